Source: an optimization exercise on an open RTL-to-GDS flow (aim: small area and a short achievable clock period). Production flows keep margins and buffers that such runs may drop. At most, simulation tests tie the RTL to the original design; equivalence was not proved. Order is by start time. A run may have started before the one above it ended, and the first run may already hold edits. The series may have gaps, and a smaller design here may also do less where the tests do not look. For run 1, only the layout was checked, not whether the RTL still works.

==> flow/design.v <==
module cvu (
    input  wire        clk,
    input  wire        rst,           
    input  wire [1:0]  cfg_poly,      
    input  wire        cfg_guard,     
    input  wire [31:0] cfg_xor,       
    input  wire        in_valid,
    input  wire        in_first,      
    input  wire        in_last,       
    input  wire [5:0]  in_words,      
    input  wire [63:0] in_guard,      
    input  wire [2:0]  in_nbytes,     
    input  wire [63:0] in_data,       
    input  wire        sw_we,
    input  wire [1:0]  sw_addr,       
    input  wire [31:0] sw_wdata,
    output reg  [31:0] cvrun,
    output wire [31:0] cvres,
    output reg         lostf,
    output reg         matchf,
    output reg         misf,
    output reg  [15:0] cvlost,
    output wire        busy
);
    localparam DEPTH = 32;
    function [31:0] fold;
        input [31:0] v_in;
        input [63:0] data;
        input [2:0]  nb;
        input [1:0]  poly;
        reg   [31:0] v;
        reg   [31:0] p;
        integer i, j;
        begin
            case (poly)
                2'd0:    p = 32'h82F63B78;
                2'd1:    p = 32'hEDB88320;
                default: p = 32'h00008408;
            endcase
            v = (poly == 2'd2) ? {16'd0, v_in[15:0]} : v_in;
            for (i = 0; i < 8; i = i + 1) begin
                if (i <= nb) begin
                    v[7:0] = v[7:0] ^ data[8*i +: 8];
                    for (j = 0; j < 8; j = j + 1)
                        v = (v >> 1) ^ (v[0] ? p : 32'd0);
                end
            end
            fold = v;
        end
    endfunction
    reg [63:0] buf_data  [0:DEPTH-1];
    reg [2:0]  buf_nb    [0:DEPTH-1];
    reg        buf_last  [0:DEPTH-1];
    reg [1:0]  buf_poly  [0:DEPTH-1];
    reg [5:0]  wp, rp;                
    reg        in_acc;                
    reg [1:0]  in_poly;               
    wire [5:0] occ  = wp - rp;
    wire [6:0] need = {1'b0, in_words} + (cfg_guard ? 7'd1 : 7'd0);
    wire [6:0] room = DEPTH - {1'b0, occ};
    wire start  = in_valid && in_first;
    wire admit  = start && (need <= room);
    wire lose   = start && !admit;
    wire take   = in_valid && !in_first && in_acc;
    wire gword  = admit && cfg_guard;
    reg [31:0] acc;
    reg        mid_item;              
    reg        pend_run, pend_exp;
    reg [31:0] pend_run_d, pend_exp_d;
    wire        apply_run = pend_run && !mid_item;
    wire        apply_exp = pend_exp && !mid_item;
    wire        nonempty  = (occ != 6'd0);
    wire        pop       = nonempty && !apply_run;
    wire [4:0]  ri       = rp[4:0];
    wire [31:0] acc_next = fold(acc, buf_data[ri], buf_nb[ri], buf_poly[ri]);
    wire [31:0] res_full = cvrun ^ cfg_xor;
    assign cvres = (cfg_poly == 2'd2) ? {16'd0, res_full[15:0]} : res_full;
    assign busy  = nonempty || mid_item || pend_run || pend_exp;
    wire clr = sw_we && (sw_addr == 2'd2);
    always @(posedge clk) begin
        if (gword) begin
            buf_data[wp[4:0]] <= in_guard;
            buf_nb[wp[4:0]]   <= 3'd7;
            buf_last[wp[4:0]] <= 1'b0;
            buf_poly[wp[4:0]] <= cfg_poly;
            buf_data[wp[4:0] + 5'd1] <= in_data;
            buf_nb[wp[4:0] + 5'd1]   <= in_nbytes;
            buf_last[wp[4:0] + 5'd1] <= in_last;
            buf_poly[wp[4:0] + 5'd1] <= cfg_poly;
        end else if (admit) begin
            buf_data[wp[4:0]] <= in_data;
            buf_nb[wp[4:0]]   <= in_nbytes;
            buf_last[wp[4:0]] <= in_last;
            buf_poly[wp[4:0]] <= cfg_poly;
        end else if (take) begin
            buf_data[wp[4:0]] <= in_data;
            buf_nb[wp[4:0]]   <= in_nbytes;
            buf_last[wp[4:0]] <= in_last;
            buf_poly[wp[4:0]] <= in_poly;
        end
    end
    always @(posedge clk) begin
        if (rst) begin
            wp         <= 6'd0;
            rp         <= 6'd0;
            in_acc     <= 1'b0;
            in_poly    <= 2'd0;
            acc        <= 32'd0;
            cvrun      <= 32'd0;
            mid_item   <= 1'b0;
            pend_run   <= 1'b0;
            pend_exp   <= 1'b0;
            pend_run_d <= 32'd0;
            pend_exp_d <= 32'd0;
            lostf      <= 1'b0;
            matchf     <= 1'b0;
            misf       <= 1'b0;
            cvlost     <= 16'd0;
        end else begin
            if (gword)
                wp <= wp + 6'd2;
            else if (admit || take)
                wp <= wp + 6'd1;
            if (start) begin
                in_acc  <= admit;
                in_poly <= cfg_poly;
            end
            if (apply_run) begin
                acc   <= pend_run_d;
                cvrun <= pend_run_d;
            end else if (pop) begin
                rp  <= rp + 6'd1;
                acc <= acc_next;
                if (buf_last[ri]) begin
                    cvrun    <= acc_next;
                    mid_item <= 1'b0;
                end else begin
                    mid_item <= 1'b1;
                end
            end
            if (sw_we && sw_addr == 2'd0) begin
                pend_run   <= 1'b1;
                pend_run_d <= sw_wdata;
            end else if (apply_run) begin
                pend_run   <= 1'b0;
            end
            if (sw_we && sw_addr == 2'd1) begin
                pend_exp   <= 1'b1;
                pend_exp_d <= sw_wdata;
            end else if (apply_exp) begin
                pend_exp   <= 1'b0;
            end
            if (lose)
                lostf <= 1'b1;
            else if (clr && sw_wdata[0])
                lostf <= 1'b0;
            if (apply_exp && pend_exp_d == cvres)
                matchf <= 1'b1;
            else if (clr && sw_wdata[1])
                matchf <= 1'b0;
            if (apply_exp && pend_exp_d != cvres)
                misf <= 1'b1;
            else if (clr && sw_wdata[2])
                misf <= 1'b0;
            if (lose)
                cvlost <= cvlost + 16'd1;
        end
    end
endmodule
==> flow/run.sh <==
#!/bin/bash
# synth_recipe.tcl (not shown) runs the flow's synth.tcl, then flattens the netlist and writes it again
# the make line also repeats each setting of config.mk as NAME=value (left out here)
make -C /OpenROAD-flow-scripts/flow DESIGN_CONFIG=/design/flow/config.mk WORK_HOME=/design/flow/orfs CLKGATE_MAP_FILE= SYNTH_SCRIPT=/design/flow/synth_recipe.tcl finish
==> flow/config.mk <==
export PLATFORM = sky130hd
export DESIGN_NAME = cvu
export DESIGN_NICKNAME = cvu
export VERILOG_FILES = /design/flow/design.v
export SDC_FILE = /design/flow/constraint.sdc
export NUM_CORES = 4
export LEC_CHECK = 0
export CAP_MARGIN = 20
export CORE_MARGIN = 2
export CORE_UTILIZATION = 40
export SLEW_MARGIN = 20
==> flow/constraint.sdc <==
create_clock -name core_clock -period 20.0 [get_ports {clk}]
set_input_delay 4.0000 -clock core_clock [delete_from_list [all_inputs] [get_ports {clk}]]
set_output_delay 4.0000 -clock core_clock [all_outputs]
set_load 0.01 [all_outputs]
==> results of run 1 <==
## final cells by class
type	count	area (sq um)	share of cell area (%)
flip-flops and latches	2410	70700	43.6
multi-input cells	7320	70400	43.5
clock buffers	353	7360	4.54
repair buffers	696	6190	3.82
well taps	4794	6000	3.70
clock inverters	136	1130	0.700
inverters	44	165	0.102
diodes	31	77.6	0.0479
## metrics by stage
step,hold WS [ps],instances,area (sq um),util [%],setup slack [ps]
6_report,459,15800,162000,44.7,859
5_1_grt,482,15800,162000,44.7,25.5
4_1_cts,459,15700,162000,44.7,271
3_5_place_dp,451,15300,153000,42.3,345
3_3_place_gp,449,15300,153000,42.3,468
2_1_floorplan,432,10900,146000,-,4040
## Yosys cell counts (all sizes together) (39+ instances only)
cell / n / area, sq um
buf: 302 / 1950
a22oi: 74 / 556
o21ai: 274 / 1390
nand2: 581 / 2190
o211ai: 45 / 338
inv: 43 / 161
mux2i: 296 / 3040
nor2: 566 / 2180
and2: 69 / 437
nor3: 116 / 618
a21oi: 438 / 2210
and3: 57 / 359
a31oi: 39 / 263
mux2: 2162 / 24400
or3: 53 / 332
dfxtp: 170 / 3400
mux4: 623 / 14000
xnor3: 53 / 1200
nor2b: 43 / 272
a211oi: 71 / 543
nand3: 134 / 696
xor2: 228 / 2140
or2: 120 / 751
edfxtp: 2240 / 67300
xnor2: 746 / 6800
clkbuf: 844 / 3310
## layer usage
metal	vias to the layer above	track usage, %
met1	50900	36.7
met3	1123	4.98
met2	4976	46.7
met4	28	13.1
met5	-	0
li1	41100	-
## critical path: cells and delay by family, from the launching register on
kind | cells | cell delay (ps)
AO/OA/AOI/OAI | 15 | 5320
XOR/XNOR | 16 | 5350
flip-flops | 1 | 570
buffers and inverters | 8 | 2010
AND/OR/NAND/NOR | 17 | 4060
multiplexers | 5 | 1540
## state kept, by name (all words and copies together), names as in the netlist, 2 cells and up, named ones only
register and count:
buf_data 2048, buf_nb 96, buf_poly 64, acc 32, buf_last 32, cvrun 32
pend_exp_d 32, pend_run_d 32, cvlost 16, rp 6, wp 6, in_poly 2
## logic make-up after synthesis
kind of cell	after synthesis	synth area share, %
compound gates	1279	5.70
simple gates	1904	6.26
mux	3081	28.5
flops	2410	48.6
buf+inv	1193	3.75
fa+ha+maj	24	0.212
xor+xnor	1032	7.04
## worst min path at each step
stage,start,endpoint,slack [ps],cells past startpoint
2_1_floorplan,pend_run_d[2],pend_run_d[2],430,2
3_3_place_gp,pend_run_d[10],pend_run_d[10],450,2
3_5_place_dp,pend_run_d[28],pend_run_d[28],450,2
4_1_cts,pend_run_d[28],pend_run_d[28],460,2
5_1_grt,pend_run_d[4],pend_run_d[4],480,2
6_report,pend_run_d[10],pend_run_d[10],460,2
## timing repair
action | 4_1_cts | 5_1_grt
endpoints found under the setup margin | 0 | 64
resized for setup | 0 | 23
setup buffers | 0 | 6
hold endpoints to repair | 0 | 0
==> metrics.md, run 1 <==
| Metric | Value |
|---|---|
| Yosys warning count | 1 |
| Cells after Synth | 10900 |
| Most common cell after layout, fill and taps aside | edfxtp_1 |
| Clk slew on worst S/H paths | 60 ps |
| Via density | about 6.2 |
| Via Count | just under 100k |
| Area Growth Syn to Fin | 11.4% |
| Clock root buffer | clkbuf_16 |
| Final period util | 95.7% |
| # H-tree levels | 5 |
| Post-synthesis cell area | 0.146 sq mm |
| Worst setup EP type | register |
| Worst Path Arrival | 19970 ps |
| Most common cell on crit path | xnor2_1 |
| Final global-route overflow total | 0 |
| Post-synth EDFFs | 2240 |
| Die X | around 600 microns |
| Pre-antenna DRT Iters | 6 |
| Core area | between 0.3 and 0.4 sq mm |
| Initial DRC count | roughly 12000 |
| Top FF cell, synth | edfxtp_1 |
| Maximum Capacitance Violations | 0 |
| Final hold vios | 0 |
| Buffers on Ports | 295 |
| Number of buffers created by CTS | 274 |
| Tightest Pin Transition | 1270 ps |
| Fin. max-slew vios | 0 |
| Drt drc | 0 |
| Fin Setup TNS | 0 ps |
| Metal3 WL | 46.7 mm |
| Routed length on met2 | 256 mm |
| Initial antenna violation count | 63 |
| Post-synthesis sequential area ratio | 48.6% |
| Skew-Pair Late Insertion Delay | 950 ps |
| Slowest CP cell | o311ai_0 |
| Uppermost layer routed | met5 |
| Commonest cells after routing, fill and taps aside | edfxtp_1, mux2_2, xnor2_1 |
| Critical Path Sink | cvrun[1] |
| Largest net degree at the start of global routing | 89 |
| Hold crit path type | register to register |
| Status | timing/DRC/antenna clean |
| Starting density of the core | 40.2% |
| RSZ-0062 raised after global routing | no |
| WS Path Type | register to register |
| Share of cells above drive strength 1 | 36.1% |
| Antenna viol nets, final | 0 |
| Slew HR | 13.5% |
| Gr usage total | 28.4% |
| Cells on worst reg2reg path | 61 |
| CTS tree | built |
| Met1 Wirelength | ~210 mm |
| CP peak stage delay | 650 ps |
| Critical R2R Capture | cvrun[1] |
| Startpoint types | register |
| Syn Area/Cell | between 10 and 15 sq um |
| Crit path max fanout | 53 |
| Async S/R FF share, synth | 0% |
| Minimum clock period | around 19000 ps |
| CTS Hold Bufs | 0 |
| Vias in the first global route | 97200 |
| Fillers | 32500 |
| Die Footprint | between 0.3 and 0.4 sq mm |
| #FFs+latches synth | 2410 |
| R2r setup slk | 860 ps |
| Nets | between 10000 and 15000 |
| Cell variety after synth | about 140 |
| WL/cell | 34.0 microns |
| Top Ports | 296 |
| Worst Path Required | 20830 ps |
| Die Y-Extent | 607 microns |
| Syn nets | 11200 |
| Clk_skew | 77.7 ps |
| First-pass GRT wire length | 750 mm |
| Fmax | 52.2 MHz |
| Final setup fails | 0 |
| Clock sink count | 2410 |
| FP Rows | 221 |
| Final WL | 537 mm |
| Clk buf depth | 4 |
| Placer Congestion | around 0.95 |
| Hpwl dp | 320 mm |
Power of run 1 is left out: the tool's default activity adds up to more than one toggle a clock period on the data nets, which glitch-free logic cannot reach.
==> inputs of run 2 (changes only) <==
--- a/flow/design.v
+++ b/flow/design.v
@@ -24,33 +24,22 @@
 );
     localparam DEPTH = 32;
-    function [31:0] fold;
-        input [31:0] v_in;
+    localparam W     = 70;            
+    function [31:0] crc8;
         input [63:0] data;
-        input [2:0]  nb;
-        input [1:0]  poly;
+        input [31:0] p;
         reg   [31:0] v;
-        reg   [31:0] p;
         integer i, j;
         begin
-            case (poly)
-                2'd0:    p = 32'h82F63B78;
-                2'd1:    p = 32'hEDB88320;
-                default: p = 32'h00008408;
-            endcase
-            v = (poly == 2'd2) ? {16'd0, v_in[15:0]} : v_in;
+            v = 32'd0;
             for (i = 0; i < 8; i = i + 1) begin
-                if (i <= nb) begin
-                    v[7:0] = v[7:0] ^ data[8*i +: 8];
-                    for (j = 0; j < 8; j = j + 1)
-                        v = (v >> 1) ^ (v[0] ? p : 32'd0);
-                end
+                v[7:0] = v[7:0] ^ data[8*i +: 8];
+                for (j = 0; j < 8; j = j + 1)
+                    v = (v >> 1) ^ (v[0] ? p : 32'd0);
             end
-            fold = v;
+            crc8 = v;
         end
     endfunction
-    reg [63:0] buf_data  [0:DEPTH-1];
-    reg [2:0]  buf_nb    [0:DEPTH-1];
-    reg        buf_last  [0:DEPTH-1];
-    reg [1:0]  buf_poly  [0:DEPTH-1];
+    reg [W-1:0] bank0 [0:DEPTH/2-1];    
+    reg [W-1:0] bank1 [0:DEPTH/2-1];    
     reg [5:0]  wp, rp;                
     reg        in_acc;                
@@ -64,4 +53,19 @@
     wire take   = in_valid && !in_first && in_acc;
     wire gword  = admit && cfg_guard;
+    wire put    = admit || take;
+    wire [1:0]   bpoly  = in_first ? cfg_poly : in_poly;
+    wire [W-1:0] w_beat = {bpoly, in_last, in_nbytes, in_data};
+    wire [W-1:0] w_grd  = {cfg_poly, 1'b0, 3'd7, in_guard};
+    wire [W-1:0] din0   = (gword && !wp[0]) ? w_grd : w_beat;
+    wire [W-1:0] din1   = (gword &&  wp[0]) ? w_grd : w_beat;
+    wire [3:0] wrow   = wp[4:1];
+    wire [3:0] wrow1  = wrow + 4'd1;
+    wire       we0    = put && (!wp[0] || gword);
+    wire [3:0] row0   = wp[0] ? wrow1 : wrow;
+    wire       we1    = put && (wp[0] || gword);
+    always @(posedge clk) begin
+        if (we0) bank0[row0] <= din0;
+        if (we1) bank1[wrow] <= din1;
+    end
     reg [31:0] acc;
     reg        mid_item;              
@@ -72,32 +76,30 @@
     wire        nonempty  = (occ != 6'd0);
     wire        pop       = nonempty && !apply_run;
-    wire [4:0]  ri       = rp[4:0];
-    wire [31:0] acc_next = fold(acc, buf_data[ri], buf_nb[ri], buf_poly[ri]);
+    wire [W-1:0] head  = rp[0] ? bank1[rp[4:1]] : bank0[rp[4:1]];
+    wire [63:0]  hdata = head[63:0];
+    wire [2:0]   hnb   = head[66:64];
+    wire         hlast = head[67];
+    wire [1:0]   hpoly = head[69:68];
+    wire [31:0] vm  = (hpoly == 2'd2) ? {16'd0, acc[15:0]} : acc;
+    wire [63:0] mx  = hdata ^ {32'd0, vm};
+    wire [63:0] mal = mx << {~hnb, 3'b000};
+    reg  [31:0] vsh;
+    always @(*) begin
+        case (hnb)
+            3'd0:    vsh = {8'd0,  vm[31:8]};
+            3'd1:    vsh = {16'd0, vm[31:16]};
+            3'd2:    vsh = {24'd0, vm[31:24]};
+            default: vsh = 32'd0;
+        endcase
+    end
+    wire [31:0] c0 = crc8(mal, 32'h82F63B78);
+    wire [31:0] c1 = crc8(mal, 32'hEDB88320);
+    wire [31:0] c2 = crc8(mal, 32'h00008408);
+    wire [31:0] cs = (hpoly == 2'd0) ? c0 : (hpoly == 2'd1) ? c1 : c2;
+    wire [31:0] acc_next = cs ^ vsh;
     wire [31:0] res_full = cvrun ^ cfg_xor;
     assign cvres = (cfg_poly == 2'd2) ? {16'd0, res_full[15:0]} : res_full;
     assign busy  = nonempty || mid_item || pend_run || pend_exp;
     wire clr = sw_we && (sw_addr == 2'd2);
-    always @(posedge clk) begin
-        if (gword) begin
-            buf_data[wp[4:0]] <= in_guard;
-            buf_nb[wp[4:0]]   <= 3'd7;
-            buf_last[wp[4:0]] <= 1'b0;
-            buf_poly[wp[4:0]] <= cfg_poly;
-            buf_data[wp[4:0] + 5'd1] <= in_data;
-            buf_nb[wp[4:0] + 5'd1]   <= in_nbytes;
-            buf_last[wp[4:0] + 5'd1] <= in_last;
-            buf_poly[wp[4:0] + 5'd1] <= cfg_poly;
-        end else if (admit) begin
-            buf_data[wp[4:0]] <= in_data;
-            buf_nb[wp[4:0]]   <= in_nbytes;
-            buf_last[wp[4:0]] <= in_last;
-            buf_poly[wp[4:0]] <= cfg_poly;
-        end else if (take) begin
-            buf_data[wp[4:0]] <= in_data;
-            buf_nb[wp[4:0]]   <= in_nbytes;
-            buf_last[wp[4:0]] <= in_last;
-            buf_poly[wp[4:0]] <= in_poly;
-        end
-    end
     always @(posedge clk) begin
         if (rst) begin
@@ -120,5 +122,5 @@
             if (gword)
                 wp <= wp + 6'd2;
-            else if (admit || take)
+            else if (put)
                 wp <= wp + 6'd1;
             if (start) begin
@@ -132,5 +134,5 @@
                 rp  <= rp + 6'd1;
                 acc <= acc_next;
-                if (buf_last[ri]) begin
+                if (hlast) begin
                     cvrun    <= acc_next;
                     mid_item <= 1'b0;
==> run 2 against run 1 <==
  * Still clean
  * Synthesized cell count down 36%
  * Via count down 34%
  * Global-route usage down 4.8 points
  * Cell count down 29%
  * Maximum frequency up 30%
  * Wire length down 34%
  * Setup slack better by 4400 ps
  * Register-to-register slack better by 4400 ps
  * Largest cell class unchanged
==> metrics.md, run 2 <==
| Metric | Value |
|---|---|
| Most common cell on crit path | xnor3_1 |
| Fillers | 24500 (-25%) |
| Fin Setup TNS | 0 ps (unchanged) |
| Clock sink count | 2409 (-0.041%) |
| Clock root buffer | clkbuf_16 |
| Final global-route overflow total | 0 (unchanged) |
| # H-tree levels | 5 (unchanged) |
| Minimum clock period | 14780 ps (-4360 ps) |
| Worst Path Arrival | 15560 ps (-4410 ps) |
| Nets | 7551 (-31%) |
| Hold crit path type | register to register |
| CTS tree | built |
| Crit path max fanout | 52 (-1.9%) |
| Synth area leader | edfxtp_1 |
| Syn Area/Cell | 16.6 sq um (+25%) |
| Starting density of the core | 40.3% (+0.12 points) |
| Count leader, synth | edfxtp_1 |
| Top FF cell, synth | edfxtp_1 |
| Maximum Capacitance Violations | 0 (unchanged) |
| R2r setup slk | 5220 ps (+4360 ps) |
| Share of the synthesized area in the top cell type | 58.4% (+12 points) |
| First-pass GRT wire length | 494 mm (-34%) |
| Die Footprint | 0.292 sq mm (-21%) |
| Post-synth EDFFs | 2240 (unchanged) |
| Post-CTS sizing | 0 (unchanged) |
| Synth top area cells | edfxtp_1, mux4_2, xnor2_1, xnor3_1, mux2i_1 |
| Most frequent cells after synthesis | edfxtp_1, xnor2_1, nand2_1 |
| Core area | 0.286 sq mm (-21%) |
| Final setup fails | 0 (unchanged) |
| Final period util | 73.9% (-22 points) |
| #FFs+latches synth | 2409 (-0.041%) |
| Yosys warning count | 1 (unchanged) |
| Critical R2R Capture | cvrun[19] |
| Post-synthesis cell area | 0.115 sq mm (-21%) |
| CTS Hold Bufs | 0 (unchanged) |
| Clk_skew | 63.7 ps (-14.1 ps) |
| Tightest Pin Transition | 1160 ps (-109 ps) |
| Top Ports | 296 (unchanged) |
| Slowest CP cell | buf_4 |
| Clk slew on worst S/H paths | 60 ps (about the same) |
| Area Growth Syn to Fin | 13.7% |
| Hpwl dp | 219 mm (-31%) |
| Die X | 540 microns (-11%) |
| Worst setup EP type | register |
| WHS Endpoint | pend_run_d[19] |
| WS Path Type | register to register |
| Hold path depth | 2 (unchanged) |
| Cells on worst reg2reg path | 33 (-46%) |
| Worst Path Required | 20780 ps (-50 ps) |
| Vias in the first global route | 64200 (-34%) |
| Initial antenna violation count | 14 (-78%) |
| WL/cell | 31.2 microns (-8.3%) |
| Final hold vios | 0 (unchanged) |
| Initial DRC count | 6923 (-43%) |
| Skew-Pair Late Insertion Delay | 890 ps (-60 ps) |
| Fin. max-slew vios | 0 (unchanged) |
| Status | timing/DRC/antenna clean |
| Async S/R FF share, synth | 0% (unchanged) |
| Final WL | 352 mm (-34%) |
| Via Count | 64700 (-34%) |
| RSZ-0062 raised after global routing | no |
| Cell variety after synth | 91 (-35%) |
| Pre-antenna DRT Iters | 6 (unchanged) |
| Share of cells above drive strength 1 | 17.5% (-19 points) |
| Buffers on Ports | 295 (unchanged) |
| Largest net degree at the start of global routing | 113 (+27%) |
| Syn nets | 7172 (-36%) |
| Number of buffers created by CTS | 263 (-4.0%) |
| Gr usage total | 23.7% (-4.8 points) |
| Startpoint types | register |
| Fmax | 67.7 MHz (+30%) |
| Cells after Synth | 6937 (-36%) |
| CP peak stage delay | 840 ps (+190 ps) |
| Via density | 5.73 (-7.8%) |
| HP Start | pend_run_d[19] |
| Slew HR | 22.4% (+8.9 points) |
| Placer Congestion | 0.945 (about the same) |
| FP Rows | 196 (-11%) |
| Antenna viol nets, final | 0 (unchanged) |
| Clk buf depth | 4 (unchanged) |
| Most common cell after layout, fill and taps aside | edfxtp_1 |
| Die Y-Extent | 540 microns (-11%) |
| Commonest cells after routing, fill and taps aside | edfxtp_1, xnor2_1, nand2_1 |
| Total setup buffers inserted after CTS | 0 (unchanged) |
| Post-synthesis sequential area ratio | 61.4% (+13 points) |
| Drt drc | 0 (unchanged) |
## run 2: cell count changes in the layout (fill, tap and decap cells not counted), sizes merged, moves of 108 or more
| cell | previous run | this run |
|---|---|---|
| nor2 | 566 | 267 |
| a21oi | 438 | 262 |
| o21ai | 274 | 91 |
| mux2 | 2162 | 90 |
| xnor3 | 53 | 240 |
| buf | 432 | 168 |
| mux4 | 623 | 515 |
| xnor2 | 746 | 854 |
## run 2: worst max path at each step
stage	from	endpoint	slack, ps	cells after the start
finish	register	cvrun[19]	5220	33
global route	register	cvrun[19]	4600	33
CTS	register	cvrun[17]	5310	33
detailed placement	register	cvrun[6]	5340	33
global placement	register	cvrun[19]	5610	33
floorplan	cfg_guard	bank1[3][0]	7940	17
## run 2: worst max-delay path: cells and delay by family, from the launching register on
kind / cells / cell delay, ps
AO/OA/AOI/OAI: 3 / 800
multiplexers: 2 / 620
buffers and inverters: 3 / 1970
XOR/XNOR: 20 / 8690
flip-flops: 1 / 800
AND/OR/NAND/NOR: 5 / 1620
## run 2: stage by stage
step | setup slack [ps] | hold slack, ps | instance area [sq um] | utilization (%) | std cells
4_1_cts | 5310 | 457 | 131000 | 45.8 | 11300
3_5_place_dp | 5340 | 448 | 123000 | 42.9 | 10800
6_report | 5220 | 459 | 131000 | 45.8 | 11300
3_3_place_gp | 5610 | 445 | 123000 | 42.9 | 10800
5_1_grt | 4600 | 473 | 131000 | 45.8 | 11300
2_1_floorplan | 7940 | 436 | 115000 | - | 6937
## run 2: cells by family (layout without fill, tap and decap cells)
logic type      count (synthesis)  after routing  synth area share, %
other cells                     0              5                    0
mux                           962            962                 14.1
simple gates                 1072           1072                 3.99
fa+ha+maj                      23             23                0.257
buf+inv                       371            951                 1.79
compound gates                640            640                 3.45
xor+xnor                     1460           1460                 15.1
flops                        2409           2409                 61.4
## run 2: area by class of cell
class	instances	area, sq um	area share, %
inverters	23	86.3	0.0660
multi-input cells	4157	42800	32.7
well taps	3762	4710	3.60
flip-flops and latches	2409	70700	54.0
diodes	5	12.5	0.00956
repair buffers	462	4390	3.36
clock inverters	135	1200	0.915
clock buffers	331	7000	5.35
## run 2: per-layer routing
metal	vias to the layer above	global-route usage, %	wire length [microns]
met4	6	7.41	11300
met2	2701	38.6	168000
met5	-	0	45
met1	34200	32.8	148000
met3	443	3.37	24400
li1	27300	-	-
Power of run 2 is left out for the same reason.
==> inputs of run 3 (changes only) <==
--- a/flow/design.v
+++ b/flow/design.v
@@ -24,18 +24,225 @@
 );
     localparam DEPTH = 32;
-    localparam W     = 70;            
-    function [31:0] crc8;
-        input [63:0] data;
-        input [31:0] p;
-        reg   [31:0] v;
-        integer i, j;
-        begin
-            v = 32'd0;
-            for (i = 0; i < 8; i = i + 1) begin
-                v[7:0] = v[7:0] ^ data[8*i +: 8];
-                for (j = 0; j < 8; j = j + 1)
-                    v = (v >> 1) ^ (v[0] ? p : 32'd0);
-            end
-            crc8 = v;
+    localparam W     = 38;            
+    function [31:0] crc8_p0;
+        input [63:0] d;
+        begin
+            crc8_p0[0] = ^(d & 64'h1f91caf6386f2c25);
+            crc8_p0[1] = ^(d & 64'h3f2395ec70de584b);
+            crc8_p0[2] = ^(d & 64'h7e472bd8e1bcb097);
+            crc8_p0[3] = ^(d & 64'hfc8e57b1c379612e);
+            crc8_p0[4] = ^(d & 64'he68d6595be9dee78);
+            crc8_p0[5] = ^(d & 64'hd28b01dd4554f0d5);
+            crc8_p0[6] = ^(d & 64'hba87c94cb2c6cd8e);
+            crc8_p0[7] = ^(d & 64'h6a9e586f5de2b738);
+            crc8_p0[8] = ^(d & 64'hd53cb0debbc56e71);
+            crc8_p0[9] = ^(d & 64'hb5e8ab4b4fe5f0c6);
+            crc8_p0[10] = ^(d & 64'h74409c60a7a4cda9);
+            crc8_p0[11] = ^(d & 64'he88138c14f499b53);
+            crc8_p0[12] = ^(d & 64'hce93bb74a6fc1a83);
+            crc8_p0[13] = ^(d & 64'h82b6bc1f75971923);
+            crc8_p0[14] = ^(d & 64'h1afcb2c8d3411e63);
+            crc8_p0[15] = ^(d & 64'h35f96591a6823cc6);
+            crc8_p0[16] = ^(d & 64'h6bf2cb234d04798c);
+            crc8_p0[17] = ^(d & 64'hd7e596469a08f318);
+            crc8_p0[18] = ^(d & 64'hb05ae67b0c7eca15);
+            crc8_p0[19] = ^(d & 64'h7f2406002092b80f);
+            crc8_p0[20] = ^(d & 64'hfe480c004125701f);
+            crc8_p0[21] = ^(d & 64'he301d2f6ba25cc1b);
+            crc8_p0[22] = ^(d & 64'hd9926f1b4c24b412);
+            crc8_p0[23] = ^(d & 64'hacb514c0a0264400);
+            crc8_p0[24] = ^(d & 64'h46fbe3777823a425);
+            crc8_p0[25] = ^(d & 64'h8df7c6eef047484a);
+            crc8_p0[26] = ^(d & 64'h047e472bd8e1bcb0);
+            crc8_p0[27] = ^(d & 64'h08fc8e57b1c37961);
+            crc8_p0[28] = ^(d & 64'h11f91caf6386f2c2);
+            crc8_p0[29] = ^(d & 64'h23f2395ec70de584);
+            crc8_p0[30] = ^(d & 64'h47e472bd8e1bcb09);
+            crc8_p0[31] = ^(d & 64'h8fc8e57b1c379612);
+        end
+    endfunction
+    function [31:0] lmap_p0;
+        input [63:0] d;
+        begin
+            lmap_p0[0] = ^(d & 64'h7b3d7f4100000001);
+            lmap_p0[1] = ^(d & 64'hf67afe8200000002);
+            lmap_p0[2] = ^(d & 64'hecf5fd0400000004);
+            lmap_p0[3] = ^(d & 64'hd9ebfa0800000008);
+            lmap_p0[4] = ^(d & 64'hc8ea8b5100000010);
+            lmap_p0[5] = ^(d & 64'heae869e300000020);
+            lmap_p0[6] = ^(d & 64'haeedac8700000040);
+            lmap_p0[7] = ^(d & 64'h26e6264f00000080);
+            lmap_p0[8] = ^(d & 64'h4dcc4c9e00000100);
+            lmap_p0[9] = ^(d & 64'he0a5e67d00000200);
+            lmap_p0[10] = ^(d & 64'hba76b3bb00000400);
+            lmap_p0[11] = ^(d & 64'h74ed677600000800);
+            lmap_p0[12] = ^(d & 64'h92e7b1ad00001000);
+            lmap_p0[13] = ^(d & 64'h5ef21c1b00002000);
+            lmap_p0[14] = ^(d & 64'hc6d9477700004000);
+            lmap_p0[15] = ^(d & 64'h8db28eee00008000);
+            lmap_p0[16] = ^(d & 64'h1b651ddc00010000);
+            lmap_p0[17] = ^(d & 64'h36ca3bb800020000);
+            lmap_p0[18] = ^(d & 64'h16a9083100040000);
+            lmap_p0[19] = ^(d & 64'h566f6f2300080000);
+            lmap_p0[20] = ^(d & 64'hacdede4600100000);
+            lmap_p0[21] = ^(d & 64'h2280c3cd00200000);
+            lmap_p0[22] = ^(d & 64'h3e3cf8db00400000);
+            lmap_p0[23] = ^(d & 64'h07448ef700800000);
+            lmap_p0[24] = ^(d & 64'h75b462af01000000);
+            lmap_p0[25] = ^(d & 64'heb68c55e02000000);
+            lmap_p0[26] = ^(d & 64'hadecf5fd04000000);
+            lmap_p0[27] = ^(d & 64'h5bd9ebfa08000000);
+            lmap_p0[28] = ^(d & 64'hb7b3d7f410000000);
+            lmap_p0[29] = ^(d & 64'h6f67afe820000000);
+            lmap_p0[30] = ^(d & 64'hdecf5fd040000000);
+            lmap_p0[31] = ^(d & 64'hbd9ebfa080000000);
+        end
+    endfunction
+    function [31:0] crc8_p1;
+        input [63:0] d;
+        begin
+            crc8_p1[0] = ^(d & 64'h04d101df481b4e5a);
+            crc8_p1[1] = ^(d & 64'h09a203be90369cb5);
+            crc8_p1[2] = ^(d & 64'h1344077d206d396b);
+            crc8_p1[3] = ^(d & 64'h26880efa40da72d7);
+            crc8_p1[4] = ^(d & 64'h4d101df481b4e5af);
+            crc8_p1[5] = ^(d & 64'h9a203be90369cb5e);
+            crc8_p1[6] = ^(d & 64'h3091760d4ec8d8e6);
+            crc8_p1[7] = ^(d & 64'h6122ec1a9d91b1cd);
+            crc8_p1[8] = ^(d & 64'hc245d8353b23639a);
+            crc8_p1[9] = ^(d & 64'h805ab1b53e5d896e);
+            crc8_p1[10] = ^(d & 64'h046462b534a05c86);
+            crc8_p1[11] = ^(d & 64'h08c8c56a6940b90c);
+            crc8_p1[12] = ^(d & 64'h11918ad4d2817218);
+            crc8_p1[13] = ^(d & 64'h232315a9a502e430);
+            crc8_p1[14] = ^(d & 64'h46462b534a05c860);
+            crc8_p1[15] = ^(d & 64'h8c8c56a6940b90c0);
+            crc8_p1[16] = ^(d & 64'h1dc9ac92600c6fda);
+            crc8_p1[17] = ^(d & 64'h3b935924c018dfb5);
+            crc8_p1[18] = ^(d & 64'h7726b2498031bf6a);
+            crc8_p1[19] = ^(d & 64'hee4d649300637ed5);
+            crc8_p1[20] = ^(d & 64'hd84bc8f948ddb3f0);
+            crc8_p1[21] = ^(d & 64'hb446902dd9a029bb);
+            crc8_p1[22] = ^(d & 64'h6c5c2184fb5b1d2c);
+            crc8_p1[23] = ^(d & 64'hd8b84309f6b63a59);
+            crc8_p1[24] = ^(d & 64'hb5a187cca5773ae8);
+            crc8_p1[25] = ^(d & 64'h6f920e4602f53b8a);
+            crc8_p1[26] = ^(d & 64'hdf241c8c05ea7715);
+            crc8_p1[27] = ^(d & 64'hba9938c743cfa071);
+            crc8_p1[28] = ^(d & 64'h71e37051cf840eb8);
+            crc8_p1[29] = ^(d & 64'he3c6e0a39f081d70);
+            crc8_p1[30] = ^(d & 64'hc35cc098760b74bb);
+            crc8_p1[31] = ^(d & 64'h826880efa40da72d);
+        end
+    endfunction
+    function [31:0] lmap_p1;
+        input [63:0] d;
+        begin
+            lmap_p1[0] = ^(d & 64'hc8851aab00000001);
+            lmap_p1[1] = ^(d & 64'h910a355600000002);
+            lmap_p1[2] = ^(d & 64'h22146aac00000004);
+            lmap_p1[3] = ^(d & 64'h4428d55800000008);
+            lmap_p1[4] = ^(d & 64'h8851aab000000010);
+            lmap_p1[5] = ^(d & 64'h10a3556000000020);
+            lmap_p1[6] = ^(d & 64'he9c3b06b00000040);
+            lmap_p1[7] = ^(d & 64'hd38760d600000080);
+            lmap_p1[8] = ^(d & 64'ha70ec1ac00000100);
+            lmap_p1[9] = ^(d & 64'h869899f300000200);
+            lmap_p1[10] = ^(d & 64'hc5b4294d00000400);
+            lmap_p1[11] = ^(d & 64'h8b68529a00000800);
+            lmap_p1[12] = ^(d & 64'h16d0a53400001000);
+            lmap_p1[13] = ^(d & 64'h2da14a6800002000);
+            lmap_p1[14] = ^(d & 64'h5b4294d000004000);
+            lmap_p1[15] = ^(d & 64'hb68529a000008000);
+            lmap_p1[16] = ^(d & 64'ha58f49eb00010000);
+            lmap_p1[17] = ^(d & 64'h4b1e93d600020000);
+            lmap_p1[18] = ^(d & 64'h963d27ac00040000);
+            lmap_p1[19] = ^(d & 64'h2c7a4f5800080000);
+            lmap_p1[20] = ^(d & 64'h9071841b00100000);
+            lmap_p1[21] = ^(d & 64'he866129d00200000);
+            lmap_p1[22] = ^(d & 64'h18493f9100400000);
+            lmap_p1[23] = ^(d & 64'h30927f2200800000);
+            lmap_p1[24] = ^(d & 64'ha9a1e4ef01000000);
+            lmap_p1[25] = ^(d & 64'h9bc6d37502000000);
+            lmap_p1[26] = ^(d & 64'h378da6ea04000000);
+            lmap_p1[27] = ^(d & 64'ha79e577f08000000);
+            lmap_p1[28] = ^(d & 64'h87b9b45510000000);
+            lmap_p1[29] = ^(d & 64'h0f7368aa20000000);
+            lmap_p1[30] = ^(d & 64'hd663cbff40000000);
+            lmap_p1[31] = ^(d & 64'h64428d5580000000);
+        end
+    endfunction
+    function [31:0] crc8_p2;
+        input [63:0] d;
+        begin
+            crc8_p2[0] = ^(d & 64'h11303471a041b343);
+            crc8_p2[1] = ^(d & 64'h226068e340836687);
+            crc8_p2[2] = ^(d & 64'h44c0d1c68106cd0f);
+            crc8_p2[3] = ^(d & 64'h8981a38d020d9a1f);
+            crc8_p2[4] = ^(d & 64'h0233736ba45a877d);
+            crc8_p2[5] = ^(d & 64'h0466e6d748b50efb);
+            crc8_p2[6] = ^(d & 64'h08cdcdae916a1df6);
+            crc8_p2[7] = ^(d & 64'h119b9b5d22d43bed);
+            crc8_p2[8] = ^(d & 64'h233736ba45a877db);
+            crc8_p2[9] = ^(d & 64'h466e6d748b50efb6);
+            crc8_p2[10] = ^(d & 64'h8cdcdae916a1df6c);
+            crc8_p2[11] = ^(d & 64'h088981a38d020d9a);
+            crc8_p2[12] = ^(d & 64'h111303471a041b34);
+            crc8_p2[13] = ^(d & 64'h2226068e34083668);
+            crc8_p2[14] = ^(d & 64'h444c0d1c68106cd0);
+            crc8_p2[15] = ^(d & 64'h88981a38d020d9a1);
+            crc8_p2[16] = 1'b0;
+            crc8_p2[17] = 1'b0;
+            crc8_p2[18] = 1'b0;
+            crc8_p2[19] = 1'b0;
+            crc8_p2[20] = 1'b0;
+            crc8_p2[21] = 1'b0;
+            crc8_p2[22] = 1'b0;
+            crc8_p2[23] = 1'b0;
+            crc8_p2[24] = 1'b0;
+            crc8_p2[25] = 1'b0;
+            crc8_p2[26] = 1'b0;
+            crc8_p2[27] = 1'b0;
+            crc8_p2[28] = 1'b0;
+            crc8_p2[29] = 1'b0;
+            crc8_p2[30] = 1'b0;
+            crc8_p2[31] = 1'b0;
+        end
+    endfunction
+    function [31:0] lmap_p2;
+        input [63:0] d;
+        begin
+            lmap_p2[0] = ^(d & 64'h6428675194210001);
+            lmap_p2[1] = ^(d & 64'hc850cea328420002);
+            lmap_p2[2] = ^(d & 64'h90a19d4650840004);
+            lmap_p2[3] = ^(d & 64'h21433a8ca1080008);
+            lmap_p2[4] = ^(d & 64'h26ae1248d6310010);
+            lmap_p2[5] = ^(d & 64'h4d5c2491ac620020);
+            lmap_p2[6] = ^(d & 64'h9ab8492358c40040);
+            lmap_p2[7] = ^(d & 64'h35709246b1880080);
+            lmap_p2[8] = ^(d & 64'h6ae1248d63100100);
+            lmap_p2[9] = ^(d & 64'hd5c2491ac6200200);
+            lmap_p2[10] = ^(d & 64'hab8492358c400400);
+            lmap_p2[11] = ^(d & 64'h3321433a8ca10800);
+            lmap_p2[12] = ^(d & 64'h6642867519421000);
+            lmap_p2[13] = ^(d & 64'hcc850cea32842000);
+            lmap_p2[14] = ^(d & 64'h990a19d465084000);
+            lmap_p2[15] = ^(d & 64'h321433a8ca108000);
+            lmap_p2[16] = 1'b0;
+            lmap_p2[17] = 1'b0;
+            lmap_p2[18] = 1'b0;
+            lmap_p2[19] = 1'b0;
+            lmap_p2[20] = 1'b0;
+            lmap_p2[21] = 1'b0;
+            lmap_p2[22] = 1'b0;
+            lmap_p2[23] = 1'b0;
+            lmap_p2[24] = 1'b0;
+            lmap_p2[25] = 1'b0;
+            lmap_p2[26] = 1'b0;
+            lmap_p2[27] = 1'b0;
+            lmap_p2[28] = 1'b0;
+            lmap_p2[29] = 1'b0;
+            lmap_p2[30] = 1'b0;
+            lmap_p2[31] = 1'b0;
         end
     endfunction
@@ -55,6 +262,16 @@
     wire put    = admit || take;
     wire [1:0]   bpoly  = in_first ? cfg_poly : in_poly;
-    wire [W-1:0] w_beat = {bpoly, in_last, in_nbytes, in_data};
-    wire [W-1:0] w_grd  = {cfg_poly, 1'b0, 3'd7, in_guard};
+    reg  [63:0]  dmask;
+    integer k;
+    always @(*)
+        for (k = 0; k < 8; k = k + 1)
+            dmask[8*k +: 8] = (k <= in_nbytes) ? 8'hFF : 8'h00;
+    wire [63:0]  dm     = in_data & dmask;
+    wire [31:0]  dr     = (bpoly == 2'd0) ? lmap_p0(dm) :
+                          (bpoly == 2'd1) ? lmap_p1(dm) : lmap_p2(dm);
+    wire [31:0]  gr     = (cfg_poly == 2'd0) ? lmap_p0(in_guard) :
+                          (cfg_poly == 2'd1) ? lmap_p1(in_guard) : lmap_p2(in_guard);
+    wire [W-1:0] w_beat = {bpoly, in_last, in_nbytes, dr};
+    wire [W-1:0] w_grd  = {cfg_poly, 1'b0, 3'd7, gr};
     wire [W-1:0] din0   = (gword && !wp[0]) ? w_grd : w_beat;
     wire [W-1:0] din1   = (gword &&  wp[0]) ? w_grd : w_beat;
@@ -77,25 +294,23 @@
     wire        pop       = nonempty && !apply_run;
     wire [W-1:0] head  = rp[0] ? bank1[rp[4:1]] : bank0[rp[4:1]];
-    wire [63:0]  hdata = head[63:0];
-    wire [2:0]   hnb   = head[66:64];
-    wire         hlast = head[67];
-    wire [1:0]   hpoly = head[69:68];
+    wire [31:0]  hr    = head[31:0];
+    wire [2:0]   hnb   = head[34:32];
+    wire         hlast = head[35];
+    wire [1:0]   hpoly = head[37:36];
     wire [31:0] vm  = (hpoly == 2'd2) ? {16'd0, acc[15:0]} : acc;
-    wire [63:0] mx  = hdata ^ {32'd0, vm};
-    wire [63:0] mal = mx << {~hnb, 3'b000};
-    reg  [31:0] vsh;
+    wire [31:0] u   = vm ^ hr;
+    wire [63:0] mal = {32'd0, u} << {~hnb, 3'b000};
+    reg  [31:0] ush;
     always @(*) begin
         case (hnb)
-            3'd0:    vsh = {8'd0,  vm[31:8]};
-            3'd1:    vsh = {16'd0, vm[31:16]};
-            3'd2:    vsh = {24'd0, vm[31:24]};
-            default: vsh = 32'd0;
+            3'd0:    ush = {8'd0,  u[31:8]};
+            3'd1:    ush = {16'd0, u[31:16]};
+            3'd2:    ush = {24'd0, u[31:24]};
+            default: ush = 32'd0;
         endcase
     end
-    wire [31:0] c0 = crc8(mal, 32'h82F63B78);
-    wire [31:0] c1 = crc8(mal, 32'hEDB88320);
-    wire [31:0] c2 = crc8(mal, 32'h00008408);
-    wire [31:0] cs = (hpoly == 2'd0) ? c0 : (hpoly == 2'd1) ? c1 : c2;
-    wire [31:0] acc_next = cs ^ vsh;
+    wire [31:0] cs = (hpoly == 2'd0) ? crc8_p0(mal) :
+                     (hpoly == 2'd1) ? crc8_p1(mal) : crc8_p2(mal);
+    wire [31:0] acc_next = cs ^ ush;
     wire [31:0] res_full = cvrun ^ cfg_xor;
     assign cvres = (cfg_poly == 2'd2) ? {16'd0, res_full[15:0]} : res_full;
==> run 3 against run 2 <==
  * Setup slack gained 5100 ps
  * First-iteration DRC count rose by 2.5%
  * Clock skew shrank 25 ps
  * Critical path depth is 11 lower
  * Sequential cell count is 1024 lower
  * Area after synthesis down 27%
  * Design area shrank 27%
  * Maximum frequency grew 53%
  * Hold slack gained 5.4 ps
  * Non-clock buffer count is 89 higher
  * Via count is 8.7% lower
  * Sequential share of layout area decreased by 12 points
==> metrics.md, run 3 <==
| Metric | Value |
|---|---|
| Gr usage total | 30.5% (+6.8 points) |
| WS Path Type | register to register |
| Buffers on Ports | 295 (unchanged) |
| Fin. max-slew vios | 0 (unchanged) |
| Die X | 463 microns (-14%) |
| Via density | 5.77 (+0.65%) |
| Cell variety after synth | 112 (+23%) |
| Hpwl dp | 246 mm (+12%) |
| Fillers | 19100 (-22%) |
| Clk slew on worst S/H paths | 60 ps (about the same) |
| Final hold vios | 0 (unchanged) |
| R2r setup slk | 10320 ps (+5100 ps) |
| Starting density of the core | 40.3% (-0.041 points) |
| Mux contribution to synthesized area | 9.54% (-4.5 points) |
| Synth area leader | edfxtp_1 |
| Syn Area/Cell | 12.0 sq um (-28%) |
| Critical R2R Capture | cvrun[26] |
| Final instance area | 0.0959 sq mm (-27%) |
| Top FF cell, synth | edfxtp_1 |
| Post-CTS sizing | 0 (unchanged) |
| Tightest Pin Transition | 1230 ps (+69.7 ps) |
| Area Growth Syn to Fin | 13.7% (about the same) |
| Initial DRC count | 7097 (+2.5%) |
| Vias in the first global route | 57800 (-10%) |
| Async S/R FF share, synth | 0% (unchanged) |
| Maximum Capacitance Violations | 0 (unchanged) |
| Top Ports | 296 (unchanged) |
| Commonest cells after routing, fill and taps aside | xnor2_1, edfxtp_1, nand2_1 |
| Final global-route overflow total | 0 (unchanged) |
| WL/cell | 32.7 microns (+4.9%) |
| Post-synthesis cell area | 0.0844 sq mm (-27%) |
| Status | timing/DRC/antenna clean |
| Initial antenna violation count | 9 (-5) |
| Cells on worst reg2reg path | 22 (-33%) |
| RSZ-0062 raised after global routing | no |
| Count leader, synth | xnor2_1 |
| Post-synthesis sequential area ratio | 47.3% (-14 points) |
| CTS tree | built |
| Drt drc | 0 (unchanged) |
| Syn nets | 7291 (+1.7%) |
| WHS Endpoint | pend_run_d[31] |
| CTS Hold Bufs | 0 (unchanged) |
| Worst setup EP type | register |
| Post-synthesis simple-gate area fraction | 7.60% (+3.6 points) |
| Number of buffers created by CTS | 136 (-48%) |
| Slew HR | 15.4% (-7.0 points) |
| Fin Setup TNS | 0 ps (unchanged) |
| Skew-Pair Late Insertion Delay | 780 ps (-110 ps) |
| Multi-input gate area | 0.0429 sq mm (+0.33%) |
| Final setup fails | 0 (unchanged) |
| Largest family of logic cells by synthesized area | XOR/XNOR gates |
| XOR/XNOR Fraction of Synth Area | 25.6% (+11 points) |
| Final WL | 335 mm (-4.8%) |
| Compound-gate portion of the synthesized area | 7.03% (+3.6 points) |
| Total setup buffers inserted after CTS | 0 (unchanged) |
| FP Rows | 168 (-14%) |
| Worst Path Required | 20630 ps (-150 ps) |
| Clock root buffer | clkbuf_16 |
| Placer Congestion | 1.08 (+15%) |
| Sequential cell area | 0.0399 sq mm (-44%) |
| Worst Path Arrival | 10310 ps (-5250 ps) |
| Clk_skew | 38.8 ps (-24.9 ps) |
| Share of the synthesized area in the top cell type | 43.3% (-15 points) |
| Minimum clock period | 9680 ps (-5100 ps) |
| HP Start | pend_run_d[31] |
| Crit path max fanout | 95 (+83%) |
| Pre-antenna DRT Iters | 8 (+2) |
| First-pass GRT wire length | 463 mm (-6.4%) |
| Most common cell after layout, fill and taps aside | xnor2_1 |
| Share of cells above drive strength 1 | 11.1% (-6.4 points) |
| Clk buf depth | 3 (-1) |
| # H-tree levels | 4 (-1) |
| Hold crit path type | register to register |
| Nets | 7555 (+0.053%) |
| Startpoint types | register |
| Die Y-Extent | 463 microns (-14%) |
| Clock sink count | 1385 (-43%) |
| Hold path depth | 2 (unchanged) |
| Placed cell area | 0.0913 sq mm (-26%) |
| Post-synth EDFFs | 1216 (-46%) |
| Yosys warning count | 1 (unchanged) |
| Fmax | 103 MHz (+53%) |
| Adder-cell area share of the yosys netlist | 0.350% (+0.094 points) |
| Antenna viol nets, final | 0 (unchanged) |
| Final period util | 48.4% (-26 points) |
| Largest net degree at the start of global routing | 96 (-15%) |
| Core area | 0.210 sq mm (-27%) |
| Cells after Synth | 7056 (+1.7%) |
| #FFs+latches synth | 1385 (-43%) |
| Most frequent cells after synthesis | xnor2_1, edfxtp_1, nand2_1 |
| Via Count | 59100 (-8.7%) |
| Die Footprint | 0.215 sq mm (-27%) |
| Synth top area cells | edfxtp_1, xnor2_1, mux2i_1, xor2_1, dfxtp_1 |
run 3: cell types whose count changed in the layout (fill, tap and decap cells not counted), moves of 41 or more:
| cell | before | now |
|---|---|---|
| edfxtp_1 | 2240 | 1216 |
| xnor3_1 | 220 | 139 |
| xor2_1 | 307 | 541 |
| clkbuf_16 | 269 | 136 |
| o21ai_0 | 69 | 122 |
| mux2_2 | 87 | 33 |
| nor2_1 | 231 | 401 |
| mux2i_1 | 353 | 477 |
| nand3_1 | 54 | 132 |
| buf_4 | 153 | 255 |
| xnor2_1 | 810 | 1458 |
| a22oi_1 | 133 | 174 |
| mux4_2 | 515 | 118 |
run 3: critical path, cell delays in order (launching register included):
cell	delay, ps
dfxtp_4	700
buf_4	560
buf_4	640
buf_12	520
buf_4	820
mux2i_1	170
a22oi_1	170
a21oi_1	100
nor4_1	670
xnor2_2	190
buf_4	250
xnor2_1	580
mux2i_2	190
buf_4	250
xnor2_1	400
nand2_1	200
xnor3_1	450
xor2_1	620
xnor3_1	320
a221oi_1	980
nor2_1	140
mux2i_1	180
nor2_1	50
run 3: layout make-up:
| cell class | count | area share, % |
|---|---|---|
| Multi-Input combinational cell | 5215 | 44.8 |
| Sequential cell | 1385 | 41.6 |
| Timing Repair Buffer | 551 | 5.08 |
| Clock buffer | 169 | 3.73 |
| Tap cell | 2805 | 3.66 |
| Clock inverter | 75 | 1.04 |
| Inverter | 31 | 0.121 |
| Antenna cell | 7 | 0.0183 |
run 3: per-stage QoR:
step                      setup WS, ps  util (%)  hold WS (ps)  instances
after floorplan                  10620         -           430       7056
after global placement           10040      43.5           446       9985
after detailed placement         10230      43.6           447       9986
after CTS                        10510      45.7           456      10200
after global routing             10030      45.8           475      10200
final                            10320      45.8           464      10200
run 3: worst max path at each step:
stage,from,endpoint,cells past startpoint
CTS,register,cvrun[26],23
global route,register,cvrun[26],22
detailed placement,in_nbytes[1],bank1[15][14],13
floorplan,cfg_guard,bank1[3][0],15
global placement,in_nbytes[1],bank1[13][4],10
finish,register,cvrun[26],22
run 3: kinds of logic after synthesis:
logic type / count (synthesis)
xor gates and xnor gates: 2191
and+or+nand+nor: 1450
DFF: 1385
AOI/OAI and AO/OA: 902
muxes: 649
buffers and inverters: 456
adders and majority gates: 23
run 3: layer usage:
metal / up-vias / GRT usage, % / share of wire [%]
met5: - / 0 / 0.012
met4: 6 / 20.8 / 8.1
met3: 779 / 4.44 / 7.1
met2: 3111 / 48.5 / 46
met1: 29600 / 38.5 / 39
li1: 25600 / - / -
Power of run 3 is left out for the same reason.
==> inputs of run 4 (changes only) <==
==> flow/design.v (replaced) <==
module cvu (
    input  wire        clk,
    input  wire        rst,           
    input  wire [1:0]  cfg_poly,      
    input  wire        cfg_guard,     
    input  wire [31:0] cfg_xor,       
    input  wire        in_valid,
    input  wire        in_first,      
    input  wire        in_last,       
    input  wire [5:0]  in_words,      
    input  wire [63:0] in_guard,      
    input  wire [2:0]  in_nbytes,     
    input  wire [63:0] in_data,       
    input  wire        sw_we,
    input  wire [1:0]  sw_addr,       
    input  wire [31:0] sw_wdata,
    output reg  [31:0] cvrun,
    output wire [31:0] cvres,
    output reg         lostf,
    output reg         matchf,
    output reg         misf,
    output reg  [15:0] cvlost,
    output wire        busy
);
    localparam DEPTH = 32;
    localparam W     = 38;            
    reg [W-1:0] bank0 [0:DEPTH/2-1];    
    reg [W-1:0] bank1 [0:DEPTH/2-1];    
    reg [5:0]  wp, rp;                
    reg        in_acc;                
    reg [1:0]  in_poly;               
    wire [5:0] occ  = wp - rp;
    wire [6:0] room = DEPTH - {1'b0, occ};
    wire fit0   = {1'b0, in_words} <= room;
    wire fit1   = {1'b0, in_words} <  room;
    wire start  = in_valid && in_first;
    wire admit  = start && (cfg_guard ? fit1 : fit0);
    wire lose   = start && !admit;
    wire take   = in_valid && !in_first && in_acc;
    wire gword  = admit && cfg_guard;
    wire put    = admit || take;
    wire [1:0]   bpoly  = in_first ? cfg_poly : in_poly;
    reg  [63:0]  dmask;
    integer k;
    always @(*)
        for (k = 0; k < 8; k = k + 1)
            dmask[8*k +: 8] = (k <= in_nbytes) ? 8'hFF : 8'h00;
    wire [63:0]  dm     = in_data & dmask;
    wire ld_t0 = dm[55] ^ dm[63];
    wire ld_t1 = dm[42] ^ dm[58];
    wire ld_t2 = dm[37] ^ dm[41];
    wire ld_t3 = dm[38] ^ dm[40];
    wire ld_t4 = dm[39] ^ dm[57];
    wire ld_t5 = dm[35] ^ dm[53];
    wire ld_t6 = dm[36] ^ dm[54];
    wire ld_t7 = dm[43] ^ dm[59];
    wire ld_t8 = dm[45] ^ dm[61];
    wire ld_t9 = dm[33] ^ dm[46];
    wire ld_t10 = dm[34] ^ dm[47];
    wire ld_t11 = dm[44] ^ dm[49];
    wire ld_t12 = dm[48] ^ dm[60];
    wire ld_t13 = dm[32] ^ dm[50];
    wire ld_t14 = dm[51] ^ ld_t1;
    wire ld_t15 = dm[56] ^ ld_t0;
    wire ld_t16 = dm[62] ^ ld_t3;
    wire ld_t17 = dm[52] ^ ld_t2;
    wire ld_t18 = ld_t4 ^ ld_t8;
    wire ld_t19 = dm[60] ^ ld_t11;
    wire ld_t20 = ld_t5 ^ ld_t6;
    wire ld_t21 = dm[39] ^ ld_t7;
    wire ld_t22 = dm[61] ^ ld_t10;
    wire ld_t23 = dm[43] ^ dm[58];
    wire ld_t24 = dm[51] ^ dm[56];
    wire ld_t25 = dm[52] ^ ld_t7;
    wire ld_t26 = ld_t4 ^ ld_t12;
    wire ld_t27 = dm[33] ^ dm[38];
    wire ld_t28 = dm[41] ^ ld_t11;
    wire ld_t29 = dm[48] ^ dm[54];
    wire ld_t30 = dm[50] ^ ld_t14;
    wire ld_t31 = dm[62] ^ ld_t9;
    wire ld_t32 = dm[26] ^ dm[31];
    wire ld_t33 = dm[28] ^ dm[53];
    wire ld_t34 = dm[32] ^ dm[37];
    wire ld_t35 = dm[46] ^ ld_t3;
    wire ld_t36 = dm[57] ^ ld_t13;
    wire ld_t37 = dm[63] ^ ld_t20;
    wire ld_t38 = ld_t6 ^ ld_t16;
    wire ld_t39 = dm[21] ^ ld_t32;
    wire ld_t40 = dm[22] ^ dm[27];
    wire ld_t41 = dm[29] ^ dm[56];
    wire ld_t42 = dm[34] ^ dm[55];
    wire ld_t43 = dm[36] ^ dm[44];
    wire ld_t44 = dm[38] ^ ld_t5;
    wire ld_t45 = dm[39] ^ ld_t13;
    wire ld_t46 = dm[40] ^ dm[45];
    wire ld_t47 = dm[42] ^ ld_t12;
    wire ld_t48 = dm[47] ^ ld_t17;
    wire ld_t49 = dm[49] ^ ld_t1;
    wire ld_t50 = dm[59] ^ dm[62];
    wire ld_t51 = ld_t0 ^ ld_t10;
    wire ld_t52 = ld_t10 ^ ld_t15;
    wire ld_t53 = dm[25] ^ dm[30];
    wire ld_t54 = dm[32] ^ dm[41];
    wire ld_t55 = dm[32] ^ dm[57];
    wire ld_t56 = dm[34] ^ dm[36];
    wire ld_t57 = dm[35] ^ dm[40];
    wire ld_t58 = dm[46] ^ ld_t8;
    wire ld_t59 = dm[47] ^ dm[51];
    wire ld_t60 = dm[50] ^ ld_t18;
    wire ld_t61 = dm[56] ^ ld_t2;
    wire ld_t62 = ld_t0 ^ ld_t9;
    wire ld_t63 = dm[1] ^ dm[63];
    wire ld_t64 = dm[11] ^ ld_t9;
    wire ld_t65 = dm[16] ^ dm[61];
    wire ld_t66 = dm[17] ^ ld_t6;
    wire ld_t67 = dm[18] ^ dm[23];
    wire ld_t68 = dm[19] ^ dm[24];
    wire ld_t69 = dm[20] ^ ld_t53;
    wire ld_t70 = dm[29] ^ ld_t21;
    wire ld_t71 = dm[33] ^ dm[52];
    wire ld_t72 = dm[33] ^ ld_t13;
    wire ld_t73 = dm[34] ^ ld_t17;
    wire ld_t74 = dm[35] ^ dm[48];
    wire ld_t75 = dm[35] ^ dm[55];
    wire ld_t76 = dm[37] ^ dm[49];
    wire ld_t77 = dm[40] ^ ld_t19;
    wire ld_t78 = dm[41] ^ dm[44];
    wire ld_t79 = dm[42] ^ ld_t9;
    wire ld_t80 = dm[45] ^ dm[52];
    wire ld_t81 = dm[46] ^ ld_t7;
    wire ld_t82 = dm[48] ^ ld_t44;
    wire ld_t83 = dm[49] ^ ld_t31;
    wire ld_t84 = dm[51] ^ dm[55];
    wire ld_t85 = dm[53] ^ dm[54];
    wire ld_t86 = dm[54] ^ ld_t5;
    wire ld_t87 = dm[58] ^ dm[60];
    wire ld_t88 = dm[59] ^ ld_t24;
    wire ld_t89 = dm[59] ^ ld_t52;
    wire ld_t90 = dm[62] ^ ld_t1;
    wire ld_t91 = dm[62] ^ ld_t2;
    wire ld_t92 = ld_t2 ^ ld_t36;
    wire ld_t93 = ld_t3 ^ ld_t56;
    wire ld_t94 = ld_t5 ^ ld_t16;
    wire ld_t95 = ld_t6 ^ ld_t21;
    wire ld_t96 = ld_t8 ^ ld_t42;
    wire ld_t97 = ld_t11 ^ ld_t15;
    wire ld_t98 = ld_t15 ^ ld_t23;
    wire ld_t99 = ld_t29 ^ ld_t41;
    wire ld_t100 = dm[0] ^ ld_t16;
    wire ld_t101 = dm[2] ^ dm[43];
    wire ld_t102 = dm[3] ^ ld_t28;
    wire ld_t103 = dm[6] ^ ld_t29;
    wire ld_t104 = dm[7] ^ ld_t27;
    wire ld_t105 = dm[8] ^ ld_t42;
    wire ld_t106 = dm[10] ^ dm[59];
    wire ld_t107 = dm[12] ^ dm[37];
    wire ld_t108 = dm[13] ^ dm[55];
    wire ld_t109 = dm[14] ^ ld_t19;
    wire ld_t110 = dm[15] ^ ld_t17;
    wire ld_t111 = dm[19] ^ ld_t14;
    wire ld_t112 = dm[23] ^ dm[43];
    wire ld_t113 = dm[24] ^ ld_t5;
    wire ld_t114 = dm[27] ^ ld_t9;
    wire ld_t115 = dm[28] ^ dm[50];
    wire ld_t116 = dm[30] ^ ld_t26;
    wire ld_t117 = dm[30] ^ ld_t33;
    wire ld_t118 = dm[31] ^ dm[43];
    wire ld_t119 = dm[32] ^ dm[42];
    wire ld_t120 = dm[32] ^ ld_t37;
    wire ld_t121 = dm[33] ^ ld_t19;
    wire ld_t122 = dm[35] ^ ld_t8;
    wire ld_t123 = dm[36] ^ dm[57];
    wire ld_t124 = dm[36] ^ ld_t33;
    wire ld_t125 = dm[37] ^ ld_t0;
    wire ld_t126 = dm[37] ^ ld_t35;
    wire ld_t127 = dm[38] ^ ld_t22;
    wire ld_t128 = dm[40] ^ ld_t12;
    wire ld_t129 = dm[40] ^ ld_t25;
    wire ld_t130 = dm[42] ^ dm[56];
    wire ld_t131 = dm[43] ^ ld_t85;
    wire ld_t132 = dm[44] ^ dm[50];
    wire ld_t133 = dm[44] ^ ld_t47;
    wire ld_t134 = dm[45] ^ ld_t15;
    wire ld_t135 = dm[45] ^ ld_t24;
    wire ld_t136 = dm[47] ^ ld_t14;
    wire ld_t137 = dm[47] ^ ld_t27;
    wire ld_t138 = dm[48] ^ ld_t14;
    wire ld_t139 = dm[50] ^ ld_t4;
    wire ld_t140 = dm[51] ^ ld_t34;
    wire ld_t141 = dm[53] ^ ld_t7;
    wire ld_t142 = dm[53] ^ ld_t12;
    wire ld_t143 = dm[53] ^ ld_t47;
    wire ld_t144 = dm[56] ^ ld_t31;
    wire ld_t145 = dm[57] ^ dm[60];
    wire ld_t146 = dm[58] ^ ld_t76;
    wire ld_t147 = dm[60] ^ ld_t57;
    wire ld_t148 = dm[63] ^ ld_t24;
    wire ld_t149 = ld_t0 ^ ld_t38;
    wire ld_t150 = ld_t1 ^ ld_t6;
    wire ld_t151 = ld_t2 ^ ld_t23;
    wire ld_t152 = ld_t7 ^ ld_t26;
    wire ld_t153 = ld_t8 ^ ld_t77;
    wire ld_t154 = ld_t8 ^ ld_t89;
    wire ld_t155 = ld_t9 ^ ld_t25;
    wire ld_t156 = ld_t10 ^ ld_t16;
    wire ld_t157 = ld_t10 ^ ld_t150;
    wire ld_t158 = ld_t13 ^ ld_t51;
    wire ld_t159 = ld_t14 ^ ld_t39;
    wire ld_t160 = ld_t17 ^ ld_t97;
    wire ld_t161 = ld_t18 ^ ld_t19;
    wire ld_t162 = ld_t18 ^ ld_t72;
    wire ld_t163 = ld_t20 ^ ld_t25;
    wire ld_t164 = ld_t22 ^ ld_t35;
    wire ld_t165 = ld_t23 ^ ld_t34;
    wire ld_t166 = ld_t26 ^ ld_t46;
    wire ld_t167 = ld_t28 ^ ld_t30;
    wire ld_t168 = ld_t31 ^ ld_t63;
    wire ld_t169 = ld_t37 ^ ld_t88;
    wire ld_t170 = ld_t39 ^ ld_t65;
    wire ld_t171 = ld_t40 ^ ld_t66;
    wire ld_t172 = ld_t43 ^ ld_t59;
    wire ld_t173 = ld_t45 ^ ld_t50;
    wire ld_t174 = ld_t55 ^ ld_t138;
    wire ld_t175 = ld_t58 ^ ld_t100;
    wire ld_t176 = ld_t62 ^ ld_t140;
    wire ld_t177 = ld_t67 ^ ld_t117;
    wire [31:0] ld_p0;
    assign ld_p0[0] = (((ld_t24 ^ ld_t78) ^ ld_t143) ^ ((ld_t25 ^ ld_t36) ^ ld_t175));
    assign ld_p0[1] = ((ld_t136 ^ ld_t161) ^ (ld_t168 ^ ((dm[41] ^ dm[52]) ^ ld_t131)));
    assign ld_p0[2] = (((ld_t29 ^ ld_t132) ^ ld_t129) ^ (((dm[2] ^ dm[53]) ^ ld_t51) ^ (ld_t58 ^ ld_t90)));
    assign ld_p0[3] = ((ld_t102 ^ ld_t134) ^ ((ld_t59 ^ ld_t81) ^ (ld_t86 ^ (dm[62] ^ ld_t12))));
    assign ld_p0[4] = (ld_t149 ^ ((ld_t54 ^ ld_t59) ^ ((dm[4] ^ dm[49]) ^ ld_t141)));
    assign ld_p0[5] = ((ld_t18 ^ (dm[5] ^ ld_t7)) ^ (ld_t176 ^ (ld_t85 ^ ld_t16)));
    assign ld_p0[6] = ((ld_t103 ^ ld_t141) ^ (ld_t162 ^ (ld_t14 ^ ld_t51)));
    assign ld_p0[7] = ((ld_t96 ^ ld_t104) ^ ((dm[41] ^ ld_t36) ^ (ld_t49 ^ ld_t86)));
    assign ld_p0[8] = ((ld_t30 ^ ld_t95) ^ (ld_t144 ^ (dm[35] ^ ld_t105)));
    assign ld_p0[9] = (((dm[42] ^ (dm[9] ^ dm[36])) ^ ld_t82) ^ (ld_t158 ^ (ld_t58 ^ ld_t91)));
    assign ld_p0[10] = ((ld_t48 ^ ld_t77) ^ (ld_t162 ^ (ld_t106 ^ ld_t37)));
    assign ld_p0[11] = ((ld_t30 ^ ld_t38) ^ ((ld_t2 ^ ld_t64) ^ (ld_t96 ^ ld_t142)));
    assign ld_p0[12] = ((ld_t86 ^ (ld_t11 ^ ld_t107)) ^ (ld_t158 ^ ld_t166));
    assign ld_p0[13] = ((ld_t90 ^ (ld_t55 ^ ld_t108)) ^ (ld_t121 ^ ld_t163));
    assign ld_p0[14] = ((ld_t38 ^ ld_t73) ^ ((dm[14] ^ ld_t62) ^ ld_t174));
    assign ld_p0[15] = (((ld_t5 ^ ld_t27) ^ ld_t52) ^ (ld_t110 ^ (ld_t21 ^ ld_t49)));
    assign ld_p0[16] = ((ld_t20 ^ (ld_t3 ^ ld_t130)) ^ ((ld_t132 ^ (dm[16] ^ dm[34])) ^ ld_t152));
    assign ld_p0[17] = ((ld_t66 ^ ld_t151) ^ ((ld_t57 ^ ld_t84) ^ ld_t161));
    assign ld_p0[18] = ((ld_t123 ^ ld_t142) ^ (ld_t165 ^ (dm[18] ^ ld_t84)));
    assign ld_p0[19] = ((ld_t83 ^ ld_t92) ^ (ld_t111 ^ (ld_t131 ^ (ld_t12 ^ ld_t46))));
    assign ld_p0[20] = ((ld_t62 ^ ld_t127) ^ (((dm[20] ^ dm[54]) ^ ld_t25) ^ ld_t167));
    assign ld_p0[21] = (ld_t164 ^ ((dm[21] ^ ld_t4) ^ (ld_t54 ^ ld_t75)));
    assign ld_p0[22] = (((dm[22] ^ ld_t13) ^ ld_t155) ^ ((ld_t87 ^ ld_t18) ^ (ld_t44 ^ ld_t172)));
    assign ld_p0[23] = ((ld_t61 ^ (ld_t4 ^ ld_t13)) ^ ((ld_t27 ^ ld_t112) ^ ld_t157));
    assign ld_p0[24] = ((ld_t113 ^ ld_t144) ^ ((ld_t87 ^ ld_t17) ^ (ld_t45 ^ ld_t96)));
    assign ld_p0[25] = (ld_t169 ^ (((dm[25] ^ dm[57]) ^ ld_t16) ^ (ld_t22 ^ ld_t79)));
    assign ld_p0[26] = (ld_t154 ^ ((ld_t20 ^ ld_t45) ^ (ld_t126 ^ ((dm[26] ^ dm[44]) ^ ld_t14))));
    assign ld_p0[27] = ((ld_t48 ^ ld_t152) ^ ((ld_t75 ^ ld_t114) ^ (ld_t135 ^ ld_t38)));
    assign ld_p0[28] = ((ld_t124 ^ ld_t164) ^ ((ld_t1 ^ ld_t26) ^ ld_t160));
    assign ld_p0[29] = ((ld_t60 ^ ld_t94) ^ ((ld_t7 ^ ld_t49) ^ (ld_t99 ^ (dm[47] ^ ld_t2))));
    assign ld_p0[30] = ((ld_t81 ^ ld_t116) ^ (ld_t149 ^ ld_t167));
    assign ld_p0[31] = ((ld_t48 ^ (dm[31] ^ ld_t15)) ^ (ld_t153 ^ (ld_t21 ^ ld_t30)));
    wire [31:0] ld_p1;
    assign ld_p1[0] = ((ld_t72 ^ ld_t91) ^ ((ld_t0 ^ ld_t74) ^ ((dm[0] ^ dm[44]) ^ ld_t21)));
    assign ld_p1[1] = ((ld_t93 ^ ld_t135) ^ ((dm[42] ^ ld_t63) ^ ld_t121));
    assign ld_p1[2] = (ld_t73 ^ ((ld_t101 ^ (dm[35] ^ dm[46])) ^ ld_t60));
    assign ld_p1[3] = (ld_t136 ^ ((ld_t43 ^ (dm[3] ^ dm[46])) ^ ld_t94));
    assign ld_p1[4] = (ld_t95 ^ (((dm[4] ^ dm[45]) ^ (dm[48] ^ dm[63])) ^ ld_t48));
    assign ld_p1[5] = (ld_t143 ^ ((ld_t11 ^ (dm[5] ^ dm[55])) ^ ld_t126));
    assign ld_p1[6] = ((ld_t137 ^ (ld_t34 ^ ld_t50)) ^ (ld_t97 ^ (ld_t103 ^ ld_t122)));
    assign ld_p1[7] = (((dm[50] ^ ld_t56) ^ ld_t83) ^ (ld_t134 ^ ((dm[7] ^ dm[38]) ^ ld_t26)));
    assign ld_p1[8] = ((ld_t146 ^ ld_t148) ^ ((ld_t57 ^ (dm[8] ^ dm[46])) ^ (ld_t22 ^ ld_t139)));
    assign ld_p1[9] = ((ld_t172 ^ (dm[9] ^ ld_t0)) ^ ((ld_t3 ^ ld_t4) ^ (ld_t71 ^ ld_t165)));
    assign ld_p1[10] = (((dm[10] ^ dm[34]) ^ (ld_t13 ^ ld_t80)) ^ (ld_t94 ^ ld_t98));
    assign ld_p1[11] = ((ld_t64 ^ (ld_t4 ^ ld_t78)) ^ ld_t169);
    assign ld_p1[12] = (ld_t157 ^ ((ld_t46 ^ ld_t107) ^ (ld_t145 ^ (dm[52] ^ dm[55]))));
    assign ld_p1[13] = ((ld_t61 ^ ld_t81) ^ ((ld_t108 ^ (dm[58] ^ dm[61])) ^ ld_t82));
    assign ld_p1[14] = (((dm[38] ^ dm[47]) ^ (ld_t4 ^ ld_t6)) ^ ((ld_t50 ^ ld_t130) ^ ld_t109));
    assign ld_p1[15] = ((ld_t125 ^ ld_t128) ^ ((dm[15] ^ ld_t23) ^ ld_t60));
    assign ld_p1[16] = (((ld_t9 ^ ld_t65) ^ (ld_t74 ^ ld_t76)) ^ (ld_t98 ^ (ld_t45 ^ (dm[51] ^ ld_t3))));
    assign ld_p1[17] = ((ld_t139 ^ (ld_t71 ^ (dm[17] ^ dm[36]))) ^ (ld_t156 ^ (ld_t28 ^ ld_t88)));
    assign ld_p1[18] = (((ld_t5 ^ (dm[18] ^ dm[63])) ^ ld_t30) ^ (ld_t73 ^ ld_t166));
    assign ld_p1[19] = ((ld_t35 ^ (dm[61] ^ (dm[41] ^ dm[49]))) ^ (ld_t111 ^ ld_t163));
    assign ld_p1[20] = ((ld_t47 ^ (ld_t71 ^ (dm[20] ^ dm[47]))) ^ ld_t120);
    assign ld_p1[21] = ((ld_t28 ^ (dm[61] ^ (dm[21] ^ dm[34]))) ^ (ld_t37 ^ ld_t173));
    assign ld_p1[22] = (((dm[22] ^ dm[51]) ^ (ld_t46 ^ ld_t54)) ^ (ld_t95 ^ ld_t133));
    assign ld_p1[23] = (ld_t153 ^ ((dm[55] ^ ld_t112) ^ (ld_t17 ^ ld_t79)));
    assign ld_p1[24] = ((ld_t82 ^ (ld_t79 ^ (ld_t34 ^ (dm[24] ^ dm[39])))) ^ ld_t154);
    assign ld_p1[25] = (((dm[25] ^ ld_t6) ^ ld_t92) ^ ((ld_t19 ^ ld_t35) ^ ld_t89));
    assign ld_p1[26] = (((dm[26] ^ ld_t12) ^ ld_t30) ^ ((ld_t75 ^ ld_t18) ^ (ld_t61 ^ ld_t137)));
    assign ld_p1[27] = ((ld_t114 ^ ((dm[35] ^ dm[61]) ^ ld_t14)) ^ ((ld_t36 ^ ld_t93) ^ ld_t160));
    assign ld_p1[28] = (ld_t174 ^ (ld_t52 ^ ((dm[38] ^ ld_t33) ^ (ld_t43 ^ ld_t80))));
    assign ld_p1[29] = ((ld_t146 ^ (dm[45] ^ ld_t4)) ^ (ld_t155 ^ (ld_t5 ^ ld_t99)));
    assign ld_p1[30] = ((ld_t116 ^ ld_t156) ^ ((ld_t151 ^ (dm[49] ^ ld_t9)) ^ ld_t120));
    assign ld_p1[31] = ((ld_t22 ^ ld_t49) ^ ((dm[32] ^ ld_t118) ^ ld_t38));
    wire [31:0] ld_p2;
    assign ld_p2[0] = (ld_t175 ^ (ld_t159 ^ (ld_t124 ^ (dm[16] ^ ld_t54))));
    assign ld_p2[1] = ((ld_t48 ^ ld_t70) ^ (ld_t168 ^ ((dm[17] ^ dm[54]) ^ (ld_t40 ^ ld_t119))));
    assign ld_p2[2] = (((dm[33] ^ ld_t3) ^ ld_t133) ^ (ld_t177 ^ (ld_t101 ^ ld_t51)));
    assign ld_p2[3] = ((ld_t122 ^ (ld_t68 ^ ld_t118)) ^ (ld_t102 ^ ((dm[34] ^ dm[39]) ^ ld_t99)));
    assign ld_p2[4] = (((ld_t115 ^ (dm[4] ^ dm[57])) ^ ld_t170) ^ ((ld_t28 ^ ld_t44) ^ (ld_t69 ^ (dm[58] ^ ld_t84))));
    assign ld_p2[5] = ((ld_t159 ^ ld_t171) ^ (ld_t173 ^ (ld_t80 ^ (dm[5] ^ ld_t41))));
    assign ld_p2[6] = ((ld_t129 ^ ld_t176) ^ (ld_t177 ^ (ld_t145 ^ (dm[6] ^ ld_t40))));
    assign ld_p2[7] = (((ld_t68 ^ ld_t78) ^ (ld_t87 ^ (dm[23] ^ dm[31]))) ^ (((dm[52] ^ dm[54]) ^ ld_t22) ^ (ld_t104 ^ (ld_t33 ^ ld_t41))));
    assign ld_p2[8] = (((dm[29] ^ ld_t29) ^ (ld_t50 ^ ld_t119)) ^ ((ld_t18 ^ ld_t69) ^ (ld_t105 ^ ld_t113)));
    assign ld_p2[9] = ((ld_t83 ^ ld_t98) ^ ((ld_t53 ^ ld_t39) ^ (ld_t147 ^ (dm[9] ^ ld_t6))));
    assign ld_p2[10] = (((ld_t32 ^ ld_t40) ^ (ld_t43 ^ ld_t106)) ^ (ld_t92 ^ (ld_t15 ^ ld_t22)));
    assign ld_p2[11] = (((ld_t5 ^ ld_t123) ^ ld_t170) ^ (((dm[23] ^ dm[27]) ^ ld_t61) ^ (ld_t64 ^ ld_t128)));
    assign ld_p2[12] = ((ld_t127 ^ ld_t171) ^ (((dm[12] ^ dm[24]) ^ ld_t49) ^ (ld_t91 ^ (dm[28] ^ ld_t55))));
    assign ld_p2[13] = (((ld_t74 ^ ld_t115) ^ ld_t70) ^ (((dm[13] ^ dm[25]) ^ ld_t90) ^ (ld_t125 ^ (ld_t27 ^ ld_t67))));
    assign ld_p2[14] = (((ld_t68 ^ (dm[26] ^ dm[30])) ^ ld_t70) ^ (ld_t109 ^ (ld_t93 ^ ld_t148)));
    assign ld_p2[15] = (((dm[44] ^ (dm[27] ^ dm[31])) ^ ld_t60) ^ (ld_t110 ^ (ld_t69 ^ ld_t147)));
    assign ld_p2[16] = 1'b0;
    assign ld_p2[17] = 1'b0;
    assign ld_p2[18] = 1'b0;
    assign ld_p2[19] = 1'b0;
    assign ld_p2[20] = 1'b0;
    assign ld_p2[21] = 1'b0;
    assign ld_p2[22] = 1'b0;
    assign ld_p2[23] = 1'b0;
    assign ld_p2[24] = 1'b0;
    assign ld_p2[25] = 1'b0;
    assign ld_p2[26] = 1'b0;
    assign ld_p2[27] = 1'b0;
    assign ld_p2[28] = 1'b0;
    assign ld_p2[29] = 1'b0;
    assign ld_p2[30] = 1'b0;
    assign ld_p2[31] = 1'b0;
    wire lg_t0 = in_guard[55] ^ in_guard[63];
    wire lg_t1 = in_guard[42] ^ in_guard[58];
    wire lg_t2 = in_guard[37] ^ in_guard[41];
    wire lg_t3 = in_guard[38] ^ in_guard[40];
    wire lg_t4 = in_guard[39] ^ in_guard[57];
    wire lg_t5 = in_guard[35] ^ in_guard[53];
    wire lg_t6 = in_guard[36] ^ in_guard[54];
    wire lg_t7 = in_guard[43] ^ in_guard[59];
    wire lg_t8 = in_guard[45] ^ in_guard[61];
    wire lg_t9 = in_guard[33] ^ in_guard[46];
    wire lg_t10 = in_guard[34] ^ in_guard[47];
    wire lg_t11 = in_guard[44] ^ in_guard[49];
    wire lg_t12 = in_guard[48] ^ in_guard[60];
    wire lg_t13 = in_guard[32] ^ in_guard[50];
    wire lg_t14 = in_guard[51] ^ lg_t1;
    wire lg_t15 = in_guard[56] ^ lg_t0;
    wire lg_t16 = in_guard[62] ^ lg_t3;
    wire lg_t17 = in_guard[52] ^ lg_t2;
    wire lg_t18 = lg_t4 ^ lg_t8;
    wire lg_t19 = in_guard[60] ^ lg_t11;
    wire lg_t20 = lg_t5 ^ lg_t6;
    wire lg_t21 = in_guard[39] ^ lg_t7;
    wire lg_t22 = in_guard[61] ^ lg_t10;
    wire lg_t23 = in_guard[43] ^ in_guard[58];
    wire lg_t24 = in_guard[51] ^ in_guard[56];
    wire lg_t25 = in_guard[52] ^ lg_t7;
    wire lg_t26 = lg_t4 ^ lg_t12;
    wire lg_t27 = in_guard[33] ^ in_guard[38];
    wire lg_t28 = in_guard[41] ^ lg_t11;
    wire lg_t29 = in_guard[48] ^ in_guard[54];
    wire lg_t30 = in_guard[50] ^ lg_t14;
    wire lg_t31 = in_guard[62] ^ lg_t9;
    wire lg_t32 = in_guard[26] ^ in_guard[31];
    wire lg_t33 = in_guard[28] ^ in_guard[53];
    wire lg_t34 = in_guard[32] ^ in_guard[37];
    wire lg_t35 = in_guard[46] ^ lg_t3;
    wire lg_t36 = in_guard[57] ^ lg_t13;
    wire lg_t37 = in_guard[63] ^ lg_t20;
    wire lg_t38 = lg_t6 ^ lg_t16;
    wire lg_t39 = in_guard[21] ^ lg_t32;
    wire lg_t40 = in_guard[22] ^ in_guard[27];
    wire lg_t41 = in_guard[29] ^ in_guard[56];
    wire lg_t42 = in_guard[34] ^ in_guard[55];
    wire lg_t43 = in_guard[36] ^ in_guard[44];
    wire lg_t44 = in_guard[38] ^ lg_t5;
    wire lg_t45 = in_guard[39] ^ lg_t13;
    wire lg_t46 = in_guard[40] ^ in_guard[45];
    wire lg_t47 = in_guard[42] ^ lg_t12;
    wire lg_t48 = in_guard[47] ^ lg_t17;
    wire lg_t49 = in_guard[49] ^ lg_t1;
    wire lg_t50 = in_guard[59] ^ in_guard[62];
    wire lg_t51 = lg_t0 ^ lg_t10;
    wire lg_t52 = lg_t10 ^ lg_t15;
    wire lg_t53 = in_guard[25] ^ in_guard[30];
    wire lg_t54 = in_guard[32] ^ in_guard[41];
    wire lg_t55 = in_guard[32] ^ in_guard[57];
    wire lg_t56 = in_guard[34] ^ in_guard[36];
    wire lg_t57 = in_guard[35] ^ in_guard[40];
    wire lg_t58 = in_guard[46] ^ lg_t8;
    wire lg_t59 = in_guard[47] ^ in_guard[51];
    wire lg_t60 = in_guard[50] ^ lg_t18;
    wire lg_t61 = in_guard[56] ^ lg_t2;
    wire lg_t62 = lg_t0 ^ lg_t9;
    wire lg_t63 = in_guard[1] ^ in_guard[63];
    wire lg_t64 = in_guard[11] ^ lg_t9;
    wire lg_t65 = in_guard[16] ^ in_guard[61];
    wire lg_t66 = in_guard[17] ^ lg_t6;
    wire lg_t67 = in_guard[18] ^ in_guard[23];
    wire lg_t68 = in_guard[19] ^ in_guard[24];
    wire lg_t69 = in_guard[20] ^ lg_t53;
    wire lg_t70 = in_guard[29] ^ lg_t21;
    wire lg_t71 = in_guard[33] ^ in_guard[52];
    wire lg_t72 = in_guard[33] ^ lg_t13;
    wire lg_t73 = in_guard[34] ^ lg_t17;
    wire lg_t74 = in_guard[35] ^ in_guard[48];
    wire lg_t75 = in_guard[35] ^ in_guard[55];
    wire lg_t76 = in_guard[37] ^ in_guard[49];
    wire lg_t77 = in_guard[40] ^ lg_t19;
    wire lg_t78 = in_guard[41] ^ in_guard[44];
    wire lg_t79 = in_guard[42] ^ lg_t9;
    wire lg_t80 = in_guard[45] ^ in_guard[52];
    wire lg_t81 = in_guard[46] ^ lg_t7;
    wire lg_t82 = in_guard[48] ^ lg_t44;
    wire lg_t83 = in_guard[49] ^ lg_t31;
    wire lg_t84 = in_guard[51] ^ in_guard[55];
    wire lg_t85 = in_guard[53] ^ in_guard[54];
    wire lg_t86 = in_guard[54] ^ lg_t5;
    wire lg_t87 = in_guard[58] ^ in_guard[60];
    wire lg_t88 = in_guard[59] ^ lg_t24;
    wire lg_t89 = in_guard[59] ^ lg_t52;
    wire lg_t90 = in_guard[62] ^ lg_t1;
    wire lg_t91 = in_guard[62] ^ lg_t2;
    wire lg_t92 = lg_t2 ^ lg_t36;
    wire lg_t93 = lg_t3 ^ lg_t56;
    wire lg_t94 = lg_t5 ^ lg_t16;
    wire lg_t95 = lg_t6 ^ lg_t21;
    wire lg_t96 = lg_t8 ^ lg_t42;
    wire lg_t97 = lg_t11 ^ lg_t15;
    wire lg_t98 = lg_t15 ^ lg_t23;
    wire lg_t99 = lg_t29 ^ lg_t41;
    wire lg_t100 = in_guard[0] ^ lg_t16;
    wire lg_t101 = in_guard[2] ^ in_guard[43];
    wire lg_t102 = in_guard[3] ^ lg_t28;
    wire lg_t103 = in_guard[6] ^ lg_t29;
    wire lg_t104 = in_guard[7] ^ lg_t27;
    wire lg_t105 = in_guard[8] ^ lg_t42;
    wire lg_t106 = in_guard[10] ^ in_guard[59];
    wire lg_t107 = in_guard[12] ^ in_guard[37];
    wire lg_t108 = in_guard[13] ^ in_guard[55];
    wire lg_t109 = in_guard[14] ^ lg_t19;
    wire lg_t110 = in_guard[15] ^ lg_t17;
    wire lg_t111 = in_guard[19] ^ lg_t14;
    wire lg_t112 = in_guard[23] ^ in_guard[43];
    wire lg_t113 = in_guard[24] ^ lg_t5;
    wire lg_t114 = in_guard[27] ^ lg_t9;
    wire lg_t115 = in_guard[28] ^ in_guard[50];
    wire lg_t116 = in_guard[30] ^ lg_t26;
    wire lg_t117 = in_guard[30] ^ lg_t33;
    wire lg_t118 = in_guard[31] ^ in_guard[43];
    wire lg_t119 = in_guard[32] ^ in_guard[42];
    wire lg_t120 = in_guard[32] ^ lg_t37;
    wire lg_t121 = in_guard[33] ^ lg_t19;
    wire lg_t122 = in_guard[35] ^ lg_t8;
    wire lg_t123 = in_guard[36] ^ in_guard[57];
    wire lg_t124 = in_guard[36] ^ lg_t33;
    wire lg_t125 = in_guard[37] ^ lg_t0;
    wire lg_t126 = in_guard[37] ^ lg_t35;
    wire lg_t127 = in_guard[38] ^ lg_t22;
    wire lg_t128 = in_guard[40] ^ lg_t12;
    wire lg_t129 = in_guard[40] ^ lg_t25;
    wire lg_t130 = in_guard[42] ^ in_guard[56];
    wire lg_t131 = in_guard[43] ^ lg_t85;
    wire lg_t132 = in_guard[44] ^ in_guard[50];
    wire lg_t133 = in_guard[44] ^ lg_t47;
    wire lg_t134 = in_guard[45] ^ lg_t15;
    wire lg_t135 = in_guard[45] ^ lg_t24;
    wire lg_t136 = in_guard[47] ^ lg_t14;
    wire lg_t137 = in_guard[47] ^ lg_t27;
    wire lg_t138 = in_guard[48] ^ lg_t14;
    wire lg_t139 = in_guard[50] ^ lg_t4;
    wire lg_t140 = in_guard[51] ^ lg_t34;
    wire lg_t141 = in_guard[53] ^ lg_t7;
    wire lg_t142 = in_guard[53] ^ lg_t12;
    wire lg_t143 = in_guard[53] ^ lg_t47;
    wire lg_t144 = in_guard[56] ^ lg_t31;
    wire lg_t145 = in_guard[57] ^ in_guard[60];
    wire lg_t146 = in_guard[58] ^ lg_t76;
    wire lg_t147 = in_guard[60] ^ lg_t57;
    wire lg_t148 = in_guard[63] ^ lg_t24;
    wire lg_t149 = lg_t0 ^ lg_t38;
    wire lg_t150 = lg_t1 ^ lg_t6;
    wire lg_t151 = lg_t2 ^ lg_t23;
    wire lg_t152 = lg_t7 ^ lg_t26;
    wire lg_t153 = lg_t8 ^ lg_t77;
    wire lg_t154 = lg_t8 ^ lg_t89;
    wire lg_t155 = lg_t9 ^ lg_t25;
    wire lg_t156 = lg_t10 ^ lg_t16;
    wire lg_t157 = lg_t10 ^ lg_t150;
    wire lg_t158 = lg_t13 ^ lg_t51;
    wire lg_t159 = lg_t14 ^ lg_t39;
    wire lg_t160 = lg_t17 ^ lg_t97;
    wire lg_t161 = lg_t18 ^ lg_t19;
    wire lg_t162 = lg_t18 ^ lg_t72;
    wire lg_t163 = lg_t20 ^ lg_t25;
    wire lg_t164 = lg_t22 ^ lg_t35;
    wire lg_t165 = lg_t23 ^ lg_t34;
    wire lg_t166 = lg_t26 ^ lg_t46;
    wire lg_t167 = lg_t28 ^ lg_t30;
    wire lg_t168 = lg_t31 ^ lg_t63;
    wire lg_t169 = lg_t37 ^ lg_t88;
    wire lg_t170 = lg_t39 ^ lg_t65;
    wire lg_t171 = lg_t40 ^ lg_t66;
    wire lg_t172 = lg_t43 ^ lg_t59;
    wire lg_t173 = lg_t45 ^ lg_t50;
    wire lg_t174 = lg_t55 ^ lg_t138;
    wire lg_t175 = lg_t58 ^ lg_t100;
    wire lg_t176 = lg_t62 ^ lg_t140;
    wire lg_t177 = lg_t67 ^ lg_t117;
    wire [31:0] lg_p0;
    assign lg_p0[0] = (((lg_t24 ^ lg_t78) ^ lg_t143) ^ ((lg_t25 ^ lg_t36) ^ lg_t175));
    assign lg_p0[1] = ((lg_t136 ^ lg_t161) ^ (lg_t168 ^ ((in_guard[41] ^ in_guard[52]) ^ lg_t131)));
    assign lg_p0[2] = (((lg_t29 ^ lg_t132) ^ lg_t129) ^ (((in_guard[2] ^ in_guard[53]) ^ lg_t51) ^ (lg_t58 ^ lg_t90)));
    assign lg_p0[3] = ((lg_t102 ^ lg_t134) ^ ((lg_t59 ^ lg_t81) ^ (lg_t86 ^ (in_guard[62] ^ lg_t12))));
    assign lg_p0[4] = (lg_t149 ^ ((lg_t54 ^ lg_t59) ^ ((in_guard[4] ^ in_guard[49]) ^ lg_t141)));
    assign lg_p0[5] = ((lg_t18 ^ (in_guard[5] ^ lg_t7)) ^ (lg_t176 ^ (lg_t85 ^ lg_t16)));
    assign lg_p0[6] = ((lg_t103 ^ lg_t141) ^ (lg_t162 ^ (lg_t14 ^ lg_t51)));
    assign lg_p0[7] = ((lg_t96 ^ lg_t104) ^ ((in_guard[41] ^ lg_t36) ^ (lg_t49 ^ lg_t86)));
    assign lg_p0[8] = ((lg_t30 ^ lg_t95) ^ (lg_t144 ^ (in_guard[35] ^ lg_t105)));
    assign lg_p0[9] = (((in_guard[42] ^ (in_guard[9] ^ in_guard[36])) ^ lg_t82) ^ (lg_t158 ^ (lg_t58 ^ lg_t91)));
    assign lg_p0[10] = ((lg_t48 ^ lg_t77) ^ (lg_t162 ^ (lg_t106 ^ lg_t37)));
    assign lg_p0[11] = ((lg_t30 ^ lg_t38) ^ ((lg_t2 ^ lg_t64) ^ (lg_t96 ^ lg_t142)));
    assign lg_p0[12] = ((lg_t86 ^ (lg_t11 ^ lg_t107)) ^ (lg_t158 ^ lg_t166));
    assign lg_p0[13] = ((lg_t90 ^ (lg_t55 ^ lg_t108)) ^ (lg_t121 ^ lg_t163));
    assign lg_p0[14] = ((lg_t38 ^ lg_t73) ^ ((in_guard[14] ^ lg_t62) ^ lg_t174));
    assign lg_p0[15] = (((lg_t5 ^ lg_t27) ^ lg_t52) ^ (lg_t110 ^ (lg_t21 ^ lg_t49)));
    assign lg_p0[16] = ((lg_t20 ^ (lg_t3 ^ lg_t130)) ^ ((lg_t132 ^ (in_guard[16] ^ in_guard[34])) ^ lg_t152));
    assign lg_p0[17] = ((lg_t66 ^ lg_t151) ^ ((lg_t57 ^ lg_t84) ^ lg_t161));
    assign lg_p0[18] = ((lg_t123 ^ lg_t142) ^ (lg_t165 ^ (in_guard[18] ^ lg_t84)));
    assign lg_p0[19] = ((lg_t83 ^ lg_t92) ^ (lg_t111 ^ (lg_t131 ^ (lg_t12 ^ lg_t46))));
    assign lg_p0[20] = ((lg_t62 ^ lg_t127) ^ (((in_guard[20] ^ in_guard[54]) ^ lg_t25) ^ lg_t167));
    assign lg_p0[21] = (lg_t164 ^ ((in_guard[21] ^ lg_t4) ^ (lg_t54 ^ lg_t75)));
    assign lg_p0[22] = (((in_guard[22] ^ lg_t13) ^ lg_t155) ^ ((lg_t87 ^ lg_t18) ^ (lg_t44 ^ lg_t172)));
    assign lg_p0[23] = ((lg_t61 ^ (lg_t4 ^ lg_t13)) ^ ((lg_t27 ^ lg_t112) ^ lg_t157));
    assign lg_p0[24] = ((lg_t113 ^ lg_t144) ^ ((lg_t87 ^ lg_t17) ^ (lg_t45 ^ lg_t96)));
    assign lg_p0[25] = (lg_t169 ^ (((in_guard[25] ^ in_guard[57]) ^ lg_t16) ^ (lg_t22 ^ lg_t79)));
    assign lg_p0[26] = (lg_t154 ^ ((lg_t20 ^ lg_t45) ^ (lg_t126 ^ ((in_guard[26] ^ in_guard[44]) ^ lg_t14))));
    assign lg_p0[27] = ((lg_t48 ^ lg_t152) ^ ((lg_t75 ^ lg_t114) ^ (lg_t135 ^ lg_t38)));
    assign lg_p0[28] = ((lg_t124 ^ lg_t164) ^ ((lg_t1 ^ lg_t26) ^ lg_t160));
    assign lg_p0[29] = ((lg_t60 ^ lg_t94) ^ ((lg_t7 ^ lg_t49) ^ (lg_t99 ^ (in_guard[47] ^ lg_t2))));
    assign lg_p0[30] = ((lg_t81 ^ lg_t116) ^ (lg_t149 ^ lg_t167));
    assign lg_p0[31] = ((lg_t48 ^ (in_guard[31] ^ lg_t15)) ^ (lg_t153 ^ (lg_t21 ^ lg_t30)));
    wire [31:0] lg_p1;
    assign lg_p1[0] = ((lg_t72 ^ lg_t91) ^ ((lg_t0 ^ lg_t74) ^ ((in_guard[0] ^ in_guard[44]) ^ lg_t21)));
    assign lg_p1[1] = ((lg_t93 ^ lg_t135) ^ ((in_guard[42] ^ lg_t63) ^ lg_t121));
    assign lg_p1[2] = (lg_t73 ^ ((lg_t101 ^ (in_guard[35] ^ in_guard[46])) ^ lg_t60));
    assign lg_p1[3] = (lg_t136 ^ ((lg_t43 ^ (in_guard[3] ^ in_guard[46])) ^ lg_t94));
    assign lg_p1[4] = (lg_t95 ^ (((in_guard[4] ^ in_guard[45]) ^ (in_guard[48] ^ in_guard[63])) ^ lg_t48));
    assign lg_p1[5] = (lg_t143 ^ ((lg_t11 ^ (in_guard[5] ^ in_guard[55])) ^ lg_t126));
    assign lg_p1[6] = ((lg_t137 ^ (lg_t34 ^ lg_t50)) ^ (lg_t97 ^ (lg_t103 ^ lg_t122)));
    assign lg_p1[7] = (((in_guard[50] ^ lg_t56) ^ lg_t83) ^ (lg_t134 ^ ((in_guard[7] ^ in_guard[38]) ^ lg_t26)));
    assign lg_p1[8] = ((lg_t146 ^ lg_t148) ^ ((lg_t57 ^ (in_guard[8] ^ in_guard[46])) ^ (lg_t22 ^ lg_t139)));
    assign lg_p1[9] = ((lg_t172 ^ (in_guard[9] ^ lg_t0)) ^ ((lg_t3 ^ lg_t4) ^ (lg_t71 ^ lg_t165)));
    assign lg_p1[10] = (((in_guard[10] ^ in_guard[34]) ^ (lg_t13 ^ lg_t80)) ^ (lg_t94 ^ lg_t98));
    assign lg_p1[11] = ((lg_t64 ^ (lg_t4 ^ lg_t78)) ^ lg_t169);
    assign lg_p1[12] = (lg_t157 ^ ((lg_t46 ^ lg_t107) ^ (lg_t145 ^ (in_guard[52] ^ in_guard[55]))));
    assign lg_p1[13] = ((lg_t61 ^ lg_t81) ^ ((lg_t108 ^ (in_guard[58] ^ in_guard[61])) ^ lg_t82));
    assign lg_p1[14] = (((in_guard[38] ^ in_guard[47]) ^ (lg_t4 ^ lg_t6)) ^ ((lg_t50 ^ lg_t130) ^ lg_t109));
    assign lg_p1[15] = ((lg_t125 ^ lg_t128) ^ ((in_guard[15] ^ lg_t23) ^ lg_t60));
    assign lg_p1[16] = (((lg_t9 ^ lg_t65) ^ (lg_t74 ^ lg_t76)) ^ (lg_t98 ^ (lg_t45 ^ (in_guard[51] ^ lg_t3))));
    assign lg_p1[17] = ((lg_t139 ^ (lg_t71 ^ (in_guard[17] ^ in_guard[36]))) ^ (lg_t156 ^ (lg_t28 ^ lg_t88)));
    assign lg_p1[18] = (((lg_t5 ^ (in_guard[18] ^ in_guard[63])) ^ lg_t30) ^ (lg_t73 ^ lg_t166));
    assign lg_p1[19] = ((lg_t35 ^ (in_guard[61] ^ (in_guard[41] ^ in_guard[49]))) ^ (lg_t111 ^ lg_t163));
    assign lg_p1[20] = ((lg_t47 ^ (lg_t71 ^ (in_guard[20] ^ in_guard[47]))) ^ lg_t120);
    assign lg_p1[21] = ((lg_t28 ^ (in_guard[61] ^ (in_guard[21] ^ in_guard[34]))) ^ (lg_t37 ^ lg_t173));
    assign lg_p1[22] = (((in_guard[22] ^ in_guard[51]) ^ (lg_t46 ^ lg_t54)) ^ (lg_t95 ^ lg_t133));
    assign lg_p1[23] = (lg_t153 ^ ((in_guard[55] ^ lg_t112) ^ (lg_t17 ^ lg_t79)));
    assign lg_p1[24] = ((lg_t82 ^ (lg_t79 ^ (lg_t34 ^ (in_guard[24] ^ in_guard[39])))) ^ lg_t154);
    assign lg_p1[25] = (((in_guard[25] ^ lg_t6) ^ lg_t92) ^ ((lg_t19 ^ lg_t35) ^ lg_t89));
    assign lg_p1[26] = (((in_guard[26] ^ lg_t12) ^ lg_t30) ^ ((lg_t75 ^ lg_t18) ^ (lg_t61 ^ lg_t137)));
    assign lg_p1[27] = ((lg_t114 ^ ((in_guard[35] ^ in_guard[61]) ^ lg_t14)) ^ ((lg_t36 ^ lg_t93) ^ lg_t160));
    assign lg_p1[28] = (lg_t174 ^ (lg_t52 ^ ((in_guard[38] ^ lg_t33) ^ (lg_t43 ^ lg_t80))));
    assign lg_p1[29] = ((lg_t146 ^ (in_guard[45] ^ lg_t4)) ^ (lg_t155 ^ (lg_t5 ^ lg_t99)));
    assign lg_p1[30] = ((lg_t116 ^ lg_t156) ^ ((lg_t151 ^ (in_guard[49] ^ lg_t9)) ^ lg_t120));
    assign lg_p1[31] = ((lg_t22 ^ lg_t49) ^ ((in_guard[32] ^ lg_t118) ^ lg_t38));
    wire [31:0] lg_p2;
    assign lg_p2[0] = (lg_t175 ^ (lg_t159 ^ (lg_t124 ^ (in_guard[16] ^ lg_t54))));
    assign lg_p2[1] = ((lg_t48 ^ lg_t70) ^ (lg_t168 ^ ((in_guard[17] ^ in_guard[54]) ^ (lg_t40 ^ lg_t119))));
    assign lg_p2[2] = (((in_guard[33] ^ lg_t3) ^ lg_t133) ^ (lg_t177 ^ (lg_t101 ^ lg_t51)));
    assign lg_p2[3] = ((lg_t122 ^ (lg_t68 ^ lg_t118)) ^ (lg_t102 ^ ((in_guard[34] ^ in_guard[39]) ^ lg_t99)));
    assign lg_p2[4] = (((lg_t115 ^ (in_guard[4] ^ in_guard[57])) ^ lg_t170) ^ ((lg_t28 ^ lg_t44) ^ (lg_t69 ^ (in_guard[58] ^ lg_t84))));
    assign lg_p2[5] = ((lg_t159 ^ lg_t171) ^ (lg_t173 ^ (lg_t80 ^ (in_guard[5] ^ lg_t41))));
    assign lg_p2[6] = ((lg_t129 ^ lg_t176) ^ (lg_t177 ^ (lg_t145 ^ (in_guard[6] ^ lg_t40))));
    assign lg_p2[7] = (((lg_t68 ^ lg_t78) ^ (lg_t87 ^ (in_guard[23] ^ in_guard[31]))) ^ (((in_guard[52] ^ in_guard[54]) ^ lg_t22) ^ (lg_t104 ^ (lg_t33 ^ lg_t41))));
    assign lg_p2[8] = (((in_guard[29] ^ lg_t29) ^ (lg_t50 ^ lg_t119)) ^ ((lg_t18 ^ lg_t69) ^ (lg_t105 ^ lg_t113)));
    assign lg_p2[9] = ((lg_t83 ^ lg_t98) ^ ((lg_t53 ^ lg_t39) ^ (lg_t147 ^ (in_guard[9] ^ lg_t6))));
    assign lg_p2[10] = (((lg_t32 ^ lg_t40) ^ (lg_t43 ^ lg_t106)) ^ (lg_t92 ^ (lg_t15 ^ lg_t22)));
    assign lg_p2[11] = (((lg_t5 ^ lg_t123) ^ lg_t170) ^ (((in_guard[23] ^ in_guard[27]) ^ lg_t61) ^ (lg_t64 ^ lg_t128)));
    assign lg_p2[12] = ((lg_t127 ^ lg_t171) ^ (((in_guard[12] ^ in_guard[24]) ^ lg_t49) ^ (lg_t91 ^ (in_guard[28] ^ lg_t55))));
    assign lg_p2[13] = (((lg_t74 ^ lg_t115) ^ lg_t70) ^ (((in_guard[13] ^ in_guard[25]) ^ lg_t90) ^ (lg_t125 ^ (lg_t27 ^ lg_t67))));
    assign lg_p2[14] = (((lg_t68 ^ (in_guard[26] ^ in_guard[30])) ^ lg_t70) ^ (lg_t109 ^ (lg_t93 ^ lg_t148)));
    assign lg_p2[15] = (((in_guard[44] ^ (in_guard[27] ^ in_guard[31])) ^ lg_t60) ^ (lg_t110 ^ (lg_t69 ^ lg_t147)));
    assign lg_p2[16] = 1'b0;
    assign lg_p2[17] = 1'b0;
    assign lg_p2[18] = 1'b0;
    assign lg_p2[19] = 1'b0;
    assign lg_p2[20] = 1'b0;
    assign lg_p2[21] = 1'b0;
    assign lg_p2[22] = 1'b0;
    assign lg_p2[23] = 1'b0;
    assign lg_p2[24] = 1'b0;
    assign lg_p2[25] = 1'b0;
    assign lg_p2[26] = 1'b0;
    assign lg_p2[27] = 1'b0;
    assign lg_p2[28] = 1'b0;
    assign lg_p2[29] = 1'b0;
    assign lg_p2[30] = 1'b0;
    assign lg_p2[31] = 1'b0;
    wire [31:0]  dr     = (bpoly == 2'd0) ? ld_p0 : (bpoly == 2'd1) ? ld_p1 : ld_p2;
    wire [31:0]  gr     = (cfg_poly == 2'd0) ? lg_p0 : (cfg_poly == 2'd1) ? lg_p1 : lg_p2;
    wire [W-1:0] w_beat = {bpoly, in_last, in_nbytes, dr};
    wire [W-1:0] w_grd  = {cfg_poly, 1'b0, 3'd7, gr};
    wire [W-1:0] din0   = (gword && !wp[0]) ? w_grd : w_beat;
    wire [W-1:0] din1   = (gword &&  wp[0]) ? w_grd : w_beat;
    wire [3:0] wrow   = wp[4:1];
    wire [3:0] wrow1  = wrow + 4'd1;
    wire       we0    = put && (!wp[0] || gword);
    wire [3:0] row0   = wp[0] ? wrow1 : wrow;
    wire       we1    = put && (wp[0] || gword);
    always @(posedge clk) begin
        if (we0) bank0[row0] <= din0;
        if (we1) bank1[wrow] <= din1;
    end
    reg [31:0] acc;
    reg        mid_item;              
    reg        pend_run, pend_exp;
    reg [31:0] pend_run_d, pend_exp_d;
    wire        apply_run = pend_run && !mid_item;
    wire        apply_exp = pend_exp && !mid_item;
    wire        nonempty  = (occ != 6'd0);
    wire        pop       = nonempty && !apply_run;
    wire [W-1:0] head  = rp[0] ? bank1[rp[4:1]] : bank0[rp[4:1]];
    wire [31:0]  hr    = head[31:0];
    wire [2:0]   hnb   = head[34:32];
    wire         hlast = head[35];
    wire [1:0]   hpoly = head[37:36];
    wire [31:0] wv  = mid_item ? acc : cvrun;
    wire [31:0] vm  = (hpoly == 2'd2) ? {16'd0, wv[15:0]} : wv;
    wire [31:0] u   = vm ^ hr;
    wire [63:0] win = {32'd0, u} << {~hnb, 3'b000};
    reg  [31:0] ush;
    always @(*) begin
        case (hnb)
            3'd0:    ush = {8'd0,  u[31:8]};
            3'd1:    ush = {16'd0, u[31:16]};
            3'd2:    ush = {24'd0, u[31:24]};
            default: ush = 32'd0;
        endcase
    end
    wire cw_t0 = win[11] ^ win[34];
    wire cw_t1 = win[12] ^ win[13];
    wire cw_t2 = win[18] ^ win[38];
    wire cw_t3 = win[10] ^ win[39];
    wire cw_t4 = win[3] ^ win[8];
    wire cw_t5 = win[16] ^ win[32];
    wire cw_t6 = win[55] ^ win[59];
    wire cw_t7 = win[4] ^ win[9];
    wire cw_t8 = win[15] ^ win[35];
    wire cw_t9 = win[0] ^ win[36];
    wire cw_t10 = win[2] ^ win[40];
    wire cw_t11 = win[14] ^ win[54];
    wire cw_t12 = win[37] ^ win[46];
    wire cw_t13 = win[42] ^ win[58];
    wire cw_t14 = win[5] ^ win[31];
    wire cw_t15 = win[7] ^ win[43];
    wire cw_t16 = win[21] ^ win[41];
    wire cw_t17 = win[1] ^ win[45];
    wire cw_t18 = win[6] ^ win[22];
    wire cw_t19 = win[28] ^ win[47];
    wire cw_t20 = win[57] ^ win[61];
    wire cw_t21 = win[17] ^ win[33];
    wire cw_t22 = win[30] ^ win[52];
    wire cw_t23 = win[53] ^ win[56];
    wire cw_t24 = win[24] ^ win[44];
    wire cw_t25 = win[27] ^ win[62];
    wire cw_t26 = win[20] ^ win[49];
    wire cw_t27 = win[23] ^ win[60];
    wire cw_t28 = win[25] ^ win[63];
    wire cw_t29 = win[29] ^ win[48];
    wire cw_t30 = win[19] ^ win[26];
    wire cw_t31 = win[50] ^ win[51];
    wire cw_t32 = cw_t0 ^ cw_t2;
    wire cw_t33 = cw_t1 ^ cw_t23;
    wire cw_t34 = win[12] ^ cw_t6;
    wire cw_t35 = win[48] ^ cw_t7;
    wire cw_t36 = cw_t4 ^ cw_t10;
    wire cw_t37 = cw_t5 ^ cw_t17;
    wire cw_t38 = cw_t9 ^ cw_t16;
    wire cw_t39 = win[26] ^ win[32];
    wire cw_t40 = win[39] ^ cw_t18;
    wire cw_t41 = cw_t3 ^ cw_t14;
    wire cw_t42 = cw_t11 ^ cw_t15;
    wire cw_t43 = cw_t12 ^ cw_t21;
    wire cw_t44 = win[33] ^ win[49];
    wire cw_t45 = win[45] ^ cw_t25;
    wire cw_t46 = win[51] ^ cw_t8;
    wire cw_t47 = cw_t19 ^ cw_t28;
    wire cw_t48 = win[1] ^ win[35];
    wire cw_t49 = win[13] ^ cw_t24;
    wire cw_t50 = win[14] ^ cw_t20;
    wire cw_t51 = win[25] ^ win[55];
    wire cw_t52 = win[62] ^ cw_t13;
    wire cw_t53 = cw_t29 ^ cw_t32;
    wire cw_t54 = win[0] ^ cw_t27;
    wire cw_t55 = win[6] ^ win[11];
    wire cw_t56 = win[7] ^ cw_t3;
    wire cw_t57 = win[10] ^ cw_t8;
    wire cw_t58 = win[19] ^ win[60];
    wire cw_t59 = win[31] ^ win[44];
    wire cw_t60 = win[38] ^ win[53];
    wire cw_t61 = win[50] ^ win[57];
    wire cw_t62 = cw_t15 ^ cw_t26;
    wire cw_t63 = win[3] ^ win[16];
    wire cw_t64 = win[4] ^ win[24];
    wire cw_t65 = win[5] ^ win[43];
    wire cw_t66 = win[20] ^ win[40];
    wire cw_t67 = win[21] ^ win[63];
    wire cw_t68 = win[22] ^ cw_t6;
    wire cw_t69 = win[27] ^ win[54];
    wire cw_t70 = win[29] ^ win[42];
    wire cw_t71 = win[30] ^ win[36];
    wire cw_t72 = win[34] ^ cw_t22;
    wire cw_t73 = win[37] ^ cw_t4;
    wire cw_t74 = win[56] ^ cw_t1;
    wire cw_t75 = win[58] ^ cw_t11;
    wire cw_t76 = cw_t0 ^ cw_t31;
    wire cw_t77 = cw_t2 ^ cw_t46;
    wire cw_t78 = cw_t5 ^ cw_t12;
    wire cw_t79 = cw_t7 ^ cw_t13;
    wire cw_t80 = cw_t27 ^ cw_t51;
    wire cw_t81 = win[1] ^ cw_t52;
    wire cw_t82 = win[2] ^ win[23];
    wire cw_t83 = win[8] ^ cw_t10;
    wire cw_t84 = win[9] ^ win[47];
    wire cw_t85 = win[11] ^ win[47];
    wire cw_t86 = win[30] ^ cw_t1;
    wire cw_t87 = win[31] ^ win[46];
    wire cw_t88 = win[41] ^ cw_t18;
    wire cw_t89 = win[50] ^ cw_t20;
    wire cw_t90 = win[52] ^ cw_t9;
    wire cw_t91 = win[54] ^ cw_t41;
    wire cw_t92 = win[57] ^ cw_t60;
    wire cw_t93 = win[61] ^ cw_t14;
    wire cw_t94 = cw_t19 ^ cw_t43;
    wire cw_t95 = win[0] ^ cw_t34;
    wire cw_t96 = win[2] ^ win[59];
    wire cw_t97 = win[3] ^ win[6];
    wire cw_t98 = win[5] ^ cw_t30;
    wire cw_t99 = win[10] ^ win[15];
    wire cw_t100 = win[11] ^ cw_t24;
    wire cw_t101 = win[13] ^ cw_t42;
    wire cw_t102 = win[15] ^ win[41];
    wire cw_t103 = win[17] ^ win[29];
    wire cw_t104 = win[17] ^ cw_t13;
    wire cw_t105 = win[18] ^ win[51];
    wire cw_t106 = win[19] ^ win[59];
    wire cw_t107 = win[24] ^ cw_t33;
    wire cw_t108 = win[28] ^ win[53];
    wire cw_t109 = win[30] ^ cw_t37;
    wire cw_t110 = win[33] ^ cw_t4;
    wire cw_t111 = win[35] ^ cw_t22;
    wire cw_t112 = win[36] ^ cw_t17;
    wire cw_t113 = win[37] ^ cw_t40;
    wire cw_t114 = win[38] ^ cw_t35;
    wire cw_t115 = win[44] ^ cw_t14;
    wire cw_t116 = win[55] ^ cw_t21;
    wire cw_t117 = win[58] ^ cw_t38;
    wire cw_t118 = win[60] ^ win[63];
    wire cw_t119 = cw_t0 ^ cw_t8;
    wire cw_t120 = cw_t6 ^ cw_t39;
    wire cw_t121 = cw_t16 ^ cw_t28;
    wire cw_t122 = win[1] ^ cw_t47;
    wire cw_t123 = win[2] ^ win[27];
    wire cw_t124 = win[3] ^ cw_t54;
    wire cw_t125 = win[4] ^ win[7];
    wire cw_t126 = win[4] ^ cw_t25;
    wire cw_t127 = win[5] ^ win[54];
    wire cw_t128 = win[6] ^ win[42];
    wire cw_t129 = win[8] ^ win[43];
    wire cw_t130 = win[8] ^ win[63];
    wire cw_t131 = win[9] ^ cw_t3;
    wire cw_t132 = win[12] ^ win[32];
    wire cw_t133 = win[13] ^ cw_t5;
    wire cw_t134 = win[14] ^ win[34];
    wire cw_t135 = win[15] ^ cw_t28;
    wire cw_t136 = win[15] ^ cw_t36;
    wire cw_t137 = win[16] ^ win[25];
    wire cw_t138 = win[17] ^ cw_t61;
    wire cw_t139 = win[19] ^ cw_t48;
    wire cw_t140 = win[22] ^ cw_t30;
    wire cw_t141 = win[23] ^ cw_t1;
    wire cw_t142 = win[24] ^ cw_t76;
    wire cw_t143 = win[26] ^ cw_t107;
    wire cw_t144 = win[28] ^ cw_t34;
    wire cw_t145 = win[36] ^ cw_t66;
    wire cw_t146 = win[37] ^ cw_t41;
    wire cw_t147 = win[38] ^ cw_t4;
    wire cw_t148 = win[39] ^ win[41];
    wire cw_t149 = win[40] ^ cw_t44;
    wire cw_t150 = win[41] ^ cw_t44;
    wire cw_t151 = win[45] ^ cw_t20;
    wire cw_t152 = win[46] ^ cw_t22;
    wire cw_t153 = win[48] ^ cw_t64;
    wire cw_t154 = win[49] ^ win[50];
    wire cw_t155 = win[49] ^ cw_t39;
    wire cw_t156 = win[50] ^ cw_t56;
    wire cw_t157 = win[52] ^ win[61];
    wire cw_t158 = win[55] ^ cw_t10;
    wire cw_t159 = win[56] ^ cw_t3;
    wire cw_t160 = win[56] ^ cw_t35;
    wire cw_t161 = win[57] ^ win[62];
    wire cw_t162 = cw_t2 ^ cw_t49;
    wire cw_t163 = cw_t5 ^ cw_t21;
    wire cw_t164 = cw_t7 ^ cw_t43;
    wire cw_t165 = cw_t11 ^ cw_t63;
    wire cw_t166 = cw_t16 ^ cw_t57;
    wire cw_t167 = cw_t23 ^ cw_t45;
    wire cw_t168 = cw_t24 ^ cw_t33;
    wire cw_t169 = cw_t26 ^ cw_t37;
    wire cw_t170 = cw_t26 ^ cw_t38;
    wire cw_t171 = cw_t30 ^ cw_t44;
    wire cw_t172 = cw_t31 ^ cw_t47;
    wire cw_t173 = cw_t36 ^ cw_t68;
    wire cw_t174 = cw_t50 ^ cw_t53;
    wire cw_t175 = cw_t53 ^ cw_t84;
    wire cw_t176 = cw_t67 ^ cw_t96;
    wire cw_t177 = win[0] ^ cw_t20;
    wire cw_t178 = win[0] ^ cw_t30;
    wire cw_t179 = win[1] ^ cw_t21;
    wire cw_t180 = win[5] ^ cw_t32;
    wire cw_t181 = win[6] ^ cw_t13;
    wire cw_t182 = win[7] ^ cw_t40;
    wire cw_t183 = win[7] ^ cw_t80;
    wire cw_t184 = win[9] ^ win[37];
    wire cw_t185 = win[9] ^ cw_t137;
    wire cw_t186 = win[10] ^ cw_t71;
    wire cw_t187 = win[11] ^ cw_t22;
    wire cw_t188 = win[12] ^ cw_t0;
    wire cw_t189 = win[12] ^ cw_t106;
    wire cw_t190 = win[14] ^ win[43];
    wire cw_t191 = win[14] ^ cw_t49;
    wire cw_t192 = win[15] ^ cw_t59;
    wire cw_t193 = win[18] ^ win[23];
    wire cw_t194 = win[18] ^ cw_t10;
    wire cw_t195 = win[18] ^ cw_t42;
    wire cw_t196 = win[20] ^ cw_t9;
    wire cw_t197 = win[20] ^ cw_t81;
    wire cw_t198 = win[21] ^ cw_t15;
    wire cw_t199 = win[21] ^ cw_t24;
    wire cw_t200 = win[22] ^ cw_t14;
    wire cw_t201 = win[23] ^ win[52];
    wire cw_t202 = win[23] ^ cw_t156;
    wire cw_t203 = win[25] ^ cw_t2;
    wire cw_t204 = win[25] ^ cw_t83;
    wire cw_t205 = win[26] ^ cw_t34;
    wire cw_t206 = win[28] ^ cw_t45;
    wire cw_t207 = win[29] ^ win[33];
    wire cw_t208 = win[30] ^ cw_t19;
    wire cw_t209 = win[31] ^ win[36];
    wire cw_t210 = win[32] ^ win[45];
    wire cw_t211 = win[32] ^ cw_t80;
    wire cw_t212 = win[33] ^ win[47];
    wire cw_t213 = win[33] ^ cw_t12;
    wire cw_t214 = win[34] ^ win[63];
    wire cw_t215 = win[34] ^ cw_t25;
    wire cw_t216 = win[35] ^ cw_t7;
    wire cw_t217 = win[35] ^ cw_t66;
    wire cw_t218 = win[38] ^ cw_t70;
    wire cw_t219 = win[39] ^ cw_t29;
    wire cw_t220 = win[39] ^ cw_t31;
    wire cw_t221 = win[40] ^ cw_t23;
    wire cw_t222 = win[40] ^ cw_t73;
    wire cw_t223 = win[42] ^ cw_t118;
    wire cw_t224 = win[44] ^ win[52];
    wire cw_t225 = win[44] ^ cw_t88;
    wire cw_t226 = win[46] ^ cw_t35;
    wire cw_t227 = win[46] ^ cw_t79;
    wire cw_t228 = win[47] ^ cw_t71;
    wire cw_t229 = win[51] ^ cw_t29;
    wire cw_t230 = win[54] ^ cw_t2;
    wire cw_t231 = win[55] ^ cw_t47;
    wire cw_t232 = win[57] ^ cw_t77;
    wire cw_t233 = win[58] ^ win[61];
    wire cw_t234 = win[60] ^ cw_t33;
    wire cw_t235 = win[62] ^ cw_t55;
    wire cw_t236 = cw_t0 ^ cw_t22;
    wire cw_t237 = cw_t0 ^ cw_t69;
    wire cw_t238 = cw_t1 ^ cw_t108;
    wire cw_t239 = cw_t3 ^ cw_t75;
    wire cw_t240 = cw_t4 ^ cw_t78;
    wire cw_t241 = cw_t5 ^ cw_t61;
    wire cw_t242 = cw_t6 ^ cw_t29;
    wire cw_t243 = cw_t6 ^ cw_t40;
    wire cw_t244 = cw_t7 ^ cw_t121;
    wire cw_t245 = cw_t8 ^ cw_t62;
    wire cw_t246 = cw_t9 ^ cw_t19;
    wire cw_t247 = cw_t9 ^ cw_t56;
    wire cw_t248 = cw_t11 ^ cw_t163;
    wire cw_t249 = cw_t12 ^ cw_t25;
    wire cw_t250 = cw_t16 ^ cw_t75;
    wire cw_t251 = cw_t17 ^ cw_t111;
    wire cw_t252 = cw_t17 ^ cw_t117;
    wire cw_t253 = cw_t18 ^ cw_t27;
    wire cw_t254 = cw_t19 ^ cw_t88;
    wire cw_t255 = cw_t20 ^ cw_t68;
    wire cw_t256 = cw_t22 ^ cw_t36;
    wire cw_t257 = cw_t24 ^ cw_t116;
    wire cw_t258 = cw_t25 ^ cw_t40;
    wire cw_t259 = cw_t26 ^ cw_t92;
    wire cw_t260 = cw_t27 ^ cw_t106;
    wire cw_t261 = cw_t29 ^ cw_t49;
    wire cw_t262 = cw_t30 ^ cw_t59;
    wire cw_t263 = cw_t30 ^ cw_t135;
    wire cw_t264 = cw_t31 ^ cw_t141;
    wire cw_t265 = cw_t32 ^ cw_t74;
    wire cw_t266 = cw_t33 ^ cw_t102;
    wire cw_t267 = cw_t39 ^ cw_t112;
    wire cw_t268 = cw_t45 ^ cw_t55;
    wire cw_t269 = cw_t48 ^ cw_t154;
    wire cw_t270 = cw_t52 ^ cw_t54;
    wire cw_t271 = cw_t53 ^ cw_t94;
    wire cw_t272 = cw_t57 ^ cw_t72;
    wire cw_t273 = cw_t58 ^ cw_t110;
    wire cw_t274 = cw_t62 ^ cw_t175;
    wire cw_t275 = cw_t64 ^ cw_t86;
    wire cw_t276 = cw_t65 ^ cw_t147;
    wire cw_t277 = cw_t73 ^ cw_t93;
    wire cw_t278 = cw_t74 ^ cw_t152;
    wire cw_t279 = cw_t77 ^ cw_t158;
    wire cw_t280 = cw_t79 ^ cw_t101;
    wire cw_t281 = cw_t82 ^ cw_t131;
    wire cw_t282 = cw_t85 ^ cw_t120;
    wire cw_t283 = cw_t92 ^ cw_t100;
    wire cw_t284 = cw_t95 ^ cw_t160;
    wire cw_t285 = cw_t97 ^ cw_t145;
    wire cw_t286 = cw_t103 ^ cw_t124;
    wire cw_t287 = cw_t104 ^ cw_t157;
    wire cw_t288 = cw_t109 ^ cw_t212;
    wire cw_t289 = cw_t116 ^ cw_t139;
    wire cw_t290 = cw_t118 ^ cw_t182;
    wire cw_t291 = cw_t119 ^ cw_t148;
    wire cw_t292 = cw_t122 ^ cw_t174;
    wire cw_t293 = cw_t128 ^ cw_t168;
    wire cw_t294 = cw_t138 ^ cw_t240;
    wire cw_t295 = cw_t149 ^ cw_t166;
    wire cw_t296 = cw_t151 ^ cw_t162;
    wire cw_t297 = cw_t164 ^ cw_t210;
    wire [31:0] cw_p0;
    assign cw_p0[0] = ((((win[52] ^ win[57]) ^ cw_t68) ^ (cw_t159 ^ (cw_t58 ^ cw_t65))) ^ (cw_t271 ^ ((cw_t123 ^ (win[13] ^ win[16])) ^ cw_t117)));
    assign cw_p0[1] = (((cw_t221 ^ (win[44] ^ cw_t26)) ^ cw_t174) ^ ((cw_t113 ^ cw_t124) ^ ((cw_t48 ^ cw_t104) ^ (cw_t189 ^ cw_t208))));
    assign cw_p0[2] = (((cw_t230 ^ cw_t260) ^ cw_t252) ^ (((cw_t10 ^ (win[31] ^ win[62])) ^ cw_t245) ^ (cw_t275 ^ (cw_t89 ^ cw_t219))));
    assign cw_p0[3] = (((cw_t93 ^ cw_t121) ^ (cw_t220 ^ (cw_t26 ^ cw_t58))) ^ ((cw_t81 ^ cw_t173) ^ (cw_t191 ^ (cw_t71 ^ cw_t78))));
    assign cw_p0[4] = (((cw_t133 ^ (win[55] ^ cw_t29)) ^ (cw_t206 ^ cw_t227)) ^ ((cw_t263 ^ cw_t285) ^ ((cw_t193 ^ cw_t41) ^ (cw_t50 ^ cw_t76))));
    assign cw_p0[5] = (((cw_t153 ^ (cw_t9 ^ cw_t26)) ^ cw_t279) ^ (cw_t290 ^ ((cw_t39 ^ cw_t134) ^ (cw_t161 ^ cw_t86))));
    assign cw_p0[6] = (cw_t292 ^ (((win[17] ^ cw_t15) ^ (cw_t27 ^ cw_t87)) ^ (cw_t173 ^ (cw_t154 ^ cw_t57))));
    assign cw_p0[7] = (((cw_t155 ^ cw_t199) ^ ((win[28] ^ cw_t25) ^ cw_t164)) ^ ((cw_t255 ^ cw_t264) ^ (cw_t272 ^ cw_t276)));
    assign cw_p0[8] = (((cw_t90 ^ cw_t216) ^ (cw_t253 ^ (cw_t207 ^ (win[16] ^ win[58])))) ^ ((cw_t167 ^ cw_t172) ^ (cw_t191 ^ (cw_t32 ^ cw_t41))));
    assign cw_p0[9] = ((cw_t143 ^ cw_t279) ^ (cw_t288 ^ ((cw_t42 ^ cw_t121) ^ (cw_t253 ^ (win[27] ^ cw_t233)))));
    assign cw_p0[10] = ((cw_t277 ^ ((win[26] ^ win[29]) ^ cw_t42)) ^ ((cw_t199 ^ cw_t203) ^ ((cw_t85 ^ cw_t99) ^ cw_t270)));
    assign cw_p0[11] = ((cw_t263 ^ (cw_t100 ^ (win[61] ^ cw_t129))) ^ ((cw_t95 ^ cw_t109) ^ (cw_t114 ^ cw_t258)));
    assign cw_p0[12] = (((cw_t140 ^ (cw_t28 ^ cw_t59)) ^ cw_t252) ^ (((cw_t161 ^ cw_t201) ^ ((win[37] ^ win[40]) ^ cw_t34)) ^ cw_t274));
    assign cw_p0[13] = (((cw_t111 ^ cw_t188) ^ (cw_t246 ^ (cw_t61 ^ cw_t65))) ^ (((cw_t70 ^ cw_t130) ^ (cw_t193 ^ (win[26] ^ win[53]))) ^ (cw_t169 ^ cw_t257)));
    assign cw_p0[14] = ((cw_t283 ^ (cw_t185 ^ (win[60] ^ cw_t31))) ^ ((cw_t91 ^ cw_t95) ^ (cw_t251 ^ cw_t254)));
    assign cw_p0[15] = (((cw_t33 ^ cw_t56) ^ (cw_t80 ^ cw_t229)) ^ (((win[54] ^ cw_t10) ^ (cw_t55 ^ cw_t87)) ^ (cw_t267 ^ cw_t287)));
    assign cw_p0[16] = ((cw_t282 ^ (cw_t20 ^ cw_t150)) ^ ((cw_t249 ^ cw_t107) ^ (cw_t195 ^ cw_t256)));
    assign cw_p0[17] = ((cw_t273 ^ (cw_t215 ^ (cw_t11 ^ cw_t13))) ^ (((cw_t59 ^ cw_t61) ^ cw_t114) ^ (cw_t231 ^ cw_t266)));
    assign cw_p0[18] = (((cw_t140 ^ cw_t223) ^ ((cw_t11 ^ cw_t85) ^ (cw_t123 ^ cw_t157))) ^ (cw_t297 ^ (cw_t77 ^ cw_t170)));
    assign cw_p0[19] = ((cw_t266 ^ (cw_t89 ^ (win[11] ^ cw_t96))) ^ (cw_t197 ^ cw_t286));
    assign cw_p0[20] = ((cw_t81 ^ cw_t275) ^ ((cw_t165 ^ cw_t176) ^ (cw_t177 ^ (cw_t105 ^ (win[43] ^ win[60])))));
    assign cw_p0[21] = (cw_t292 ^ ((cw_t192 ^ cw_t213) ^ ((cw_t63 ^ cw_t38) ^ (cw_t126 ^ cw_t159))));
    assign cw_p0[22] = ((((win[18] ^ win[43]) ^ cw_t112) ^ (cw_t120 ^ cw_t126)) ^ (cw_t295 ^ (cw_t223 ^ cw_t278)));
    assign cw_p0[23] = (((cw_t3 ^ cw_t59) ^ (cw_t67 ^ (win[14] ^ win[50]))) ^ (cw_t287 ^ (cw_t242 ^ (win[53] ^ cw_t2))));
    assign cw_p0[24] = (((cw_t133 ^ cw_t158) ^ (cw_t229 ^ (win[49] ^ cw_t99))) ^ ((cw_t94 ^ cw_t117) ^ ((cw_t127 ^ cw_t45) ^ (cw_t72 ^ cw_t92))));
    assign cw_p0[25] = ((((win[31] ^ win[41]) ^ cw_t165) ^ (cw_t269 ^ (win[63] ^ cw_t13))) ^ (cw_t271 ^ ((cw_t22 ^ cw_t23) ^ cw_t243)));
    assign cw_p0[26] = (((cw_t78 ^ cw_t187) ^ (cw_t200 ^ (cw_t13 ^ cw_t69))) ^ (cw_t295 ^ ((cw_t108 ^ cw_t125) ^ cw_t264)));
    assign cw_p0[27] = (((cw_t129 ^ cw_t90) ^ (cw_t141 ^ (cw_t6 ^ cw_t14))) ^ (((cw_t60 ^ cw_t70) ^ cw_t142) ^ (cw_t248 ^ cw_t254)));
    assign cw_p0[28] = (((cw_t72 ^ cw_t179) ^ cw_t293) ^ ((cw_t219 ^ cw_t195) ^ (cw_t211 ^ (cw_t184 ^ cw_t46))));
    assign cw_p0[29] = (((cw_t42 ^ cw_t83) ^ (cw_t171 ^ (win[16] ^ cw_t23))) ^ (cw_t296 ^ ((cw_t51 ^ cw_t209) ^ cw_t272)));
    assign cw_p0[30] = (((cw_t75 ^ cw_t196) ^ (cw_t262 ^ (win[9] ^ cw_t51))) ^ (cw_t294 ^ (cw_t167 ^ cw_t291)));
    assign cw_p0[31] = (((cw_t79 ^ cw_t145) ^ cw_t232) ^ (((cw_t67 ^ cw_t69) ^ cw_t94) ^ (cw_t205 ^ ((win[10] ^ win[56]) ^ cw_t37))));
    wire [31:0] cw_p1;
    assign cw_p1[0] = ((cw_t285 ^ cw_t289) ^ ((cw_t236 ^ (win[27] ^ cw_t5)) ^ (cw_t114 ^ cw_t239)));
    assign cw_p1[1] = ((cw_t170 ^ (cw_t125 ^ cw_t119)) ^ ((cw_t194 ^ (cw_t21 ^ cw_t23)) ^ (cw_t144 ^ cw_t146)));
    assign cw_p1[2] = ((cw_t265 ^ (cw_t127 ^ cw_t38)) ^ ((cw_t241 ^ (cw_t18 ^ cw_t48)) ^ ((cw_t58 ^ cw_t70) ^ cw_t222)));
    assign cw_p1[3] = (((cw_t50 ^ cw_t79) ^ (cw_t86 ^ cw_t196)) ^ (((win[51] ^ cw_t15) ^ (cw_t82 ^ (win[38] ^ win[41]))) ^ (cw_t113 ^ cw_t289)));
    assign cw_p1[4] = (((cw_t198 ^ (win[59] ^ cw_t134)) ^ cw_t197) ^ ((cw_t136 ^ cw_t146) ^ (cw_t162 ^ ((win[23] ^ win[56]) ^ cw_t90))));
    assign cw_p1[5] = ((cw_t283 ^ (cw_t36 ^ cw_t37)) ^ (((win[59] ^ cw_t8) ^ (cw_t58 ^ cw_t190)) ^ (cw_t113 ^ cw_t244)));
    assign cw_p1[6] = ((((win[48] ^ win[61]) ^ cw_t98) ^ (cw_t119 ^ cw_t152)) ^ (((cw_t17 ^ cw_t123) ^ (cw_t132 ^ (win[14] ^ win[42]))) ^ (cw_t183 ^ cw_t225)));
    assign cw_p1[7] = (((cw_t45 ^ cw_t110) ^ (cw_t246 ^ (cw_t82 ^ cw_t87))) ^ (cw_t143 ^ ((cw_t128 ^ (win[16] ^ win[61])) ^ cw_t245)));
    assign cw_p1[8] = ((cw_t261 ^ (cw_t42 ^ cw_t215)) ^ (cw_t294 ^ ((cw_t7 ^ (win[21] ^ win[36])) ^ cw_t122)));
    assign cw_p1[9] = ((((win[29] ^ win[36]) ^ cw_t47) ^ (cw_t98 ^ cw_t237)) ^ (((cw_t105 ^ cw_t224) ^ cw_t113) ^ (cw_t136 ^ cw_t169)));
    assign cw_p1[10] = ((cw_t250 ^ cw_t267) ^ ((cw_t188 ^ (win[29] ^ cw_t12)) ^ ((cw_t82 ^ cw_t108) ^ cw_t156)));
    assign cw_p1[11] = ((cw_t173 ^ (cw_t85 ^ cw_t46)) ^ ((cw_t86 ^ cw_t213) ^ (cw_t218 ^ (win[24] ^ cw_t69))));
    assign cw_p1[12] = ((cw_t114 ^ (cw_t209 ^ cw_t72)) ^ ((cw_t74 ^ cw_t80) ^ ((cw_t19 ^ cw_t63) ^ (cw_t148 ^ cw_t190))));
    assign cw_p1[13] = ((cw_t261 ^ ((win[4] ^ win[17]) ^ cw_t50)) ^ ((cw_t155 ^ cw_t221) ^ ((win[42] ^ cw_t8) ^ cw_t146)));
    assign cw_p1[14] = ((cw_t268 ^ (cw_t102 ^ cw_t75)) ^ ((cw_t149 ^ cw_t203) ^ (cw_t241 ^ (cw_t65 ^ cw_t71))));
    assign cw_p1[15] = ((cw_t144 ^ ((win[7] ^ win[16]) ^ cw_t43)) ^ ((cw_t181 ^ cw_t220) ^ (cw_t262 ^ (cw_t102 ^ cw_t214))));
    assign cw_p1[16] = (((cw_t105 ^ cw_t159) ^ (cw_t228 ^ cw_t242)) ^ (cw_t280 ^ ((cw_t17 ^ cw_t55) ^ cw_t273)));
    assign cw_p1[17] = (((cw_t62 ^ cw_t83) ^ (cw_t115 ^ cw_t236)) ^ (cw_t284 ^ ((cw_t12 ^ cw_t58) ^ (cw_t99 ^ cw_t50))));
    assign cw_p1[18] = (((cw_t89 ^ cw_t115) ^ (cw_t147 ^ cw_t235)) ^ (((win[58] ^ cw_t84) ^ cw_t166) ^ (cw_t169 ^ cw_t234)));
    assign cw_p1[19] = (((cw_t52 ^ cw_t151) ^ (cw_t176 ^ (win[11] ^ cw_t1))) ^ (((cw_t18 ^ cw_t31) ^ cw_t226) ^ (cw_t247 ^ cw_t248)));
    assign cw_p1[20] = (((cw_t62 ^ cw_t78) ^ (cw_t228 ^ cw_t260)) ^ (((cw_t1 ^ cw_t127) ^ cw_t77) ^ (cw_t258 ^ (cw_t130 ^ cw_t35))));
    assign cw_p1[21] = ((((win[32] ^ win[58]) ^ cw_t49) ^ (cw_t54 ^ cw_t208)) ^ ((cw_t237 ^ cw_t269) ^ ((cw_t67 ^ cw_t125) ^ cw_t277)));
    assign cw_p1[22] = ((cw_t256 ^ (cw_t189 ^ (cw_t103 ^ cw_t137))) ^ (((cw_t233 ^ (win[20] ^ win[22])) ^ cw_t91) ^ (cw_t142 ^ cw_t206)));
    assign cw_p1[23] = (((cw_t120 ^ cw_t235) ^ (cw_t238 ^ (cw_t66 ^ cw_t87))) ^ (cw_t286 ^ (cw_t244 ^ (cw_t105 ^ cw_t111))));
    assign cw_p1[24] = ((cw_t175 ^ cw_t290) ^ (((win[55] ^ cw_t16) ^ (cw_t63 ^ cw_t93)) ^ ((cw_t104 ^ cw_t217) ^ cw_t143)));
    assign cw_p1[25] = ((cw_t265 ^ (cw_t62 ^ cw_t110)) ^ ((cw_t185 ^ (cw_t16 ^ cw_t201)) ^ (cw_t81 ^ cw_t255)));
    assign cw_p1[26] = (((cw_t134 ^ cw_t138) ^ (cw_t140 ^ cw_t176)) ^ ((cw_t216 ^ (cw_t3 ^ cw_t129)) ^ (cw_t168 ^ cw_t270)));
    assign cw_p1[27] = (((cw_t72 ^ cw_t135) ^ (cw_t163 ^ (cw_t65 ^ (win[4] ^ win[19])))) ^ (cw_t296 ^ (cw_t243 ^ ((win[48] ^ win[51]) ^ cw_t54))));
    assign cw_p1[28] = (((cw_t100 ^ cw_t155) ^ (cw_t186 ^ cw_t230)) ^ ((cw_t167 ^ cw_t183) ^ (cw_t226 ^ (win[3] ^ cw_t93))));
    assign cw_p1[29] = ((cw_t268 ^ (cw_t89 ^ cw_t171)) ^ (((cw_t12 ^ cw_t64) ^ (cw_t132 ^ (win[8] ^ win[56]))) ^ (cw_t91 ^ cw_t231)));
    assign cw_p1[30] = ((cw_t278 ^ (cw_t98 ^ cw_t165)) ^ (((win[4] ^ cw_t48) ^ (cw_t103 ^ cw_t161)) ^ (cw_t172 ^ cw_t247)));
    assign cw_p1[31] = (((cw_t73 ^ cw_t133) ^ (cw_t178 ^ (cw_t84 ^ cw_t207))) ^ (cw_t232 ^ ((cw_t214 ^ (win[2] ^ win[53])) ^ cw_t91)));
    wire [31:0] cw_p2;
    assign cw_p2[0] = ((cw_t234 ^ (cw_t184 ^ cw_t37)) ^ ((cw_t90 ^ cw_t192) ^ (cw_t218 ^ (win[8] ^ cw_t18))));
    assign cw_p2[1] = ((cw_t109 ^ cw_t281) ^ ((cw_t60 ^ cw_t43) ^ (cw_t177 ^ cw_t101)));
    assign cw_p2[2] = ((cw_t239 ^ cw_t257) ^ (((win[47] ^ win[62]) ^ cw_t32) ^ ((cw_t87 ^ (win[0] ^ win[1])) ^ cw_t136)));
    assign cw_p2[3] = ((cw_t291 ^ ((win[3] ^ win[19]) ^ cw_t37)) ^ ((cw_t194 ^ (win[47] ^ cw_t28)) ^ cw_t284));
    assign cw_p2[4] = (((cw_t88 ^ cw_t115) ^ (cw_t178 ^ (win[52] ^ cw_t29))) ^ (cw_t297 ^ (cw_t259 ^ (cw_t36 ^ cw_t57))));
    assign cw_p2[5] = ((cw_t202 ^ cw_t288) ^ ((cw_t170 ^ cw_t180) ^ (cw_t227 ^ (cw_t97 ^ (win[53] ^ cw_t69)))));
    assign cw_p2[6] = (((cw_t83 ^ cw_t139) ^ (cw_t153 ^ cw_t198)) ^ (((win[42] ^ cw_t18) ^ cw_t91) ^ (cw_t94 ^ (cw_t34 ^ cw_t76))));
    assign cw_p2[7] = (cw_t274 ^ ((cw_t211 ^ cw_t225) ^ ((cw_t36 ^ cw_t74) ^ (cw_t90 ^ (win[51] ^ (win[5] ^ win[35]))))));
    assign cw_p2[8] = ((cw_t202 ^ cw_t293) ^ ((cw_t171 ^ cw_t251) ^ ((cw_t35 ^ cw_t38) ^ (cw_t50 ^ cw_t73))));
    assign cw_p2[9] = (((cw_t200 ^ cw_t249) ^ cw_t280) ^ ((cw_t142 ^ cw_t204) ^ (cw_t259 ^ (cw_t99 ^ cw_t112))));
    assign cw_p2[10] = (((cw_t224 ^ cw_t78) ^ ((cw_t8 ^ cw_t55) ^ cw_t172)) ^ ((cw_t205 ^ cw_t250) ^ (cw_t276 ^ cw_t281)));
    assign cw_p2[11] = ((cw_t222 ^ cw_t282) ^ ((cw_t56 ^ cw_t153) ^ (cw_t179 ^ (win[51] ^ (win[27] ^ win[31])))));
    assign cw_p2[12] = ((cw_t180 ^ cw_t204) ^ (((win[52] ^ win[60]) ^ cw_t150) ^ ((cw_t132 ^ (win[27] ^ win[28])) ^ cw_t160)));
    assign cw_p2[13] = (((cw_t70 ^ cw_t97) ^ ((win[34] ^ win[35]) ^ cw_t89)) ^ ((cw_t98 ^ cw_t131) ^ (cw_t150 ^ cw_t238)));
    assign cw_p2[14] = ((cw_t101 ^ (win[29] ^ cw_t76)) ^ ((cw_t126 ^ cw_t181) ^ (cw_t186 ^ cw_t217)));
    assign cw_p2[15] = ((cw_t144 ^ ((win[14] ^ win[37]) ^ cw_t38)) ^ ((cw_t46 ^ cw_t115) ^ (cw_t187 ^ (cw_t15 ^ cw_t130))));
    assign cw_p2[16] = 1'b0;
    assign cw_p2[17] = 1'b0;
    assign cw_p2[18] = 1'b0;
    assign cw_p2[19] = 1'b0;
    assign cw_p2[20] = 1'b0;
    assign cw_p2[21] = 1'b0;
    assign cw_p2[22] = 1'b0;
    assign cw_p2[23] = 1'b0;
    assign cw_p2[24] = 1'b0;
    assign cw_p2[25] = 1'b0;
    assign cw_p2[26] = 1'b0;
    assign cw_p2[27] = 1'b0;
    assign cw_p2[28] = 1'b0;
    assign cw_p2[29] = 1'b0;
    assign cw_p2[30] = 1'b0;
    assign cw_p2[31] = 1'b0;
    wire [31:0] cs = (hpoly == 2'd0) ? cw_p0 : (hpoly == 2'd1) ? cw_p1 : cw_p2;
    wire [31:0] acc_next = cs ^ ush;
    wire [31:0] res_full = cvrun ^ cfg_xor;
    assign cvres = (cfg_poly == 2'd2) ? {16'd0, res_full[15:0]} : res_full;
    assign busy  = nonempty || mid_item || pend_run || pend_exp;
    wire clr = sw_we && (sw_addr == 2'd2);
    always @(posedge clk) begin
        if (pop && !apply_run)
            acc <= acc_next;
        if (sw_we && sw_addr == 2'd0)
            pend_run_d <= sw_wdata;
        if (sw_we && sw_addr == 2'd1)
            pend_exp_d <= sw_wdata;
    end
    always @(posedge clk) begin
        if (rst) begin
            wp         <= 6'd0;
            rp         <= 6'd0;
            in_acc     <= 1'b0;
            in_poly    <= 2'd0;
            cvrun      <= 32'd0;
            mid_item   <= 1'b0;
            pend_run   <= 1'b0;
            pend_exp   <= 1'b0;
            lostf      <= 1'b0;
            matchf     <= 1'b0;
            misf       <= 1'b0;
            cvlost     <= 16'd0;
        end else begin
            if (gword)
                wp <= wp + 6'd2;
            else if (put)
                wp <= wp + 6'd1;
            if (start) begin
                in_acc  <= admit;
                in_poly <= cfg_poly;
            end
            if (apply_run) begin
                cvrun <= pend_run_d;
            end else if (pop) begin
                rp  <= rp + 6'd1;
                if (hlast) begin
                    cvrun    <= acc_next;
                    mid_item <= 1'b0;
                end else begin
                    mid_item <= 1'b1;
                end
            end
            if (sw_we && sw_addr == 2'd0) begin
                pend_run   <= 1'b1;
            end else if (apply_run) begin
                pend_run   <= 1'b0;
            end
            if (sw_we && sw_addr == 2'd1) begin
                pend_exp   <= 1'b1;
            end else if (apply_exp) begin
                pend_exp   <= 1'b0;
            end
            if (lose)
                lostf <= 1'b1;
            else if (clr && sw_wdata[0])
                lostf <= 1'b0;
            if (apply_exp && pend_exp_d == cvres)
                matchf <= 1'b1;
            else if (clr && sw_wdata[1])
                matchf <= 1'b0;
            if (apply_exp && pend_exp_d != cvres)
                misf <= 1'b1;
            else if (clr && sw_wdata[2])
                misf <= 1'b0;
            if (lose)
                cvlost <= cvlost + 16'd1;
        end
    end
endmodule
==> run 4 against run 3 <==
  * First-iteration DRC count is 14% lower
  * Wire length is 2.9% lower
  * Cell count is 6.6% lower
  * Highest routed layer is now met4
==> metrics.md, run 4 <==
| Metric | Value |
|---|---|
| Post-CTS sizing | 0 (unchanged) |
| CTS Hold Bufs | 0 (unchanged) |
| Fin. max-slew vios | 0 (unchanged) |
| Area Growth Syn to Fin | 13.4% |
| Final global-route overflow total | 0 (unchanged) |
| Post-synthesis sequential area ratio | 50.2% (+2.9 points) |
| Top Ports | 296 (unchanged) |
| Fillers | 18400 (-3.8%) |
| Die Footprint | 0.207 sq mm (-3.4%) |
| Largest family of logic cells by synthesized area | XOR/XNOR gates |
| Yosys warning count | 1 (unchanged) |
| Number of buffers created by CTS | 137 (+0.74%) |
| Via Count | 55600 (-5.9%) |
| Slew HR | 21.4% (+6.0 points) |
| Multi-input gate area | 0.0391 sq mm (-8.9%) |
| Core area | 0.202 sq mm (-3.5%) |
| Post-synthesis cell area | 0.0815 sq mm (-3.4%) |
| Syn Area/Cell | 12.6 sq um (+5.3%) |
| Total setup buffers inserted after CTS | 0 (unchanged) |
| Final hold vios | 0 (unchanged) |
| Met1 usage | 40.4% (+1.9 points) |
| Clk_skew | 41.0 ps (+2.22 ps) |
| Mux contribution to synthesized area | 10.3% (+0.71 points) |
| Crit path max fanout | 50 (-47%) |
| Starting density of the core | 40.3% (about the same) |
| Cells after Synth | 6470 (-8.3%) |
| CTS tree | built |
| Adder-cell area share of the yosys netlist | 0.316% (-0.034 points) |
| GRT met3 Usage | 4.28% (-0.16 points) |
| Synth area leader | edfxtp_1 |
| Count leader, synth | xnor2_1 |
| Share of cells above drive strength 1 | 11.6% (+0.49 points) |
| Hold crit path type | register to register |
| Startpoint types | primary input |
| FP Rows | 165 (-1.8%) |
| Synth top area cells | edfxtp_1, xnor2_1, mux2i_1, xor2_1, mux4_2 |
| Sequential cell area | 0.0409 sq mm (+2.4%) |
| Async S/R FF share, synth | 0% (unchanged) |
| GR peak layer | met2 |
| Die X | 455 microns (-1.7%) |
| RSZ-0062 raised after global routing | no |
| Clock root buffer | clkbuf_16 |
| Clk buf depth | 3 (unchanged) |
| Gr usage total | 30.9% (+0.35 points) |
| Commonest cells after routing, fill and taps aside | xnor2_1, edfxtp_1, xor2_1 |
| Post-synth EDFFs | 1312 (+7.9%) |
| Final setup fails | 0 (unchanged) |
| Tightest Pin Transition | 1170 ps (-63.3 ps) |
| Via density | 5.81 (+0.75%) |
| WL/cell | 34.0 microns (+3.9%) |
| Die Y-Extent | 455 microns (-1.7%) |
| First-pass GRT wire length | 443 mm (-4.2%) |
| Final period util | 49.9% (+1.5 points) |
| R2r setup slk | 10390 ps (+70 ps) |
| Worst Path Required | 16000 ps (-4630 ps) |
| Top FF cell, synth | edfxtp_1 |
| Minimum clock period | 9980 ps (+304 ps) |
| Status | timing/DRC/antenna clean |
| Share of the synthesized area in the top cell type | 48.4% (+5.1 points) |
| Placer Congestion | 1.04 (-4.4%) |
| Post-synthesis simple-gate area fraction | 6.02% (-1.6 points) |
| Drt drc | 0 (unchanged) |
| M2 GR Usage | 48.9% (+0.44 points) |
| Clk slew on worst S/H paths | 60 ps (about the same) |
| Hold path depth | 2 (unchanged) |
| Compound-gate portion of the synthesized area | 7.03% (about the same) |
| Clock sink count | 1385 (unchanged) |
| Maximum Capacitance Violations | 0 (unchanged) |
| Antenna viol nets, final | 0 (unchanged) |
| Pre-antenna DRT Iters | 5 (-3) |
| Most common cell after layout, fill and taps aside | xnor2_1 |
| Nets | 7014 (-7.2%) |
| # H-tree levels | 4 (unchanged) |
| Final WL | 325 mm (-2.9%) |
| Largest net degree at the start of global routing | 113 (+18%) |
| Cell variety after synth | 112 (unchanged) |
| Skew-Pair Late Insertion Delay | 780 ps (about the same) |
| #FFs+latches synth | 1385 (unchanged) |
| Worst setup EP type | output pin |
| Worst Path Arrival | 5980 ps (-4330 ps) |
| Buffers on Ports | 295 (unchanged) |
| XOR/XNOR Fraction of Synth Area | 23.7% (-1.9 points) |
| Vias in the first global route | 54300 (-6.0%) |
| Fin Setup TNS | 0 ps (unchanged) |
| Initial DRC count | 6079 (-14%) |
| WS Path Type | primary input to output pin |
| Syn nets | 6702 (-8.1%) |
| Fmax | 100 MHz (-3.0%) |
| Hpwl dp | 235 mm (-4.7%) |
| Cells on worst reg2reg path | 21 (-4.5%) |
| Most frequent cells after synthesis | xnor2_1, edfxtp_1, mux2i_1 |
| Initial antenna violation count | 4 (-5) |
## run 4: cell types whose count changed after synthesis, moves of 94 or more
cell / before / now
nand2_1: 577 / 387
nor2_1: 439 / 310
a21oi_1: 301 / 207
edfxtp_1: 1216 / 1312
dfxtp_1: 169 / 73
xnor2_1: 1465 / 1569
xnor3_1: 139 / 28
## run 4: worst paths after layout
kind,start,end
worst min register to register,in_poly[1],in_poly[1]
worst max register to register,register,cvrun[8]
worst max-delay path,cfg_poly[1],cvres[23]
worst min-delay path,in_poly[1],in_poly[1]
## run 4: cell families after synthesis
group / count (synthesis)
AOI/OAI and AO/OA: 838
xor gates and xnor gates: 2116
adders and majority gates: 20
buffers and inverters: 377
DFF: 1385
muxes: 673
and+or+nand+nor: 1061
## run 4: layer usage
metal	routed length, microns	share of wire [%]
met5	0	0
met4	22400	6.9
met3	23700	7.3
met1	130000	40
met2	149000	46
## run 4: worst max-delay path, stage by stage
cell,delay [ps]
buf_2,80
buf_4,520
nor2b_2,670
nor2_1,170
clkdlybuf4s50_1,530
## run 4: area by class of cell
cell class | count | share of cell area (%)
well taps | 2672 | 3.62
clock inverters | 75 | 0.826
inverters | 35 | 0.142
flip-flops and latches | 1385 | 44.2
multi-input cells | 4708 | 42.3
diodes | 5 | 0.0135
clock buffers | 169 | 3.85
repair buffers | 515 | 5.00
## run 4: through the flow
stage | hold WS (ps) | setup slack, ps | cell area, sq um | cells | util (%)
6_report | 474 | 10020 | 92400 | 9564 | 45.7
5_1_grt | 512 | 9860 | 92400 | 9560 | 45.7
3_3_place_gp | 454 | 9680 | 87900 | 9314 | 43.4
4_1_cts | 470 | 9700 | 92200 | 9558 | 45.6
2_1_floorplan | 418 | 10550 | 81500 | 6470 | -
3_5_place_dp | 461 | 9590 | 87900 | 9314 | 43.5
Power of run 4 is left out for the same reason.
==> inputs of run 5 (changes only) <==
--- a/flow/design.v
+++ b/flow/design.v
@@ -25,6 +25,6 @@
     localparam DEPTH = 32;
     localparam W     = 38;            
-    reg [W-1:0] bank0 [0:DEPTH/2-1];    
-    reg [W-1:0] bank1 [0:DEPTH/2-1];    
+    reg [W-1:0] ent [0:DEPTH-1];
+    reg [DEPTH-1:0] rsel;             
     reg [5:0]  wp, rp;                
     reg        in_acc;                
@@ -607,13 +607,10 @@
     wire [W-1:0] din0   = (gword && !wp[0]) ? w_grd : w_beat;
     wire [W-1:0] din1   = (gword &&  wp[0]) ? w_grd : w_beat;
-    wire [3:0] wrow   = wp[4:1];
-    wire [3:0] wrow1  = wrow + 4'd1;
-    wire       we0    = put && (!wp[0] || gword);
-    wire [3:0] row0   = wp[0] ? wrow1 : wrow;
-    wire       we1    = put && (wp[0] || gword);
-    always @(posedge clk) begin
-        if (we0) bank0[row0] <= din0;
-        if (we1) bank1[wrow] <= din1;
-    end
+    wire [4:0] wp1 = wp[4:0] + 5'd1;
+    integer e;
+    always @(posedge clk)
+        for (e = 0; e < DEPTH; e = e + 1)
+            if ((put && wp[4:0] == e) || (gword && wp1 == e))
+                ent[e] <= (e % 2 == 0) ? din0 : din1;
     reg [31:0] acc;
     reg        mid_item;              
@@ -624,5 +621,11 @@
     wire        nonempty  = (occ != 6'd0);
     wire        pop       = nonempty && !apply_run;
-    wire [W-1:0] head  = rp[0] ? bank1[rp[4:1]] : bank0[rp[4:1]];
+    reg  [W-1:0] head;
+    integer h;
+    always @(*) begin
+        head = {W{1'b0}};
+        for (h = 0; h < DEPTH; h = h + 1)
+            head = head | ({W{rsel[h]}} & ent[h]);
+    end
     wire [31:0]  hr    = head[31:0];
     wire [2:0]   hnb   = head[34:32];
@@ -1057,4 +1060,5 @@
             wp         <= 6'd0;
             rp         <= 6'd0;
+            rsel       <= {{(DEPTH-1){1'b0}}, 1'b1};
             in_acc     <= 1'b0;
             in_poly    <= 2'd0;
@@ -1079,5 +1083,6 @@
                 cvrun <= pend_run_d;
             end else if (pop) begin
-                rp  <= rp + 6'd1;
+                rp   <= rp + 6'd1;
+                rsel <= {rsel[DEPTH-2:0], rsel[DEPTH-1]};
                 if (hlast) begin
                     cvrun    <= acc_next;
==> run 5 against run 4 <==
  * Still clean on timing, DRC and antenna
  * Design area decreased by 2.0%
  * Setup slack improved by 480 ps
  * Synthesized cell count decreased by 1.3%
  * Largest cell class unchanged
  * Highest routed layer unchanged
==> metrics.md, run 5 <==
| Metric | Value |
|---|---|
| Final period util | 47.5% (-2.4 points) |
| Skew-Pair Late Insertion Delay | 810 ps (+30 ps) |
| Metal3 WL | 39.8 mm (+68%) |
| Clock sink count | 1413 (+2.0%) |
| Die Footprint | 0.201 sq mm (-3.1%) |
| Final setup fails | 0 (unchanged) |
| Yosys warning count | 2 (+1) |
| Placer Congestion | 1.06 (+1.9%) |
| #FFs+latches synth | 1413 (+2.0%) |
| Syn nets | 6624 (-1.2%) |
| Final hold vios | 0 (unchanged) |
| Sequential cell area | 0.0415 sq mm (+1.4%) |
| Commonest cells after routing, fill and taps aside | xnor2_1, edfxtp_1, a22oi_1 |
| FP Rows | 163 (-1.2%) |
| WL/cell | 37.3 microns (+9.8%) |
| Synth area leader | edfxtp_1 |
| CP Depth | 5 (unchanged) |
| Most common cell after layout, fill and taps aside | xnor2_1 |
| Clk_skew | 56.0 ps (+15.0 ps) |
| Post-synthesis cell area | 0.0790 sq mm (-3.1%) |
| Final WL | 353 mm (+8.7%) |
| Async S/R FF share, synth | 0% (unchanged) |
| Via Count | 58800 (+5.7%) |
| Crit-path cells | buf_2, nor2b_1, buf_4, nor2_1, clkdlybuf4s50_1 |
| R2r setup slk | 11460 ps (+1070 ps) |
| Cell variety after synth | 113 (+0.89%) |
| Core area | 0.197 sq mm (-2.7%) |
| Die X | 448 microns (-1.5%) |
| Routed length on met2 | 157 mm (+5.4%) |
| Minimum clock period | 9500 ps (-481 ps) |
| Starting density of the core | 40.1% (-0.15 points) |
| Share of the synthesized area in the top cell type | 49.9% (+1.5 points) |
| Status | timing/DRC/antenna clean |
| Clock root buffer | clkbuf_16 |
| Most frequent cells after synthesis | xnor2_1, edfxtp_1, a22oi_1 |
| CP startpoint | cfg_poly[1] |
| CTS tree | built |
| CP delay by family, top | buffers and inverters |
| Tightest Pin Transition | 1280 ps (+110 ps) |
| Count leader, synth | xnor2_1 |
| Fmax | 105 MHz (+5.1%) |
| HP Start | rp[1] |
| Initial antenna violation count | 6 (+2) |
| Fin. max-slew vios | 0 (unchanged) |
| Initial DRC count | 9130 (+50%) |
| Post-synthesis sequential area ratio | 52.5% (+2.3 points) |
| Number of buffers created by CTS | 140 (+2.2%) |
| CP bufs+invs | 3 (unchanged) |
| Nets | 6945 (-0.98%) |
| Share of cells above drive strength 1 | 11.2% (-0.37 points) |
| Top Ports | 296 (unchanged) |
| Buffers on Ports | 295 (unchanged) |
| Pre-antenna DRT Iters | 6 (+1) |
| Syn Area/Cell | 12.4 sq um (-1.9%) |
| Gr usage total | 34.3% (+3.5 points) |
| R2r startpoint | rsel[8] |
| Clk slew on worst S/H paths | 70 ps (about the same) |
| Multi-input gate area | 0.0364 sq mm (-6.9%) |
| Clk buf depth | 3 (unchanged) |
| Fillers | 17800 (-3.4%) |
| First-pass GRT wire length | 474 mm (+6.9%) |
| RSZ-0062 raised after global routing | no |
| Post-CTS sizing | 0 (unchanged) |
| Die Y-Extent | 448 microns (-1.5%) |
| Slowest CP cell | clkdlybuf4s50_1 |
| Worst setup EP type | output pin |
| Hpwl dp | 240 mm (+2.4%) |
| # H-tree levels | 4 (unchanged) |
| Worst Path Arrival | 5500 ps (-480 ps) |
| Total setup buffers inserted after CTS | 0 (unchanged) |
| Vias in the first global route | 55100 (+1.6%) |
| WS Path Type | primary input to output pin |
| Final global-route overflow total | 0 (unchanged) |
| Cells on worst reg2reg path | 19 (-9.5%) |
| Fin Setup TNS | 0 ps (unchanged) |
| Startpoint types | primary input |
| Largest register FFs | 1216 |
| Cells after Synth | 6389 (-1.3%) |
| Worst Path Required | 16000 ps (about the same) |
| Synth top area cells | edfxtp_1, xnor2_1, a22oi_1, xor2_1, dfxtp_1 |
| Drt drc | 0 (unchanged) |
| Maximum Capacitance Violations | 0 (unchanged) |
| Met1 Wirelength | 137 mm (+5.0%) |
| Hold crit path type | register to register |
| Top FF cell, synth | edfxtp_1 |
| Critical Path Sink | cvres[23] |
| Critical R2R Capture | cvrun[10] |
| Dpl ws | 9600 ps (+15.4 ps) |
| Final Worst Setup Slack | 10500 ps (+481 ps) |
| CTS Hold Bufs | 0 (unchanged) |
| Uppermost layer routed | met4 |
| Slew HR | 14.3% (-7.1 points) |
| CP peak stage delay | 620 ps (-50 ps) |
| Area Growth Syn to Fin | 14.7% |
| Via density | 6.21 (+6.8%) |
| Crit path max fanout | 16 (-68%) |
| Post-synth EDFFs | 1312 (unchanged) |
| Antenna viol nets, final | 0 (unchanged) |
| Largest net degree at the start of global routing | 64 (-43%) |
==> run 5: changes by cell type after synthesis, sizes merged, moves of 39 or more <==
| cell | change |
|---|---|
| a22oi | +414 |
| nor2 | -84 |
| buf | +43 |
| nand4 | +143 |
| mux4 | -119 |
| a21oi | -42 |
| mux2i | -366 |
| xnor3 | +39 |
| xnor2 | -98 |
==> run 5: layer usage <==
metal / track usage [%] / vias to the layer above
met1: 46.6 / 29600
met3: 6.97 / 866
met4: 16.3 / 0
met2: 52.6 / 4281
met5: 0 / -
li1: - / 24000
==> run 5: cell type report <==
cell class / instances / area share [%]
repair buffers: 546 / 5.37
diodes: 7 / 0.0193
well taps: 2640 / 3.65
flip-flops and latches: 1413 / 45.8
inverters: 31 / 0.128
multi-input cells: 4578 / 40.2
clock buffers: 189 / 4.20
clock inverters: 63 / 0.669
==> run 5: worst min-delay path, delay by kind of cell, from the launching register on <==
kind	cells	cell delay, ps
AND/OR/NAND/NOR	1	60
flip-flops	1	330
AO/OA/AOI/OAI	1	50
==> run 5: how the worst min path moves through the flow <==
| stage | endpoint | slack, ps | depth (start not counted) |
|---|---|---|---|
| 3_3_place_gp | lostf | 470 | 2 |
| 4_1_cts | rp[1] | 490 | 2 |
| 5_1_grt | rp[1] | 520 | 2 |
| 6_report | rp[1] | 490 | 2 |
| 3_5_place_dp | rp[1] | 480 | 2 |
| 2_1_floorplan | cvrun[31] | 430 | 2 |
==> run 5: through the flow <==
stage	instance area [sq um]	utilization (%)	hold slack [ps]	cells
detailed placement	86000	43.7	478	9204
global placement	85900	43.7	473	9203
global route	90600	46.0	524	9461
floorplan	79000	-	433	6389
finish	90600	46.0	489	9467
CTS	90400	45.9	487	9456
==> run 5: kinds of logic (layout without fill, tap and decap cells) <==
group	count (synthesis)	after routing	synth area share, %
adders and majority gates	23	23	0.374
and+or+nand+nor	1103	1103	6.79
muxes	167	167	2.24
buffers and inverters	398	829	2.34
AOI/OAI and AO/OA	1205	1205	10.9
DFF	1413	1413	52.5
other	0	7	0
xor gates and xnor gates	2080	2080	24.9
Power of run 5 is left out for the same reason.
==> inputs of run 6 (changes only) <==
==> flow/flow/run.sh (new file) <==
#!/bin/bash
# The standard layout, with two changes to how it is made:
# - plain buf_1 cells as the port buffers (the default picks a slow
#   clock-delay buffer for them);
# - timing repair aims for more setup slack than zero, so that the layout's
#   paths come out close to the shortest clock period the ports allow.
set -euo pipefail
export BUFFER_PORTS_ARGS="-buffer_cell sky130_fd_sc_hd__buf_1"
export SETUP_SLACK_MARGIN=11.5
bash standard.sh > standard_flow.log 2>&1
==> flow/standard.sh (new file) <==
#!/bin/bash
# synth_recipe.tcl (not shown) runs the flow's synth.tcl, then flattens the netlist and writes it again
# the make line also repeats each setting of config.mk as NAME=value (left out here)
make -C /OpenROAD-flow-scripts/flow DESIGN_CONFIG=/design/flow/config.mk WORK_HOME=/design/flow/orfs CLKGATE_MAP_FILE= SYNTH_SCRIPT=/design/flow/synth_recipe.tcl "${@:-finish}"
removed: flow/run.sh
==> run 6 against run 5 <==
  * Still clean
  * Maximum frequency is 5.9% higher
  * Core utilization is 0.33 points lower
  * First-iteration DRC count is 3.1% lower
  * Global-route usage is 1.1 points higher
  * Cell count is 0.52% higher
  * Clock skew is 1.8 ps lower
  * Wire length is 3.1% higher
  * Via count is 0.24% higher
  * Critical path depth is 2 higher
  * Largest cell class unchanged
==> metrics.md, run 6 <==
| Metric | Value |
|---|---|
| Status | timing/DRC/antenna clean |
| Synth area leader | edfxtp_1 |
| Core area | 0.197 sq mm (unchanged) |
| Area Growth Syn to Fin | 13.9% |
| Clock sink count | 1413 (unchanged) |
| Final hold vios | 0 (unchanged) |
| Drt drc | 0 (unchanged) |
| Post-synthesis sequential area ratio | 52.5% (unchanged) |
| Die Y-Extent | 448 microns (unchanged) |
| Vias in the first global route | 55800 (+1.3%) |
| Final instance area | 0.0899 sq mm (-0.71%) |
| Cell variety after synth | 113 (unchanged) |
| XOR/XNOR Fraction of Synth Area | 24.9% (unchanged) |
| Initial DRC count | 8844 (-3.1%) |
| Die X | 448 microns (unchanged) |
| Pre-antenna DRT Iters | 6 (unchanged) |
| Startpoint types | primary input |
| Hold crit path type | register to register |
| Maximum Capacitance Violations | 0 (unchanged) |
| RSZ-0062 raised after global routing | yes |
| Synth top area cells | edfxtp_1, xnor2_1, a22oi_1, xor2_1, dfxtp_1 |
| Worst Path Required | 16000 ps (about the same) |
| Minimum clock period | 8970 ps (-531 ps) |
| CTS tree | built |
| Yosys warning count | 2 (unchanged) |
| # H-tree levels | 4 (unchanged) |
| Worst setup EP type | output pin |
| Cells after Synth | 6389 (unchanged) |
| Share of the synthesized area in the top cell type | 49.9% (unchanged) |
| Post-synthesis cell area | 0.0790 sq mm (unchanged) |
| Largest family of logic cells by synthesized area | XOR/XNOR gates |
| CTS Hold Bufs | 0 (unchanged) |
| Adder-cell area share of the yosys netlist | 0.374% (unchanged) |
| Fmax | 111 MHz (+5.9%) |
| Top FF cell, synth | edfxtp_1 |
| Final WL | 364 mm (+3.1%) |
| Fin. max-slew vios | 0 (unchanged) |
| Post-synthesis simple-gate area fraction | 6.79% (unchanged) |
| #FFs+latches synth | 1413 (unchanged) |
| Top Ports | 296 (unchanged) |
| Nets | 7002 (+0.82%) |
| WL/cell | 38.3 microns (+2.6%) |
| Post-synth EDFFs | 1312 (unchanged) |
| Clk buf depth | 3 (unchanged) |
| Most common cell after layout, fill and taps aside | xnor2_1 |
| Final period util | 44.8% (-2.7 points) |
| Mux contribution to synthesized area | 2.24% (unchanged) |
| Fillers | 18000 (+1.0%) |
| Fin Setup TNS | 0 ps (unchanged) |
| Crit path max fanout | 8 (-8) |
| Largest net degree at the start of global routing | 74 (+16%) |
| Tightest Pin Transition | 1450 ps (+175 ps) |
| Buffers on Ports | 295 (unchanged) |
| Number of buffers created by CTS | 139 (-0.71%) |
| R2r setup slk | 11480 ps (+20 ps) |
| Worst Path Arrival | 4970 ps (-530 ps) |
| Final setup fails | 0 (unchanged) |
| Placed cell area | 0.0844 sq mm (-1.8%) |
| Share of cells above drive strength 1 | 13.0% (+1.9 points) |
| Syn Area/Cell | 12.4 sq um (unchanged) |
| Compound-gate portion of the synthesized area | 10.9% (unchanged) |
| Antenna viol nets, final | 0 (unchanged) |
| Commonest cells after routing, fill and taps aside | xnor2_1, edfxtp_1, a22oi_1 |
| Initial antenna violation count | 7 (+1) |
| Clk_skew | 54.2 ps (-1.77 ps) |
| Placer Congestion | 1.03 (-2.2%) |
| Clk slew on worst S/H paths | 60 ps (about the same) |
| FP Rows | 163 (unchanged) |
| Via Count | 58900 (+0.24%) |
| Clock root buffer | clkbuf_16 |
| Slew HR | 1.99% (-12 points) |
| WS Path Type | primary input to output pin |
| Hold path depth | 2 (unchanged) |
| Most frequent cells after synthesis | xnor2_1, edfxtp_1, a22oi_1 |
| Syn nets | 6624 (unchanged) |
| Final global-route overflow total | 0 (unchanged) |
| Largest register FFs | 1216 (unchanged) |
| Hold Slack | 476 ps (-12.7 ps) |
| Skew-Pair Late Insertion Delay | 820 ps (about the same) |
| Cells on worst reg2reg path | 20 (+1) |
| First-pass GRT wire length | 486 mm (+2.6%) |
| Count leader, synth | xnor2_1 |
| Via density | 6.19 (-0.27%) |
| Die Footprint | 0.201 sq mm (unchanged) |
| Hpwl dp | 249 mm (+3.8%) |
| Async S/R FF share, synth | 0% (unchanged) |
| Gr usage total | 35.5% (+1.1 points) |
| Starting density of the core | 40.1% (unchanged) |
[run 6: path summary, 6_finish.rpt]
check / startpoint / endpoint
hold reg to reg: pend_run_d[31] / cvrun[31]
setup / recovery: cfg_poly[1] / cvres[18]
setup reg to reg: rsel[31] / cvrun[15]
hold / removal: pend_run_d[31] / cvrun[31]
[run 6: routing by layer]
metal  global-route usage, %  up-vias  part of all wire (%)
met4                    18.6        2                   6.4
li1                        -    24100                     -
met3                    5.99      867                    11
met5                       0        -                0.0033
met1                    48.1    29700                    39
met2                    54.5     4231                    44
[run 6: critical path, cell delays in order]
cell and delay, ps:
clkbuf_16 130, buf_12 120, nor2b_4 120, buf_12 150
buf_16 180, nor2_4 130, buf_6 110
[run 6: metrics by stage]
| stage | setup slack, ps | instances | utilization [%] |
|---|---|---|---|
| after CTS | 11020 | 9494 | 45.5 |
| after global routing | 11030 | 9515 | 45.7 |
| after floorplan | 10810 | 6389 | - |
| after detailed placement | 10000 | 9225 | 42.9 |
| final | 11030 | 9516 | 45.7 |
| after global placement | 10190 | 9225 | 42.9 |
[run 6: final cells by class]
cell class | count | area (sq um) | area share [%]
diodes | 2 | 5.00 | 0.00556
repair buffers | 604 | 3800 | 4.23
clock buffers | 179 | 3670 | 4.08
multi-input cells | 4578 | 36700 | 40.8
flip-flops and latches | 1413 | 41500 | 46.1
inverters | 31 | 116 | 0.129
well taps | 2640 | 3300 | 3.67
clock inverters | 69 | 852 | 0.947
[run 6: what timing repair did]
action | in CTS | in global routing
gates resized for setup | 91 | 17
cloned | 3 | 0
setup endpoints to repair | 480 | 448
pin swaps | 9 | 7
setup buffers | 18 | 17
[run 6: logic make-up (layout without fill, tap and decap cells)]
| logic type | count (synthesis) | count (layout) |
|---|---|---|
| multiplexers | 167 | 167 |
| buffers and inverters | 398 | 883 |
| AND/OR/NAND/NOR | 1103 | 1103 |
| adder cells (fa/ha/maj) | 23 | 23 |
| flip-flops | 1413 | 1413 |
| XOR/XNOR | 2080 | 2080 |
| AO/OA/AOI/OAI | 1205 | 1205 |
| other | 0 | 2 |
Power of run 6 is left out for the same reason.
==> inputs of run 7 (changes only) <==
--- a/flow/design.v
+++ b/flow/design.v
@@ -602,7 +602,7 @@
     assign lg_p2[31] = 1'b0;
     wire [31:0]  dr     = (bpoly == 2'd0) ? ld_p0 : (bpoly == 2'd1) ? ld_p1 : ld_p2;
-    wire [31:0]  gr     = (cfg_poly == 2'd0) ? lg_p0 : (cfg_poly == 2'd1) ? lg_p1 : lg_p2;
+    wire [31:0]  gr     = (bpoly == 2'd0) ? lg_p0 : (bpoly == 2'd1) ? lg_p1 : lg_p2;
     wire [W-1:0] w_beat = {bpoly, in_last, in_nbytes, dr};
-    wire [W-1:0] w_grd  = {cfg_poly, 1'b0, 3'd7, gr};
+    wire [W-1:0] w_grd  = {bpoly, 1'b0, 3'd7, gr};
     wire [W-1:0] din0   = (gword && !wp[0]) ? w_grd : w_beat;
     wire [W-1:0] din1   = (gword &&  wp[0]) ? w_grd : w_beat;
@@ -1078,5 +1078,5 @@
             if (start) begin
                 in_acc  <= admit;
-                in_poly <= cfg_poly;
+                in_poly <= bpoly;
             end
             if (apply_run) begin
==> run 7 against run 6 <==
  * Core utilization up 0.17 points
  * Setup slack gained 200 ps
  * Sequential cell count unchanged
  * Area after synthesis decreased by 1.2%
  * Critical endpoint is now cvres[21]
  * Critical path depth shrank 1
==> metrics.md, run 7 <==
| Metric | Value |
|---|---|
| Final period util | 43.9% (-0.98 points) |
| Final global-route overflow total | 0 (unchanged) |
| Final setup fails | 0 (unchanged) |
| CTS Hold Bufs | 0 (unchanged) |
| WL/cell | 37.9 microns (-0.94%) |
| Fin Setup TNS | 0 ps (unchanged) |
| Buffers on Ports | 295 (unchanged) |
| Most frequent cells after synthesis | xnor2_1, edfxtp_1, a22oi_1 |
| Final hold vios | 0 (unchanged) |
| Die Footprint | 0.199 sq mm (-1.1%) |
| Clk buf depth | 3 (unchanged) |
| Final instance area | 0.0892 sq mm (-0.85%) |
| Share of cells above drive strength 1 | 12.7% (-0.34 points) |
| Antenna viol nets, final | 0 (unchanged) |
| Synth top area cells | edfxtp_1, xnor2_1, a22oi_1, xor2_1, dfxtp_1 |
| Drt drc | 0 (unchanged) |
| Gr usage total | 34.9% (-0.63 points) |
| Skew-Pair Late Insertion Delay | 800 ps (-20 ps) |
| Core area | 0.194 sq mm (-1.2%) |
| Vias in the first global route | 55900 (+0.17%) |
| Clock sink count | 1413 (unchanged) |
| Pre-antenna DRT Iters | 6 (unchanged) |
| Via density | 6.24 (+0.81%) |
| First-pass GRT wire length | 477 mm (-1.9%) |
| R2r setup slk | 11450 ps (-30 ps) |
| Tightest Pin Transition | 1360 ps (-90.9 ps) |
| Sequential cell area | 0.0415 sq mm (unchanged) |
| FP Rows | 162 (-0.61%) |
| Initial antenna violation count | 4 (-3) |
| Multi-input gate area | 0.0362 sq mm (-1.5%) |
| # H-tree levels | 4 (unchanged) |
| Largest net degree at the start of global routing | 73 (-1.4%) |
| Placer Congestion | 1.06 (+2.1%) |
| Fillers | 17500 (-2.5%) |
| #FFs+latches synth | 1413 (unchanged) |
| RSZ-0062 raised after global routing | yes |
| Initial DRC count | 8701 (-1.6%) |
| Crit path max fanout | 8 (unchanged) |
| Fin. max-slew vios | 0 (unchanged) |
| Nets | 6938 (-0.91%) |
| Clk slew on worst S/H paths | 60 ps (about the same) |
| Cell variety after synth | 101 (-11%) |
| Final Util | 45.9% (+0.17 points) |
| Top Ports | 296 (unchanged) |
| Count leader, synth | xnor2_1 |
| Post-synth EDFFs | 1312 (unchanged) |
| Worst Path Required | 16000 ps (about the same) |
| Number of buffers created by CTS | 137 (-1.4%) |
| Placed cell area | 0.0836 sq mm (-1.0%) |
| Hpwl dp | 242 mm (-2.8%) |
| Starting density of the core | 40.2% (about the same) |
| Yosys warning count | 2 (unchanged) |
| Clock root buffer | clkbuf_16 |
| Final Worst Setup Slack | 11230 ps (+196 ps) |
| Hold crit path type | register to register |
| WS Path Type | primary input to output pin |
| Via Count | 58400 (-0.88%) |
| Largest register FFs | 1216 (unchanged) |
| Share of the synthesized area in the top cell type | 50.5% (+0.58 points) |
| Syn Area/Cell | 12.4 sq um (+0.31%) |
| Slew HR | 9.07% (+7.1 points) |
| Commonest cells after routing, fill and taps aside | xnor2_1, edfxtp_1, a22oi_1 |
| Dpl ws | 9710 ps (-293 ps) |
| Clk_skew | 45.0 ps (-9.21 ps) |
| Final WL | 355 mm (-2.6%) |
| Top FF cell, synth | edfxtp_1 |
| Worst Path Arrival | 4770 ps (-200 ps) |
| Area Growth Syn to Fin | 14.2% |
| Async S/R FF share, synth | 0% (unchanged) |
| Minimum clock period | 8770 ps (-196 ps) |
| Post-synthesis sequential area ratio | 53.1% (+0.61 points) |
| Die X | 446 microns (-0.57%) |
| Synth area leader | edfxtp_1 |
| Status | timing/DRC/antenna clean |
| CTS tree | built |
| Syn nets | 6531 (-1.4%) |
| Maximum Capacitance Violations | 0 (unchanged) |
| Startpoint types | primary input |
| Post-synthesis cell area | 0.0781 sq mm (-1.2%) |
| Most common cell after layout, fill and taps aside | xnor2_1 |
| Worst setup EP type | output pin |
| Cells after Synth | 6296 (-1.5%) |
| Fmax | 114 MHz (+2.2%) |
| Die Y-Extent | 446 microns (-0.57%) |
## run 7: kinds of logic (layout without fill, tap and decap cells)
logic type | count (synthesis) | in the layout | synth area share, %
AOI/OAI and AO/OA | 1137 | 1137 | 10.3
DFF | 1413 | 1413 | 53.1
buffers and inverters | 365 | 882 | 2.31
and+or+nand+nor | 1117 | 1117 | 6.76
muxes | 154 | 154 | 2.05
adders and majority gates | 23 | 23 | 0.378
xor gates and xnor gates | 2087 | 2087 | 25.1
other | 0 | 2 | 0
## run 7: metal layers
layer	wire length, microns	global-route usage [%]	vias up
met5	0	0	-
met4	26400	20.7	0
met3	35200	5.54	977
met2	159000	54.7	4118
met1	134000	45.5	29500
li1	-	-	23800
## run 7: timing repair
item | 4_1_cts | 5_1_grt
pin swaps | 10 | 4
setup endpoints to repair | 960 | 750
setup buffers | 23 | 12
gates cloned | 1 | 0
gates resized for setup | 125 | 29
endpoints found under the hold margin | 0 | 0
## run 7: worst paths after layout
check,from,endpoint,cells after the start
min reg2reg,matchf,matchf,2
min,matchf,matchf,2
max,cfg_poly[1],cvres[21],6
max reg2reg,rsel[19],cvrun[13],18
## run 7: per-stage QoR
step                hold WS [ps]  instances
floorplan                    436       6296
global placement             474       9067
detailed placement           474       9070
CTS                          488       9343
global route                 522       9356
finish                       486       9357
## run 7: cell type report
| class | count | area share [%] |
|---|---|---|
| antenna | 2 | 0.00561 |
| clock buffer | 173 | 4.07 |
| clock inverter | 76 | 0.986 |
| inverter | 21 | 0.0884 |
| multi-input combinational | 4518 | 40.6 |
| sequential | 1413 | 46.5 |
| tap | 2542 | 3.57 |
| timing repair buffer | 612 | 4.21 |
## run 7: worst max-delay path, cell delays in order
cell and delay (ps):
buf_8 90, nor2b_4 120, buf_12 130, buf_16 160
nor2_4 140, buf_6 120
Power of run 7 is left out for the same reason.
==> inputs of run 8 (changes only) <==
--- a/flow/design.v
+++ b/flow/design.v
@@ -621,11 +621,18 @@
     wire        nonempty  = (occ != 6'd0);
     wire        pop       = nonempty && !apply_run;
-    reg  [W-1:0] head;
+    reg  [W-1:0] hreg;
+    wire [DEPTH-1:0] nsel = pop ? {rsel[DEPTH-2:0], rsel[DEPTH-1]} : rsel;
+    reg  [W-1:0] nold;
     integer h;
     always @(*) begin
-        head = {W{1'b0}};
+        nold = {W{1'b0}};
         for (h = 0; h < DEPTH; h = h + 1)
-            head = head | ({W{rsel[h]}} & ent[h]);
+            nold = nold | ({W{nsel[h]}} & ent[h]);
     end
+    wire         bypass = (occ == 6'd0) || (occ == 6'd1 && pop);
+    wire [W-1:0] first  = gword ? w_grd : w_beat;
+    always @(posedge clk)
+        hreg <= bypass ? first : nold;
+    wire [W-1:0] head  = hreg;
     wire [31:0]  hr    = head[31:0];
     wire [2:0]   hnb   = head[34:32];
==> run 8 against run 7 <==
  * Global-route usage rose by 2.0 points
  * Die area rose by 4.3%
  * Via count is 5.9% higher
  * Critical path type unchanged
  * Synthesized cell count is 5.3% higher
  * Clock skew up 49 ps
  * Non-clock buffer count fell by 32
  * Still clean on timing, DRC and antenna
  * Hold slack better by 8.6 ps
  * Core utilization down 0.053 points
  * Register-to-register slack improved by 1500 ps
==> metrics.md, run 8 <==
| Metric | Value |
|---|---|
| Initial DRC count | 9352 (+7.5%) |
| Top FF cell, synth | edfxtp_1 |
| WHS Endpoint | lostf |
| Cells after Synth | 6627 (+5.3%) |
| Die Footprint | 0.207 sq mm (+4.3%) |
| #FFs+latches synth | 1451 (+2.7%) |
| Area Growth Syn to Fin | 13.8% |
| Syn Area/Cell | 12.3 sq um (-0.84%) |
| Worst setup EP type | output pin |
| Cells on worst reg2reg path | 15 (-3) |
| Minimum clock period | 8820 ps (+49.5 ps) |
| Async S/R FF share, synth | 0% (unchanged) |
| # H-tree levels | 4 (unchanged) |
| Pre-antenna DRT Iters | 6 (unchanged) |
| Clk buf depth | 3 (unchanged) |
| Die X | 455 microns (+2.1%) |
| Final WL | 392 mm (+10%) |
| Post-synth EDFFs | 1312 (unchanged) |
| Fin Setup TNS | 0 ps (unchanged) |
| Number of buffers created by CTS | 150 (+9.5%) |
| Worst Path Arrival | 4820 ps (+50 ps) |
| Yosys warning count | 2 (unchanged) |
| Skew-Pair Late Insertion Delay | 850 ps (+50 ps) |
| Final setup fails | 0 (unchanged) |
| Clk slew on worst S/H paths | 60 ps (about the same) |
| Maximum Capacitance Violations | 0 (unchanged) |
| Buffers on Ports | 295 (unchanged) |
| Final global-route overflow total | 0 (unchanged) |
| R2r startpoint | mid_item |
| Largest net degree at the start of global routing | 73 (unchanged) |
| Slew HR | 6.80% (-2.3 points) |
| Crit path max fanout | 12 (+4) |
| Syn nets | 6863 (+5.1%) |
| WS Path Type | primary input to output pin |
| Share of the synthesized area in the top cell type | 48.4% (-2.1 points) |
| Starting density of the core | 40.3% (+0.11 points) |
| Final hold vios | 0 (unchanged) |
| M2 GR Usage | 57.6% (+2.8 points) |
| First-pass GRT wire length | 519 mm (+8.8%) |
| Critical R2R Capture | cvrun[1] |
| GR peak layer | met2 |
| Initial antenna violation count | 10 (+6) |
| Final period util | 44.1% (+0.25 points) |
| Tightest Pin Transition | 1390 ps (+24.7 ps) |
| Worst Path Required | 16000 ps (about the same) |
| Placer Congestion | 1.05 (-0.95%) |
| Hold crit path type | register to register |
| Die Y-Extent | 455 microns (+2.1%) |
| Met1 usage | 45.6% (+0.11 points) |
| Count leader, synth | xnor2_1 |
| HP Start | lostf |
| Most common cell after layout, fill and taps aside | xnor2_1 |
| Hpwl dp | 266 mm (+9.8%) |
| WL/cell | 40.2 microns (+6.0%) |
| R2r setup slk | 12920 ps (+1470 ps) |
| Fin. max-slew vios | 0 (unchanged) |
| Sequential cell area | 0.0422 sq mm (+1.8%) |
| FP Rows | 165 (+1.9%) |
| Most frequent cells after synthesis | xnor2_1, edfxtp_1, xor2_1 |
| Gr usage total | 36.9% (+2.0 points) |
| Cell variety after synth | 111 (+9.9%) |
| Commonest cells after routing, fill and taps aside | xnor2_1, edfxtp_1, xor2_1 |
| Top Ports | 296 (unchanged) |
| Fmax | 113 MHz (-0.56%) |
| Synth area leader | edfxtp_1 |
| Clk_skew | 94.4 ps (+49.4 ps) |
| Share of cells above drive strength 1 | 12.5% (-0.21 points) |
| Via density | 6.35 (+1.7%) |
| Vias in the first global route | 58100 (+3.9%) |
| Clock root buffer | clkbuf_16 |
| Synth top area cells | edfxtp_1, xnor2_1, xor2_1, dfxtp_1, a22o_1 |
| CTS tree | built |
| GRT met3 Usage | 7.64% (+2.1 points) |
| Nets | 7186 (+3.6%) |
| Multi-input gate area | 0.0386 sq mm (+6.7%) |
| Post-synthesis cell area | 0.0815 sq mm (+4.4%) |
| Fillers | 18300 (+4.7%) |
| Status | timing/DRC/antenna clean |
| CTS Hold Bufs | 0 (unchanged) |
| Antenna viol nets, final | 0 (unchanged) |
| Core area | 0.202 sq mm (+4.1%) |
| Clock sink count | 1451 (+2.7%) |
| Drt drc | 0 (unchanged) |
| Largest register FFs | 1216 (unchanged) |
| Post-synthesis sequential area ratio | 51.8% (-1.3 points) |
| Startpoint types | primary input |
| RSZ-0062 raised after global routing | yes |
| Via Count | 61900 (+5.9%) |
| Hold path depth | 2 (unchanged) |
==> run 8: changes by cell type after synthesis, moves of 32 or more <==
cell / change
nand4_1: -75
buf_2: -63
nand2_1: -67
a21oi_1: +44
a22oi_1: -377
clkbuf_1: +132
nor3_1: +52
dfxtp_1: +38
a221oi_1: +171
nor2b_1: +51
nand3_1: +32
mux2_2: +59
a22o_1: +187
==> run 8: worst max path at each step <==
stage,start,end,slack (ps),depth (start not counted)
2_1_floorplan,cfg_poly[1],cvres[16],11430,4
3_3_place_gp,in_nbytes[2],ent[15][3],10080,12
3_5_place_dp,in_nbytes[2],ent[9][3],10030,12
4_1_cts,cfg_poly[1],cvres[21],11190,6
5_1_grt,cfg_poly[1],cvres[17],11160,6
6_report,cfg_poly[1],cvres[21],11180,6
==> run 8: cell families (layout without fill, tap and decap cells) <==
family                   after synthesis  count (layout)  synth area share [%]
AND/OR/NAND/NOR                     1107            1107                  6.51
buffers and inverters                438             877                  2.18
multiplexers                         208             208                  2.84
adder cells (fa/ha/maj)               24              24                 0.378
XOR/XNOR                            2083            2083                  24.1
flip-flops                          1451            1451                  51.8
AO/OA/AOI/OAI                       1316            1316                  12.2
other                                  0               7                     0
==> run 8: area by class of cell <==
cell class / instances / area share (%)
flip-flops and latches: 1451 / 45.5
multi-input cells: 4738 / 41.6
clock buffers: 207 / 4.36
repair buffers: 580 / 3.70
well taps: 2672 / 3.61
clock inverters: 61 / 1.05
inverters: 29 / 0.117
diodes: 7 / 0.0189
==> run 8: critical path, stage by stage <==
cell	delay [ps]
buf_2	130
nor2b_4	170
buf_12	170
buf_12	150
nor2_4	40
buf_2	150
==> run 8: what timing repair did <==
action                     4_1_cts  5_1_grt
setup buffers                   20        6
pin swaps                        5        2
setup endpoints to repair      800      516
gates resized for setup         74       57
==> run 8: per-stage QoR <==
stage               setup slack, ps  utilization, %  std cells  hold slack [ps]  area, sq um
floorplan                     11430               -       6627              436        81600
global placement              10080            42.9       9436              467        86700
detailed placement            10030            42.9       9438              493        86700
CTS                           11190            45.6       9726              508        92200
global route                  11160            45.8       9740              529        92700
finish                        11180            45.8       9745              495        92700
==> run 8: layer usage <==
metal	wire [microns]	up-vias	share of wire (%)
li1	-	25100	-
met1	142000	31000	36
met2	175000	4628	45
met3	40600	1190	10
met4	34300	0	8.8
met5	0	-	0
Power of run 8 is left out for the same reason.
==> inputs of run 9 (changes only) <==
--- a/flow/design.v
+++ b/flow/design.v
@@ -621,18 +621,11 @@
     wire        nonempty  = (occ != 6'd0);
     wire        pop       = nonempty && !apply_run;
-    reg  [W-1:0] hreg;
-    wire [DEPTH-1:0] nsel = pop ? {rsel[DEPTH-2:0], rsel[DEPTH-1]} : rsel;
-    reg  [W-1:0] nold;
+    reg  [W-1:0] head;
     integer h;
     always @(*) begin
-        nold = {W{1'b0}};
+        head = {W{1'b0}};
         for (h = 0; h < DEPTH; h = h + 1)
-            nold = nold | ({W{nsel[h]}} & ent[h]);
+            head = head | ({W{rsel[h]}} & ent[h]);
     end
-    wire         bypass = (occ == 6'd0) || (occ == 6'd1 && pop);
-    wire [W-1:0] first  = gword ? w_grd : w_beat;
-    always @(posedge clk)
-        hreg <= bypass ? first : nold;
-    wire [W-1:0] head  = hreg;
     wire [31:0]  hr    = head[31:0];
     wire [2:0]   hnb   = head[34:32];
--- a/flow/config.mk
+++ b/flow/config.mk
@@ -9,3 +9,4 @@
 export CORE_MARGIN = 2
 export CORE_UTILIZATION = 40
+export CTS_BUF_LIST = sky130_fd_sc_hd__clkbuf_4
 export SLEW_MARGIN = 20
==> run 9 against run 8 <==
  * First-iteration DRC count decreased by 8.7%
  * Critical path type unchanged
  * Core utilization decreased by 0.25 points
  * Hold slack got worse by 13 ps
  * Via count decreased by 3.4%
  * Wire length decreased by 9.0%
  * Non-clock buffer count increased by 14
  * Count of clock-buffer cells in the layout increased by 298
  * Clock skew increased by 89 ps
  * Global-route usage decreased by 1.8 points
  * Still clean on timing, DRC and antenna
  * Largest cell class unchanged
==> metrics.md, run 9 <==
| Metric | Value |
|---|---|
| Vias in the first global route | 57600 (-0.94%) |
| Core area | 0.194 sq mm (-3.9%) |
| Nets | 7126 (-0.83%) |
| Uppermost layer routed | met5 |
| Cell variety after synth | 101 (-9.0%) |
| Final global-route overflow total | 0 (unchanged) |
| Buffers on Ports | 295 (unchanged) |
| Fin. max-slew vios | 0 (unchanged) |
| Largest net degree at the start of global routing | 73 (unchanged) |
| Slew HR | 10.8% (+4.0 points) |
| Most frequent cells after synthesis | xnor2_1, edfxtp_1, a22oi_1 |
| Hpwl dp | 242 mm (-8.9%) |
| Yosys warning count | 2 (unchanged) |
| Clock sink count | 1413 (-2.6%) |
| Final Util | 45.6% (-0.25 points) |
| Largest register FFs | 1216 (unchanged) |
| Pre-antenna DRT Iters | 8 (+2) |
| Skew-Pair Late Insertion Delay | 1340 ps (+490 ps) |
| Dpl ws | 9710 ps (-320 ps) |
| Cells after Synth | 6296 (-5.0%) |
| Metal3 WL | 36.7 mm (-9.6%) |
| WHS Endpoint | cvrun[28] |
| Via density | 6.17 (-2.8%) |
| Post-synth EDFFs | 1312 (unchanged) |
| Drt drc | 0 (unchanged) |
| First-pass GRT wire length | 480 mm (-7.4%) |
| Post-synthesis sequential area ratio | 53.1% (+1.3 points) |
| Via Count | 59800 (-3.4%) |
| CTS Hold Bufs | 0 (unchanged) |
| Placer Congestion | 1.06 (+0.96%) |
| Syn nets | 6531 (-4.8%) |
| Area Growth Syn to Fin | 13.5% |
| Crit path max fanout | 16 (+4) |
| Worst setup EP type | output pin |
| Antenna viol nets, final | 0 (unchanged) |
| Final Worst Setup Slack | 11220 ps (+41.5 ps) |
| Share of the synthesized area in the top cell type | 50.5% (+2.1 points) |
| Post-synthesis cell area | 0.0781 sq mm (-4.2%) |
| Clk slew on worst S/H paths | 60 ps (about the same) |
| HP Start | pend_run_d[28] |
| RSZ-0062 raised after global routing | yes |
| WL/cell | 36.8 microns (-8.4%) |
| Share of cells above drive strength 1 | 16.3% (+3.8 points) |
| #FFs+latches synth | 1413 (-2.6%) |
| Count leader, synth | xnor2_1 |
| Final WL | 356 mm (-9.0%) |
| Clk buf depth | 4 (+1) |
| Tightest Pin Transition | 1320 ps (-64.2 ps) |
| Final hold vios | 0 (unchanged) |
| Maximum Capacitance Violations | 0 (unchanged) |
| Worst Path Arrival | 4780 ps (-40 ps) |
| Die Y-Extent | 446 microns (-2.1%) |
| Cells on worst reg2reg path | 19 (+4) |
| Fmax | 114 MHz (+0.47%) |
| # H-tree levels | 5 (+1) |
| Commonest cells after routing, fill and taps aside | xnor2_1, edfxtp_1, a22oi_1 |
| Syn Area/Cell | 12.4 sq um (+0.84%) |
| WS Path Type | primary input to output pin |
| Die X | 446 microns (-2.1%) |
| Minimum clock period | 8780 ps (-41.5 ps) |
| Starting density of the core | 40.2% (-0.11 points) |
| R2r setup slk | 11380 ps (-1540 ps) |
| Top Ports | 296 (unchanged) |
| Async S/R FF share, synth | 0% (unchanged) |
| Most common cell after layout, fill and taps aside | xnor2_1 |
| Post-route insts no fill | 9686 (-0.61%) |
| Status | timing/DRC/antenna clean |
| Critical R2R Capture | cvrun[13] |
| Hold crit path type | register to register |
| FP Rows | 162 (-1.8%) |
| CTS tree | built |
| Synth top area cells | edfxtp_1, xnor2_1, a22oi_1, xor2_1, dfxtp_1 |
| R2r startpoint | rsel[22] |
| Number of buffers created by CTS | 343 (+130%) |
| Initial antenna violation count | 5 (-5) |
| Gr usage total | 35.1% (-1.8 points) |
| Cells after DPL | 9070 (-3.9%) |
| Clock root buffer | clkbuf_4 |
| Final period util | 43.9% (-0.21 points) |
| Routed length on met2 | 161 mm (-8.3%) |
| Startpoint types | primary input |
| Initial DRC count | 8540 (-8.7%) |
| Top FF cell, synth | edfxtp_1 |
| Clk_skew | 183 ps (+89.0 ps) |
| Hold path depth | 2 (unchanged) |
| Fin Setup TNS | 0 ps (unchanged) |
| Worst Path Required | 16000 ps (about the same) |
| Final setup fails | 0 (unchanged) |
| Met1 Wirelength | 134 mm (-5.2%) |
| Die Footprint | 0.199 sq mm (-4.2%) |
| Synth area leader | edfxtp_1 |
[run 9: cells by family after synthesis]
kind of cell	share of synthesized area, %
simple gates	6.76
fa+ha+maj	0.378
xor+xnor	25.1
buf+inv	2.31
compound gates	10.3
flops	53.1
mux	2.05
[run 9: area by class of cell]
cell class,instances,area [sq um]
Fill cell,17800,106000
Sequential cell,1413,41500
Multi-Input combinational cell,4518,36100
Clock buffer,505,3790
Timing Repair Buffer,594,3450
Tap cell,2542,3180
Clock inverter,87,495
Inverter,21,78.8
Antenna cell,6,15.0
[run 9: per-stage QoR]
| step | hold slack (ps) | cell area [sq um] |
|---|---|---|
| global placement | 474 | 83500 |
| floorplan | 436 | 78200 |
| detailed placement | 474 | 83600 |
| finish | 481 | 88600 |
| global route | 502 | 88600 |
| CTS | 476 | 88100 |
[run 9: layer usage]
layer / GRT usage [%] / up-vias
met2: 55.3 / 4405
li1: - / 24400
met3: 6.27 / 954
met5: 0 / -
met1: 45.4 / 30000
met4: 19.9 / 2
[run 9: critical path, cell delays in order]
cell and delay [ps]:
buf_2 130, nor2b_4 130, buf_12 160, nor2_2 170, buf_2 160
[run 9: timing repair]
item | in CTS | in global routing
endpoints found under the setup margin | 407 | 270
setup buffers | 9 | 8
resized for setup | 62 | 34
[run 9: worst max-delay path by stage]
stage,from,end
after floorplan,in_words[1],ent[4][0]
after global placement,in_nbytes[2],ent[26][30]
after detailed placement,in_nbytes[2],ent[26][30]
after CTS,cfg_poly[1],cvres[28]
after global routing,cfg_poly[1],cvres[29]
final,cfg_poly[1],cvres[29]
Power of run 9 is left out for the same reason.
==> inputs of run 10 (changes only) <==
--- a/flow/config.mk
+++ b/flow/config.mk
@@ -9,4 +9,4 @@
 export CORE_MARGIN = 2
 export CORE_UTILIZATION = 40
-export CTS_BUF_LIST = sky130_fd_sc_hd__clkbuf_4
+export CTS_CLUSTER_SIZE = 30
 export SLEW_MARGIN = 20
==> run 10 against run 9 <==
  * Sequential cell count unchanged
  * Largest cell class unchanged
  * Die area unchanged
  * Synthesized cell count unchanged
  * Clock skew down 140 ps
  * Critical path type unchanged
  * Via count down 2.3%
  * Core utilization up 0.31 points
==> metrics.md, run 10 <==
| Metric | Value |
|---|---|
| Status | timing/DRC/antenna clean |
| Die X | 446 microns (unchanged) |
| Crit path max fanout | 8 (-8) |
| Largest net degree at the start of global routing | 73 (unchanged) |
| Top FF cell, synth | edfxtp_1 |
| Commonest cells after routing, fill and taps aside | xnor2_1, edfxtp_1, a22oi_1 |
| Hold path depth | 2 (unchanged) |
| Slew HR | 9.07% (-1.7 points) |
| Final WL | 355 mm (-0.41%) |
| Cells after Synth | 6296 (unchanged) |
| Post-synthesis sequential area ratio | 53.1% (unchanged) |
| Yosys warning count | 2 (unchanged) |
| Final global-route overflow total | 0 (unchanged) |
| Final hold vios | 0 (unchanged) |
| Worst setup EP type | output pin |
| First-pass GRT wire length | 477 mm (-0.69%) |
| Area Growth Syn to Fin | 14.2% |
| Clock sink count | 1413 (unchanged) |
| Clk_skew | 45.0 ps (-138 ps) |
| WS Path Type | primary input to output pin |
| Initial DRC count | 8701 (+1.9%) |
| Drt drc | 0 (unchanged) |
| Largest register FFs | 1216 (unchanged) |
| Hold Slack | 486 ps (+4.63 ps) |
| Final Worst Setup Slack | 11230 ps (+8.00 ps) |
| Antenna viol nets, final | 0 (unchanged) |
| RSZ-0062 raised after global routing | yes |
| CTS tree | built |
| Worst Path Arrival | 4770 ps (about the same) |
| Share of cells above drive strength 1 | 12.7% (-3.6 points) |
| Hold crit path type | register to register |
| Final instance area | 0.0892 sq mm (+0.67%) |
| Die Y-Extent | 446 microns (unchanged) |
| Clk slew on worst S/H paths | 60 ps (about the same) |
| Placed cell area | 0.0836 sq mm (unchanged) |
| Tightest Pin Transition | 1360 ps (+39.5 ps) |
| Syn Area/Cell | 12.4 sq um (unchanged) |
| Cells on worst reg2reg path | 18 (-1) |
| Skew-Pair Late Insertion Delay | 800 ps (-540 ps) |
| Final period util | 43.9% (about the same) |
| Via density | 6.24 (+1.1%) |
| Fillers | 17500 (-1.8%) |
| Initial antenna violation count | 4 (-1) |
| Clk buf depth | 3 (-1) |
| Most frequent cells after synthesis | xnor2_1, edfxtp_1, a22oi_1 |
| Minimum clock period | 8770 ps (-8.00 ps) |
| Post-synth EDFFs | 1312 (unchanged) |
| Fin. max-slew vios | 0 (unchanged) |
| Gr usage total | 34.9% (-0.20 points) |
| Core area | 0.194 sq mm (unchanged) |
| Starting density of the core | 40.2% (unchanged) |
| Placer Congestion | 1.06 (unchanged) |
| Fin Setup TNS | 0 ps (unchanged) |
| # H-tree levels | 4 (-1) |
| Cell variety after synth | 101 (unchanged) |
| Syn nets | 6531 (unchanged) |
| Synth area leader | edfxtp_1 |
| Synth top area cells | edfxtp_1, xnor2_1, a22oi_1, xor2_1, dfxtp_1 |
| Count leader, synth | xnor2_1 |
| Via Count | 58400 (-2.3%) |
| Pre-antenna DRT Iters | 6 (-2) |
| Final setup fails | 0 (unchanged) |
| Fmax | 114 MHz (about the same) |
| Worst Path Required | 16000 ps (about the same) |
| Startpoint types | primary input |
| FP Rows | 162 (unchanged) |
| Clock root buffer | clkbuf_16 |
| Maximum Capacitance Violations | 0 (unchanged) |
| Dpl ws | 9710 ps (unchanged) |
| Die Footprint | 0.199 sq mm (unchanged) |
| WL/cell | 37.9 microns (+3.1%) |
| Nets | 6938 (-2.6%) |
| #FFs+latches synth | 1413 (unchanged) |
| Top Ports | 296 (unchanged) |
| Post-synthesis cell area | 0.0781 sq mm (unchanged) |
| Number of buffers created by CTS | 137 (-60%) |
| Vias in the first global route | 55900 (-2.8%) |
| Share of the synthesized area in the top cell type | 50.5% (unchanged) |
| Most common cell after layout, fill and taps aside | xnor2_1 |
| Buffers on Ports | 295 (unchanged) |
| Async S/R FF share, synth | 0% (unchanged) |
| Hpwl dp | 242 mm (unchanged) |
run 10: cell counts after synthesis:
Identical to the previous run, type by type.
run 10: logic make-up after synthesis:
| kind of cell | Yosys count | share of synthesized area (%) |
|---|---|---|
| xor gates and xnor gates | 2087 | 25.1 |
| DFF | 1413 | 53.1 |
| adders and majority gates | 23 | 0.378 |
| AOI/OAI and AO/OA | 1137 | 10.3 |
| buffers and inverters | 365 | 2.31 |
| muxes | 154 | 2.05 |
| and+or+nand+nor | 1117 | 6.76 |
run 10: area by class of cell:
type                    count  area, sq um  area share, %
diodes                      2         5.00        0.00561
clock buffers             173         3630           4.07
clock inverters            76          880          0.986
inverters                  21         78.8         0.0884
multi-input cells        4518        36200           40.6
flip-flops and latches   1413        41500           46.5
well taps                2542         3180           3.57
repair buffers            612         3750           4.21
run 10: worst paths after layout:
check	from	to	slack, ps
worst max-delay path	cfg_poly[1]	cvres[21]	11230
worst min-delay path	matchf	matchf	490
worst max register to register	rsel[19]	cvrun[13]	11450
worst min register to register	matchf	matchf	490
run 10: layer usage:
metal	track usage (%)	vias up	wire, microns
met5	0	-	0
met4	20.7	0	26400
met3	5.54	977	35200
met2	54.7	4118	159000
met1	45.5	29500	134000
li1	-	23800	-
run 10: repair_timing:
item / in CTS / in global routing
setup buffers: 23 / 12
cloned: 1 / 0
hold endpoints to repair: 0 / 0
pin swaps: 10 / 4
hold buffers: 0 / 0
gates resized for setup: 125 / 29
endpoints found under the setup margin: 960 / 750
run 10: through the flow:
step / std cells / utilization [%]
floorplan: 6296 / -
CTS: 9343 / 45.7
global route: 9356 / 45.9
finish: 9357 / 45.9
detailed placement: 9070 / 43.0
global placement: 9067 / 43.0
run 10: critical path: stages:
cell and delay (ps):
buf_8 90, nor2b_4 120, buf_12 130, buf_16 160, nor2_4 140, buf_6 120
Power of run 10 is left out for the same reason.
==> inputs of run 11 (changes only) <==
==> flow/flow/run.sh (replaced) <==
#!/bin/bash
# The standard layout, with these changes to how it is made:
# - plain buf_1 cells as the port buffers (the default picks a slow
#   clock-delay buffer for them);
# - after the standard synthesis, each cvres[31:16] output gets its own copy
#   of the cfg_poly decode gate (flow/dup_decode.py), so that the path from
#   cfg_poly to cvres needs no buffer tree;
# - timing repair aims for more setup slack than zero, so that the layout's
#   paths come out close to the shortest clock period the ports allow.
set -euo pipefail
export BUFFER_PORTS_ARGS="-buffer_cell sky130_fd_sc_hd__buf_1"
export SETUP_SLACK_MARGIN=11.8
bash standard.sh synth > standard_synth.log 2>&1
NET=orfs/results/sky130hd/cvu/base/1_2_yosys.v
python3 flow/dup_decode.py "$NET" > dup_decode.log 2>&1
touch "$NET"
bash standard.sh > standard_flow.log 2>&1
==> flow/flow/dup_decode.py (new file) <==
#!/usr/bin/env python3
"""Give each masked cvres output its own copy of the cfg_poly decode gate.

Synthesis computes the "cfg_poly == 2" mask once and fans it out to the 16
gates of cvres[31:16], so the path from cfg_poly to those outputs goes through
a buffer tree. This edits the synthesized netlist (argument 1) in place: for
each cvres bit whose gate reads a net that is (through buffers) the output of
a gate fed only by cfg_poly ports, it adds a copy of that gate for the bit.
The logic function is unchanged; registers are not touched."""
import re, sys

path = sys.argv[1]
txt = open(path).read()
mod_end = txt.rindex("endmodule")
inst_re = re.compile(r"\n(\s*)(sky130_fd_sc_hd__\w+)\s+(\S+)\s*\((.*?)\);", re.S)
cells = {}
drv = {}
for m in inst_re.finditer(txt):
    typ, name, body = m.group(2), m.group(3), m.group(4)
    pins = {p: n.strip() for p, n in re.findall(r"\.(\w+)\(([^()]*)\)", body)}
    cells[name] = (typ, pins, m.start(), m.end())
    for p, n in pins.items():
        if p in ("X", "Y"):
            drv[n] = name

def is_buf(typ):
    return re.match(r"sky130_fd_sc_hd__(clk)?buf_\d+$", typ) is not None

def root(net):
    while net in drv and is_buf(cells[drv[net]][0]):
        net = cells[drv[net]][1]["A"]
    return net

def only_poly(net):
    n = drv.get(net)
    if n is None:
        return False
    typ, pins, _, _ = cells[n]
    ins = [root(v) for p, v in pins.items() if p not in ("X", "Y")]
    return len(ins) > 0 and all(re.fullmatch(r"cfg_poly\[\d\]", i) for i in ins)

edits = []   # (cell name, pin, new net, new instance text)
for i in range(16, 32):
    port = f"cvres[{i}]"
    g = drv.get(port)
    if g is None:
        continue
    typ, pins, _, _ = cells[g]
    for p, net in pins.items():
        if p in ("X", "Y"):
            continue
        r = root(net)
        if only_poly(r):
            dtyp, dpins, _, _ = cells[drv[r]]
            newnet = f"cvres_pdec_n{i}"
            conns = ", ".join(
                f".{q}({root(v) if q not in ('X', 'Y') else newnet})" for q, v in dpins.items())
            edits.append((g, p, newnet, f"  {dtyp} cvres_pdec_{i} ({conns});\n"))
            break

if not edits:
    print("dup_decode: no decode found, netlist unchanged")
    sys.exit(0)

# rewrite the pin connections, from the end of the file backwards
by_cell = {}
for g, p, newnet, _ in edits:
    by_cell.setdefault(g, []).append((p, newnet))
spans = sorted(((cells[g][2], cells[g][3], g) for g in by_cell), reverse=True)
out = txt
for s, e, g in spans:
    seg = out[s:e]
    for p, newnet in by_cell[g]:
        seg = re.sub(r"\.%s\([^()]*\)" % p, f".{p}({newnet})", seg, count=1)
    out = out[:s] + seg + out[e:]
mod_end = out.rindex("endmodule")
add = "".join(f"  wire {n};\n" for _, _, n, _ in edits) + "".join(t for _, _, _, t in edits)
out = out[:mod_end] + add + out[mod_end:]
open(path, "w").write(out)
print(f"dup_decode: {len(edits)} decode copies added")
--- a/flow/config.mk
+++ b/flow/config.mk
@@ -9,4 +9,3 @@
 export CORE_MARGIN = 2
 export CORE_UTILIZATION = 40
-export CTS_CLUSTER_SIZE = 30
 export SLEW_MARGIN = 20
==> run 11 against run 10 <==
  * Still clean on timing, DRC and antenna
  * First-iteration DRC count is 1.3% lower
  * Design area is 1.1% higher
  * Global-route usage is 0.37 points lower
  * Highest routed layer unchanged
==> metrics.md, run 11 <==
| Metric | Value |
|---|---|
| Die X | 446 microns (about the same) |
| Area Growth Syn to Fin | 15.4% |
| Final period util | 42.6% (-1.3 points) |
| Crit-path cells | buf_8, xnor2_4, nor2_4, buf_6 |
| WS Path Type | primary input to output pin |
| Die Footprint | 0.199 sq mm (+0.11%) |
| Worst Path Arrival | 4520 ps (-250 ps) |
| Final WL | 352 mm (-0.93%) |
| Largest register FFs | 1216 (unchanged) |
| Syn Area/Cell | 12.4 sq um (about the same) |
| Die Y-Extent | 446 microns (about the same) |
| CTS tree | built |
| Maximum Capacitance Violations | 0 (unchanged) |
| Clk_skew | 28.6 ps (-16.4 ps) |
| Final setup fails | 0 (unchanged) |
| Placer Congestion | 1.08 (+1.9%) |
| Final global-route overflow total | 0 (unchanged) |
| R2r setup slk | 11600 ps (+150 ps) |
| Tightest Pin Transition | 1320 ps (-45.4 ps) |
| Vias in the first global route | 56400 (+0.75%) |
| Most common cell after layout, fill and taps aside | xnor2_1 |
| Fin Setup TNS | 0 ps (unchanged) |
| RSZ-0062 raised after global routing | yes |
| Crit path max fanout | 2 (-6) |
| Via density | 6.25 (+0.16%) |
| Clk slew on worst S/H paths | 60 ps (about the same) |
| Slowest CP cell | nor2_4 |
| Hold crit path type | register to register |
| Skew-Pair Late Insertion Delay | 790 ps (about the same) |
| Clock sink count | 1413 (unchanged) |
| Cells on worst reg2reg path | 23 (+5) |
| Top Ports | 296 (unchanged) |
| Hold path depth | 2 (unchanged) |
| Fmax | 117 MHz (+3.0%) |
| Slew HR | 11.4% (+2.3 points) |
| Nets | 6962 (+0.35%) |
| CP bufs+invs | 2 (-2) |
| Startpoint types | primary input |
| Commonest cells after routing, fill and taps aside | xnor2_1, edfxtp_1, a22oi_1 |
| R2r startpoint | rsel[29] |
| Critical R2R Capture | cvrun[6] |
| Largest net degree at the start of global routing | 77 (+5.5%) |
| Gr usage total | 34.5% (-0.37 points) |
| Fin. max-slew vios | 0 (unchanged) |
| First-pass GRT wire length | 474 mm (-0.67%) |
| Buffers on Ports | 295 (unchanged) |
| Via Count | 58700 (+0.43%) |
| # H-tree levels | 4 (unchanged) |
| Drt drc | 0 (unchanged) |
| Clock root buffer | clkbuf_16 |
| Status | timing/DRC/antenna clean |
| Antenna viol nets, final | 0 (unchanged) |
| Starting density of the core | 40.2% (about the same) |
| CP delay by family, top | buffers and inverters |
| Share of cells above drive strength 1 | 13.7% (+1.0 points) |
| WL/cell | 37.5 microns (-1.2%) |
| Core area | 0.195 sq mm (+0.10%) |
| Cells after Synth | 6309 (+0.21%) |
| Initial antenna violation count | 3 (-1) |
| HP Start | in_poly[1] |
| Number of buffers created by CTS | 134 (-2.2%) |
| Final hold vios | 0 (unchanged) |
| Syn nets | 6544 (+0.20%) |
| Pre-antenna DRT Iters | 9 (+3) |
| Worst Path Required | 16000 ps (about the same) |
| Clk buf depth | 3 (unchanged) |
| Initial DRC count | 8585 (-1.3%) |
| Hpwl dp | 238 mm (-1.7%) |
| WHS Endpoint | in_poly[1] |
| Worst setup EP type | output pin |
| Post-synthesis cell area | 0.0781 sq mm (+0.11%) |
| FP Rows | 162 (unchanged) |
| CP peak stage delay | 160 ps (about the same) |
| Minimum clock period | 8520 ps (-258 ps) |
| Yosys warning count | 2 (unchanged) |
run 11: cell types whose count changed in the layout (fill, tap and decap cells not counted), sizes merged:
| cell | previous run | this run |
|---|---|---|
| nor2b | 10 | 25 |
| buf | 606 | 620 |
| clkbuf | 179 | 176 |
| clkinv | 51 | 54 |
| inv | 31 | 28 |
| bufinv | 11 | 9 |
| diode | 2 | 4 |
| clkinvlp | 4 | 3 |
run 11: how the worst max path moves through the flow:
stage	start	endpoint	cells after the start
detailed placement	in_nbytes[2]	ent[9][30]	13
CTS	cfg_poly[1]	cvres[16]	4
finish	cfg_xor[21]	cvres[21]	4
global placement	in_nbytes[2]	ent[1][30]	13
global route	cfg_xor[21]	cvres[21]	4
floorplan	in_words[1]	ent[4][0]	13
run 11: stage by stage:
step,setup WS [ps],hold slack (ps),cells,utilization (%),area (sq um)
after floorplan,10890,436,6309,-,78700
after global placement,9730,466,9067,43.1,83900
after detailed placement,9560,479,9070,43.1,83900
after CTS,11510,487,9354,46.1,89600
after global routing,11480,512,9379,46.3,90200
final,11480,491,9382,46.3,90200
run 11: timing repair:
item,4_1_cts,5_1_grt
pin swaps,31,27
cloned,3,0
resized for setup,281,59
hold buffers,0,0
endpoints found under the setup margin,1028,1262
setup buffers,36,22
run 11: layer usage:
metal  vias up  part of all wire (%)  track usage, %
li1      23900                     -               -
met1     29300                    37            43.6
met2      4368                    45            54.2
met3      1089                    11            6.92
met4         0                   8.0            21.8
met5         -                     0               0
run 11: worst register-to-register path, cell delays in order (launching register included):
cell and delay (ps):
dfxtp_2 490, buf_4 380, buf_4 490, buf_4 470, a22oi_1 130, nand4_1 200
nor4_4 50, buf_4 230, buf_4 320, a21oi_1 740, mux2i_1 270, o221ai_1 130
buf_4 260, xnor2_1 730, nor2_2 210, xnor2_2 660, xnor2_1 200, buf_4 230
xnor3_1 430, xnor3_1 210, a221oi_1 830, xnor2_1 350, nand2_1 140, a31oi_1 90
run 11: final cells by class:
cell class / instances / area (sq um)
multi-input combinational: 4533 / 36900
clock inverter: 73 / 632
timing repair buffer: 624 / 4270
sequential: 1413 / 41500
tap: 2542 / 3180
fill: 17500 / 104000
inverter: 21 / 78.8
antenna: 4 / 10.0
clock buffer: 172 / 3690
Power of run 11 is left out for the same reason.
==> inputs of run 12 (changes only) <==
--- a/flow/config.mk
+++ b/flow/config.mk
@@ -9,3 +9,5 @@
 export CORE_MARGIN = 2
 export CORE_UTILIZATION = 40
+export CTS_CLUSTER_DIAMETER = 150
+export CTS_CLUSTER_SIZE = 24
 export SLEW_MARGIN = 20
==> run 12 against run 11 <==
  * Setup slack got worse by 19 ps
  * Global-route usage fell by 0.24 points
  * Count of clock-buffer cells in the layout fell by 62
  * Design area fell by 2.5%
  * Non-clock buffer count rose by 2
  * Area after synthesis did not move
  * Hold slack improved by 5.4 ps
  * Critical path type unchanged
==> metrics.md, run 12 <==
| Metric | Value |
|---|---|
| Minimum clock period | 8530 ps (+18.7 ps) |
| CTS tree | built |
| First-pass GRT wire length | 471 mm (-0.58%) |
| RSZ-0062 raised after global routing | yes |
| Final global-route overflow total | 0 (unchanged) |
| Fmax | 117 MHz (-0.22%) |
| Hpwl dp | 238 mm (unchanged) |
| Routed length on met2 | 158 mm (about the same) |
| Cells on worst reg2reg path | 21 (-8.7%) |
| Clk slew on worst S/H paths | 90 ps (+30 ps) |
| WL/cell | 37.8 microns (+0.87%) |
| Die Footprint | 0.199 sq mm (unchanged) |
| Tightest Pin Transition | 1350 ps (+27.0 ps) |
| Share of cells above drive strength 1 | 12.5% (-1.3 points) |
| Multi-input gate area | 0.0369 sq mm (+0.10%) |
| Skew-Pair Late Insertion Delay | 740 ps (-50 ps) |
| Uppermost layer routed | met4 |
| Metal3 WL | 36.4 mm (-2.9%) |
| Status | timing/DRC/antenna clean |
| Hold crit path type | register to register |
| Hold path depth | 2 (unchanged) |
| Final WL | 350 mm (-0.47%) |
| Initial DRC count | 8759 (+2.0%) |
| Largest net degree at the start of global routing | 77 (unchanged) |
| Worst Path Required | 16000 ps (about the same) |
| Nets | 6898 (-0.92%) |
| Final hold vios | 0 (unchanged) |
| # H-tree levels | 3 (-1) |
| Syn Area/Cell | 12.4 sq um (unchanged) |
| Slew HR | 10.3% (-1.1 points) |
| Final setup fails | 0 (unchanged) |
| Commonest cells after routing, fill and taps aside | xnor2_1, edfxtp_1, a22oi_1 |
| R2r setup slk | 11650 ps (+50 ps) |
| Via Count | 58300 (-0.66%) |
| Top Ports | 296 (unchanged) |
| Core area | 0.195 sq mm (unchanged) |
| WHS Endpoint | in_poly[1] |
| Clk buf depth | 3 (unchanged) |
| Area Growth Syn to Fin | 12.5% |
| Startpoint types | primary input |
| Post-synthesis cell area | 0.0781 sq mm (unchanged) |
| Fin. max-slew vios | 0 (unchanged) |
| Maximum Capacitance Violations | 0 (unchanged) |
| Starting density of the core | 40.2% (unchanged) |
| Critical R2R Capture | cvrun[14] |
| Crit path max fanout | 2 (unchanged) |
| Drt drc | 0 (unchanged) |
| Initial antenna violation count | 2 (-1) |
| HP Start | in_poly[1] |
| Antenna viol nets, final | 0 (unchanged) |
| CTS Hold Bufs | 0 (unchanged) |
| Clk_skew | 47.3 ps (+18.7 ps) |
| Clock sink count | 1413 (unchanged) |
| Worst Path Arrival | 4530 ps (about the same) |
| Gr usage total | 34.3% (-0.24 points) |
| Met1 Wirelength | 129 mm (+0.42%) |
| Clock root buffer | clkbuf_16 |
| Largest register FFs | 1216 (unchanged) |
| Cells after Synth | 6309 (unchanged) |
| Vias in the first global route | 55400 (-1.8%) |
| Via density | 6.29 (+0.67%) |
| Placer Congestion | 1.08 (unchanged) |
| Buffers on Ports | 295 (unchanged) |
| R2r startpoint | rsel[29] |
| Worst setup EP type | output pin |
| Die Y-Extent | 446 microns (unchanged) |
| Yosys warning count | 2 (unchanged) |
| Die X | 446 microns (unchanged) |
| Pre-antenna DRT Iters | 6 (-3) |
| Final period util | 42.7% (+0.094 points) |
| Sequential cell area | 0.0415 sq mm (unchanged) |
| Syn nets | 6544 (unchanged) |
| WS Path Type | primary input to output pin |
| Number of buffers created by CTS | 68 (-49%) |
| Fillers | 17600 (+1.0%) |
| FP Rows | 162 (unchanged) |
| Most common cell after layout, fill and taps aside | xnor2_1 |
| Fin Setup TNS | 0 ps (unchanged) |
-- run 12: changes by cell type in the layout (fill, tap and decap cells not counted), sizes merged --
cell      before  now
bufinv         9    0
clkinvlp       3    0
inv           28   23
diode          4    8
clkbuf       176  114
buf          620  622
clkinv        54    3
-- run 12: repair_timing --
| action | CTS | global route |
|---|---|---|
| gates cloned | 3 | 0 |
| endpoints found under the setup margin | 1041 | 1193 |
| pin swaps | 33 | 32 |
| setup buffers | 36 | 24 |
| gates resized for setup | 258 | 80 |
-- run 12: metrics by stage --
stage	utilization [%]	setup slack [ps]	cells	hold WS, ps	cell area, sq um
after floorplan	-	10890	6309	436	78700
after global placement	43.1	9730	9067	466	83900
after detailed placement	43.1	9560	9070	479	83900
after CTS	44.8	11510	9224	492	87200
after global routing	45.2	11460	9251	517	87900
final	45.2	11470	9258	497	87900
-- run 12: worst max-delay path, stage by stage --
cell and delay (ps):
buf_8 100, xnor2_4 130, nor2_4 170, buf_6 130
-- run 12: how the worst max path moves through the flow --
stage,start,to,slack [ps],depth (start not counted)
4_1_cts,cfg_poly[1],cvres[16],11510,4
6_report,cfg_xor[21],cvres[21],11470,4
5_1_grt,cfg_xor[21],cvres[21],11460,4
3_3_place_gp,in_nbytes[2],ent[1][30],9730,13
3_5_place_dp,in_nbytes[2],ent[9][30],9560,13
2_1_floorplan,in_words[1],ent[4][0],10890,13
-- run 12: per-layer routing --
metal	global-route usage (%)	vias up
met5	0	-
met4	21.0	0
met3	6.04	1015
li1	-	23700
met1	43.9	29300
met2	54.1	4283
-- run 12: final cells by class --
class / count / area share [%]
antenna: 8 / 0.0228
clock buffer: 110 / 2.19
clock inverter: 5 / 0.0626
inverter: 21 / 0.0896
multi-input combinational: 4533 / 42.0
sequential: 1413 / 47.2
tap: 2542 / 3.62
timing repair buffer: 626 / 4.89
Power of run 12 is left out for the same reason.
==> inputs of run 13 (changes only) <==
--- a/flow/config.mk
+++ b/flow/config.mk
@@ -6,8 +6,8 @@
 export NUM_CORES = 4
 export LEC_CHECK = 0
-export CAP_MARGIN = 20
+export CAP_MARGIN = 5
 export CORE_MARGIN = 2
 export CORE_UTILIZATION = 40
 export CTS_CLUSTER_DIAMETER = 150
 export CTS_CLUSTER_SIZE = 24
-export SLEW_MARGIN = 20
+export SLEW_MARGIN = 5
==> run 13 against run 12 <==
  * Setup slack better by 8.5 ps
  * Non-clock buffer count up 14
  * Design area about the same
  * Sequential cell count unchanged
  * Sequential share of layout area about the same
  * Die area unchanged
  * Critical path depth unchanged
  * Maximum frequency up 0.10%
  * Synthesized cell count unchanged
  * Hold slack worse by 3.9 ps
  * Area after synthesis unchanged
  * Global-route usage about the same
  * Critical endpoint unchanged
  * Highest routed layer is now met5
==> metrics.md, run 13 <==
| Metric | Value |
|---|---|
| Vias in the first global route | 55500 (+0.27%) |
| R2r setup slk | 11600 ps (-50 ps) |
| Antenna viol nets, final | 0 (unchanged) |
| Fmax | 117 MHz (+0.10%) |
| Hold path depth | 2 (unchanged) |
| Critical Path Sink | cvres[21] |
| Placer Congestion | 1.08 (unchanged) |
| Gr usage total | 34.2% (-0.039 points) |
| Via Count | 58000 (-0.44%) |
| Crit path max fanout | 2 (unchanged) |
| FP Rows | 162 (unchanged) |
| Yosys warning count | 2 (unchanged) |
| Slew HR | 2.86% (-7.4 points) |
| Clk buf depth | 3 (unchanged) |
| Tightest Pin Transition | 1460 ps (+112 ps) |
| Largest net degree at the start of global routing | 77 (unchanged) |
| Hpwl dp | 238 mm (about the same) |
| Sequential cell area | 0.0415 sq mm (unchanged) |
| Most common cell after layout, fill and taps aside | xnor2_1 |
| Commonest cells after routing, fill and taps aside | xnor2_1, edfxtp_1, a22oi_1 |
| Initial DRC count | 8711 (-0.55%) |
| Clk slew on worst S/H paths | 90 ps (about the same) |
| Dpl ws | 9560 ps (+8.54 ps) |
| Clock sink count | 1413 (unchanged) |
| CP peak stage delay | 150 ps (-20 ps) |
| Die Y-Extent | 446 microns (unchanged) |
| Worst Path Required | 16000 ps (about the same) |
| Clk_skew | 35.4 ps (-11.9 ps) |
| Syn nets | 6544 (unchanged) |
| Drt drc | 0 (unchanged) |
| # H-tree levels | 3 (unchanged) |
| Final instance area | 0.0879 sq mm (about the same) |
| Buffers on Ports | 295 (unchanged) |
| RSZ-0062 raised after global routing | yes |
| Starting density of the core | 40.2% (unchanged) |
| CTS tree | built |
| Fillers | 17700 (+0.35%) |
| CP startpoint | cfg_xor[21] |
| Slowest CP cell | nor2_4 |
| Final Worst Setup Slack | 11470 ps (+8.50 ps) |
| Startpoint types | primary input |
| Clock root buffer | clkbuf_16 |
| Critical R2R Capture | cvrun[7] |
| Post-synthesis cell area | 0.0781 sq mm (unchanged) |
| Final WL | 350 mm (about the same) |
| Nets | 6913 (+0.22%) |
| First-pass GRT wire length | 471 mm (-0.11%) |
| Worst setup EP type | output pin |
| Area Growth Syn to Fin | 12.5% (about the same) |
| Crit-path cells | buf_8, xnor2_4, nor2_4, buf_6 |
| Pre-antenna DRT Iters | 8 (+2) |
| Final setup fails | 0 (unchanged) |
| Fin. max-slew vios | 0 (unchanged) |
| Die Footprint | 0.199 sq mm (unchanged) |
| Final hold vios | 0 (unchanged) |
| Minimum clock period | 8530 ps (-8.50 ps) |
| Placed cell area | 0.0839 sq mm (about the same) |
| WL/cell | 37.8 microns (about the same) |
| Share of cells above drive strength 1 | 12.6% (+0.080 points) |
| Core area | 0.195 sq mm (unchanged) |
| Cells on worst reg2reg path | 22 (+4.8%) |
| Multi-input gate area | 0.0368 sq mm (-0.19%) |
| Syn Area/Cell | 12.4 sq um (unchanged) |
| Status | timing/DRC/antenna clean |
| Maximum Capacitance Violations | 0 (unchanged) |
| Largest register FFs | 1216 (unchanged) |
| Final Util | 45.2% (about the same) |
| Worst Path Arrival | 4530 ps (about the same) |
| Number of buffers created by CTS | 69 (+1.5%) |
| Final period util | 42.6% (about the same) |
| Fin Setup TNS | 0 ps (unchanged) |
| Cells after Synth | 6309 (unchanged) |
| R2r startpoint | rsel[29] |
| Top Ports | 296 (unchanged) |
| Hold crit path type | register to register |
| Die X | 446 microns (unchanged) |
| Final global-route overflow total | 0 (unchanged) |
| Skew-Pair Late Insertion Delay | 730 ps (about the same) |
| Via density | 6.27 (-0.42%) |
| Initial antenna violation count | 2 (unchanged) |
| WS Path Type | primary input to output pin |
==> run 13: through the flow <==
step	hold WS, ps	cells
floorplan	436	6309
global placement	466	9067
detailed placement	481	9067
CTS	495	9217
global route	526	9255
finish	493	9256
==> run 13: critical path, delay by kind of cell <==
| family | cells | cell delay [ps] |
|---|---|---|
| buffers and inverters | 2 | 220 |
| and+or+nand+nor | 1 | 150 |
| xor gates and xnor gates | 1 | 140 |
==> run 13: how the worst min path moves through the flow <==
stage                      end      startpoint  slack, ps
global route         cvrun[28]  pend_run_d[28]        530
floorplan           in_poly[0]      in_poly[0]        440
finish              in_poly[0]      in_poly[0]        490
detailed placement  in_poly[1]      in_poly[1]        480
global placement     cvrun[30]  pend_run_d[30]        470
CTS                 in_poly[1]      in_poly[1]        500
==> run 13: repair_timing <==
action	in CTS	in global routing
resized for setup	264	84
endpoints found under the setup margin	1061	1168
hold buffers	0	0
gates cloned	3	0
endpoints found under the hold margin	0	0
setup buffers	41	36
pin swaps	30	37
==> run 13: routing by layer <==
metal	GRT usage, %	up-vias	part of all wire [%]
li1	-	23700	-
met1	43.9	29300	37
met2	53.9	4076	45
met3	5.76	994	10
met4	21.5	2	7.8
met5	0	-	0.0031
==> run 13: layout make-up <==
class                   instances  area share, %
repair buffers                640           5.02
inverters                      21         0.0897
clock inverters                 7          0.102
clock buffers                  99           2.09
flip-flops and latches       1413           47.2
multi-input cells            4533           41.9
diodes                          1        0.00285
well taps                    2542           3.62
Power of run 13 is left out for the same reason.
==> inputs of run 14 (changes only) <==
--- a/flow/flow/run.sh
+++ b/flow/flow/run.sh
@@ -10,5 +10,5 @@
 set -euo pipefail
 export BUFFER_PORTS_ARGS="-buffer_cell sky130_fd_sc_hd__buf_1"
-export SETUP_SLACK_MARGIN=11.8
+export SETUP_SLACK_MARGIN=11.6
 bash standard.sh synth > standard_synth.log 2>&1
 NET=orfs/results/sky130hd/cvu/base/1_2_yosys.v
--- a/flow/config.mk
+++ b/flow/config.mk
@@ -6,8 +6,8 @@
 export NUM_CORES = 4
 export LEC_CHECK = 0
-export CAP_MARGIN = 5
+export CAP_MARGIN = 20
 export CORE_MARGIN = 2
 export CORE_UTILIZATION = 40
 export CTS_CLUSTER_DIAMETER = 150
 export CTS_CLUSTER_SIZE = 24
-export SLEW_MARGIN = 5
+export SLEW_MARGIN = 20
==> run 14 against run 13 <==
  * Still clean
  * Design area shrank 0.89%
  * Core utilization shrank 0.40 points
  * Sequential share of layout area increased by 0.42 points
  * Setup slack got worse by 75 ps
  * First-iteration DRC count decreased by 5.5%
  * Register-to-register slack worse by 160 ps
  * Synthesized cell count unchanged
  * Clock skew rose by 10 ps
  * Area after synthesis stayed put
==> metrics.md, run 14 <==
| Metric | Value |
|---|---|
| Status | timing/DRC/antenna clean |
| Slew HR | 7.22% (+4.4 points) |
| Fmax | 116 MHz (-0.87%) |
| Fin. max-slew vios | 0 (unchanged) |
| Clk slew on worst S/H paths | 100 ps (about the same) |
| Most common cell after layout, fill and taps aside | xnor2_1 |
| Placer Congestion | 1.06 (-1.7%) |
| Final instance area | 0.0871 sq mm (-0.89%) |
| Crit-path cells | buf_16, nor2b_2, nor2_2, buf_2 |
| Die X | 446 microns (unchanged) |
| Yosys warning count | 2 (unchanged) |
| Final WL | 350 mm (+0.11%) |
| Top Ports | 296 (unchanged) |
| RSZ-0062 raised after global routing | yes |
| Number of buffers created by CTS | 68 (-1.4%) |
| Cells on worst reg2reg path | 19 (-14%) |
| Slowest CP cell | nor2b_2 |
| CP delay by family, top | simple AND/OR/NAND/NOR gates |
| R2r startpoint | rsel[0] |
| Clock root buffer | clkbuf_16 |
| CP bufs+invs | 2 (unchanged) |
| Die Y-Extent | 446 microns (unchanged) |
| Cells after Synth | 6309 (unchanged) |
| Tightest Pin Transition | 1390 ps (-65.4 ps) |
| Final hold vios | 0 (unchanged) |
| Fillers | 17800 (+0.77%) |
| Clock sink count | 1413 (unchanged) |
| Via density | 6.26 (-0.16%) |
| Die Footprint | 0.199 sq mm (unchanged) |
| Hpwl dp | 238 mm (about the same) |
| R2r setup slk | 11440 ps (-160 ps) |
| CTS tree | built |
| Antenna viol nets, final | 0 (unchanged) |
| Starting density of the core | 40.2% (unchanged) |
| Initial antenna violation count | 6 (+4) |
| Hold Slack | 492 ps (-0.733 ps) |
| Post-synthesis cell area | 0.0781 sq mm (unchanged) |
| # H-tree levels | 3 (unchanged) |
| Minimum clock period | 8600 ps (+75.2 ps) |
| Pre-antenna DRT Iters | 6 (-2) |
| Startpoint types | primary input |
| Placed cell area | 0.0833 sq mm (-0.67%) |
| Maximum Capacitance Violations | 0 (unchanged) |
| CTS Hold Bufs | 0 (unchanged) |
| Syn nets | 6544 (unchanged) |
| Share of cells above drive strength 1 | 11.6% (-0.93 points) |
| Skew-Pair Late Insertion Delay | 710 ps (-20 ps) |
| FP Rows | 162 (unchanged) |
| Largest net degree at the start of global routing | 75 (-2.6%) |
| Fin Setup TNS | 0 ps (unchanged) |
| M2 GR Usage | 54.3% (+0.40 points) |
| Worst Path Required | 16000 ps (about the same) |
| First-pass GRT wire length | 469 mm (-0.34%) |
| CP Depth | 4 (unchanged) |
| Nets | 6897 (-0.23%) |
| WL/cell | 37.8 microns (+0.14%) |
| Initial DRC count | 8233 (-5.5%) |
| Commonest cells after routing, fill and taps aside | xnor2_1, edfxtp_1, a22oi_1 |
| Drt drc | 0 (unchanged) |
| Via Count | 57900 (-0.19%) |
| WS Path Type | primary input to output pin |
| Final global-route overflow total | 0 (unchanged) |
| WHS Endpoint | in_poly[1] |
| Clk_skew | 45.7 ps (+10.3 ps) |
| Worst setup EP type | output pin |
| Final period util | 43.0% (+0.38 points) |
| HP Start | in_poly[1] |
| Sequential cell area | 0.0415 sq mm (unchanged) |
| Vias in the first global route | 54800 (-1.2%) |
| Critical R2R Capture | cvrun[5] |
| Hold crit path type | register to register |
| Worst Path Arrival | 4600 ps (+70 ps) |
| Core area | 0.195 sq mm (unchanged) |
| GR peak layer | met2 |
| Area Growth Syn to Fin | 11.5% |
| Buffers on Ports | 295 (unchanged) |
| Hold path depth | 2 (unchanged) |
| Crit path max fanout | 8 (+6) |
| Syn Area/Cell | 12.4 sq um (unchanged) |
| Gr usage total | 34.2% (about the same) |
| Final setup fails | 0 (unchanged) |
| Met1 usage | 44.1% (+0.17 points) |
| Multi-input gate area | 0.0364 sq mm (-1.1%) |
| Clk buf depth | 3 (unchanged) |
| Largest register FFs | 1216 (unchanged) |
| CP peak stage delay | 160 ps (about the same) |
| GRT met3 Usage | 6.00% (+0.24 points) |
-- run 14: how the worst max path moves through the flow --
stage,from,end,slack [ps]
after floorplan,in_words[1],ent[4][0],10890
after global placement,in_nbytes[2],ent[12][8],9720
after detailed placement,in_nbytes[2],ent[9][30],9650
after CTS,in_nbytes[2],ent[17][26],11340
after global routing,cfg_poly[1],cvres[23],11400
final,cfg_poly[1],cvres[23],11400
-- run 14: final cells by class --
cell class | instances | share of cell area [%]
inverters | 21 | 0.0905
clock inverters | 5 | 0.118
multi-input cells | 4533 | 41.8
well taps | 2542 | 3.65
diodes | 4 | 0.0115
repair buffers | 625 | 4.51
clock buffers | 111 | 2.20
flip-flops and latches | 1413 | 47.6
-- run 14: routing by layer --
layer	up-vias	wire [microns]
met5	-	0
met4	0	25300
met3	897	35500
met2	4099	159000
met1	29300	131000
li1	23600	-
-- run 14: timing repair --
| action | CTS | global route |
|---|---|---|
| setup buffers | 65 | 9 |
| setup endpoints to repair | 995 | 755 |
| gates resized for setup | 166 | 73 |
| cloned | 2 | 0 |
| pin swaps | 20 | 21 |
-- run 14: worst min-delay path, stage by stage (launching register included) --
cell and delay (ps):
dfxtp_1 340, nand2_1 60, a21oi_1 50
-- run 14: through the flow --
stage	cells	setup slack (ps)	util, %
2_1_floorplan	6309	10890	-
3_3_place_gp	9058	9720	42.8
3_5_place_dp	9058	9650	42.8
4_1_cts	9241	11340	44.5
5_1_grt	9251	11400	44.8
6_report	9254	11400	44.8
Power of run 14 is left out for the same reason.
==> inputs of run 15 (changes only) <==
--- a/flow/flow/run.sh
+++ b/flow/flow/run.sh
@@ -10,5 +10,5 @@
 set -euo pipefail
 export BUFFER_PORTS_ARGS="-buffer_cell sky130_fd_sc_hd__buf_1"
-export SETUP_SLACK_MARGIN=11.6
+export SETUP_SLACK_MARGIN=12.2
 bash standard.sh synth > standard_synth.log 2>&1
 NET=orfs/results/sky130hd/cvu/base/1_2_yosys.v
--- a/flow/config.mk
+++ b/flow/config.mk
@@ -6,8 +6,8 @@
 export NUM_CORES = 4
 export LEC_CHECK = 0
-export CAP_MARGIN = 20
+export CAP_MARGIN = 5
 export CORE_MARGIN = 2
 export CORE_UTILIZATION = 40
 export CTS_CLUSTER_DIAMETER = 150
 export CTS_CLUSTER_SIZE = 24
-export SLEW_MARGIN = 20
+export SLEW_MARGIN = 5
==> run 15 against run 14 <==
  * Non-clock buffer count rose by 36
  * Setup slack improved by 75 ps
  * Count of clock-buffer cells in the layout fell by 5
  * Die area did not move
  * Synthesized cell count did not move
  * Design area rose by 2.5%
  * Core utilization rose by 1.1 points
  * First-iteration DRC count rose by 7.3%
  * Critical endpoint is now cvres[22]
==> metrics.md, run 15 <==
| Metric | Value |
|---|---|
| Core area | 0.195 sq mm (unchanged) |
| Crit path max fanout | 2 (-6) |
| Die Y-Extent | 446 microns (unchanged) |
| Fin. max-slew vios | 0 (unchanged) |
| Final Util | 45.9% (+1.1 points) |
| Minimum clock period | 8530 ps (-75.2 ps) |
| Die Footprint | 0.199 sq mm (unchanged) |
| Most common cell after layout, fill and taps aside | xnor2_1 |
| CP bufs+invs | 2 (unchanged) |
| Syn Area/Cell | 12.4 sq um (unchanged) |
| Clock root buffer | clkbuf_16 |
| Initial DRC count | 8836 (+7.3%) |
| Hpwl dp | 238 mm (about the same) |
| Dpl ws | 9930 ps (+274 ps) |
| CP peak stage delay | 170 ps (about the same) |
| Status | timing/DRC/antenna clean |
| Slowest CP cell | nor2_4 |
| Initial antenna violation count | 4 (-2) |
| WS Path Type | primary input to output pin |
| Top Ports | 296 (unchanged) |
| Vias in the first global route | 55300 (+0.80%) |
| Critical R2R Capture | cvrun[7] |
| CP Depth | 4 (unchanged) |
| Cells after DPL | 9056 (-0.022%) |
| Final Worst Setup Slack | 11470 ps (+75.2 ps) |
| Maximum Capacitance Violations | 0 (unchanged) |
| Final setup fails | 0 (unchanged) |
| Multi-input gate area | 0.0375 sq mm (+3.0%) |
| Crit-path cells | buf_8, xnor2_4, nor2_4, buf_6 |
| Worst Path Arrival | 4530 ps (-70 ps) |
| Via Count | 58500 (+0.97%) |
| Clk buf depth | 3 (unchanged) |
| Largest register FFs | 1216 (unchanged) |
| Hold crit path type | register to register |
| Die X | 446 microns (unchanged) |
| Final period util | 42.6% (-0.38 points) |
| Skew-Pair Late Insertion Delay | 750 ps (+40 ps) |
| Via density | 6.30 (+0.59%) |
| Final global-route overflow total | 0 (unchanged) |
| Share of cells above drive strength 1 | 13.7% (+2.1 points) |
| CP startpoint | cfg_xor[22] |
| Cells on worst reg2reg path | 19 (unchanged) |
| Pre-antenna DRT Iters | 6 (unchanged) |
| R2r setup slk | 11990 ps (+550 ps) |
| Nets | 6934 (+0.54%) |
| Clk slew on worst S/H paths | 100 ps (about the same) |
| Clk_skew | 46.8 ps (+1.14 ps) |
| CP delay by family, top | buffers and inverters |
| Drt drc | 0 (unchanged) |
| Fillers | 17800 (-0.17%) |
| Cells after Synth | 6309 (unchanged) |
| Sequential cell area | 0.0415 sq mm (about the same) |
| Area Growth Syn to Fin | 14.3% |
| Largest net degree at the start of global routing | 81 (+8.0%) |
| Post-route insts no fill | 9289 (+0.38%) |
| Buffers on Ports | 295 (unchanged) |
| Starting density of the core | 40.2% (unchanged) |
| R2r startpoint | rsel[25] |
| Placer Congestion | 1.08 (+2.1%) |
| Fmax | 117 MHz (+0.88%) |
| Commonest cells after routing, fill and taps aside | xnor2_1, edfxtp_1, a22oi_1 |
| Gr usage total | 34.6% (+0.42 points) |
| Clock sink count | 1413 (unchanged) |
| # H-tree levels | 3 (unchanged) |
| RSZ-0062 raised after global routing | yes |
| Critical Path Sink | cvres[22] |
| Worst Path Required | 16000 ps (about the same) |
| Fin Setup TNS | 0 ps (unchanged) |
| Yosys warning count | 2 (unchanged) |
| First-pass GRT wire length | 475 mm (+1.2%) |
| Final hold vios | 0 (unchanged) |
| Syn nets | 6544 (unchanged) |
| Startpoint types | primary input |
| Slew HR | 10.4% (+3.1 points) |
| Worst setup EP type | output pin |
| CTS tree | built |
| WL/cell | 38.1 microns (+0.75%) |
| Antenna viol nets, final | 0 (unchanged) |
| FP Rows | 162 (unchanged) |
| Final WL | 354 mm (+1.1%) |
| Post-synthesis cell area | 0.0781 sq mm (unchanged) |
| Tightest Pin Transition | 1340 ps (-47.1 ps) |
| Number of buffers created by CTS | 69 (+1.5%) |
-- run 15: cell types whose count changed in the layout (fill, tap and decap cells not counted), sizes merged --
cell | previous run | this run
diode | 4 | 5
clkinvlp | 0 | 1
inv | 23 | 24
buf | 622 | 658
clkbuf | 114 | 109
clkinv | 3 | 4
-- run 15: how the worst min path moves through the flow --
stage,cells past startpoint,slack [ps],start,endpoint
3_5_place_dp,2,490,in_poly[0],in_poly[0]
3_3_place_gp,2,470,pend_run_d[30],cvrun[30]
4_1_cts,2,500,in_poly[0],in_poly[0]
6_report,2,500,in_poly[0],in_poly[0]
2_1_floorplan,2,440,in_poly[0],in_poly[0]
5_1_grt,2,540,pend_run_d[30],cvrun[30]
-- run 15: routing by layer --
layer	track usage [%]	part of all wire [%]	up-vias
met3	6.70	11	948
met2	54.7	45	4198
li1	-	-	23700
met5	0	0.0045	-
met1	44.6	37	29600
met4	19.5	6.9	2
-- run 15: layout make-up --
type	count	area share, %
flip-flops and latches	1413	46.4
well taps	2542	3.56
multi-input cells	4533	42.0
repair buffers	661	5.54
clock inverters	8	0.210
inverters	21	0.0883
clock buffers	106	2.11
diodes	5	0.0140
-- run 15: repair_timing --
action / 4_1_cts / 5_1_grt
gates resized for setup: 381 / 104
hold buffers: 0 / 0
endpoints found under the setup margin: 1594 / 1786
pin swaps: 40 / 35
setup buffers: 53 / 58
gates cloned: 3 / 0
-- run 15: worst reg2reg max path, stage by stage, from the launching register on --
cell,delay [ps]
dfxtp_2,690
buf_4,480
buf_4,530
a22oi_1,150
nand4_1,210
or4_2,470
buf_6,590
nand2_1,500
nor2_1,710
nand3b_1,620
xnor2_1,160
buf_4,220
xor2_1,180
xnor2_1,310
xnor2_1,210
xnor2_1,120
a222oi_1,1030
xor2_1,300
nor2_1,110
a2111oi_2,310
-- run 15: stage by stage --
| step | hold WS, ps | area, sq um |
|---|---|---|
| global placement | 472 | 84100 |
| global route | 537 | 89300 |
| floorplan | 436 | 79000 |
| CTS | 502 | 88200 |
| detailed placement | 488 | 84100 |
| finish | 500 | 89300 |
Power of run 15 is left out for the same reason.

==> static timing again, ports no longer ideal <==
In the flow no input, the clock included, has a driving cell. The finished layouts below were timed again as built, in two steps.
Step 1: set_driving_cell puts a clkbuf_16 on clk and a buf_2 on each other input, an assumption about the parent block.
Step 2 also shifts input and output timing later by t, the mid clock arrival at the registers, as if the neighbouring blocks saw the same clock.
a / b / c = no drivers / after step 1 / after step 2; a / b = the first two.
run	shift t [ns]	slack for setup (ns)	worst hold slack (ns)	worst setup path after step 2	cell pins on the clock port's net
run 1	1.026	0.859 / 0.859 / 0.859	0.459 / 0.459 / 0.459	register to register	1
run 2	0.963	5.222 / 5.222 / 5.222	0.459 / 0.459 / 0.459	register to register	1
run 3	0.861	10.322 / 10.322 / 10.177	0.464 / 0.464 / 0.464	input to register	1
run 4	0.853	10.019 / 9.984 / 9.812	0.474 / 0.474 / 0.474	input to register	1
run 5	0.859	10.500 / 10.481 / 9.788	0.489 / 0.489 / 0.489	input to register	1
run 6	0.858	11.031 / 10.990 / 10.828	0.476 / 0.476 / 0.476	input to register	1
run 7	0.846	11.226 / 11.188 / 10.827	0.486 / 0.486 / 0.486	input to register	1
run 8	0.900	11.177 / 11.139 / 10.738	0.495 / 0.495 / 0.495	input to register	1
run 9	1.311	11.218 / 11.199 / 10.205	0.481 / 0.481 / 0.481	input to register	1
run 10	0.846	11.226 / 11.188 / 10.827	0.486 / 0.486 / 0.486	input to register	1
run 11	0.859	11.484 / 11.308 / 11.013	0.491 / 0.491 / 0.491	input to register	1
run 12	0.814	11.465 / 11.313 / 11.054	0.497 / 0.497 / 0.497	input to register	1
run 13	0.800	11.474 / 11.289 / 11.106	0.493 / 0.493 / 0.493	input to register	1
run 14	0.752	11.398 / 11.219 / 10.738	0.492 / 0.492 / 0.492	input to register	1
run 15	0.810	11.474 / 11.311 / 11.311	0.500 / 0.500 / 0.500	input to output	1
After both steps every run listed still meets setup and hold. For run 9, which loses most, drivers alone change the setup slack by -0.019 ns; drivers and shift together by -1.013 ns.
